This design comes from an exercise in tuning for small area, a short achievable clock period and few clock cycles per item on the open sky130 flow, not from production work. RTL that was checked went through simulation tests only; none was proved equivalent to the original. The runs stand in the order in which they began. Some may have run side by side, so a run need not build on the results above it, and the first need not be the original design. The series may have gaps, and a smaller design here may also do less where the tests do not look. For runs 2 to 8, 11 to 13, 19 and 22, only the layout was checked, not whether the RTL still works. Power figures rest on the tool's default switching activity, not on a simulated workload.

==> flow/design.v <==
module feq_recip (
    input  wire        clk,
    input  wire        rst,         
    input  wire        in_valid,
    output wire        in_ready,
    input  wire [15:0] a_raw,       
    input  wire [15:0] b_raw,       
    output reg         out_valid,
    input  wire        out_ready,
    output reg  [31:0] out_re,      
    output reg  [31:0] out_im,      
    output reg  [3:0]  out_sh,      
    output reg         out_dead
);
    localparam [2:0] S_IDLE = 3'd0,
                     S_SQ   = 3'd1,
                     S_NORM = 3'd2,
                     S_DIV  = 3'd3,
                     S_RND  = 3'd4,
                     S_MUL  = 3'd5,
                     S_OUT  = 3'd6;
    reg  [2:0]  state;
    reg  [15:0] a_r, b_r;
    reg  [31:0] d_r;         
    reg  [4:0]  e_r;         
    reg  [31:0] dn_r;        
    reg  [32:0] rem_r;       
    reg  [30:0] q_r;         
    reg  [4:0]  bit_r;       
    assign in_ready = (state == S_IDLE);
    wire signed [31:0] a_sq = $signed(a_r) * $signed(a_r);
    wire signed [31:0] b_sq = $signed(b_r) * $signed(b_r);
    wire        [31:0] d_sum = a_sq + b_sq;
    reg [4:0] msb;
    integer k;
    always @* begin
        msb = 5'd0;
        for (k = 0; k < 31; k = k + 1)
            if (d_r[k])
                msb = k[4:0];
    end
    wire        d_dead = (d_r < 32'd4);
    wire [4:0]  e_norm = d_r[31] ? 5'd0 : (5'd30 - msb);
    wire        div_ge  = (rem_r >= {1'b0, dn_r});
    wire [32:0] div_sub = rem_r - {1'b0, dn_r};
    wire [32:0] g_rem   = div_sub;
    wire        g_round = div_ge && ((g_rem != 33'd0) || q_r[0]);
    wire [3:0]         half = e_r[4:1];
    wire signed [47:0] p_re = $signed(a_r) * $signed({1'b0, q_r});
    wire signed [47:0] p_b  = $signed(b_r) * $signed({1'b0, q_r});
    wire signed [47:0] p_im = -p_b;
    wire signed [61:0] s_re = $signed(p_re) <<< half;
    wire signed [61:0] s_im = $signed(p_im) <<< half;
    wire        [31:0] m_re, m_im;
    feq_round_sat u_rs_re (.x(s_re), .y(m_re));
    feq_round_sat u_rs_im (.x(s_im), .y(m_im));
    always @(posedge clk) begin
        if (rst) begin
            state     <= S_IDLE;
            out_valid <= 1'b0;
        end else begin
            case (state)
                S_IDLE: begin
                    if (in_valid) begin
                        a_r   <= a_raw;
                        b_r   <= b_raw;
                        state <= S_SQ;
                    end
                end
                S_SQ: begin
                    d_r   <= d_sum;
                    state <= S_NORM;
                end
                S_NORM: begin
                    if (d_dead) begin
                        out_re    <= 32'd0;
                        out_im    <= 32'd0;
                        out_sh    <= 4'd0;
                        out_dead  <= 1'b1;
                        out_valid <= 1'b1;
                        state     <= S_OUT;
                    end else begin
                        e_r   <= e_norm;
                        dn_r  <= d_r << e_norm;
                        rem_r <= 33'h0_4000_0000;    
                        q_r   <= 31'd0;
                        bit_r <= 5'd30;
                        state <= S_DIV;
                    end
                end
                S_DIV: begin
                    if (div_ge) begin
                        rem_r       <= {div_sub[31:0], 1'b0};
                        q_r[bit_r]  <= 1'b1;
                    end else begin
                        rem_r       <= {rem_r[31:0], 1'b0};
                    end
                    if (bit_r == 5'd0)
                        state <= S_RND;
                    else
                        bit_r <= bit_r - 5'd1;
                end
                S_RND: begin
                    if (g_round)
                        q_r <= q_r + 31'd1;
                    state <= S_MUL;
                end
                S_MUL: begin
                    out_re    <= m_re;
                    out_im    <= m_im;
                    out_sh    <= e_r - {1'b0, half};
                    out_dead  <= 1'b0;
                    out_valid <= 1'b1;
                    state     <= S_OUT;
                end
                S_OUT: begin
                    if (out_ready) begin
                        out_valid <= 1'b0;
                        state     <= S_IDLE;
                    end
                end
                default: state <= S_IDLE;
            endcase
        end
    end
endmodule
module feq_round_sat (
    input  wire signed [61:0] x,
    output reg         [31:0] y
);
    wire signed [46:0] t  = x[61:15];           
    wire        [14:0] f  = x[14:0];
    wire               up = (f > 15'h4000) || ((f == 15'h4000) && t[0]);
    wire signed [47:0] r  = $signed(t) + $signed({47'd0, up});
    always @* begin
        if (r > 48'sh0000_7FFF_FFFF)
            y = 32'h7FFF_FFFF;
        else if (r < -48'sh0000_8000_0000)
            y = 32'h8000_0000;
        else
            y = r[31:0];
    end
endmodule
==> flow/run.sh <==
#!/bin/bash
# synth_recipe.tcl (not shown) runs the flow's synth.tcl, then flattens the netlist and writes it again
# the make line also repeats each setting of config.mk as NAME=value (left out here)
make -C /OpenROAD-flow-scripts/flow DESIGN_CONFIG=/design/flow/config.mk WORK_HOME=/design/flow/orfs CLKGATE_MAP_FILE= SYNTH_SCRIPT=/design/flow/synth_recipe.tcl finish
==> flow/config.mk <==
export PLATFORM = sky130hd
export DESIGN_NAME = feq_recip
export DESIGN_NICKNAME = feq_recip
export VERILOG_FILES = /design/flow/design.v
export SDC_FILE = /design/flow/constraint.sdc
export NUM_CORES = 4
export LEC_CHECK = 0
export CAP_MARGIN = 20
export CORE_MARGIN = 2
export CORE_UTILIZATION = 40
export SLEW_MARGIN = 20
export SYNTH_HIERARCHICAL = 0
==> flow/constraint.sdc <==
create_clock -name core_clock -period 12.0 [get_ports {clk}]
set_input_delay 2.4000 -clock core_clock [delete_from_list [all_inputs] [get_ports {clk}]]
set_output_delay 2.4000 -clock core_clock [all_outputs]
set_load 0.01 [all_outputs]
==> results.toml, run 1 <==
[sta]
period_minus_slack_ns = 11.39
slew_headroom = 0.176
final_max_slew_viol_count = 0
finalSetupTns_ns = 0
worst_slew_pin_slew_ns = 1.23
rsz0062_at_grt = "false"
final_hold_viol_count = 0
finalCritPeriodShare = 0.949
setup_viol = 0
skew_ns = 0.0238
timing.fmax_ghz = 0.0878

[final_layout]
final_common_cell = "inv_1"
final-instance-count-excl-fill = 11375
finalNetCount = 10701
postLayoutCoreUtil = 0.425
drive_above_1_share = 0.0570
final_cell_mix = "inv_1, fa_1, nand2_1"
fill_cells = 19312
area_growth_pct = 6.01

[worst_setup_path]
reg2reg_depth = 31
startpoint = "b_r[5]"
end_kind = "register"
worstPathRequired_ns = 12.36
critPathKind = "reg -> reg"
cpMaxStageDelayCell = "a211oi_1"
critical_path.startpoint_type = "register"
reg2reg_setup_slack_ns = 0.61
critical_path_arrival_ns = 11.76
crit_path_end = "out_im[8]"
crit_path_max_incr_delay_ns = 0.79
r2r_start = "b_r[5]"
path_common_cell = "fa_1"
r2r-end = "out_im[8]"
crit_fanout = 32

[status]
status = "complete, no violations"

[clock_tree]
cts_tree = "done"
cts_setup_buffers = 0
cts_hold_buf = 0
cts_resized = 0
cts_inserted_buffers = 29
path_clk_slew_ns = 0.06
htreeDepth = 1
clock_latency_ns = 0.65
cts-root-buf = "clkbuf_16"
clockBufferDepth = 3
clkSinkCount = 242

[placement]
io_buffers = 106
placed_cells = 11316
place_congestion = 0.981
dp_hpwl_um = 198000

[floorplan]
rows = 162
core_mm2 = 0.194
io_pins = 107
die_w_um = 445
die_area_mm2 = 0.198
die_y_um = 445
start_util = 0.401

[synthesis]
synth-edff-count = 238
synth-main-ff-cell = "edfxtp_1"
yosys.area.top_type_share = 0.344
synth_area_mm2 = 0.0779
ys_seq_area_frac = 0.0927
avgSynthCellArea_um2 = 8.66
synth_warnings = 2
synth_area_leader_cell = "fa_1"
syn_nets = 10898
async_reset_ff_frac = 0
ys_ff_latch = 242
synthCells = 9004
synth_cell_types = 129
netlist_top_cells_area = "fa_1, edfxtp_1, inv_1, ha_1, nand2_1"

[detailed_routing]
num_vias = 63962
drtIter0Drc = 5327
vias_per_cell = 5.62
firstDrtPassIters = 7
totalWireLength_um = 244000
ant_nets = 0
drc = 0
post_drt_wl_per_cell_um = 21.5

[grt]
overflow = 0
grt_pass1_vias = 67090
gr-usage-all-layers = 0.249
antenna_found_initial = 15
grt_max_degree = 78
grt_first_pass_wirelength_um = 387000

[worst_hold_path]
min_path_type = "reg -> reg"

[flow_run]
max_cap_viol_count = 0
flip-flops by register name, indices dropped and copies added, names as in the netlist:
| signal | cells |
|---|---|
| out_re | 32 |
| q_r | 31 |
| out_im | 32 |
| state | 3 |
| rem_r | 32 |
| dn_r | 32 |
| bit_r | 5 |
| out_dead | 1 |
| d_r | 32 |
| b_r | 16 |
| out_sh | 4 |
| out_valid | 1 |
| a_r | 16 |
| e_r | 5 |
cell usage after synthesis (all sizes together) (83+ instances only):
cell type,instances
mux2i,162
clkbuf,398
a21o,97
ha,518
xnor2,138
a211oi,83
nor2,433
nand2,985
buf,124
nand3,143
and2,585
o21ai,279
nor3,141
a21oi,298
edfxtp,238
inv,1742
fa,1340
how the worst min path moves through the flow:
stage | start | end | slack, ns | depth (start not counted)
floorplan | rem_r[29] | rem_r[30] | 0.56 | 2
global placement | rem_r[23] | rem_r[24] | 0.59 | 2
detailed placement | rem_r[5] | rem_r[6] | 0.61 | 2
CTS | rem_r[22] | rem_r[23] | 0.62 | 2
global route | rem_r[27] | rem_r[28] | 0.67 | 2
finish | rem_r[21] | rem_r[22] | 0.61 | 2
critical path, delay by kind of cell, from the launching register on:
| family | cells | cell delay (ns) |
|---|---|---|
| AOI/OAI and AO/OA | 9 | 3.02 |
| adders and majority gates | 7 | 3.66 |
| muxes | 2 | 0.37 |
| buffers and inverters | 6 | 1.13 |
| DFF | 1 | 0.64 |
| and+or+nand+nor | 7 | 2.21 |
logic make-up after synthesis:
kind of cell,share of synthesized area
xor gates and xnor gates,0.0228
DFF,0.0927
adders and majority gates,0.427
AOI/OAI and AO/OA,0.136
and+or+nand+nor,0.177
other,0.0000481
muxes,0.0314
buffers and inverters,0.112
metrics by stage:
step / worst slack [ns] / instance area (um^2) / hold WS (ns)
2_1_floorplan: 3.02 / 77900 / 0.562
3_3_place_gp: 0.676 / 81500 / 0.592
3_5_place_dp: 0.660 / 81600 / 0.606
4_1_cts: 0.580 / 82600 / 0.623
5_1_grt: 0.0198 / 82600 / 0.665
6_report: 0.609 / 82600 / 0.613
layer usage:
metal,vias to the layer above,GRT usage,part of all wire
met2,2268,0.423,0.48
met5,-,0,0.00017
met3,445,0.0360,0.071
li1,28814,-,-
met1,32429,0.322,0.41
met4,6,0.0867,0.038
final cells by class:
cell class,instances,area (um^2),area share
diodes,4,10.0,0.000121
clock buffers,35,748,0.00906
clock inverters,18,231,0.00280
inverters,1747,6560,0.0794
multi-input cells,6493,62100,0.751
flip-flops and latches,242,7230,0.0875
well taps,2542,3180,0.0385
repair buffers,294,2590,0.0313
Testbench counts, summed over its fixed seeds: cycles 84,774, items 2,400.
Power of run 1 is not shown: default switching activity piles up to over one toggle a cycle in this logic, so the estimate is an artifact.
==> run 2, diff against run 1 <==
==> flow/design.v (replaced) <==
module feq_recip (
    input  wire        clk,
    input  wire        rst,         
    input  wire        in_valid,
    output wire        in_ready,
    input  wire [15:0] a_raw,       
    input  wire [15:0] b_raw,       
    output reg         out_valid,
    input  wire        out_ready,
    output wire [31:0] out_re,      
    output wire [31:0] out_im,      
    output reg  [3:0]  out_sh,      
    output reg         out_dead
);
    reg         s1_busy;
    reg  [3:0]  s1_cnt;             
    reg         dead1;
    reg  [3:0]  hp;                 
    reg  [15:0] as_r, bs_r;
    reg  [31:0] sq_r;               
    assign in_ready = ~s1_busy;
    wire s1_fin = s1_cnt[3];
    wire a_small = (a_raw[15:1] == 15'd0) | (a_raw == 16'hFFFF);
    wire b_small = (b_raw[15:1] == 15'd0) | (b_raw == 16'hFFFF);
    wire red2 = (as_r[15] == as_r[14]) & (bs_r[15] == bs_r[14]);
    wire red5 = ((as_r[15:11] == 5'b00000) | (as_r[15:11] == 5'b11111)) &
                ((bs_r[15:11] == 5'b00000) | (bs_r[15:11] == 5'b11111));
    wire normed = dead1 | ~red2;
    wire [16:0] ax = {as_r, 1'b0};
    wire [16:0] bx = {bs_r, 1'b0};
    wire [2:0]  j  = 3'd7 - s1_cnt[2:0];
    wire [2:0]  da = ax[{j, 1'b0} +: 3];
    wire [2:0]  db = bx[{j, 1'b0} +: 3];
    wire a_one = da[1] ^ da[0];
    wire a_two = (da == 3'b011) | (da == 3'b100);
    wire a_neg = da[2] & ~(da[1] & da[0]);
    wire b_one = db[1] ^ db[0];
    wire b_two = (db == 3'b011) | (db == 3'b100);
    wire b_neg = db[2] & ~(db[1] & db[0]);
    wire [31:0] a_ext = {{16{as_r[15]}}, as_r};
    wire [31:0] b_ext = {{16{bs_r[15]}}, bs_r};
    wire [31:0] a_mag = a_one ? a_ext : a_two ? {a_ext[30:0], 1'b0} : 32'd0;
    wire [31:0] b_mag = b_one ? b_ext : b_two ? {b_ext[30:0], 1'b0} : 32'd0;
    wire [31:0] a_trm = a_neg ? ~a_mag : a_mag;
    wire [31:0] b_trm = b_neg ? ~b_mag : b_mag;
    wire [31:0] sq4   = (s1_cnt[2:0] == 3'd0) ? 32'd0 : {sq_r[29:0], 2'b00};
    wire [31:0] sq_nx = (sq4 | {30'd0, a_neg & b_neg, a_neg ^ b_neg}) + a_trm + b_trm;
    reg         s2_div;             
    reg  [3:0]  s2_cnt;
    reg  [31:0] dn_r;               
    reg  [31:0] rem_r;
    reg  [16:0] am_r, bm_r;         
    reg  [3:0]  sh2;
    reg         dead2;
    reg         qh_r, ql_r;         
    reg         acc_en, acc_first, acc_last;
    reg  [47:0] pr_r, pi_r;         
    wire stall   = acc_en & acc_first & out_valid & ~out_ready;
    wire handoff = s1_busy & s1_fin & ~s2_div;
    wire        e0  = sq_r[31] | sq_r[30];
    wire        e1  = ~e0 & sq_r[29];
    wire        e2  = ~e0 & ~sq_r[29];
    wire [31:0] dnn = e0 ? sq_r : e1 ? {sq_r[30:0], 1'b0} : {sq_r[29:0], 2'b00};
    wire [32:0] t1   = {1'b0, rem_r} - {1'b0, dn_r};
    wire        q1   = ~t1[32];
    wire [31:0] r1   = q1 ? t1[31:0] : rem_r;
    wire [31:0] rem1 = {r1[30:0], 1'b0};
    wire [32:0] t2   = {1'b0, rem1} - {1'b0, dn_r};
    wire        q2   = ~t2[32];
    wire [31:0] r2   = q2 ? t2[31:0] : rem1;
    wire [31:0] rem2 = {r2[30:0], 1'b0};
    wire [47:0] am_ext = {{31{am_r[16]}}, am_r};
    wire [47:0] bm_ext = {{31{bm_r[16]}}, bm_r};
    wire [47:0] am2    = {am_ext[46:0], 1'b0};
    wire [47:0] bm2    = {bm_ext[46:0], 1'b0};
    wire [47:0] pr4    = acc_first ? 48'd0 : {pr_r[45:0], 2'b00};
    wire [47:0] pi4    = acc_first ? 48'd0 : {pi_r[45:0], 2'b00};
    wire [47:0] pr_h   = qh_r ? am2 : 48'd0;
    wire [47:0] pr_l   = ql_r ? (acc_last ? am2 : am_ext) : 48'd0;
    wire [47:0] pi_h   = qh_r ? ~bm2 : 48'd0;
    wire [47:0] pi_l   = ql_r ? ~(acc_last ? bm2 : bm_ext) : 48'd0;
    wire [47:0] pr_nx  = pr4 + pr_h + pr_l;
    wire [47:0] pi_nx  = (pi4 | {46'd0, qh_r & ql_r, qh_r ^ ql_r}) + pi_h + pi_l;
    wire up_re = (pr_r[15:1] > 15'h4000) | ((pr_r[15:1] == 15'h4000) & pr_r[16]);
    wire up_im = (pi_r[15:1] > 15'h4000) | ((pi_r[15:1] == 15'h4000) & pi_r[16]);
    assign out_re = pr_r[47:16] + {31'd0, up_re};
    assign out_im = pi_r[47:16] + {31'd0, up_im};
    always @(posedge clk) begin
        if (rst) begin
            s1_busy <= 1'b0;
        end else if (~s1_busy) begin
            if (in_valid)
                s1_busy <= 1'b1;
        end else if (handoff) begin
            s1_busy <= 1'b0;
        end
        if (~s1_busy) begin
            as_r   <= a_raw;
            bs_r   <= b_raw;
            dead1  <= a_small & b_small;
            hp     <= 4'd0;
            s1_cnt <= 4'd0;
        end else if (~s1_fin) begin
            if (normed) begin
                sq_r   <= sq_nx;
                s1_cnt <= s1_cnt + 4'd1;
            end else if (red5) begin
                as_r <= {as_r[11:0], 4'd0};
                bs_r <= {bs_r[11:0], 4'd0};
                hp   <= hp + 4'd4;
            end else begin
                as_r <= {as_r[14:0], 1'b0};
                bs_r <= {bs_r[14:0], 1'b0};
                hp   <= hp + 4'd1;
            end
        end
        if (handoff) begin
            dn_r  <= dnn;
            rem_r <= 32'h4000_0000;
            am_r  <= dead1 ? 17'd0 : e2 ? {as_r, 1'b0} : {as_r[15], as_r};
            bm_r  <= dead1 ? 17'd0 : e2 ? {bs_r, 1'b0} : {bs_r[15], bs_r};
            sh2   <= dead1 ? 4'd0 : hp + {3'd0, ~e0};
            dead2 <= dead1;
        end
        if (rst) begin
            s2_div <= 1'b0;
            acc_en <= 1'b0;
        end else if (~stall) begin
            if (handoff) begin
                s2_div <= 1'b1;
                s2_cnt <= 4'd0;
            end else if (s2_div) begin
                rem_r  <= rem2;
                s2_cnt <= s2_cnt + 4'd1;
                if (s2_cnt == 4'd15)
                    s2_div <= 1'b0;
            end
            acc_en    <= s2_div;
            acc_first <= (s2_cnt == 4'd0);
            acc_last  <= (s2_cnt == 4'd15);
            qh_r      <= q1;
            ql_r      <= q2;
        end
        if (acc_en & ~stall) begin
            pr_r <= pr_nx;
            pi_r <= pi_nx;
            if (acc_first) begin
                out_sh   <= sh2;
                out_dead <= dead2;
            end
        end
        if (rst)
            out_valid <= 1'b0;
        else if (acc_en & acc_last & ~stall)
            out_valid <= 1'b1;
        else if (out_ready)
            out_valid <= 1'b0;
    end
endmodule
==> results.toml, run 2 <==
[floorplan]
rows = 95
core_mm2 = 0.0673
io_pins = 107
die_w_um = 265
die_area_mm2 = 0.0702
die_y_um = 265
start_util = 0.405

[grt]
overflow = 0
grt_pass1_vias = 21377
grt_first_pass_wirelength_um = 111000
antenna_found_initial = 1
grt_max_degree = 61
gr-usage-all-layers = 0.193

[sta]
final_hold_viol_count = 0
period_minus_slack_ns = 6.74
finalCritPeriodShare = 0.561
final_max_slew_viol_count = 0
setup_viol = 0
slew_headroom = 0.259
timing.fmax_ghz = 0.148
worst_slew_pin_slew_ns = 1.11
skew_ns = 0.0217
rsz0062_at_grt = "false"
finalSetupTns_ns = 0

[placement]
dp_hpwl_um = 51200
io_buffers = 106
placed_area_mm2 = 0.0291
place_congestion = 0.914

[detailed_routing]
post_drt_wl_per_cell_um = 17.5
firstDrtPassIters = 6
vias_per_cell = 5.53
ant_nets = 0
drtIter0Drc = 1520
totalWireLength_um = 67900
drc = 0
num_vias = 21500

[worst_setup_path]
critical_path_arrival_ns = 7.06
cp_cell_sequence = "mux2i_1, mux2i_1, nor2_1, a21o_1, ha_1, nor2_1, a22oi_1, xnor2_1, fa_1, ha_1, or3_1, a311oi_2, o21bai_1, a41oi_1, o21ai_1, a221oi_2, o2111ai_1, a21oi_1, xnor2_1"
cpMaxStageDelayCell = "dfxtp_1"
crit_fanout = 19
critical_path.startpoint_type = "register"
crit_path_max_incr_delay_ns = 0.89
worstPathRequired_ns = 12.32
end_kind = "register"
critPathKind = "reg -> reg"

[final_layout]
regArea_mm2 = 0.00824
top_regs = "pi_r: 48 flops, pr_r: 48 flops"
final_common_cell = "nand2_1"
fill_cells = 6355
diodes = 0
multi_input_area_mm2 = 0.0180
final_area_mm2 = 0.0304
finalNetCount = 3350
area_growth_pct = 11.8
drive_above_1_share = 0.0557
final_cell_mix = "nand2_1, edfxtp_1, a21oi_1"

[clock_tree]
clkSinkCount = 289
path_clk_slew_ns = 0.06
clockBufferDepth = 3
cts_tree = "done"
cts-root-buf = "clkbuf_16"
cts_resized = 0
clock_latency_ns = 0.57
htreeDepth = 2
cts_setup_buffers = 0
cts_hold_buf = 0
cts_inserted_buffers = 39

[synthesis]
synth_area_leader_cell = "edfxtp_1"
synth_fa_ha_area_frac = 0.186
synthCells = 2930
synth_most_common_cell = "nand2_1"
synth_comb_area_leader = "adder cells"
yosys.area.top_type_share = 0.270
yosys.area_share.simple = 0.171
netlist_top_cells_area = "edfxtp_1, fa_1, ha_1, xnor2_1, nand2_1"
ys_seq_area_frac = 0.302
syn_nets = 3294
avgSynthCellArea_um2 = 9.30
synth_compound_area_frac = 0.168
synth-main-ff-cell = "edfxtp_1"
synth_cell_types = 91
synth_warnings = 1
async_reset_ff_frac = 0
synth_area_mm2 = 0.0272
ys_top_cells_by_count = "nand2_1, edfxtp_1, a21oi_1, ha_1, xnor2_1"
synthXorXnorAreaFrac = 0.0849
ys_ff_latch = 289
synth.area.mux_share = 0.0488
synth-edff-count = 245

[flow_run]
max_cap_viol_count = 0

[pwr]
power_density_mw_per_mm2 = 209
vdd_ir_drop_max_mv = 0.256
p_leak_nw = 12.8

[worst_hold_path]
min_path_type = "reg -> reg"

[status]
status = "complete, no violations"
## run 2: changes by cell type in the layout (fill, tap and decap cells not counted), moves of 72 or more
cell,before,now
and2_1,584,45
buf_4,178,25
fa_1,1340,127
ha_1,518,201
inv_1,1735,155
mux2i_1,162,74
nand2_1,984,324
nand3_1,142,70
nor2_1,429,176
nor3_1,134,34
o21ai_0,211,121
## run 2: cell type report
type                    instances  share of cell area
multi-input cells            2368               0.591
flip-flops and latches        289               0.271
repair buffers                131              0.0410
clock buffers                  56              0.0375
well taps                     873              0.0359
inverters                     157              0.0194
clock inverters                15             0.00493
## run 2: worst max-delay path, delay by kind of cell (launching register included)
family          cells  cell delay, ns
compound gates      9            2.27
xor+xnor            2            0.44
fa+ha+maj           3            1.23
flops               1            0.89
mux                 2            0.38
simple gates        3            1.30
## run 2: metal layers
metal / wire (um) / GRT usage
met1: 32000 / 0.268
met2: 31200 / 0.314
met3: 2960 / 0.0231
met4: 1750 / 0.0596
met5: 13 / 0
## run 2: logic make-up (layout without fill, tap and decap cells)
group,Yosys count,count (layout)
and+or+nand+nor,956,956
AOI/OAI and AO/OA,700,700
adders and majority gates,328,328
DFF,289,289
buffers and inverters,273,359
xor gates and xnor gates,264,264
muxes,120,120
## run 2: worst paths after layout
check / end / start / slack (ns) / cells past startpoint
setup / recovery: sq_r[28] / s1_cnt[1] / 5.26 / 19
setup reg to reg: sq_r[28] / s1_cnt[1] / 5.26 / 19
hold reg to reg: out_dead / dead2 / 0.42 / 0
hold / removal: out_dead / dead2 / 0.42 / 0
## run 2: where the power goes
part | switching (mW) | internal [mW]
sequential | 0.129 | 1.43
combinational | 2.05 | 1.56
clock | 0.475 | 0.707
## run 2: stage by stage
stage / setup WS, ns / instances / hold WS, ns / utilization / power, mW
final: 5.26 / 3889 / 0.416 / 0.452 / 6.35
after global routing: 4.80 / 3889 / 0.439 / 0.452 / 6.86
after CTS: 5.38 / 3889 / 0.418 / 0.452 / 6.37
after detailed placement: 5.36 / 3818 / 0.406 / 0.433 / 5.15
after global placement: 5.54 / 3818 / 0.411 / 0.433 / 5.08
after floorplan: 4.51 / 2930 / 0.400 / - / 4.40
==> run 3, diff against run 2 <==
==> flow/design.v (replaced) <==
module feq_recip (
    input  wire        clk,
    input  wire        rst,         
    input  wire        in_valid,
    output wire        in_ready,
    input  wire [15:0] a_raw,       
    input  wire [15:0] b_raw,       
    output reg         out_valid,
    input  wire        out_ready,
    output wire [31:0] out_re,      
    output wire [31:0] out_im,      
    output reg  [3:0]  out_sh,      
    output reg         out_dead
);
    reg         s1_busy;
    reg  [2:0]  s1_cnt;             
    reg         dead1;
    reg  [3:0]  hp;                 
    reg  [15:0] as_r, bs_r;
    reg  [31:0] sq_r;               
    assign in_ready = ~s1_busy;
    wire s1_fin = s1_cnt[2];
    wire a_small = (a_raw[15:1] == 15'd0) | (a_raw == 16'hFFFF);
    wire b_small = (b_raw[15:1] == 15'd0) | (b_raw == 16'hFFFF);
    wire red2 = (as_r[15] == as_r[14]) & (bs_r[15] == bs_r[14]);
    wire red3 = ((as_r[15:13] == 3'b000) | (as_r[15:13] == 3'b111)) &
                ((bs_r[15:13] == 3'b000) | (bs_r[15:13] == 3'b111));
    wire red5 = ((as_r[15:11] == 5'b00000) | (as_r[15:11] == 5'b11111)) &
                ((bs_r[15:11] == 5'b00000) | (bs_r[15:11] == 5'b11111));
    wire normed = dead1 | ~red2;
    wire [16:0] ax = {as_r, 1'b0};
    wire [16:0] bx = {bs_r, 1'b0};
    reg  [4:0]  wa, wb;
    always @* begin
        case (s1_cnt[1:0])
            2'd0: begin wa = ax[16:12]; wb = bx[16:12]; end
            2'd1: begin wa = ax[12:8];  wb = bx[12:8];  end
            2'd2: begin wa = ax[8:4];   wb = bx[8:4];   end
            default: begin wa = ax[4:0]; wb = bx[4:0];  end
        endcase
    end
    function [32:0] booth_sq;       
        input [2:0]  dg;
        input [31:0] x;
        reg one, two, neg;
        reg [31:0] m;
        begin
            one = dg[1] ^ dg[0];
            two = (dg == 3'b011) | (dg == 3'b100);
            neg = dg[2] & ~(dg[1] & dg[0]);
            m   = one ? x : two ? {x[30:0], 1'b0} : 32'd0;
            booth_sq = {neg, neg ? ~m : m};
        end
    endfunction
    wire [31:0] a_ext = {{16{as_r[15]}}, as_r};
    wire [31:0] b_ext = {{16{bs_r[15]}}, bs_r};
    wire [32:0] ta_h = booth_sq(wa[4:2], a_ext);
    wire [32:0] ta_l = booth_sq(wa[2:0], a_ext);
    wire [32:0] tb_h = booth_sq(wb[4:2], b_ext);
    wire [32:0] tb_l = booth_sq(wb[2:0], b_ext);
    wire [3:0]  negs = {1'b0, ta_h[32], 2'b00} + {1'b0, tb_h[32], 2'b00} +
                       {3'b000, ta_l[32]} + {3'b000, tb_l[32]};
    wire [31:0] sq16 = (s1_cnt[1:0] == 2'd0) ? 32'd0 : {sq_r[27:0], 4'd0};
    wire [31:0] sq_nx = (sq16 | {28'd0, negs}) +
                        {ta_h[29:0], 2'b00} + ta_l[31:0] +
                        {tb_h[29:0], 2'b00} + tb_l[31:0];
    reg         s2_busy;            
    reg         s2_fin;             
    reg  [2:0]  s2_cnt;
    reg  [31:0] dn_r;               
    reg  [34:0] ws_r, wc_r;         
    reg  [31:0] qp_r, qm_r;         
    reg  [16:0] a2_r, b2_r;
    reg  [3:0]  sh2;
    reg         dead2;
    reg         s3_busy;
    reg  [3:0]  s3_cnt;
    wire s3_free   = ~s3_busy | (s3_cnt == 4'd8);
    wire s2_pass   = s2_busy & s2_fin & s3_free;
    wire s2_free   = ~s2_busy | s2_pass;
    wire handoff   = s1_busy & s1_fin & s2_free;
    wire        e0  = sq_r[31] | sq_r[30];
    wire        e2  = ~e0 & ~sq_r[29];
    wire [31:0] dnn = e0 ? sq_r : sq_r[29] ? {sq_r[30:0], 1'b0} : {sq_r[29:0], 2'b00};
    wire [34:0] dv   = {2'b00, dn_r, 1'b0};
    reg  [34:0] ws_n, wc_n, ys, yc, mm, cy;
    reg  [31:0] qp_n, qm_n;
    reg  [3:0]  est;
    reg  [4:0]  bi;
    reg         sp, sn;
    integer k;
    always @* begin
        ws_n = ws_r;
        wc_n = wc_r;
        qp_n = qp_r;
        qm_n = qm_r;
        for (k = 0; k < 4; k = k + 1) begin
            bi  = 5'd31 - {s2_cnt, 2'b00} - k[4:0];
            ys  = {ws_n[33:0], dn_r[bi]};
            yc  = {wc_n[33:0], 1'b0};
            est = ys[34:31] + yc[34:31];
            sp  = ~est[3];                      
            sn  = est[3] & (est != 4'b1111);    
            mm  = sp ? ~dv : sn ? dv : 35'd0;
            cy  = (ys & yc) | (ys & mm) | (yc & mm);
            ws_n = ys ^ yc ^ mm;
            wc_n = {cy[33:0], sp};
            if (sp) begin
                qm_n = {qp_n[30:0], 1'b0};
                qp_n = {qp_n[30:0], 1'b1};
            end else if (sn) begin
                qp_n = {qm_n[30:0], 1'b1};
                qm_n = {qm_n[30:0], 1'b0};
            end else begin
                qp_n = {qp_n[30:0], 1'b0};
                qm_n = {qm_n[30:0], 1'b1};
            end
        end
    end
    wire [34:0] wsum  = ws_r + wc_r;
    wire [30:0] q_fin = wsum[34] ? qm_r[30:0] : qp_r[30:0];
    reg  [30:0] q3;
    reg  [16:0] a3, b3;             
    reg         ap, bp;             
    reg  [33:0] vr, vi;             
    reg         zr, zi;             
    reg  [2:0]  hr, hi;             
    reg  [3:0]  sh3;
    reg         dead3;
    wire s3_go = s3_busy & ((s3_cnt != 4'd0) | ~out_valid | out_ready);
    function [34:0] booth_q;        
        input [2:0]  dg;
        input [30:0] x;
        input        flip;          
        reg one, two, neg;
        reg [33:0] m;
        begin
            one = dg[1] ^ dg[0];
            two = (dg == 3'b011) | (dg == 3'b100);
            neg = (dg[2] & ~(dg[1] & dg[0])) ^ (flip & (one | two));
            m   = one ? {3'b000, x} : two ? {2'b00, x, 1'b0} : 34'd0;
            booth_q = {neg, neg ? ~m : m};
        end
    endfunction
    wire [34:0] tr = booth_q({a3[1:0], ap}, q3, 1'b0);
    wire [34:0] ti = booth_q({b3[1:0], bp}, q3, 1'b1);
    wire [33:0] vr0 = (s3_cnt == 4'd0) ? 34'h0_0000_4000 : vr;
    wire [33:0] vi0 = (s3_cnt == 4'd0) ? 34'h0_0000_4000 : vi;
    wire [33:0] sr  = vr0 + tr[33:0] + {33'd0, tr[34]};
    wire [33:0] si  = vi0 + ti[33:0] + {33'd0, ti[34]};
    assign out_re = {vr[28:0], hr[2], hr[1], hr[0] & ~zr};
    assign out_im = {vi[28:0], hi[2], hi[1], hi[0] & ~zi};
    always @(posedge clk) begin
        if (rst)
            s1_busy <= 1'b0;
        else if (~s1_busy)
            s1_busy <= in_valid;
        else if (handoff)
            s1_busy <= 1'b0;
        if (~s1_busy) begin
            as_r   <= a_raw;
            bs_r   <= b_raw;
            dead1  <= a_small & b_small;
            hp     <= 4'd0;
            s1_cnt <= 3'd0;
        end else if (~s1_fin) begin
            if (normed) begin
                sq_r   <= sq_nx;
                s1_cnt <= s1_cnt + 3'd1;
            end else if (red5) begin
                as_r <= {as_r[11:0], 4'd0};
                bs_r <= {bs_r[11:0], 4'd0};
                hp   <= hp + 4'd4;
            end else if (red3) begin
                as_r <= {as_r[13:0], 2'd0};
                bs_r <= {bs_r[13:0], 2'd0};
                hp   <= hp + 4'd2;
            end else begin
                as_r <= {as_r[14:0], 1'b0};
                bs_r <= {bs_r[14:0], 1'b0};
                hp   <= hp + 4'd1;
            end
        end
        if (rst)
            s2_busy <= 1'b0;
        else if (handoff)
            s2_busy <= 1'b1;
        else if (s2_pass)
            s2_busy <= 1'b0;
        if (handoff) begin
            dn_r   <= dnn;
            ws_r   <= 35'h0_2000_0000;      
            wc_r   <= 35'd0;
            qp_r   <= 32'd0;
            qm_r   <= 32'hFFFF_FFFF;
            s2_cnt <= 3'd0;
            s2_fin <= 1'b0;
            a2_r   <= dead1 ? 17'd0 : e2 ? {as_r, 1'b0} : {as_r[15], as_r};
            b2_r   <= dead1 ? 17'd0 : e2 ? {bs_r, 1'b0} : {bs_r[15], bs_r};
            sh2    <= dead1 ? 4'd0 : hp + {3'd0, ~e0};
            dead2  <= dead1;
        end else if (s2_busy & ~s2_fin) begin
            ws_r   <= ws_n;
            wc_r   <= wc_n;
            qp_r   <= qp_n;
            qm_r   <= qm_n;
            s2_cnt <= s2_cnt + 3'd1;
            s2_fin <= (s2_cnt == 3'd7);
        end
        if (rst)
            s3_busy <= 1'b0;
        else if (s2_pass)
            s3_busy <= 1'b1;
        else if (s3_busy & (s3_cnt == 4'd8))
            s3_busy <= 1'b0;
        if (s2_pass) begin
            q3     <= q_fin;
            a3     <= a2_r;
            b3     <= b2_r;
            ap     <= 1'b0;
            bp     <= 1'b0;
            sh3    <= sh2;
            dead3  <= dead2;
            s3_cnt <= 4'd0;
        end else if (s3_go) begin
            a3     <= {a3[16], a3[16], a3[16:2]};
            b3     <= {b3[16], b3[16], b3[16:2]};
            ap     <= a3[1];
            bp     <= b3[1];
            s3_cnt <= s3_cnt + 4'd1;
        end
        if (s3_go) begin
            vr     <= {sr[33], sr[33], sr[33:2]};
            vi     <= {si[33], si[33], si[33:2]};
            case (s3_cnt)
                4'd0: begin
                    zr <= (sr[1:0] == 2'b00);
                    zi <= (si[1:0] == 2'b00);
                    out_sh   <= sh3;
                    out_dead <= dead3;
                end
                4'd7: begin
                    zr <= zr & ~sr[0];
                    zi <= zi & ~si[0];
                    hr[0] <= sr[1];
                    hi[0] <= si[1];
                end
                4'd8: begin
                    hr[2:1] <= sr[1:0];
                    hi[2:1] <= si[1:0];
                end
                default: begin
                    zr <= zr & (sr[1:0] == 2'b00);
                    zi <= zi & (si[1:0] == 2'b00);
                end
            endcase
        end
        if (rst)
            out_valid <= 1'b0;
        else if (s3_go & (s3_cnt == 4'd8))
            out_valid <= 1'b1;
        else if (out_ready)
            out_valid <= 1'b0;
    end
endmodule
==> results.toml, run 3 <==
[status]
status = "complete, no violations"

[sta]
finalSetupTns_ns = 0
period_minus_slack_ns = 10.97
timing.fmax_ghz = 0.0912
worst_slew_pin_slew_ns = 1.10
rsz0062_at_grt = "false"
timing.final.ws_setup_ns = 1.03
skew_ns = 0.0320
final_hold_viol_count = 0
slew_headroom = 0.267
final_max_slew_viol_count = 0
finalCritPeriodShare = 0.914
setup_viol = 0

[synthesis]
synth_comb_area_leader = "adder cells"
yosys.area.top_type_share = 0.251
ys_seq_area_frac = 0.341
synth_most_common_cell = "nand2_1"
async_reset_ff_frac = 0
synth_area_mm2 = 0.0339
synth_warnings = 1
yosys.area_share.simple = 0.142
synthXorXnorAreaFrac = 0.0517
synth_cell_types = 83
ys_ff_latch = 436
syn_nets = 4062
netlist_top_cells_area = "edfxtp_1, fa_1, dfxtp_1, ha_1, nand2_1"
synth_area_leader_cell = "edfxtp_1"
synthCells = 3660
synth.area.mux_share = 0.0592
synth-edff-count = 283
avgSynthCellArea_um2 = 9.27
synth_compound_area_frac = 0.159
ys_top_cells_by_count = "nand2_1, a21oi_1, edfxtp_1, inv_1, clkbuf_1"
synth-main-ff-cell = "edfxtp_1"
synth_fa_ha_area_frac = 0.179

[detailed_routing]
top_layer_used = "met4"
wl_met1_um = 40300
post_drt_wl_per_cell_um = 18.7
firstDrtPassIters = 6
ant_nets = 0
drtIter0Drc = 1660
met2WireLength_um = 42200
vias_per_cell = 5.36
num_vias = 25388
totalWireLength_um = 88800
wl_met3_um = 3910
drc = 0

[clock_tree]
cts-root-buf = "clkbuf_16"
cts_hold_buf = 0
cts_inserted_buffers = 53
htreeDepth = 2
path_clk_slew_ns = 0.06
cts_setup_buffers = 0
clock_latency_ns = 0.62
cts_tree = "done"
clockBufferDepth = 3
cts_resized = 0
clkSinkCount = 436

[placement]
place_congestion = 0.886
post-place-ws_ns = 1.12
placed_cells = 4636
io_buffers = 106
dp_hpwl_um = 63600

[worst_hold_path]
whs_path_depth = 0
worstHoldStart = "sh3[2]"
whs_endpoint = "out_sh[2]"
min_path_type = "reg -> reg"

[final_layout]
finalNetCount = 3960
diodes = 0
area_growth_pct = 9.70
final_cell_mix = "nand2_1, a21oi_1, edfxtp_1"
final_common_cell = "nand2_1"
top_regs = "wc_r: 35 flops, ws_r: 35 flops"
final-instance-count-excl-fill = 4736
postLayoutCoreUtil = 0.444
drive_above_1_share = 0.0689

[grt]
grt_pass1_vias = 24838
gr-usage-all-layers = 0.205
overflow = 0
grt_first_pass_wirelength_um = 142000
grt_max_degree = 86
antenna_found_initial = 0

[worst_setup_path]
critPathKind = "reg -> reg"
r2r_start = "wc_r[30]"
critical_path_arrival_ns = 11.49
cpMaxStageDelayCell = "xnor2_1"
r2r-end = "qm_r[29]"
reg2reg_setup_slack_ns = 1.03
crit_fanout = 39
worstPathRequired_ns = 12.53
crit_path_max_incr_delay_ns = 0.74
critical_path.startpoint_type = "register"
reg2reg_depth = 40
end_kind = "register"

[floorplan]
rows = 106
io_pins = 107
die_w_um = 295
core_mm2 = 0.0838
die_y_um = 295
start_util = 0.405
die_area_mm2 = 0.0871

[flow_run]
max_cap_viol_count = 0
-- run 3: cell count changes after synthesis, moves of 43 or more --
cell,before,now
nor3_1,35,79
clkbuf_1,94,222
nor2b_1,103,56
xnor2_1,191,122
buf_4,1,62
a21oi_1,214,310
nand2_1,324,520
fa_1,127,199
inv_1,155,241
dfxtp_1,44,153
a22oi_1,33,98
nand2b_1,70,27
-- run 3: through the flow --
stage | cell area (um^2) | hold WS (ns)
after detailed placement | 35400 | 0.407
final | 37200 | 0.420
after floorplan | 33900 | 0.400
after CTS | 37200 | 0.415
after global placement | 35400 | 0.403
after global routing | 37200 | 0.427
-- run 3: logic make-up (layout without fill, tap and decap cells) --
logic type / count (synthesis) / after routing
AND/OR/NAND/NOR: 1080 / 1080
adder cells (fa/ha/maj): 366 / 366
flip-flops: 436 / 436
buffers and inverters: 553 / 495
AO/OA/AOI/OAI: 851 / 851
multiplexers: 177 / 177
XOR/XNOR: 197 / 197
-- run 3: how the worst max path moves through the flow --
stage | slack (ns) | cells after the start | end | from
final | 1.03 | 40 | qm_r[29] | wc_r[30]
after CTS | 1.04 | 40 | qm_r[29] | wc_r[30]
after global routing | 0.03 | 40 | qm_r[25] | wc_r[30]
after global placement | 1.33 | 40 | qm_r[29] | ws_r[30]
after floorplan | 2.03 | 41 | ws_r[32] | ws_r[30]
after detailed placement | 1.12 | 40 | qm_r[29] | wc_r[30]
-- run 3: critical path: cells and delay by family, from the launching register on --
kind | cells | cell delay [ns]
compound gates | 11 | 2.24
xor+xnor | 7 | 2.43
fa+ha+maj | 8 | 2.91
buf+inv | 8 | 1.72
flops | 1 | 0.36
simple gates | 6 | 1.18
-- run 3: area by class of cell --
class	instances	area (um^2)
clock buffers	66	1450
repair buffers	151	1400
fillers	8178	46600
multi-input cells	2671	20100
flip-flops and latches	436	11600
inverters	245	925
clock inverters	33	335
well taps	1134	1420
-- run 3: per-layer routing --
layer  GRT usage  vias to the layer above
met5           0                        -
met4      0.0587                        0
met3      0.0227                      133
met2       0.343                      615
met1       0.279                    12228
li1            -                    12412
Power of run 3 is left out: the tool's default activity adds up to more than one toggle a clock period on the data nets, which glitch-free logic cannot reach.
==> run 4, diff against run 3 <==
==> flow/design.v: back to that of run 2 <==
--- a/flow/config.mk
+++ b/flow/config.mk
@@ -6,7 +6,9 @@
 export NUM_CORES = 4
 export LEC_CHECK = 0
+export ABC_CLOCK_PERIOD_IN_PS = 4000
 export CAP_MARGIN = 20
 export CORE_MARGIN = 2
 export CORE_UTILIZATION = 40
+export SETUP_SLACK_MARGIN = 5
 export SLEW_MARGIN = 20
 export SYNTH_HIERARCHICAL = 0
==> results.toml, run 4 <==
[status]
status = "complete, no violations"

[pwr]
p_leak_nw = 12.8
p_comb_frac = 0.573
power.total_mw = 6.26
power.internal_mw = 3.65
switching_share = 0.417
switchingPower_mw = 2.61
power_density_mw_per_mm2 = 206
vdd_ir_drop_max_mv = 0.261
p_clk_frac = 0.177
power_frac_seq = 0.250

[placement]
io_buffers = 106
dp_hpwl_um = 50100
place_congestion = 0.901

[floorplan]
io_pins = 107
start_util = 0.405
die_area_mm2 = 0.0702
rows = 95
core_mm2 = 0.0673
die_y_um = 265
die_w_um = 265

[synthesis]
synthXorXnorAreaFrac = 0.0849
ys_top_cells_by_count = "nand2_1, edfxtp_1, a21oi_1, ha_1, xnor2_1"
synth_area_mm2 = 0.0272
netlist_top_cells_area = "edfxtp_1, fa_1, ha_1, xnor2_1, nand2_1"
ys_ff_latch = 289
synth_area_leader_cell = "edfxtp_1"
syn_nets = 3294
synth_cell_types = 91
yosys.area.top_type_share = 0.270
async_reset_ff_frac = 0
synthCells = 2930
synth-main-ff-cell = "edfxtp_1"
synth_compound_area_frac = 0.168
yosys.area_share.simple = 0.171
synth_comb_area_leader = "adder cells"
ys_seq_area_frac = 0.302
synth.area.mux_share = 0.0488
synth_warnings = 1
synth_most_common_cell = "nand2_1"
synth-edff-count = 245
avgSynthCellArea_um2 = 9.30
synth_fa_ha_area_frac = 0.186

[final_layout]
multi_input_area_mm2 = 0.0180
final_cell_mix = "nand2_1, edfxtp_1, a21oi_1"
regArea_mm2 = 0.00824
top_regs = "pi_r: 48 flops, pr_r: 48 flops"
diodes = 0
finalNetCount = 3348
drive_above_1_share = 0.0548
area_growth_pct = 11.5
final_common_cell = "nand2_1"
fill_cells = 6352

[clock_tree]
cts-root-buf = "clkbuf_16"
cts_inserted_buffers = 37
cts_resized = 0
clockBufferDepth = 3
path_clk_slew_ns = 0.06
cts_setup_buffers = 0
clkSinkCount = 289
cts_tree = "done"
cts_hold_buf = 0
clock_latency_ns = 0.58
htreeDepth = 2

[sta]
final_hold_viol_count = 0
skew_ns = 0.0262
setup_viol = 0
rsz0062_at_grt = "false"
timing.fmax_ghz = 0.150
finalSetupTns_ns = 0
worst_slew_pin_slew_ns = 1.07
finalCritPeriodShare = 0.555
period_minus_slack_ns = 6.66
slew_headroom = 0.287
final_max_slew_viol_count = 0

[worst_setup_path]
critical_path_arrival_ns = 7.11
critPathKind = "reg -> reg"
crit_fanout = 36
reg2reg_setup_slack_ns = 5.34
worstPathRequired_ns = 12.46
critical_path.startpoint_type = "register"
r2r-end = "rem_r[27]"
reg2reg_depth = 23
end_kind = "register"
r2r_start = "dn_r[0]"

[grt]
grt_max_degree = 80
antenna_found_initial = 0
grt_first_pass_wirelength_um = 109000
overflow = 0
grt_pass1_vias = 21144
gr-usage-all-layers = 0.188

[detailed_routing]
drc = 0
firstDrtPassIters = 5
num_vias = 21474
totalWireLength_um = 66700
drtIter0Drc = 1318
ant_nets = 0
vias_per_cell = 5.53
post_drt_wl_per_cell_um = 17.2

[worst_hold_path]
worstHoldStart = "dead2"
whs_path_depth = 0
whs_endpoint = "out_dead"
min_path_type = "reg -> reg"

[flow_run]
max_cap_viol_count = 0
[run 4: how the worst max path moves through the flow]
stage | from | to | slack (ns) | depth (start not counted)
after floorplan | ql_r | pi_r[47] | 5.70 | 14
after global placement | dn_r[0] | rem_r[17] | 5.42 | 23
after detailed placement | dn_r[0] | rem_r[27] | 5.25 | 23
after CTS | dn_r[0] | rem_r[27] | 5.20 | 23
after global routing | dn_r[0] | rem_r[27] | 5.05 | 23
final | dn_r[0] | rem_r[27] | 5.34 | 23
[run 4: layer usage]
| layer | global-route usage | up-vias | share of wire |
|---|---|---|---|
| li1 | - | 10554 | - |
| met2 | 0.312 | 459 | 0.46 |
| met3 | 0.0248 | 97 | 0.047 |
| met4 | 0.0508 | 0 | 0.022 |
| met5 | 0 | - | 0 |
| met1 | 0.258 | 10364 | 0.47 |
[run 4: area by class of cell]
class,count,area share
multi-input cells,2369,0.593
flip-flops and latches,289,0.271
repair buffers,130,0.0409
well taps,873,0.0360
clock buffers,54,0.0349
inverters,157,0.0194
clock inverters,13,0.00441
[run 4: cells by family after synthesis]
kind of cell,count (synthesis)
simple gates,956
compound gates,700
fa+ha+maj,328
flops,289
buf+inv,273
xor+xnor,264
mux,120
[run 4: stage by stage]
step                setup slack (ns)  utilization  instance area (um^2)  cells  hold WS [ns]
floorplan                       5.70            -                 27200   2930         0.400
global placement                5.42        0.433                 29100   3817         0.404
detailed placement              5.25        0.433                 29100   3817         0.407
CTS                             5.20        0.451                 30300   3884         0.438
global route                    5.05        0.451                 30400   3885         0.457
finish                          5.34        0.451                 30400   3885         0.442
[run 4: worst max-delay path: stages (launching register included)]
cell	delay (ns)
edfxtp_1	0.46
ha_1	0.26
fa_1	0.42
nor2b_1	0.19
o31ai_2	0.12
a211oi_2	0.42
o21ai_4	0.14
a31oi_2	0.38
o41ai_4	0.16
nand2_8	0.26
mux2i_1	0.34
inv_1	0.09
fa_1	0.39
nor2b_1	0.22
o31a_1	0.24
o2111ai_1	0.22
o211ai_1	0.34
a21oi_1	0.17
a21oi_2	0.33
a31oi_4	0.24
buf_4	0.27
inv_2	0.24
nor2_1	0.17
a221o_1	0.40
[run 4: power by group through the flow]
| stage | combinational, mW | clock (mW) | sequential [mW] |
|---|---|---|---|
| 2_1_floorplan | 2.89 | 0 | 1.51 |
| 3_3_place_gp | 3.48 | 0 | 1.58 |
| 3_5_place_dp | 3.55 | 0 | 1.58 |
| 4_1_cts | 3.58 | 1.14 | 1.56 |
| 5_1_grt | 4.03 | 1.18 | 1.58 |
| 6_report | 3.58 | 1.11 | 1.56 |
==> run 5, diff against run 4 <==
==> flow/design.v (replaced) <==
module feq_recip (
    input  wire        clk,
    input  wire        rst,         
    input  wire        in_valid,
    output wire        in_ready,
    input  wire [15:0] a_raw,       
    input  wire [15:0] b_raw,       
    output reg         out_valid,
    input  wire        out_ready,
    output wire [31:0] out_re,      
    output wire [31:0] out_im,      
    output reg  [3:0]  out_sh,      
    output reg         out_dead
);
    reg         s1_busy;
    reg  [2:0]  s1_cnt;             
    reg         dead1;
    reg  [3:0]  hp;                 
    reg  [15:0] as_r, bs_r;
    reg  [31:0] sq_r;               
    assign in_ready = ~s1_busy;
    wire s1_fin = s1_cnt[2];
    wire a_small = (a_raw[15:1] == 15'd0) | (a_raw == 16'hFFFF);
    wire b_small = (b_raw[15:1] == 15'd0) | (b_raw == 16'hFFFF);
    wire red2 = (as_r[15] == as_r[14]) & (bs_r[15] == bs_r[14]);
    wire red3 = ((as_r[15:13] == 3'b000) | (as_r[15:13] == 3'b111)) &
                ((bs_r[15:13] == 3'b000) | (bs_r[15:13] == 3'b111));
    wire red5 = ((as_r[15:11] == 5'b00000) | (as_r[15:11] == 5'b11111)) &
                ((bs_r[15:11] == 5'b00000) | (bs_r[15:11] == 5'b11111));
    wire normed = dead1 | ~red2;
    wire [16:0] ax = {as_r, 1'b0};
    wire [16:0] bx = {bs_r, 1'b0};
    reg  [4:0]  wa, wb;
    always @* begin
        case (s1_cnt[1:0])
            2'd0: begin wa = ax[16:12]; wb = bx[16:12]; end
            2'd1: begin wa = ax[12:8];  wb = bx[12:8];  end
            2'd2: begin wa = ax[8:4];   wb = bx[8:4];   end
            default: begin wa = ax[4:0]; wb = bx[4:0];  end
        endcase
    end
    function [32:0] booth_sq;       
        input [2:0]  dg;
        input [31:0] x;
        reg one, two, neg;
        reg [31:0] m;
        begin
            one = dg[1] ^ dg[0];
            two = (dg == 3'b011) | (dg == 3'b100);
            neg = dg[2] & ~(dg[1] & dg[0]);
            m   = one ? x : two ? {x[30:0], 1'b0} : 32'd0;
            booth_sq = {neg, neg ? ~m : m};
        end
    endfunction
    wire [31:0] a_ext = {{16{as_r[15]}}, as_r};
    wire [31:0] b_ext = {{16{bs_r[15]}}, bs_r};
    wire [32:0] ta_h = booth_sq(wa[4:2], a_ext);
    wire [32:0] ta_l = booth_sq(wa[2:0], a_ext);
    wire [32:0] tb_h = booth_sq(wb[4:2], b_ext);
    wire [32:0] tb_l = booth_sq(wb[2:0], b_ext);
    wire [3:0]  negs = {1'b0, ta_h[32], 2'b00} + {1'b0, tb_h[32], 2'b00} +
                       {3'b000, ta_l[32]} + {3'b000, tb_l[32]};
    wire [31:0] sq16 = (s1_cnt[1:0] == 2'd0) ? 32'd0 : {sq_r[27:0], 4'd0};
    wire [31:0] sq_nx = (sq16 | {28'd0, negs}) +
                        {ta_h[29:0], 2'b00} + ta_l[31:0] +
                        {tb_h[29:0], 2'b00} + tb_l[31:0];
    reg         s2_busy;            
    reg         s2_fin;             
    reg  [2:0]  s2_cnt;
    reg  [31:0] dn_r;               
    reg  [34:0] ws_r, wc_r;         
    reg  [31:0] qp_r, qm_r;         
    reg  [16:0] a2_r, b2_r;
    reg  [3:0]  sh2;
    reg         dead2;
    reg         s3_busy;
    reg  [3:0]  s3_cnt;
    wire s3_free   = ~s3_busy | (s3_cnt == 4'd8);
    wire s2_pass   = s2_busy & s2_fin & s3_free;
    wire s2_free   = ~s2_busy | s2_pass;
    wire handoff   = s1_busy & s1_fin & s2_free;
    wire        e0  = sq_r[31] | sq_r[30];
    wire        e2  = ~e0 & ~sq_r[29];
    wire [31:0] dnn = e0 ? sq_r : sq_r[29] ? {sq_r[30:0], 1'b0} : {sq_r[29:0], 2'b00};
    wire [34:0] dv = {2'b00, dn_r, 1'b0};
    reg  [3:0]  bd;                     
    always @* begin
        case (s2_cnt)
            3'd0: bd = dn_r[31:28];
            3'd1: bd = dn_r[27:24];
            3'd2: bd = dn_r[23:20];
            3'd3: bd = dn_r[19:16];
            3'd4: bd = dn_r[15:12];
            3'd5: bd = dn_r[11:8];
            3'd6: bd = dn_r[7:4];
            default: bd = dn_r[3:0];
        endcase
    end
    reg  [34:0] ws_n, wc_n, ys, yc, mm, cy;
    reg  [3:0]  est;
    reg  [3:0]  dp, dm;                 
    reg         sp, sn;
    integer k;
    always @* begin
        ws_n = ws_r;
        wc_n = wc_r;
        for (k = 0; k < 4; k = k + 1) begin
            ys  = {ws_n[33:0], bd[3 - k]};
            yc  = {wc_n[33:0], 1'b0};
            est = ys[34:31] + yc[34:31];
            sp  = ~est[3];                      
            sn  = est[3] & (est != 4'b1111);    
            mm  = sp ? ~dv : sn ? dv : 35'd0;
            cy  = (ys & yc) | (ys & mm) | (yc & mm);
            ws_n = ys ^ yc ^ mm;
            wc_n = {cy[33:0], sp};
            dp[3 - k] = sp;
            dm[3 - k] = sn;
        end
    end
    wire [4:0]  dv4  = {1'b0, dp} - {1'b0, dm};
    wire [4:0]  dv4m = dv4 - 5'd1;
    wire [31:0] qp_n = {dv4[4]  ? qm_r[27:0] : qp_r[27:0], dv4[3:0]};
    wire [31:0] qm_n = {dv4m[4] ? qm_r[27:0] : qp_r[27:0], dv4m[3:0]};
    wire [34:0] wsum  = ws_r + wc_r;
    wire [30:0] q_fin = wsum[34] ? qm_r[30:0] : qp_r[30:0];
    reg  [30:0] q3;
    reg  [16:0] a3, b3;             
    reg         ap, bp;             
    reg  [33:0] vr, vi;             
    reg         zr, zi;             
    reg  [2:0]  hr, hi;             
    reg  [3:0]  sh3;
    reg         dead3;
    wire s3_go = s3_busy & ((s3_cnt != 4'd0) | ~out_valid | out_ready);
    function [34:0] booth_q;        
        input [2:0]  dg;
        input [30:0] x;
        input        flip;          
        reg one, two, neg;
        reg [33:0] m;
        begin
            one = dg[1] ^ dg[0];
            two = (dg == 3'b011) | (dg == 3'b100);
            neg = (dg[2] & ~(dg[1] & dg[0])) ^ (flip & (one | two));
            m   = one ? {3'b000, x} : two ? {2'b00, x, 1'b0} : 34'd0;
            booth_q = {neg, neg ? ~m : m};
        end
    endfunction
    wire [34:0] tr = booth_q({a3[1:0], ap}, q3, 1'b0);
    wire [34:0] ti = booth_q({b3[1:0], bp}, q3, 1'b1);
    wire [33:0] vr0 = (s3_cnt == 4'd0) ? 34'h0_0000_4000 : vr;
    wire [33:0] vi0 = (s3_cnt == 4'd0) ? 34'h0_0000_4000 : vi;
    wire [33:0] sr  = vr0 + tr[33:0] + {33'd0, tr[34]};
    wire [33:0] si  = vi0 + ti[33:0] + {33'd0, ti[34]};
    assign out_re = {vr[28:0], hr[2], hr[1], hr[0] & ~zr};
    assign out_im = {vi[28:0], hi[2], hi[1], hi[0] & ~zi};
    always @(posedge clk) begin
        if (rst)
            s1_busy <= 1'b0;
        else if (~s1_busy)
            s1_busy <= in_valid;
        else if (handoff)
            s1_busy <= 1'b0;
        if (~s1_busy) begin
            as_r   <= a_raw;
            bs_r   <= b_raw;
            dead1  <= a_small & b_small;
            hp     <= 4'd0;
            s1_cnt <= 3'd0;
        end else if (~s1_fin) begin
            if (normed) begin
                sq_r   <= sq_nx;
                s1_cnt <= s1_cnt + 3'd1;
            end else if (red5) begin
                as_r <= {as_r[11:0], 4'd0};
                bs_r <= {bs_r[11:0], 4'd0};
                hp   <= hp + 4'd4;
            end else if (red3) begin
                as_r <= {as_r[13:0], 2'd0};
                bs_r <= {bs_r[13:0], 2'd0};
                hp   <= hp + 4'd2;
            end else begin
                as_r <= {as_r[14:0], 1'b0};
                bs_r <= {bs_r[14:0], 1'b0};
                hp   <= hp + 4'd1;
            end
        end
        if (rst)
            s2_busy <= 1'b0;
        else if (handoff)
            s2_busy <= 1'b1;
        else if (s2_pass)
            s2_busy <= 1'b0;
        if (handoff) begin
            dn_r   <= dnn;
            ws_r   <= 35'h0_2000_0000;      
            wc_r   <= 35'd0;
            qp_r   <= 32'd0;
            qm_r   <= 32'hFFFF_FFFF;
            s2_cnt <= 3'd0;
            s2_fin <= 1'b0;
            a2_r   <= dead1 ? 17'd0 : e2 ? {as_r, 1'b0} : {as_r[15], as_r};
            b2_r   <= dead1 ? 17'd0 : e2 ? {bs_r, 1'b0} : {bs_r[15], bs_r};
            sh2    <= dead1 ? 4'd0 : hp + {3'd0, ~e0};
            dead2  <= dead1;
        end else if (s2_busy & ~s2_fin) begin
            ws_r   <= ws_n;
            wc_r   <= wc_n;
            qp_r   <= qp_n;
            qm_r   <= qm_n;
            s2_cnt <= s2_cnt + 3'd1;
            s2_fin <= (s2_cnt == 3'd7);
        end
        if (rst)
            s3_busy <= 1'b0;
        else if (s2_pass)
            s3_busy <= 1'b1;
        else if (s3_busy & (s3_cnt == 4'd8))
            s3_busy <= 1'b0;
        if (s2_pass) begin
            q3     <= q_fin;
            a3     <= a2_r;
            b3     <= b2_r;
            ap     <= 1'b0;
            bp     <= 1'b0;
            sh3    <= sh2;
            dead3  <= dead2;
            s3_cnt <= 4'd0;
        end else if (s3_go) begin
            a3     <= {a3[16], a3[16], a3[16:2]};
            b3     <= {b3[16], b3[16], b3[16:2]};
            ap     <= a3[1];
            bp     <= b3[1];
            s3_cnt <= s3_cnt + 4'd1;
        end
        if (s3_go) begin
            vr     <= {sr[33], sr[33], sr[33:2]};
            vi     <= {si[33], si[33], si[33:2]};
            case (s3_cnt)
                4'd0: begin
                    zr <= (sr[1:0] == 2'b00);
                    zi <= (si[1:0] == 2'b00);
                    out_sh   <= sh3;
                    out_dead <= dead3;
                end
                4'd7: begin
                    zr <= zr & ~sr[0];
                    zi <= zi & ~si[0];
                    hr[0] <= sr[1];
                    hi[0] <= si[1];
                end
                4'd8: begin
                    hr[2:1] <= sr[1:0];
                    hi[2:1] <= si[1:0];
                end
                default: begin
                    zr <= zr & (sr[1:0] == 2'b00);
                    zi <= zi & (si[1:0] == 2'b00);
                end
            endcase
        end
        if (rst)
            out_valid <= 1'b0;
        else if (s3_go & (s3_cnt == 4'd8))
            out_valid <= 1'b1;
        else if (out_ready)
            out_valid <= 1'b0;
    end
endmodule
==> results.toml, run 5 <==
[status]
status = "complete, no violations"

[worst_setup_path]
cpMaxStageDelayCell = "fa_1"
r2r-end = "qm_r[16]"
r2r_start = "wc_r[30]"
crit_path_max_incr_delay_ns = 0.53
end_kind = "register"
critical_path.top_delay_family = "adder cells"
reg2reg_depth = 47
critPathKind = "reg -> reg"
cp_num_buf_inv = 9
reg2reg_setup_slack_ns = 2.75
critical_path_arrival_ns = 9.73
worstPathRequired_ns = 12.48
critical_path.startpoint_type = "register"
crit_fanout = 13
path_common_cell = "ha_4"

[worst_hold_path]
whs_endpoint = "dead3"
worstHoldStart = "dead2"
min_path_type = "reg -> reg"
whs_path_depth = 0

[floorplan]
start_util = 0.404
rows = 106
core_mm2 = 0.0837
die_w_um = 295
die_area_mm2 = 0.0869
io_pins = 107
die_y_um = 295

[final_layout]
final_common_cell = "nand2_1"
fill_cells = 7945
finalNetCount = 4046
final_cell_mix = "nand2_1, a21oi_1, edfxtp_1"
drive_above_1_share = 0.123
diodes = 0
area_growth_pct = 14.3
final-instance-count-excl-fill = 4817
top_regs = "wc_r: 35 flops, ws_r: 35 flops"

[sta]
setup_viol = 0
period_minus_slack_ns = 9.25
final_hold_viol_count = 0
slew_headroom = 0.297
finalSetupTns_ns = 0
timing.fmax_ghz = 0.108
worst_slew_pin_slew_ns = 1.05
final_max_slew_viol_count = 0
skew_ns = 0.0344
finalCritPeriodShare = 0.771
rsz0062_at_grt = "true"

[detailed_routing]
vias_per_cell = 5.29
totalWireLength_um = 83700
wl_met1_um = 38900
ant_nets = 0
drtIter0Drc = 1701
top_layer_used = "met4"
drc = 0
wl_met3_um = 4250
firstDrtPassIters = 8
num_vias = 25485
met2WireLength_um = 38400
post_drt_wl_per_cell_um = 17.4

[synthesis]
async_reset_ff_frac = 0
synth-main-ff-cell = "edfxtp_1"
synth_most_common_cell = "nand2_1"
synth-edff-count = 283
yosys.area.top_type_share = 0.251
synth_area_leader_cell = "edfxtp_1"
syn_nets = 4066
ys_top_cells_by_count = "nand2_1, a21oi_1, edfxtp_1, nor2_1, inv_1"
synthCells = 3659
synth_cell_types = 82
ys_seq_area_frac = 0.342
avgSynthCellArea_um2 = 9.25
synth_warnings = 1
ys_ff_latch = 436
synth_area_mm2 = 0.0338
netlist_top_cells_area = "edfxtp_1, fa_1, dfxtp_1, ha_1, nand2_1"

[grt]
overflow = 0
grt_max_degree = 106
grt_pass1_vias = 24290
grt_first_pass_wirelength_um = 135000
antenna_found_initial = 0
gr-usage-all-layers = 0.192

[placement]
place_congestion = 0.904
dp_hpwl_um = 58300
io_buffers = 106
placed_cells = 4637

[clock_tree]
path_clk_slew_ns = 0.06
clkSinkCount = 436
cts-root-buf = "clkbuf_16"
htreeDepth = 2
cts_hold_buf = 0
cts_tree = "done"
clock_latency_ns = 0.62
clockBufferDepth = 3
cts_inserted_buffers = 52

[flow_run]
max_cap_viol_count = 0
==> run 5: worst max path at each step <==
stage / endpoint / slack (ns) / from / cells after the start
after floorplan: qm_r[11] / 2.36 / wc_r[30] / 51
after global placement: qm_r[7] / 1.41 / wc_r[30] / 45
after detailed placement: qm_r[6] / 1.13 / wc_r[30] / 45
after CTS: qm_r[29] / 2.79 / ws_r[30] / 48
after global routing: qm_r[6] / 2.37 / wc_r[30] / 47
final: qm_r[16] / 2.75 / wc_r[30] / 47
==> run 5: layer usage <==
| metal | vias up | track usage |
|---|---|---|
| li1 | 12561 | - |
| met5 | - | 0 |
| met1 | 12197 | 0.272 |
| met4 | 0 | 0.0528 |
| met2 | 608 | 0.308 |
| met3 | 119 | 0.0250 |
==> run 5: kinds of logic after synthesis <==
| kind of cell | after synthesis | synth area share |
|---|---|---|
| AOI/OAI and AO/OA | 845 | 0.153 |
| xor gates and xnor gates | 204 | 0.0544 |
| adders and majority gates | 371 | 0.181 |
| buffers and inverters | 538 | 0.0673 |
| DFF | 436 | 0.342 |
| muxes | 208 | 0.0649 |
| and+or+nand+nor | 1057 | 0.137 |
==> run 5: cell type report <==
type                       count  area [um^2]  share of cell area
clock buffer                  64         1470              0.0381
clock inverter                34          330             0.00855
inverter                     237          911              0.0236
multi-input combinational   2687        20700               0.536
sequential                   436        11600               0.299
tap                         1134         1420              0.0367
timing repair buffer         225         2240              0.0579
==> run 5: timing repair <==
action	CTS	global route
gates cloned	8	0
pin swaps	39	39
setup buffers	47	26
setup endpoints to repair	148	138
gates resized for setup	68	39
hold endpoints to repair	0	0
==> run 5: stage by stage <==
step / hold WS (ns) / cell area (um^2) / setup WS (ns) / util
6_report: 0.407 / 38700 / 2.75 / 0.462
5_1_grt: 0.427 / 38700 / 2.37 / 0.462
3_5_place_dp: 0.406 / 35500 / 1.13 / 0.425
3_3_place_gp: 0.403 / 35500 / 1.41 / 0.425
2_1_floorplan: 0.400 / 34200 / 2.36 / -
4_1_cts: 0.412 / 38200 / 2.79 / 0.457
Power of run 5 is left out: the tool's default activity adds up to more than one toggle a clock period on the data nets, which glitch-free logic cannot reach.
==> run 6, diff against run 5 <==
==> flow/design.v (replaced) <==
module feq_recip (
    input  wire        clk,
    input  wire        rst,         
    input  wire        in_valid,
    output wire        in_ready,
    input  wire [15:0] a_raw,       
    input  wire [15:0] b_raw,       
    output reg         out_valid,
    input  wire        out_ready,
    output wire [31:0] out_re,      
    output wire [31:0] out_im,      
    output reg  [3:0]  out_sh,      
    output reg         out_dead
);
    reg         s1_busy;
    reg  [3:0]  s1_cnt;             
    reg         dead1;
    reg  [3:0]  hp;                 
    reg         e2_r, ez_r;         
    reg  [15:0] as_r, bs_r;
    reg  [31:0] sq_r;               
    assign in_ready = ~s1_busy;
    wire s1_fin = (s1_cnt == 4'd9);
    wire a_small = (a_raw[15:1] == 15'd0) | (a_raw == 16'hFFFF);
    wire b_small = (b_raw[15:1] == 15'd0) | (b_raw == 16'hFFFF);
    wire red2 = (as_r[15] == as_r[14]) & (bs_r[15] == bs_r[14]);
    wire red3 = ((as_r[15:13] == 3'b000) | (as_r[15:13] == 3'b111)) &
                ((bs_r[15:13] == 3'b000) | (bs_r[15:13] == 3'b111));
    wire red5 = ((as_r[15:11] == 5'b00000) | (as_r[15:11] == 5'b11111)) &
                ((bs_r[15:11] == 5'b00000) | (bs_r[15:11] == 5'b11111));
    wire normed = dead1 | ~red2;
    wire [16:0] ax = {as_r, 1'b0};
    wire [16:0] bx = {bs_r, 1'b0};
    reg  [2:0]  wa, wb;
    always @* begin
        case (s1_cnt[2:0])
            3'd0: begin wa = ax[16:14]; wb = bx[16:14]; end
            3'd1: begin wa = ax[14:12]; wb = bx[14:12]; end
            3'd2: begin wa = ax[12:10]; wb = bx[12:10]; end
            3'd3: begin wa = ax[10:8];  wb = bx[10:8];  end
            3'd4: begin wa = ax[8:6];   wb = bx[8:6];   end
            3'd5: begin wa = ax[6:4];   wb = bx[6:4];   end
            3'd6: begin wa = ax[4:2];   wb = bx[4:2];   end
            default: begin wa = ax[2:0]; wb = bx[2:0]; end
        endcase
    end
    wire sqm = ~s1_cnt[3];          
    function [32:0] booth_sq;       
        input [2:0]  dg;
        input [31:0] x;
        input        en;
        reg one, two, neg;
        reg [31:0] m;
        begin
            one = en & (dg[1] ^ dg[0]);
            two = en & ((dg == 3'b011) | (dg == 3'b100));
            neg = en & dg[2] & ~(dg[1] & dg[0]);
            m   = one ? x : two ? {x[30:0], 1'b0} : 32'd0;
            booth_sq = {neg, neg ? ~m : m};
        end
    endfunction
    wire [32:0] ta = booth_sq(wa, {{16{as_r[15]}}, as_r}, sqm);
    wire [32:0] tb = booth_sq(wb, {{16{bs_r[15]}}, bs_r}, sqm);
    wire [31:0] sq4 = (s1_cnt[2:0] == 3'd0) ? 32'd0 : {sq_r[29:0], 2'b00};
    wire [32:0] op_x = sqm ? {1'b0, sq4 | {30'd0, ta[32] & tb[32], ta[32] ^ tb[32]}}
                           : {1'b0, sq_r};
    wire [32:0] op_y = sqm ? {1'b0, ta[31:0]} : {sq_r, 1'b0};
    wire [32:0] s1_sum = op_x + op_y + {1'b0, tb[31:0]};
    wire        e0  = sq_r[31] | sq_r[30];
    wire [31:0] dnn = e0 ? sq_r : sq_r[29] ? {sq_r[30:0], 1'b0} : {sq_r[29:0], 2'b00};
    reg         s2_busy;
    reg  [3:0]  s2_cnt;
    reg  [31:0] dn_r;               
    reg  [32:0] d3_r;               
    reg  [31:0] rem_r;              
    reg  [28:0] q_r;                
    reg  [16:0] a2_r, b2_r;
    reg  [3:0]  sh2;
    reg         dead2;
    reg         s3_busy;
    reg  [3:0]  s3_cnt;
    wire s3_free = ~s3_busy | (s3_cnt == 4'd8);
    wire s2_last = s2_busy & (s2_cnt == 4'd15);
    wire s2_go   = s2_busy & (~s2_last | s3_free);
    wire s2_pass = s2_last & s3_free;
    wire s2_free = ~s2_busy | s2_pass;
    wire handoff = s1_busy & s1_fin & s2_free;
    reg  [1:0] bd;
    always @* begin
        case (s2_cnt)
            4'd0:  bd = dn_r[31:30];
            4'd1:  bd = dn_r[29:28];
            4'd2:  bd = dn_r[27:26];
            4'd3:  bd = dn_r[25:24];
            4'd4:  bd = dn_r[23:22];
            4'd5:  bd = dn_r[21:20];
            4'd6:  bd = dn_r[19:18];
            4'd7:  bd = dn_r[17:16];
            4'd8:  bd = dn_r[15:14];
            4'd9:  bd = dn_r[13:12];
            4'd10: bd = dn_r[11:10];
            4'd11: bd = dn_r[9:8];
            4'd12: bd = dn_r[7:6];
            4'd13: bd = dn_r[5:4];
            4'd14: bd = dn_r[3:2];
            default: bd = dn_r[1:0];
        endcase
    end
    wire [34:0] y   = {1'b0, rem_r, bd};
    wire [34:0] t1  = y - {2'b00, dn_r, 1'b0};
    wire [34:0] t2  = y - {1'b0, dn_r, 2'b00};
    wire [34:0] t3  = y - {1'b0, d3_r, 1'b0};
    wire [1:0]  dg  = ~t3[34] ? 2'd3 : ~t2[34] ? 2'd2 : ~t1[34] ? 2'd1 : 2'd0;
    wire [31:0] rem_n = ~t3[34] ? t3[31:0] : ~t2[34] ? t2[31:0] :
                        ~t1[34] ? t1[31:0] : y[31:0];
    wire [30:0] q_fin = {q_r, dg};
    reg  [30:0] q3;
    reg  [16:0] a3, b3;             
    reg         ap, bp;             
    reg  [33:0] vr, vi;             
    reg         zr, zi;             
    reg  [2:0]  hr, hi;             
    reg  [3:0]  sh3;
    reg         dead3;
    wire s3_go = s3_busy & ((s3_cnt != 4'd0) | ~out_valid | out_ready);
    function [34:0] booth_q;        
        input [2:0]  dg;
        input [30:0] x;
        input        flip;          
        reg one, two, neg;
        reg [33:0] m;
        begin
            one = dg[1] ^ dg[0];
            two = (dg == 3'b011) | (dg == 3'b100);
            neg = (dg[2] & ~(dg[1] & dg[0])) ^ (flip & (one | two));
            m   = one ? {3'b000, x} : two ? {2'b00, x, 1'b0} : 34'd0;
            booth_q = {neg, neg ? ~m : m};
        end
    endfunction
    wire [34:0] tr = booth_q({a3[1:0], ap}, q3, 1'b0);
    wire [34:0] ti = booth_q({b3[1:0], bp}, q3, 1'b1);
    wire [33:0] vr0 = (s3_cnt == 4'd0) ? 34'h0_0000_4000 : vr;
    wire [33:0] vi0 = (s3_cnt == 4'd0) ? 34'h0_0000_4000 : vi;
    wire [33:0] sr  = vr0 + tr[33:0] + {33'd0, tr[34]};
    wire [33:0] si  = vi0 + ti[33:0] + {33'd0, ti[34]};
    assign out_re = {vr[28:0], hr[2], hr[1], hr[0] & ~zr};
    assign out_im = {vi[28:0], hi[2], hi[1], hi[0] & ~zi};
    always @(posedge clk) begin
        if (rst)
            s1_busy <= 1'b0;
        else if (~s1_busy)
            s1_busy <= in_valid;
        else if (handoff)
            s1_busy <= 1'b0;
        if (~s1_busy) begin
            as_r   <= a_raw;
            bs_r   <= b_raw;
            dead1  <= a_small & b_small;
            hp     <= 4'd0;
            s1_cnt <= 4'd0;
        end else if (~normed) begin
            if (red5) begin
                as_r <= {as_r[11:0], 4'd0};
                bs_r <= {bs_r[11:0], 4'd0};
                hp   <= hp + 4'd4;
            end else if (red3) begin
                as_r <= {as_r[13:0], 2'd0};
                bs_r <= {bs_r[13:0], 2'd0};
                hp   <= hp + 4'd2;
            end else begin
                as_r <= {as_r[14:0], 1'b0};
                bs_r <= {bs_r[14:0], 1'b0};
                hp   <= hp + 4'd1;
            end
        end else if (sqm) begin
            sq_r   <= s1_sum[31:0];
            s1_cnt <= s1_cnt + 4'd1;
        end else if (~s1_fin) begin
            sq_r   <= dnn;
            e2_r   <= ~e0 & ~sq_r[29];
            ez_r   <= ~e0;
            s1_cnt <= 4'd9;
        end
        if (rst)
            s2_busy <= 1'b0;
        else if (handoff)
            s2_busy <= 1'b1;
        else if (s2_pass)
            s2_busy <= 1'b0;
        if (handoff) begin
            dn_r   <= sq_r;
            d3_r   <= s1_sum;
            rem_r  <= 32'h2000_0000;        
            q_r    <= 29'd0;
            s2_cnt <= 4'd0;
            a2_r   <= dead1 ? 17'd0 : e2_r ? {as_r, 1'b0} : {as_r[15], as_r};
            b2_r   <= dead1 ? 17'd0 : e2_r ? {bs_r, 1'b0} : {bs_r[15], bs_r};
            sh2    <= dead1 ? 4'd0 : hp + {3'd0, ez_r};
            dead2  <= dead1;
        end else if (s2_go & ~s2_last) begin
            rem_r  <= rem_n;
            q_r    <= {q_r[26:0], dg};
            s2_cnt <= s2_cnt + 4'd1;
        end
        if (rst)
            s3_busy <= 1'b0;
        else if (s2_pass)
            s3_busy <= 1'b1;
        else if (s3_busy & (s3_cnt == 4'd8))
            s3_busy <= 1'b0;
        if (s2_pass) begin
            q3     <= q_fin;
            a3     <= a2_r;
            b3     <= b2_r;
            ap     <= 1'b0;
            bp     <= 1'b0;
            sh3    <= sh2;
            dead3  <= dead2;
            s3_cnt <= 4'd0;
        end else if (s3_go) begin
            a3     <= {a3[16], a3[16], a3[16:2]};
            b3     <= {b3[16], b3[16], b3[16:2]};
            ap     <= a3[1];
            bp     <= b3[1];
            s3_cnt <= s3_cnt + 4'd1;
        end
        if (s3_go) begin
            vr <= {sr[33], sr[33], sr[33:2]};
            vi <= {si[33], si[33], si[33:2]};
            case (s3_cnt)
                4'd0: begin
                    zr <= (sr[1:0] == 2'b00);
                    zi <= (si[1:0] == 2'b00);
                    out_sh   <= sh3;
                    out_dead <= dead3;
                end
                4'd7: begin
                    zr <= zr & ~sr[0];
                    zi <= zi & ~si[0];
                    hr[0] <= sr[1];
                    hi[0] <= si[1];
                end
                4'd8: begin
                    hr[2:1] <= sr[1:0];
                    hi[2:1] <= si[1:0];
                end
                default: begin
                    zr <= zr & (sr[1:0] == 2'b00);
                    zi <= zi & (si[1:0] == 2'b00);
                end
            endcase
        end
        if (rst)
            out_valid <= 1'b0;
        else if (s3_go & (s3_cnt == 4'd8))
            out_valid <= 1'b1;
        else if (out_ready)
            out_valid <= 1'b0;
    end
endmodule
--- a/flow/config.mk
+++ b/flow/config.mk
@@ -6,9 +6,7 @@
 export NUM_CORES = 4
 export LEC_CHECK = 0
-export ABC_CLOCK_PERIOD_IN_PS = 4000
 export CAP_MARGIN = 20
 export CORE_MARGIN = 2
 export CORE_UTILIZATION = 40
-export SETUP_SLACK_MARGIN = 5
 export SLEW_MARGIN = 20
 export SYNTH_HIERARCHICAL = 0
==> results.toml, run 6 <==
[synthesis]
synth-edff-count = 318
yosys.area.top_type_share = 0.308
ys_seq_area_frac = 0.361
synthCells = 3404
synth_area_leader_cell = "edfxtp_1"
synth_cell_types = 85
avgSynthCellArea_um2 = 9.11
synth_warnings = 1
synth-main-ff-cell = "edfxtp_1"
synth_area_mm2 = 0.0310
async_reset_ff_frac = 0
ys_ff_latch = 401
netlist_top_cells_area = "edfxtp_1, ha_1, dfxtp_1, nand2_1, a21oi_1"
syn_nets = 3694
ys_top_cells_by_count = "nand2_1, edfxtp_1, a21oi_1, nor2_1, ha_1"
synth_most_common_cell = "nand2_1"

[clock_tree]
htreeDepth = 2
clock_latency_ns = 0.61
cts_tree = "done"
clockBufferDepth = 3
cts_hold_buf = 0
cts_setup_buffers = 0
cts_resized = 0
cts-root-buf = "clkbuf_16"
path_clk_slew_ns = 0.06
clkSinkCount = 401
cts_inserted_buffers = 48

[worst_setup_path]
r2r-end = "sq_r[31]"
crit_path_max_incr_delay_ns = 0.75
worstPathRequired_ns = 12.36
critPathKind = "reg -> reg"
cpMaxStageDelayCell = "nor2b_2"
critical_path.startpoint_type = "register"
cp_cell_sequence = "inv_1, ha_1, or4_1, o21a_1, ha_1, nor2b_2, and2_1, ha_1, mux2_2, fa_1, ha_1, fa_1, a21o_1, a21oi_1, o21ai_0, a211o_1, nand3_1, a211o_1, nor2_1, o22a_1, xor2_1, a21o_1"
critical_path_arrival_ns = 7.36
path_common_cell = "ha_1"
reg2reg_setup_slack_ns = 5.00
reg2reg_depth = 22
r2r_start = "s1_cnt[2]"
crit_fanout = 18
end_kind = "register"

[floorplan]
die_area_mm2 = 0.0798
start_util = 0.402
core_mm2 = 0.0771
io_pins = 107
die_y_um = 282
die_w_um = 282
rows = 102

[grt]
grt_first_pass_wirelength_um = 130000
gr-usage-all-layers = 0.203
antenna_found_initial = 1
overflow = 0
grt_pass1_vias = 23307
grt_max_degree = 113

[final_layout]
finalNetCount = 3635
area_growth_pct = 10.4
final_common_cell = "nand2_1"
drive_above_1_share = 0.0612
largest_register = "d3_r"
final_cell_mix = "nand2_1, edfxtp_1, a21oi_1"
largest_reg_flops = 33

[detailed_routing]
met2WireLength_um = 38500
totalWireLength_um = 82000
vias_per_cell = 5.53
post_drt_wl_per_cell_um = 18.5
firstDrtPassIters = 8
wl_met1_um = 37800
top_layer_used = "met4"
drc = 0
num_vias = 24497
drtIter0Drc = 1889
ant_nets = 0
wl_met3_um = 3580

[worst_hold_path]
whs_endpoint = "out_sh[2]"
whs_path_depth = 0
worstHoldStart = "sh3[2]"
min_path_type = "reg -> reg"

[placement]
dp_hpwl_um = 60200
io_buffers = 106
place_congestion = 0.896

[pwr]
vdd_ir_drop_max_mv = 0.228
power_density_mw_per_mm2 = 273
power.total_mw = 9.36
p_leak_nw = 14.0

[sta]
rsz0062_at_grt = "false"
final_max_slew_viol_count = 0
setup_viol = 0
worst_slew_pin_slew_ns = 1.07
period_minus_slack_ns = 7.00
final_hold_viol_count = 0
finalSetupTns_ns = 0
slew_headroom = 0.289
timing.fmax_ghz = 0.143
skew_ns = 0.0343
holdWs_ns = 0.419
finalCritPeriodShare = 0.583

[flow_run]
max_cap_viol_count = 0

[status]
status = "complete, no violations"
run 6: cell types whose count changed in the layout (fill, tap and decap cells not counted), sizes merged, moves of 37 or more:
cell   change
xnor2     +50
o21ai     -37
and2      +59
a21oi     -48
inv       -57
nor2b     -76
fa       -161
nand2    -143
buf       -84
mux2      -52
ha        +44
a21o      +77
dfxtp     -70
run 6: worst max path at each step:
stage,start,end,depth (start not counted)
finish,s1_cnt[2],sq_r[31],22
global route,s1_cnt[2],sq_r[30],21
CTS,s1_cnt[2],sq_r[30],21
detailed placement,s1_cnt[2],sq_r[30],21
global placement,s1_cnt[2],sq_r[30],21
floorplan,s1_cnt[2],sq_r[31],26
run 6: cell families after synthesis:
kind of cell | after synthesis | synth area share
adders and majority gates | 254 | 0.112
DFF | 401 | 0.361
AOI/OAI and AO/OA | 974 | 0.209
muxes | 137 | 0.0466
xor gates and xnor gates | 231 | 0.0652
buffers and inverters | 427 | 0.0595
and+or+nand+nor | 980 | 0.146
run 6: final cells by class:
type,count,area (um^2)
Fill cell,7484,42800
Multi-Input combinational cell,2576,18100
Sequential cell,401,11200
Clock buffer,57,1320
Timing Repair Buffer,140,1320
Antenna cell,1,2.50
Clock inverter,33,350
Inverter,178,673
Tap cell,1040,1300
run 6: metrics by stage:
| stage | instances | setup WS [ns] | utilization | area, um^2 |
|---|---|---|---|---|
| global placement | 4335 | 4.92 | 0.422 | 32600 |
| detailed placement | 4335 | 4.81 | 0.422 | 32600 |
| global route | 4425 | 4.55 | 0.444 | 34200 |
| floorplan | 3404 | 5.52 | - | 31000 |
| CTS | 4425 | 4.77 | 0.444 | 34200 |
| finish | 4426 | 5.00 | 0.444 | 34200 |
run 6: metal layers:
| layer | vias to the layer above | global-route usage |
|---|---|---|
| met5 | - | 0 |
| met4 | 0 | 0.0606 |
| li1 | 12175 | - |
| met2 | 594 | 0.341 |
| met3 | 121 | 0.0232 |
| met1 | 11607 | 0.275 |
run 6: worst max-delay path, delay by kind of cell (launching register included):
kind	cells	cell delay (ns)
XOR/XNOR	1	0.16
buffers and inverters	1	0.19
AO/OA/AOI/OAI	8	1.82
AND/OR/NAND/NOR	5	1.85
multiplexers	1	0.28
adder cells (fa/ha/maj)	6	1.89
flip-flops	1	0.56
run 6: power breakdown:
| part | switching [mW] | internal, mW | total [mW] |
|---|---|---|---|
| sequential | 0.230 | 2.14 | 2.37 |
| combinational | 3.12 | 2.34 | 5.47 |
| clock | 0.634 | 0.886 | 1.52 |
| total | 3.99 | 5.37 | 9.36 |
==> run 7, diff against run 6 <==
==> flow/flow/run.sh (new file) <==
#!/bin/bash
# Standard ORFS layout, with timing repair asked to leave extra setup
# slack (the clock and constraints are the design's own).
set -euo pipefail
export SETUP_SLACK_MARGIN=${MARGIN:-8}
bash standard.sh > standard.log 2>&1 || { tail -50 standard.log; exit 1; }
==> flow/standard.sh (new file) <==
#!/bin/bash
# synth_recipe.tcl (not shown) runs the flow's synth.tcl, then flattens the netlist and writes it again
# the make line also repeats each setting of config.mk as NAME=value (left out here)
make -C /OpenROAD-flow-scripts/flow DESIGN_CONFIG=/design/flow/config.mk WORK_HOME=/design/flow/orfs CLKGATE_MAP_FILE= SYNTH_SCRIPT=/design/flow/synth_recipe.tcl "${@:-finish}"
removed: flow/run.sh
==> results.toml, run 7 <==
[status]
status = "complete, no violations"

[final_layout]
drive_above_1_share = 0.209
final_area_mm2 = 0.0389
largest_reg_flops = 33
largest_register = "d3_r"
final_cell_mix = "nand2_1, edfxtp_1, a21oi_1"
area_growth_pct = 25.3
postLayoutCoreUtil = 0.504
fill_cells = 7030
final_common_cell = "nand2_1"
regArea_mm2 = 0.0112
diodes = 0
final-instance-count-excl-fill = 4672
finalNetCount = 3883
multi_input_area_mm2 = 0.0202

[sta]
finalSetupTns_ns = 0
final_max_slew_viol_count = 0
worst_slew_pin_slew_ns = 0.939
period_minus_slack_ns = 5.58
finalCritPeriodShare = 0.465
rsz0062_at_grt = "true"
timing.final.ws_setup_ns = 6.42
slew_headroom = 0.369
skew_ns = 0.0297
final_hold_viol_count = 0
timing.fmax_ghz = 0.179
setup_viol = 0

[clock_tree]
clkSinkCount = 401
clock_latency_ns = 0.63
cts_hold_buf = 0
htreeDepth = 2
clockBufferDepth = 3
cts-root-buf = "clkbuf_16"
path_clk_slew_ns = 0.06
cts_inserted_buffers = 47
cts_tree = "done"

[grt]
gr-usage-all-layers = 0.221
grt_first_pass_wirelength_um = 141000
antenna_found_initial = 0
grt_pass1_vias = 25205
grt_max_degree = 79
overflow = 0

[placement]
placed_cells = 4333
placed_area_mm2 = 0.0328
post-place-ws_ns = 5.93
dp_hpwl_um = 61000
io_buffers = 106
place_congestion = 0.922

[pwr]
power_density_mw_per_mm2 = 294
p_clk_frac = 0.134
power_frac_seq = 0.209
p_comb_frac = 0.658
p_leak_nw = 15.8
vdd_ir_drop_max_mv = 0.279
switching_share = 0.416
switchingPower_mw = 4.76
power.internal_mw = 6.68

[worst_setup_path]
critical_path.startpoint_type = "register"
crit_path_end = "sq_r[31]"
startpoint = "s1_cnt[1]"
crit_path_max_incr_delay_ns = 0.55
end_kind = "register"
critical_path_depth = 27
cpMaxStageDelayCell = "fa_1"
worstPathRequired_ns = 12.37
r2r_start = "s1_cnt[1]"
cp_num_buf_inv = 4
critPathKind = "reg -> reg"
r2r-end = "sq_r[31]"
path_common_cell = "a21oi_2"
reg2reg_depth = 27
critical_path.top_delay_family = "compound AO/OA/AOI/OAI gates"
crit_fanout = 7
reg2reg_setup_slack_ns = 6.42
critical_path_arrival_ns = 5.96

[floorplan]
die_area_mm2 = 0.0798
rows = 102
die_w_um = 282
start_util = 0.402
die_y_um = 282
core_mm2 = 0.0771
io_pins = 107

[synthesis]
netlist_top_cells_area = "edfxtp_1, ha_1, dfxtp_1, nand2_1, a21oi_1"
syn_nets = 3694
synth-main-ff-cell = "edfxtp_1"
synth-edff-count = 318
synthCells = 3404
async_reset_ff_frac = 0
ys_top_cells_by_count = "nand2_1, edfxtp_1, a21oi_1, nor2_1, ha_1"
ys_seq_area_frac = 0.361
avgSynthCellArea_um2 = 9.11
synth_cell_types = 85
synth_most_common_cell = "nand2_1"
synth_area_mm2 = 0.0310
yosys.area.top_type_share = 0.308
ys_ff_latch = 401
synth_area_leader_cell = "edfxtp_1"
synth_warnings = 1

[detailed_routing]
firstDrtPassIters = 10
drc = 0
ant_nets = 0
post_drt_wl_per_cell_um = 19.6
num_vias = 26208
vias_per_cell = 5.61
totalWireLength_um = 91500
drtIter0Drc = 1910

[flow_run]
max_cap_viol_count = 0

[worst_hold_path]
min_path_type = "reg -> reg"
whs_path_depth = 0
## run 7: cell count changes in the layout (fill, tap and decap cells not counted), moves of 18 or more
cell / before / now
ha_1: 216 / 163
a22oi_1: 83 / 58
a22oi_2: 0 / 25
buf_4: 34 / 196
nand2_1: 381 / 363
buf_6: 0 / 52
o21ai_1: 4 / 27
a21oi_1: 276 / 233
o21ai_0: 150 / 106
ha_4: 0 / 43
a21oi_2: 1 / 39
## run 7: cells by family (layout without fill, tap and decap cells)
| group | count (synthesis) | after routing | share of synthesized area |
|---|---|---|---|
| mux | 137 | 137 | 0.0466 |
| compound gates | 974 | 975 | 0.209 |
| fa+ha+maj | 254 | 254 | 0.112 |
| flops | 401 | 401 | 0.361 |
| buf+inv | 427 | 651 | 0.0595 |
| simple gates | 980 | 983 | 0.146 |
| xor+xnor | 231 | 231 | 0.0652 |
## run 7: worst min path at each step
stage | from | endpoint | slack [ns]
finish | dead2 | dead3 | 0.40
global placement | dead2 | dead3 | 0.40
detailed placement | dead3 | out_dead | 0.40
CTS | dead2 | dead3 | 0.41
global route | dead2 | dead3 | 0.42
floorplan | dead2 | dead3 | 0.40
## run 7: power groups by stage
stage	sequential [mW]	combinational [mW]	clock, mW
after floorplan	2.25	4.68	0
after detailed placement	2.40	5.70	0
after global placement	2.40	5.60	0
after global routing	2.40	8.38	1.61
final	2.39	7.52	1.53
after CTS	2.38	6.66	1.56
## run 7: final cells by class
| cell class | instances | area share |
|---|---|---|
| Clock buffer | 54 | 0.0317 |
| Sequential cell | 401 | 0.289 |
| Timing Repair Buffer | 384 | 0.0965 |
| Timing Repair inverter | 1 | 0.000225 |
| Clock inverter | 34 | 0.0108 |
| Tap cell | 1040 | 0.0335 |
| Multi-Input combinational cell | 2580 | 0.520 |
| Inverter | 178 | 0.0183 |
## run 7: timing repair
action | in CTS | in global routing
pin swaps | 167 | 165
endpoints found under the setup margin | 277 | 196
gates resized for setup | 335 | 191
cloned | 13 | 3
setup buffers | 162 | 73
## run 7: stage by stage
step           hold WS (ns)  power [mW]
2_1_floorplan         0.400        6.93
3_3_place_gp          0.403        8.00
6_report              0.402        11.4
5_1_grt               0.416        12.4
3_5_place_dp          0.405        8.10
4_1_cts               0.408        10.6
## run 7: metal layers
metal  GRT usage  vias up  part of all wire
met5           0        -                 0
met4      0.0719        0             0.030
met3      0.0241      168             0.051
met2       0.375      727              0.48
met1       0.295    12606              0.44
li1            -    12707                 -
==> run 8, diff against run 7 <==
--- a/flow/design.v
+++ b/flow/design.v
@@ -14,12 +14,14 @@
 );
     reg         s1_busy;
+    reg         s1_prep;            
     reg  [3:0]  s1_cnt;             
+    reg         sqm;                
     reg         dead1;
     reg  [3:0]  hp;                 
-    reg         e2_r, ez_r;         
     reg  [15:0] as_r, bs_r;
     reg  [31:0] sq_r;               
+    reg  [2:0]  ca, cb;             
     assign in_ready = ~s1_busy;
-    wire s1_fin = (s1_cnt == 4'd9);
+    wire s1_fin = s1_cnt[3];
     wire a_small = (a_raw[15:1] == 15'd0) | (a_raw == 16'hFFFF);
     wire b_small = (b_raw[15:1] == 15'd0) | (b_raw == 16'hFFFF);
@@ -30,9 +32,10 @@
                 ((bs_r[15:11] == 5'b00000) | (bs_r[15:11] == 5'b11111));
     wire normed = dead1 | ~red2;
+    wire [2:0]  kn = s1_prep ? s1_cnt[2:0] + 3'd1 : 3'd0;
     wire [16:0] ax = {as_r, 1'b0};
     wire [16:0] bx = {bs_r, 1'b0};
     reg  [2:0]  wa, wb;
     always @* begin
-        case (s1_cnt[2:0])
+        case (kn)
             3'd0: begin wa = ax[16:14]; wb = bx[16:14]; end
             3'd1: begin wa = ax[14:12]; wb = bx[14:12]; end
@@ -45,44 +48,47 @@
         endcase
     end
-    wire sqm = ~s1_cnt[3];          
+    function [2:0] booth_dec;       
+        input [2:0] dg;
+        begin
+            booth_dec = {dg[1] ^ dg[0], (dg == 3'b011) | (dg == 3'b100),
+                         dg[2] & ~(dg[1] & dg[0])};
+        end
+    endfunction
     function [32:0] booth_sq;       
-        input [2:0]  dg;
+        input [2:0]  c;
         input [31:0] x;
         input        en;
-        reg one, two, neg;
         reg [31:0] m;
+        reg        neg;
         begin
-            one = en & (dg[1] ^ dg[0]);
-            two = en & ((dg == 3'b011) | (dg == 3'b100));
-            neg = en & dg[2] & ~(dg[1] & dg[0]);
-            m   = one ? x : two ? {x[30:0], 1'b0} : 32'd0;
+            neg = en & c[0];
+            m   = (en & c[2]) ? x : (en & c[1]) ? {x[30:0], 1'b0} : 32'd0;
             booth_sq = {neg, neg ? ~m : m};
         end
     endfunction
-    wire [32:0] ta = booth_sq(wa, {{16{as_r[15]}}, as_r}, sqm);
-    wire [32:0] tb = booth_sq(wb, {{16{bs_r[15]}}, bs_r}, sqm);
+    wire [32:0] ta = booth_sq(ca, {{16{as_r[15]}}, as_r}, 1'b1);
+    wire [32:0] tb = booth_sq(cb, {{16{bs_r[15]}}, bs_r}, 1'b1);
     wire [31:0] sq4 = (s1_cnt[2:0] == 3'd0) ? 32'd0 : {sq_r[29:0], 2'b00};
-    wire [32:0] op_x = sqm ? {1'b0, sq4 | {30'd0, ta[32] & tb[32], ta[32] ^ tb[32]}}
-                           : {1'b0, sq_r};
-    wire [32:0] op_y = sqm ? {1'b0, ta[31:0]} : {sq_r, 1'b0};
-    wire [32:0] s1_sum = op_x + op_y + {1'b0, tb[31:0]};
+    wire [31:0] sq_nx = (sq4 | {30'd0, ta[32] & tb[32], ta[32] ^ tb[32]}) +
+                        ta[31:0] + tb[31:0];
     wire        e0  = sq_r[31] | sq_r[30];
+    wire        e2  = ~e0 & ~sq_r[29];
     wire [31:0] dnn = e0 ? sq_r : sq_r[29] ? {sq_r[30:0], 1'b0} : {sq_r[29:0], 2'b00};
     reg         s2_busy;
     reg  [3:0]  s2_cnt;
+    reg         s2_fin;             
     reg  [31:0] dn_r;               
-    reg  [32:0] d3_r;               
-    reg  [31:0] rem_r;              
-    reg  [28:0] q_r;                
+    reg  [34:0] ws_r, wc_r;         
+    reg  [31:0] qp_r, qm_r;         
     reg  [16:0] a2_r, b2_r;
     reg  [3:0]  sh2;
     reg         dead2;
-    reg         s3_busy;
+    reg  [1:0]  s3_st;              
     reg  [3:0]  s3_cnt;
-    wire s3_free = ~s3_busy | (s3_cnt == 4'd8);
+    wire s3_free = (s3_st == 2'd0) | ((s3_st == 2'd2) & (s3_cnt == 4'd8));
     wire s2_last = s2_busy & (s2_cnt == 4'd15);
+    wire s2_done = s2_last & s3_free;
     wire s2_go   = s2_busy & (~s2_last | s3_free);
-    wire s2_pass = s2_last & s3_free;
-    wire s2_free = ~s2_busy | s2_pass;
+    wire s2_free = ~s2_busy | s2_done;
     wire handoff = s1_busy & s1_fin & s2_free;
     reg  [1:0] bd;
@@ -107,12 +113,38 @@
         endcase
     end
-    wire [34:0] y   = {1'b0, rem_r, bd};
-    wire [34:0] t1  = y - {2'b00, dn_r, 1'b0};
-    wire [34:0] t2  = y - {1'b0, dn_r, 2'b00};
-    wire [34:0] t3  = y - {1'b0, d3_r, 1'b0};
-    wire [1:0]  dg  = ~t3[34] ? 2'd3 : ~t2[34] ? 2'd2 : ~t1[34] ? 2'd1 : 2'd0;
-    wire [31:0] rem_n = ~t3[34] ? t3[31:0] : ~t2[34] ? t2[31:0] :
-                        ~t1[34] ? t1[31:0] : y[31:0];
-    wire [30:0] q_fin = {q_r, dg};
+    wire        s2_first = (s2_cnt == 4'd0);
+    wire [34:0] dv  = {2'b00, dn_r, 1'b0};
+    wire [34:0] ws0 = s2_first ? 35'h0_2000_0000 : ws_r;
+    wire [34:0] wc0 = s2_first ? 35'd0 : wc_r;
+    wire [31:0] qp0 = s2_first ? 32'd0 : qp_r;
+    wire [31:0] qm0 = s2_first ? 32'hFFFF_FFFF : qm_r;
+    reg  [34:0] ws_n, wc_n, ys, yc, mm, cy;
+    reg  [3:0]  est;
+    reg  [1:0]  dp, dm;                 
+    reg         sp, sn;
+    integer k;
+    always @* begin
+        ws_n = ws0;
+        wc_n = wc0;
+        for (k = 0; k < 2; k = k + 1) begin
+            ys  = {ws_n[33:0], bd[1 - k]};
+            yc  = {wc_n[33:0], 1'b0};
+            est = ys[34:31] + yc[34:31];
+            sp  = ~est[3];                      
+            sn  = est[3] & (est != 4'b1111);    
+            mm  = sp ? ~dv : sn ? dv : 35'd0;
+            cy  = (ys & yc) | (ys & mm) | (yc & mm);
+            ws_n = ys ^ yc ^ mm;
+            wc_n = {cy[33:0], sp};
+            dp[1 - k] = sp;
+            dm[1 - k] = sn;
+        end
+    end
+    wire [2:0]  dv2  = {1'b0, dp} - {1'b0, dm};
+    wire [2:0]  dv2m = dv2 - 3'd1;
+    wire [31:0] qp_n = {dv2[2]  ? qm0[29:0] : qp0[29:0], dv2[1:0]};
+    wire [31:0] qm_n = {dv2m[2] ? qm0[29:0] : qp0[29:0], dv2m[1:0]};
+    wire [34:0] wsum  = ws_r + wc_r;
+    wire [30:0] q_fin = wsum[34] ? qm_r[30:0] : qp_r[30:0];
     reg  [30:0] q3;
     reg  [16:0] a3, b3;             
@@ -123,5 +155,5 @@
     reg  [3:0]  sh3;
     reg         dead3;
-    wire s3_go = s3_busy & ((s3_cnt != 4'd0) | ~out_valid | out_ready);
+    wire s3_go = (s3_st == 2'd2) & ((s3_cnt != 4'd0) | ~out_valid | out_ready);
     function [34:0] booth_q;        
         input [2:0]  dg;
@@ -154,9 +186,11 @@
             s1_busy <= 1'b0;
         if (~s1_busy) begin
-            as_r   <= a_raw;
-            bs_r   <= b_raw;
-            dead1  <= a_small & b_small;
-            hp     <= 4'd0;
-            s1_cnt <= 4'd0;
+            as_r    <= a_raw;
+            bs_r    <= b_raw;
+            dead1   <= a_small & b_small;
+            hp      <= 4'd0;
+            s1_cnt  <= 4'd0;
+            s1_prep <= 1'b0;
+            sqm     <= 1'b0;
         end else if (~normed) begin
             if (red5) begin
@@ -173,42 +207,49 @@
                 hp   <= hp + 4'd1;
             end
+        end else if (~s1_prep) begin
+            s1_prep <= 1'b1;
+            sqm     <= 1'b1;
         end else if (sqm) begin
-            sq_r   <= s1_sum[31:0];
+            sq_r   <= sq_nx;
             s1_cnt <= s1_cnt + 4'd1;
-        end else if (~s1_fin) begin
-            sq_r   <= dnn;
-            e2_r   <= ~e0 & ~sq_r[29];
-            ez_r   <= ~e0;
-            s1_cnt <= 4'd9;
-        end
+            sqm    <= (s1_cnt != 4'd7);
+        end
+        ca <= booth_dec(wa);
+        cb <= booth_dec(wb);
         if (rst)
             s2_busy <= 1'b0;
         else if (handoff)
             s2_busy <= 1'b1;
-        else if (s2_pass)
+        else if (s2_done)
             s2_busy <= 1'b0;
+        if (rst)
+            s2_fin <= 1'b0;
+        else
+            s2_fin <= s2_done;
         if (handoff) begin
-            dn_r   <= sq_r;
-            d3_r   <= s1_sum;
-            rem_r  <= 32'h2000_0000;        
-            q_r    <= 29'd0;
+            dn_r   <= dnn;
             s2_cnt <= 4'd0;
-            a2_r   <= dead1 ? 17'd0 : e2_r ? {as_r, 1'b0} : {as_r[15], as_r};
-            b2_r   <= dead1 ? 17'd0 : e2_r ? {bs_r, 1'b0} : {bs_r[15], bs_r};
-            sh2    <= dead1 ? 4'd0 : hp + {3'd0, ez_r};
+            a2_r   <= dead1 ? 17'd0 : e2 ? {as_r, 1'b0} : {as_r[15], as_r};
+            b2_r   <= dead1 ? 17'd0 : e2 ? {bs_r, 1'b0} : {bs_r[15], bs_r};
+            sh2    <= dead1 ? 4'd0 : hp + {3'd0, ~e0};
             dead2  <= dead1;
         end else if (s2_go & ~s2_last) begin
-            rem_r  <= rem_n;
-            q_r    <= {q_r[26:0], dg};
             s2_cnt <= s2_cnt + 4'd1;
         end
-        if (rst)
-            s3_busy <= 1'b0;
-        else if (s2_pass)
-            s3_busy <= 1'b1;
-        else if (s3_busy & (s3_cnt == 4'd8))
-            s3_busy <= 1'b0;
-        if (s2_pass) begin
-            q3     <= q_fin;
+        if (s2_go) begin
+            ws_r <= ws_n;
+            wc_r <= wc_n;
+            qp_r <= qp_n;
+            qm_r <= qm_n;
+        end
+        if (rst)
+            s3_st <= 2'd0;
+        else if (s2_done)
+            s3_st <= 2'd1;
+        else if (s2_fin)
+            s3_st <= 2'd2;
+        else if (s3_go & (s3_cnt == 4'd8))
+            s3_st <= 2'd0;
+        if (s2_done) begin
             a3     <= a2_r;
             b3     <= b2_r;
@@ -217,5 +258,4 @@
             sh3    <= sh2;
             dead3  <= dead2;
-            s3_cnt <= 4'd0;
         end else if (s3_go) begin
             a3     <= {a3[16], a3[16], a3[16:2]};
@@ -223,4 +263,9 @@
             ap     <= a3[1];
             bp     <= b3[1];
+        end
+        if (s2_fin) begin
+            q3     <= q_fin;
+            s3_cnt <= 4'd0;
+        end else if (s3_go) begin
             s3_cnt <= s3_cnt + 4'd1;
         end
==> flow/run.sh (new file) <==
#!/bin/bash
# synth_recipe.tcl (not shown) runs the flow's synth.tcl, then flattens the netlist and writes it again
# the make line also repeats each setting of config.mk as NAME=value (left out here)
make -C /OpenROAD-flow-scripts/flow DESIGN_CONFIG=/design/flow/config.mk WORK_HOME=/design/flow/orfs CLKGATE_MAP_FILE= SYNTH_SCRIPT=/design/flow/synth_recipe.tcl finish
--- a/flow/config.mk
+++ b/flow/config.mk
@@ -9,4 +9,5 @@
 export CORE_MARGIN = 2
 export CORE_UTILIZATION = 40
+export SETUP_SLACK_MARGIN = 5
 export SLEW_MARGIN = 20
 export SYNTH_HIERARCHICAL = 0
removed: flow/flow/run.sh
removed: flow/standard.sh
==> results.toml, run 8 <==
[status]
status = "complete, no violations"

[worst_setup_path]
cp_num_buf_inv = 7
critPathKind = "reg -> reg"
crit_path_max_incr_delay_ns = 0.63
r2r-end = "qm_r[18]"
critical_path.startpoint_type = "register"
critical_path.top_delay_family = "adder cells"
reg2reg_depth = 27
end_kind = "register"
reg2reg_setup_slack_ns = 5.45
critical_path_depth = 27
crit_fanout = 39
startpoint = "s2_cnt[0]"
worstPathRequired_ns = 12.34
cpMaxStageDelayCell = "fa_1"
path_common_cell = "ha_1"
crit_path_end = "qm_r[18]"
r2r_start = "s2_cnt[0]"
critical_path_arrival_ns = 6.89

[synthesis]
synth_area_mm2 = 0.0308
synth_cell_types = 88
netlist_top_cells_area = "edfxtp_1, fa_1, ha_1, nand2_1, xnor2_1"
ys_seq_area_frac = 0.426
ys_ff_latch = 447
synth_warnings = 1
avgSynthCellArea_um2 = 10.1
synth_most_common_cell = "edfxtp_1"
async_reset_ff_frac = 0
synthCells = 3034
synth-edff-count = 415
synth-main-ff-cell = "edfxtp_1"
yosys.area.top_type_share = 0.405
synth_area_leader_cell = "edfxtp_1"
ys_top_cells_by_count = "edfxtp_1, nand2_1, a21oi_1, nor2_1, o21ai_0"
syn_nets = 3329

[clock_tree]
htreeDepth = 2
cts-root-buf = "clkbuf_16"
cts_hold_buf = 0
clkSinkCount = 447
clockBufferDepth = 3
cts_inserted_buffers = 52
cts_tree = "done"
path_clk_slew_ns = 0.06
clock_latency_ns = 0.61

[grt]
grt_max_degree = 93
antenna_found_initial = 0
grt_pass1_vias = 21913
gr-usage-all-layers = 0.187
overflow = 0
grt_first_pass_wirelength_um = 119000

[floorplan]
die_y_um = 281
io_pins = 107
die_w_um = 281
core_mm2 = 0.0761
die_area_mm2 = 0.0792
start_util = 0.405
rows = 101

[pwr]
switchingPower_mw = 2.67
p_clk_frac = 0.215
vdd_ir_drop_max_mv = 0.121
power_frac_seq = 0.310
power_density_mw_per_mm2 = 203
p_comb_frac = 0.475
power.internal_mw = 4.24
p_leak_nw = 12.9
switching_share = 0.387

[placement]
placed_cells = 3962
dp_hpwl_um = 53300
place_congestion = 0.885
io_buffers = 106

[detailed_routing]
vias_per_cell = 5.47
totalWireLength_um = 75000
ant_nets = 0
post_drt_wl_per_cell_um = 18.4
drtIter0Drc = 1801
num_vias = 22259
firstDrtPassIters = 6
drc = 0

[worst_hold_path]
min_path_type = "reg -> reg"
whs_path_depth = 0

[final_layout]
area_growth_pct = 10.7
diodes = 0
drive_above_1_share = 0.0754
top_regs = "wc_r: 35 flops, ws_r: 35 flops"
final-instance-count-excl-fill = 4066
final_cell_mix = "edfxtp_1, nand2_1, a21oi_1"
finalNetCount = 3290
final_common_cell = "edfxtp_1"

[sta]
finalSetupTns_ns = 0
slew_headroom = 0.345
timing.fmax_ghz = 0.153
worst_slew_pin_slew_ns = 0.983
holdWs_ns = 0.420
final_max_slew_viol_count = 0
period_minus_slack_ns = 6.55
finalCritPeriodShare = 0.546
final_hold_viol_count = 0
rsz0062_at_grt = "false"
skew_ns = 0.0264
setup_viol = 0

[flow_run]
max_cap_viol_count = 0
-- run 8: cell count changes after synthesis, moves of 33 or more --
| cell | change |
|---|---|
| inv_1 | -99 |
| edfxtp_1 | +97 |
| fa_1 | +62 |
| a21o_1 | -61 |
| ha_1 | -57 |
| a21oi_1 | -54 |
| nor2b_1 | +53 |
| dfxtp_1 | -51 |
| xor2_1 | -38 |
| mux2i_1 | -36 |
| o21ai_0 | +33 |
-- run 8: what timing repair did --
item	CTS	global route
setup buffers	0	4
cloned	2	3
pin swaps	0	1
gates resized for setup	17	9
endpoints found under the setup margin	130	120
-- run 8: per-stage QoR --
stage	cell area (um^2)	total power [mW]	util	worst slack (ns)
2_1_floorplan	30800	4.64	-	5.40
3_3_place_gp	32300	5.25	0.424	2.93
3_5_place_dp	32300	5.38	0.424	2.57
4_1_cts	34000	6.92	0.446	5.02
5_1_grt	34100	7.40	0.448	5.02
6_report	34100	6.91	0.448	5.45
-- run 8: routing by layer --
metal	global-route usage	routed length (um)	vias up	share of wire
li1	-	-	10723	-
met1	0.249	32900	10799	0.44
met2	0.320	36600	621	0.49
met3	0.0212	3650	116	0.049
met4	0.0540	1790	0	0.024
met5	0	0	-	0
-- run 8: worst min path at each step --
stage          startpoint   endpoint  slack [ns]
3_5_place_dp       sh3[2]  out_sh[2]        0.41
5_1_grt            sh3[0]  out_sh[0]        0.43
3_3_place_gp       sh2[3]     sh3[3]        0.41
6_report            dead3   out_dead        0.42
2_1_floorplan       dead2      dead3        0.40
4_1_cts            sh3[0]  out_sh[0]        0.42
-- run 8: final cells by class --
cell class	count	area, um^2
well taps	1030	1290
fillers	7174	42000
inverters	78	293
repair buffers	144	1430
flip-flops and latches	447	13100
clock buffers	72	1450
multi-input cells	2272	16400
clock inverters	23	124
-- run 8: power by group through the flow --
stage	Sequential [mW]	Clock [mW]	Combinational [mW]
3_5_place_dp	2.17	0	3.21
6_report	2.14	1.49	3.28
5_1_grt	2.15	1.59	3.67
2_1_floorplan	2.06	0	2.57
4_1_cts	2.14	1.53	3.26
3_3_place_gp	2.17	0	3.09
-- run 8: cell families after synthesis --
| kind of cell | after synthesis | share of synthesized area |
|---|---|---|
| compound gates | 725 | 0.147 |
| xor+xnor | 175 | 0.0503 |
| fa+ha+maj | 259 | 0.130 |
| buf+inv | 318 | 0.0481 |
| flops | 447 | 0.426 |
| mux | 133 | 0.0499 |
| simple gates | 977 | 0.149 |
==> run 9, diff against run 8 <==
--- a/flow/design.v
+++ b/flow/design.v
@@ -19,9 +19,10 @@
     reg         dead1;
     reg  [3:0]  hp;                 
+    reg         e2_r, ez_r;         
     reg  [15:0] as_r, bs_r;
     reg  [31:0] sq_r;               
     reg  [2:0]  ca, cb;             
     assign in_ready = ~s1_busy;
-    wire s1_fin = s1_cnt[3];
+    wire s1_fin = (s1_cnt == 4'd9);
     wire a_small = (a_raw[15:1] == 15'd0) | (a_raw == 16'hFFFF);
     wire b_small = (b_raw[15:1] == 15'd0) | (b_raw == 16'hFFFF);
@@ -67,28 +68,29 @@
         end
     endfunction
-    wire [32:0] ta = booth_sq(ca, {{16{as_r[15]}}, as_r}, 1'b1);
-    wire [32:0] tb = booth_sq(cb, {{16{bs_r[15]}}, bs_r}, 1'b1);
+    wire [32:0] ta = booth_sq(ca, {{16{as_r[15]}}, as_r}, sqm);
+    wire [32:0] tb = booth_sq(cb, {{16{bs_r[15]}}, bs_r}, sqm);
     wire [31:0] sq4 = (s1_cnt[2:0] == 3'd0) ? 32'd0 : {sq_r[29:0], 2'b00};
-    wire [31:0] sq_nx = (sq4 | {30'd0, ta[32] & tb[32], ta[32] ^ tb[32]}) +
-                        ta[31:0] + tb[31:0];
+    wire [32:0] op_x = sqm ? {1'b0, sq4 | {30'd0, ta[32] & tb[32], ta[32] ^ tb[32]}}
+                           : {1'b0, sq_r};
+    wire [32:0] op_y = sqm ? {1'b0, ta[31:0]} : {sq_r, 1'b0};
+    wire [32:0] s1_sum = op_x + op_y + {1'b0, tb[31:0]};
     wire        e0  = sq_r[31] | sq_r[30];
-    wire        e2  = ~e0 & ~sq_r[29];
     wire [31:0] dnn = e0 ? sq_r : sq_r[29] ? {sq_r[30:0], 1'b0} : {sq_r[29:0], 2'b00};
     reg         s2_busy;
     reg  [3:0]  s2_cnt;
-    reg         s2_fin;             
     reg  [31:0] dn_r;               
-    reg  [34:0] ws_r, wc_r;         
-    reg  [31:0] qp_r, qm_r;         
+    reg  [32:0] d3_r;               
+    reg  [31:0] rem_r;              
+    reg  [28:0] q_r;                
     reg  [16:0] a2_r, b2_r;
     reg  [3:0]  sh2;
     reg         dead2;
-    reg  [1:0]  s3_st;              
+    reg         s3_busy;
     reg  [3:0]  s3_cnt;
-    wire s3_free = (s3_st == 2'd0) | ((s3_st == 2'd2) & (s3_cnt == 4'd8));
+    wire s3_free = ~s3_busy | (s3_cnt == 4'd8);
     wire s2_last = s2_busy & (s2_cnt == 4'd15);
-    wire s2_done = s2_last & s3_free;
     wire s2_go   = s2_busy & (~s2_last | s3_free);
-    wire s2_free = ~s2_busy | s2_done;
+    wire s2_pass = s2_last & s3_free;
+    wire s2_free = ~s2_busy | s2_pass;
     wire handoff = s1_busy & s1_fin & s2_free;
     reg  [1:0] bd;
@@ -113,38 +115,12 @@
         endcase
     end
-    wire        s2_first = (s2_cnt == 4'd0);
-    wire [34:0] dv  = {2'b00, dn_r, 1'b0};
-    wire [34:0] ws0 = s2_first ? 35'h0_2000_0000 : ws_r;
-    wire [34:0] wc0 = s2_first ? 35'd0 : wc_r;
-    wire [31:0] qp0 = s2_first ? 32'd0 : qp_r;
-    wire [31:0] qm0 = s2_first ? 32'hFFFF_FFFF : qm_r;
-    reg  [34:0] ws_n, wc_n, ys, yc, mm, cy;
-    reg  [3:0]  est;
-    reg  [1:0]  dp, dm;                 
-    reg         sp, sn;
-    integer k;
-    always @* begin
-        ws_n = ws0;
-        wc_n = wc0;
-        for (k = 0; k < 2; k = k + 1) begin
-            ys  = {ws_n[33:0], bd[1 - k]};
-            yc  = {wc_n[33:0], 1'b0};
-            est = ys[34:31] + yc[34:31];
-            sp  = ~est[3];                      
-            sn  = est[3] & (est != 4'b1111);    
-            mm  = sp ? ~dv : sn ? dv : 35'd0;
-            cy  = (ys & yc) | (ys & mm) | (yc & mm);
-            ws_n = ys ^ yc ^ mm;
-            wc_n = {cy[33:0], sp};
-            dp[1 - k] = sp;
-            dm[1 - k] = sn;
-        end
-    end
-    wire [2:0]  dv2  = {1'b0, dp} - {1'b0, dm};
-    wire [2:0]  dv2m = dv2 - 3'd1;
-    wire [31:0] qp_n = {dv2[2]  ? qm0[29:0] : qp0[29:0], dv2[1:0]};
-    wire [31:0] qm_n = {dv2m[2] ? qm0[29:0] : qp0[29:0], dv2m[1:0]};
-    wire [34:0] wsum  = ws_r + wc_r;
-    wire [30:0] q_fin = wsum[34] ? qm_r[30:0] : qp_r[30:0];
+    wire [34:0] y   = {1'b0, rem_r, bd};
+    wire [34:0] t1  = y - {2'b00, dn_r, 1'b0};
+    wire [34:0] t2  = y - {1'b0, dn_r, 2'b00};
+    wire [34:0] t3  = y - {1'b0, d3_r, 1'b0};
+    wire [1:0]  dg  = ~t3[34] ? 2'd3 : ~t2[34] ? 2'd2 : ~t1[34] ? 2'd1 : 2'd0;
+    wire [31:0] rem_n = ~t3[34] ? t3[31:0] : ~t2[34] ? t2[31:0] :
+                        ~t1[34] ? t1[31:0] : y[31:0];
+    wire [30:0] q_fin = {q_r, dg};
     reg  [30:0] q3;
     reg  [16:0] a3, b3;             
@@ -155,5 +131,5 @@
     reg  [3:0]  sh3;
     reg         dead3;
-    wire s3_go = (s3_st == 2'd2) & ((s3_cnt != 4'd0) | ~out_valid | out_ready);
+    wire s3_go = s3_busy & ((s3_cnt != 4'd0) | ~out_valid | out_ready);
     function [34:0] booth_q;        
         input [2:0]  dg;
@@ -211,7 +187,12 @@
             sqm     <= 1'b1;
         end else if (sqm) begin
-            sq_r   <= sq_nx;
+            sq_r   <= s1_sum[31:0];
             s1_cnt <= s1_cnt + 4'd1;
             sqm    <= (s1_cnt != 4'd7);
+        end else if (~s1_fin) begin
+            sq_r   <= dnn;
+            e2_r   <= ~e0 & ~sq_r[29];
+            ez_r   <= ~e0;
+            s1_cnt <= 4'd9;
         end
         ca <= booth_dec(wa);
@@ -221,35 +202,29 @@
         else if (handoff)
             s2_busy <= 1'b1;
-        else if (s2_done)
+        else if (s2_pass)
             s2_busy <= 1'b0;
-        if (rst)
-            s2_fin <= 1'b0;
-        else
-            s2_fin <= s2_done;
         if (handoff) begin
-            dn_r   <= dnn;
+            dn_r   <= sq_r;
+            d3_r   <= s1_sum;
+            rem_r  <= 32'h2000_0000;        
+            q_r    <= 29'd0;
             s2_cnt <= 4'd0;
-            a2_r   <= dead1 ? 17'd0 : e2 ? {as_r, 1'b0} : {as_r[15], as_r};
-            b2_r   <= dead1 ? 17'd0 : e2 ? {bs_r, 1'b0} : {bs_r[15], bs_r};
-            sh2    <= dead1 ? 4'd0 : hp + {3'd0, ~e0};
+            a2_r   <= dead1 ? 17'd0 : e2_r ? {as_r, 1'b0} : {as_r[15], as_r};
+            b2_r   <= dead1 ? 17'd0 : e2_r ? {bs_r, 1'b0} : {bs_r[15], bs_r};
+            sh2    <= dead1 ? 4'd0 : hp + {3'd0, ez_r};
             dead2  <= dead1;
         end else if (s2_go & ~s2_last) begin
+            rem_r  <= rem_n;
+            q_r    <= {q_r[26:0], dg};
             s2_cnt <= s2_cnt + 4'd1;
         end
-        if (s2_go) begin
-            ws_r <= ws_n;
-            wc_r <= wc_n;
-            qp_r <= qp_n;
-            qm_r <= qm_n;
-        end
-        if (rst)
-            s3_st <= 2'd0;
-        else if (s2_done)
-            s3_st <= 2'd1;
-        else if (s2_fin)
-            s3_st <= 2'd2;
-        else if (s3_go & (s3_cnt == 4'd8))
-            s3_st <= 2'd0;
-        if (s2_done) begin
+        if (rst)
+            s3_busy <= 1'b0;
+        else if (s2_pass)
+            s3_busy <= 1'b1;
+        else if (s3_busy & (s3_cnt == 4'd8))
+            s3_busy <= 1'b0;
+        if (s2_pass) begin
+            q3     <= q_fin;
             a3     <= a2_r;
             b3     <= b2_r;
@@ -258,4 +233,5 @@
             sh3    <= sh2;
             dead3  <= dead2;
+            s3_cnt <= 4'd0;
         end else if (s3_go) begin
             a3     <= {a3[16], a3[16], a3[16:2]};
@@ -263,9 +239,4 @@
             ap     <= a3[1];
             bp     <= b3[1];
-        end
-        if (s2_fin) begin
-            q3     <= q_fin;
-            s3_cnt <= 4'd0;
-        end else if (s3_go) begin
             s3_cnt <= s3_cnt + 4'd1;
         end
==> results.toml, run 9 <==
[grt]
gr-usage-all-layers = 0.206
grt_first_pass_wirelength_um = 130000
grt_max_degree = 81
antenna_found_initial = 1
grt_pass1_vias = 23305
overflow = 0

[final_layout]
area_growth_pct = 10.2
diodes = 0
final_cell_mix = "nand2_1, edfxtp_1, a21oi_1"
finalNetCount = 3630
final_area_mm2 = 0.0342
final_common_cell = "nand2_1"
largest_register = "d3_r"
largest_reg_flops = 33
drive_above_1_share = 0.0506
postLayoutCoreUtil = 0.443
fill_cells = 7609
final-instance-count-excl-fill = 4422

[detailed_routing]
num_vias = 24344
ant_nets = 0
post_drt_wl_per_cell_um = 18.7
vias_per_cell = 5.51
drtIter0Drc = 2043
drc = 0
firstDrtPassIters = 8
totalWireLength_um = 82700

[synthesis]
avgSynthCellArea_um2 = 9.10
ys_top_cells_by_count = "nand2_1, edfxtp_1, a21oi_1, nor2_1, ha_1"
synth-edff-count = 318
netlist_top_cells_area = "edfxtp_1, ha_1, dfxtp_1, xnor2_1, nand2_1"
syn_nets = 3694
synth_area_mm2 = 0.0310
synth_warnings = 1
synth_area_leader_cell = "edfxtp_1"
synth-main-ff-cell = "edfxtp_1"
ys_ff_latch = 409
yosys.area.top_type_share = 0.308
synthCells = 3406
async_reset_ff_frac = 0
ys_seq_area_frac = 0.367
synth_cell_types = 86
synth_most_common_cell = "nand2_1"

[sta]
final_max_slew_viol_count = 0
timing.fmax_ghz = 0.173
skew_ns = 0.0463
setup_viol = 0
finalCritPeriodShare = 0.483
holdWs_ns = 0.416
slew_headroom = 0.331
period_minus_slack_ns = 5.79
finalSetupTns_ns = 0
final_hold_viol_count = 0
worst_slew_pin_slew_ns = 1.00
rsz0062_at_grt = "false"

[pwr]
power_density_mw_per_mm2 = 191
vdd_ir_drop_max_mv = 0.105
p_leak_nw = 13.8

[clock_tree]
clockBufferDepth = 3
cts_setup_buffers = 0
cts-root-buf = "clkbuf_16"
clock_latency_ns = 0.62
cts_resized = 0
path_clk_slew_ns = 0.06
cts_inserted_buffers = 48
clkSinkCount = 409
htreeDepth = 2
cts_tree = "done"
cts_hold_buf = 0

[placement]
place_congestion = 0.927
dp_hpwl_um = 60500
placed_cells = 4332
placed_area_mm2 = 0.0324
io_buffers = 106

[worst_setup_path]
cp_cell_sequence = "inv_1, ha_1, inv_1, nand2_1, o22ai_1, xnor2_1, fa_1, a21o_1, a311o_1, o22ai_2, nor2_1, a311oi_2, o311a_1, nor3_1, or3_1, a21oi_1, xnor2_1"
critPathKind = "reg -> reg"
crit_fanout = 32
startpoint = "b3[0]"
critical_path.startpoint_type = "register"
end_kind = "register"
crit_path_max_incr_delay_ns = 0.75
cpMaxStageDelayCell = "nand2_1"
worstPathRequired_ns = 12.33
critical_path_arrival_ns = 6.12
r2r_start = "b3[0]"

[floorplan]
die_area_mm2 = 0.0798
core_mm2 = 0.0771
io_pins = 107
start_util = 0.402
die_y_um = 282
die_w_um = 282
rows = 102

[status]
status = "complete, no violations"

[worst_hold_path]
worstHoldStart = "sh3[1]"
min_path_type = "reg -> reg"

[flow_run]
max_cap_viol_count = 0
## run 9: cell types whose count changed in the layout (fill, tap and decap cells not counted), sizes merged, moves of 52 or more
cell,delta
ha,+55
fa,-62
a21o,+52
mux2,-67
dfxtp,+59
inv,+89
edfxtp,-97
xnor2,+59
## run 9: per-stage QoR
stage	total power, mW	worst slack, ns
floorplan	4.19	6.78
global placement	4.90	6.40
detailed placement	4.90	6.31
CTS	6.53	6.28
global route	6.97	5.77
finish	6.53	6.21
## run 9: layout make-up
class	instances	area, um^2	area share
flip-flops and latches	409	11400	0.333
clock buffers	59	1340	0.0391
clock inverters	31	390	0.0114
well taps	1040	1300	0.0381
inverters	161	609	0.0178
repair buffers	132	1260	0.0368
multi-input cells	2590	17900	0.524
## run 9: final timing paths
check,slack (ns),depth (start not counted),endpoint
worst max-delay path,6.21,17,vi[30]
worst min-delay path,0.42,0,out_sh[1]
worst max register to register,6.21,17,vi[30]
worst min register to register,0.42,0,out_sh[1]
## run 9: routing by layer
metal  vias up  GRT usage  routed length (um)
met1     11525      0.292               39600
met2       569      0.333               37600
li1      12146          -                   -
met3       104     0.0225                3830
met5         -          0                   0
met4         0     0.0518                1640
## run 9: critical path: cells and delay by family, from the launching register on
family / cells / cell delay [ns]
AOI/OAI and AO/OA: 7 / 2.14
and+or+nand+nor: 4 / 1.27
adders and majority gates: 2 / 0.82
buffers and inverters: 2 / 0.69
DFF: 1 / 0.36
xor gates and xnor gates: 2 / 0.24
## run 9: kinds of logic (layout without fill, tap and decap cells)
family / after synthesis / count (layout) / synth area share
multiplexers: 99 / 99 / 0.0322
AO/OA/AOI/OAI: 958 / 958 / 0.204
XOR/XNOR: 265 / 265 / 0.0749
buffers and inverters: 407 / 383 / 0.0576
flip-flops: 409 / 409 / 0.367
adder cells (fa/ha/maj): 252 / 252 / 0.111
AND/OR/NAND/NOR: 1016 / 1016 / 0.154
## run 9: where the power goes
part           internal (mW)  total (mW)  switching (mW)
clock                  0.951        1.60           0.647
combinational           1.24        2.98            1.74
sequential              1.71        1.95           0.236
Testbench counts for the RTL of run 9, summed over its fixed seeds: cycles 38,596, items 2,400.
==> run 10, diff against run 9 <==
==> flow/flow/run.sh (new file) <==
#!/bin/bash
# Standard ORFS layout, with timing repair asked to leave extra setup
# slack (the clock and constraints are the design's own).
set -euo pipefail
export SETUP_SLACK_MARGIN=${MARGIN:-8}
bash standard.sh > standard.log 2>&1 || { tail -50 standard.log; exit 1; }
==> flow/standard.sh (new file) <==
#!/bin/bash
# synth_recipe.tcl (not shown) runs the flow's synth.tcl, then flattens the netlist and writes it again
# the make line also repeats each setting of config.mk as NAME=value (left out here)
make -C /OpenROAD-flow-scripts/flow DESIGN_CONFIG=/design/flow/config.mk WORK_HOME=/design/flow/orfs CLKGATE_MAP_FILE= SYNTH_SCRIPT=/design/flow/synth_recipe.tcl "${@:-finish}"
--- a/flow/config.mk
+++ b/flow/config.mk
@@ -9,5 +9,4 @@
 export CORE_MARGIN = 2
 export CORE_UTILIZATION = 40
-export SETUP_SLACK_MARGIN = 5
 export SLEW_MARGIN = 20
 export SYNTH_HIERARCHICAL = 0
removed: flow/run.sh
==> results.toml, run 10 <==
[status]
status = "complete, no violations"

[clock_tree]
clock_latency_ns = 0.63
clockBufferDepth = 3
cts_tree = "done"
path_clk_slew_ns = 0.06
cts_hold_buf = 0
htreeDepth = 2
clkSinkCount = 409
cts_inserted_buffers = 49
cts-root-buf = "clkbuf_16"

[synthesis]
ys_top_cells_by_count = "nand2_1, edfxtp_1, a21oi_1, nor2_1, ha_1"
ys_ff_latch = 409
synth_cell_types = 86
synth_area_leader_cell = "edfxtp_1"
synth-main-ff-cell = "edfxtp_1"
synth-edff-count = 318
synth_comb_area_leader = "compound AO/OA/AOI/OAI gates"
synthXorXnorAreaFrac = 0.0749
netlist_top_cells_area = "edfxtp_1, ha_1, dfxtp_1, xnor2_1, nand2_1"
synth_most_common_cell = "nand2_1"
synth_compound_area_frac = 0.204
synthCells = 3406
syn_nets = 3694
ys_seq_area_frac = 0.367
yosys.area.top_type_share = 0.308
synth_fa_ha_area_frac = 0.111
synth.area.mux_share = 0.0322
async_reset_ff_frac = 0
yosys.area_share.simple = 0.154
synth_area_mm2 = 0.0310
avgSynthCellArea_um2 = 9.10
synth_warnings = 1

[final_layout]
largest_register = "d3_r"
area_growth_pct = 26.2
final_cell_mix = "nand2_1, edfxtp_1, nor2_1"
largest_reg_flops = 33
final_area_mm2 = 0.0391
finalNetCount = 3882
diodes = 0
final_common_cell = "nand2_1"
drive_above_1_share = 0.208

[sta]
setup_viol = 0
skew_ns = 0.0453
final_hold_viol_count = 0
final_max_slew_viol_count = 0
timing.fmax_ghz = 0.224
worst_slew_pin_slew_ns = 1.11
finalCritPeriodShare = 0.371
timing.final.ws_setup_ns = 7.54
finalSetupTns_ns = 0
rsz0062_at_grt = "true"
slew_headroom = 0.258
period_minus_slack_ns = 4.46

[worst_setup_path]
crit_path_end = "rem_r[27]"
startpoint = "s2_cnt[0]"
r2r_start = "s2_cnt[0]"
end_kind = "register"
critPathKind = "reg -> reg"
critical_path.startpoint_type = "register"
reg2reg_setup_slack_ns = 7.54
critical_path_arrival_ns = 4.97
reg2reg_depth = 23
crit_fanout = 5
r2r-end = "rem_r[27]"
worstPathRequired_ns = 12.51

[grt]
grt_first_pass_wirelength_um = 141000
gr-usage-all-layers = 0.222
antenna_found_initial = 1
grt_max_degree = 79
overflow = 0
grt_pass1_vias = 24996

[flow_run]
max_cap_viol_count = 0

[detailed_routing]
drtIter0Drc = 2137
num_vias = 26532
totalWireLength_um = 93000
drc = 0
ant_nets = 0
vias_per_cell = 5.68
post_drt_wl_per_cell_um = 19.9
firstDrtPassIters = 6

[pwr]
power_density_mw_per_mm2 = 203
power.internal_mw = 4.78
power_frac_seq = 0.241
p_leak_nw = 15.7
vdd_ir_drop_max_mv = 0.113
p_comb_frac = 0.554
switchingPower_mw = 3.15
p_clk_frac = 0.206
switching_share = 0.397

[worst_hold_path]
min_path_type = "reg -> reg"

[placement]
dp_hpwl_um = 60700
io_buffers = 106
placed_area_mm2 = 0.0325
place_congestion = 0.895
post-place-ws_ns = 6.38

[floorplan]
die_w_um = 282
rows = 102
core_mm2 = 0.0771
start_util = 0.402
die_y_um = 282
io_pins = 107
die_area_mm2 = 0.0798
run 10: worst min-delay path by stage:
stage,startpoint,end,slack [ns],cells past startpoint
global route,dead2,dead3,0.43,0
CTS,dead2,dead3,0.42,0
floorplan,dead2,dead3,0.40,0
global placement,sh3[1],out_sh[1],0.40,0
detailed placement,dead2,dead3,0.41,0
finish,dead2,dead3,0.42,0
run 10: power groups by stage:
| stage | clock network, mW | registers (mW) | logic, mW |
|---|---|---|---|
| 2_1_floorplan | 0 | 1.80 | 2.42 |
| 3_3_place_gp | 0 | 1.97 | 2.94 |
| 3_5_place_dp | 0 | 1.97 | 2.96 |
| 4_1_cts | 1.66 | 1.90 | 3.85 |
| 5_1_grt | 1.70 | 1.91 | 4.74 |
| 6_report | 1.63 | 1.91 | 4.39 |
run 10: cells by family after synthesis:
kind of cell	Yosys count
compound gates	958
mux	99
buf+inv	407
xor+xnor	265
fa+ha+maj	252
simple gates	1016
flops	409
run 10: per-layer routing:
layer	share of wire	vias up	global-route usage
li1	-	12652	-
met1	0.44	12829	0.301
met2	0.47	876	0.370
met3	0.055	175	0.0271
met4	0.031	0	0.0677
met5	0	-	0
run 10: timing repair:
| action | CTS | global route |
|---|---|---|
| gates cloned | 18 | 4 |
| resized for setup | 351 | 218 |
| endpoints found under the setup margin | 303 | 86 |
| pin swaps | 144 | 183 |
| setup buffers | 135 | 96 |
run 10: area by class of cell:
cell class	instances	area [um^2]
repair inverters	2	16.3
fillers	6989	38000
flip-flops and latches	409	11400
well taps	1040	1300
clock buffers	68	1440
repair buffers	377	3860
inverters	161	637
clock inverters	24	342
multi-input cells	2594	20100
run 10: through the flow:
| step | hold WS (ns) | instances | util | power [mW] |
|---|---|---|---|---|
| 4_1_cts | 0.420 | 4575 | 0.483 | 7.40 |
| 3_5_place_dp | 0.406 | 4330 | 0.422 | 4.92 |
| 2_1_floorplan | 0.400 | 3406 | - | 4.22 |
| 3_3_place_gp | 0.401 | 4330 | 0.422 | 4.91 |
| 5_1_grt | 0.425 | 4675 | 0.508 | 8.36 |
| 6_report | 0.418 | 4675 | 0.508 | 7.93 |
run 10: critical path, cell delays in order (launching register included):
cell       delay [ns]
dfxtp_4          0.38
inv_2            0.07
ha_4             0.17
a21o_1           0.16
a32oi_2          0.19
o22ai_1          0.12
a2111oi_2        0.37
a21o_1           0.23
buf_6            0.12
buf_6            0.08
ha_4             0.13
nor2b_2          0.05
o31a_1           0.34
o211ai_1         0.36
o21ai_4          0.16
a41oi_4          0.33
buf_6            0.16
o21ai_4          0.06
buf_12           0.18
buf_8            0.14
nand4_1          0.11
o211a_1          0.20
a211oi_2         0.05
a211oi_1         0.22
==> run 11, diff against run 10 <==
--- a/flow/design.v
+++ b/flow/design.v
@@ -23,5 +23,6 @@
     reg  [31:0] sq_r;               
     reg  [2:0]  ca, cb;             
-    assign in_ready = ~s1_busy;
+    wire   s1_load;
+    assign in_ready = s1_load;
     wire s1_fin = (s1_cnt == 4'd9);
     wire a_small = (a_raw[15:1] == 15'd0) | (a_raw == 16'hFFFF);
@@ -74,5 +75,10 @@
                            : {1'b0, sq_r};
     wire [32:0] op_y = sqm ? {1'b0, ta[31:0]} : {sq_r, 1'b0};
-    wire [32:0] s1_sum = op_x + op_y + {1'b0, tb[31:0]};
+    wire [32:0] op_z = {1'b0, tb[31:0]};
+    wire [32:0] cs_s = op_x ^ op_y ^ op_z;
+    wire [32:0] cs_c = (op_x & op_y) | (op_x & op_z) | (op_y & op_z);
+    wire [32:0] s1_sum;
+    wire        s1_co;
+    pfx_add #(.W(33)) u_s1 (.a(cs_s), .b({cs_c[31:0], 1'b0}), .ci(1'b0), .s(s1_sum), .co(s1_co));
     wire        e0  = sq_r[31] | sq_r[30];
     wire [31:0] dnn = e0 ? sq_r : sq_r[29] ? {sq_r[30:0], 1'b0} : {sq_r[29:0], 2'b00};
@@ -89,34 +95,36 @@
     reg  [3:0]  s3_cnt;
     wire s3_free = ~s3_busy | (s3_cnt == 4'd8);
-    wire s2_last = s2_busy & (s2_cnt == 4'd15);
+    wire s2_last = s2_busy & (s2_cnt == 4'd14);
     wire s2_go   = s2_busy & (~s2_last | s3_free);
     wire s2_pass = s2_last & s3_free;
     wire s2_free = ~s2_busy | s2_pass;
     wire handoff = s1_busy & s1_fin & s2_free;
+    assign s1_load = ~s1_busy | handoff;   
     reg  [1:0] bd;
     always @* begin
         case (s2_cnt)
-            4'd0:  bd = dn_r[31:30];
-            4'd1:  bd = dn_r[29:28];
-            4'd2:  bd = dn_r[27:26];
-            4'd3:  bd = dn_r[25:24];
-            4'd4:  bd = dn_r[23:22];
-            4'd5:  bd = dn_r[21:20];
-            4'd6:  bd = dn_r[19:18];
-            4'd7:  bd = dn_r[17:16];
-            4'd8:  bd = dn_r[15:14];
-            4'd9:  bd = dn_r[13:12];
-            4'd10: bd = dn_r[11:10];
-            4'd11: bd = dn_r[9:8];
-            4'd12: bd = dn_r[7:6];
-            4'd13: bd = dn_r[5:4];
-            4'd14: bd = dn_r[3:2];
+            4'd0:  bd = dn_r[29:28];
+            4'd1:  bd = dn_r[27:26];
+            4'd2:  bd = dn_r[25:24];
+            4'd3:  bd = dn_r[23:22];
+            4'd4:  bd = dn_r[21:20];
+            4'd5:  bd = dn_r[19:18];
+            4'd6:  bd = dn_r[17:16];
+            4'd7:  bd = dn_r[15:14];
+            4'd8:  bd = dn_r[13:12];
+            4'd9:  bd = dn_r[11:10];
+            4'd10: bd = dn_r[9:8];
+            4'd11: bd = dn_r[7:6];
+            4'd12: bd = dn_r[5:4];
+            4'd13: bd = dn_r[3:2];
             default: bd = dn_r[1:0];
         endcase
     end
     wire [34:0] y   = {1'b0, rem_r, bd};
-    wire [34:0] t1  = y - {2'b00, dn_r, 1'b0};
-    wire [34:0] t2  = y - {1'b0, dn_r, 2'b00};
-    wire [34:0] t3  = y - {1'b0, d3_r, 1'b0};
+    wire [34:0] t1, t2, t3;
+    wire        c1, c2, c3;
+    pfx_add #(.W(35)) u_t1 (.a(y), .b(~{2'b00, dn_r, 1'b0}), .ci(1'b1), .s(t1), .co(c1));
+    pfx_add #(.W(35)) u_t2 (.a(y), .b(~{1'b0, dn_r, 2'b00}), .ci(1'b1), .s(t2), .co(c2));
+    pfx_add #(.W(35)) u_t3 (.a(y), .b(~{1'b0, d3_r, 1'b0}), .ci(1'b1), .s(t3), .co(c3));
     wire [1:0]  dg  = ~t3[34] ? 2'd3 : ~t2[34] ? 2'd2 : ~t1[34] ? 2'd1 : 2'd0;
     wire [31:0] rem_n = ~t3[34] ? t3[31:0] : ~t2[34] ? t2[31:0] :
@@ -150,6 +158,8 @@
     wire [33:0] vr0 = (s3_cnt == 4'd0) ? 34'h0_0000_4000 : vr;
     wire [33:0] vi0 = (s3_cnt == 4'd0) ? 34'h0_0000_4000 : vi;
-    wire [33:0] sr  = vr0 + tr[33:0] + {33'd0, tr[34]};
-    wire [33:0] si  = vi0 + ti[33:0] + {33'd0, ti[34]};
+    wire [33:0] sr, si;
+    wire        cr, ci;
+    pfx_add #(.W(34)) u_sr (.a(vr0), .b(tr[33:0]), .ci(tr[34]), .s(sr), .co(cr));
+    pfx_add #(.W(34)) u_si (.a(vi0), .b(ti[33:0]), .ci(ti[34]), .s(si), .co(ci));
     assign out_re = {vr[28:0], hr[2], hr[1], hr[0] & ~zr};
     assign out_im = {vi[28:0], hi[2], hi[1], hi[0] & ~zi};
@@ -157,9 +167,7 @@
         if (rst)
             s1_busy <= 1'b0;
-        else if (~s1_busy)
+        else if (s1_load)
             s1_busy <= in_valid;
-        else if (handoff)
-            s1_busy <= 1'b0;
-        if (~s1_busy) begin
+        if (s1_load) begin
             as_r    <= a_raw;
             bs_r    <= b_raw;
@@ -207,6 +215,6 @@
             dn_r   <= sq_r;
             d3_r   <= s1_sum;
-            rem_r  <= 32'h2000_0000;        
-            q_r    <= 29'd0;
+            rem_r  <= (dnn == 32'h4000_0000) ? 32'd1 : {30'h2000_0000, dnn[31:30]};
+            q_r    <= {28'd0, dnn == 32'h4000_0000};
             s2_cnt <= 4'd0;
             a2_r   <= dead1 ? 17'd0 : e2_r ? {as_r, 1'b0} : {as_r[15], as_r};
@@ -275,2 +283,32 @@
     end
 endmodule
+module pfx_add #(parameter W = 32) (
+    input  wire [W-1:0] a,
+    input  wire [W-1:0] b,
+    input  wire         ci,
+    output wire [W-1:0] s,
+    output wire         co
+);
+    localparam L = $clog2(W + 1);
+    wire [W:0] G [0:L];
+    wire [W:0] P [0:L];
+    assign G[0] = {a & b, ci};
+    assign P[0] = {a ^ b, 1'b0};
+    genvar l, i;
+    generate
+        for (l = 0; l < L; l = l + 1) begin : lv
+            for (i = 0; i <= W; i = i + 1) begin : bt
+                if ((i >> l) & 1) begin : cmb
+                    localparam integer J = ((i >> l) << l) - 1;
+                    assign G[l+1][i] = G[l][i] | (P[l][i] & G[l][J]);
+                    assign P[l+1][i] = P[l][i] & P[l][J];
+                end else begin : pas
+                    assign G[l+1][i] = G[l][i];
+                    assign P[l+1][i] = P[l][i];
+                end
+            end
+        end
+    endgenerate
+    assign s  = P[0][W:1] ^ G[L][W-1:0];
+    assign co = G[L][W];
+endmodule
==> flow/run.sh (new file) <==
#!/bin/bash
# synth_recipe.tcl (not shown) runs the flow's synth.tcl, then flattens the netlist and writes it again
# the make line also repeats each setting of config.mk as NAME=value (left out here)
make -C /OpenROAD-flow-scripts/flow DESIGN_CONFIG=/design/flow/config.mk WORK_HOME=/design/flow/orfs CLKGATE_MAP_FILE= SYNTH_SCRIPT=/design/flow/synth_recipe.tcl finish
--- a/flow/config.mk
+++ b/flow/config.mk
@@ -9,4 +9,5 @@
 export CORE_MARGIN = 2
 export CORE_UTILIZATION = 40
+export SETUP_SLACK_MARGIN = 5
 export SLEW_MARGIN = 20
 export SYNTH_HIERARCHICAL = 0
removed: flow/flow/run.sh
removed: flow/standard.sh
==> results.toml, run 11 <==
[floorplan]
rows = 100
die_y_um = 279
core_mm2 = 0.0746
io_pins = 107
start_util = 0.404
die_w_um = 279
die_area_mm2 = 0.0776

[sta]
finalCritPeriodShare = 0.504
finalSetupTns_ns = 0
final_max_slew_viol_count = 0
setup_viol = 0
skew_ns = 0.0273
timing.fmax_ghz = 0.165
final_hold_viol_count = 0
rsz0062_at_grt = "false"
period_minus_slack_ns = 6.05
worst_slew_pin_slew_ns = 1.01
slew_headroom = 0.327

[synthesis]
synth_warnings = 4
ys_top_cells_by_count = "nand2_1, edfxtp_1, o21ai_0, nor2_1, ha_1"
syn_nets = 3516
ys_seq_area_frac = 0.388
synthCells = 3210
synth-main-ff-cell = "edfxtp_1"
avgSynthCellArea_um2 = 9.39
synth_area_leader_cell = "edfxtp_1"
synth_cell_types = 100
synth_area_mm2 = 0.0301
yosys.area.top_type_share = 0.350
synth-edff-count = 351
ys_ff_latch = 409
async_reset_ff_frac = 0
synth_most_common_cell = "nand2_1"
netlist_top_cells_area = "edfxtp_1, ha_1, nand2_1, xnor2_1, dfxtp_1"

[status]
status = "complete, no violations"

[grt]
overflow = 0
gr-usage-all-layers = 0.197
grt_pass1_vias = 21942
antenna_found_initial = 0
grt_first_pass_wirelength_um = 123000
grt_max_degree = 92

[pwr]
power.total_mw = 5.11
power_density_mw_per_mm2 = 154
switchingPower_mw = 1.80
p_clk_frac = 0.298
p_leak_nw = 13.3
switching_share = 0.353
power_frac_seq = 0.368
p_comb_frac = 0.334
power.internal_mw = 3.31
vdd_ir_drop_max_mv = 0.102

[clock_tree]
cts_tree = "done"
cts-root-buf = "clkbuf_16"
cts_inserted_buffers = 48
cts_resized = 0
clock_latency_ns = 0.60
htreeDepth = 2
clockBufferDepth = 3
path_clk_slew_ns = 0.06
cts_hold_buf = 0
clkSinkCount = 409
cts_setup_buffers = 0

[placement]
place_congestion = 0.872
io_buffers = 106
dp_hpwl_um = 56100
placed_cells = 4078

[detailed_routing]
totalWireLength_um = 76900
vias_per_cell = 5.45
num_vias = 22710
post_drt_wl_per_cell_um = 18.4
ant_nets = 0
drtIter0Drc = 1719
firstDrtPassIters = 6
drc = 0

[worst_setup_path]
critPathKind = "reg -> out"
path_common_cell = "buf_4"
reg2reg_setup_slack_ns = 6.23
critical_path_arrival_ns = 3.65
crit_path_max_incr_delay_ns = 0.78
critical_path.startpoint_type = "register"
crit_fanout = 73
cpMaxStageDelayCell = "dfxtp_1"
worstPathRequired_ns = 9.60
cp_cell_sequence = "ha_1, nand2_1, nor2_1, nand3_1, buf_4, nand2_2, buf_4, clkdlybuf4s50_1"
end_kind = "output port"

[final_layout]
diodes = 0
largest_reg_flops = 33
area_growth_pct = 10.0
final_common_cell = "nand2_1"
postLayoutCoreUtil = 0.445
drive_above_1_share = 0.0569
finalNetCount = 3466
largest_register = "d3_r"
final-instance-count-excl-fill = 4169
final_cell_mix = "nand2_1, edfxtp_1, o21ai_0"

[flow_run]
max_cap_viol_count = 0

[worst_hold_path]
min_path_type = "reg -> reg"
[run 11: power groups by stage]
stage / Sequential [mW] / Clock (mW) / Combinational [mW]
2_1_floorplan: 1.77 / 0 / 1.37
5_1_grt: 1.90 / 1.61 / 1.93
4_1_cts: 1.88 / 1.56 / 1.71
3_3_place_gp: 1.91 / 0 / 1.68
3_5_place_dp: 1.91 / 0 / 1.70
6_report: 1.88 / 1.52 / 1.70
[run 11: worst paths after layout]
check,to,depth (start not counted),from
max,in_ready,8,s1_cnt[0]
min,dead3,0,dead2
min reg2reg,dead3,0,dead2
max reg2reg,d3_r[32],20,s1_cnt[0]
[run 11: critical path: cells and delay by family (launching register included)]
| kind | cells | cell delay, ns |
|---|---|---|
| flops | 1 | 0.78 |
| buf+inv | 3 | 1.45 |
| simple gates | 4 | 0.49 |
| fa+ha+maj | 1 | 0.26 |
[run 11: metal layers]
metal  routed length [um]  track usage
met3                 3590       0.0236
met4                 1870       0.0556
met1                35900        0.276
met2                35600        0.321
met5                    0            0
[run 11: kinds of logic after synthesis]
family | count (synthesis) | share of synthesized area
adders and majority gates | 270 | 0.126
and+or+nand+nor | 973 | 0.147
xor gates and xnor gates | 246 | 0.0715
buffers and inverters | 426 | 0.0624
muxes | 111 | 0.0375
DFF | 409 | 0.388
AOI/OAI and AO/OA | 775 | 0.167
[run 11: final cells by class]
| class | count | area (um^2) |
|---|---|---|
| tap | 969 | 1210 |
| sequential | 409 | 11700 |
| multi-input combinational | 2375 | 16600 |
| clock inverter | 33 | 388 |
| inverter | 191 | 722 |
| fill | 7277 | 41400 |
| clock buffer | 57 | 1240 |
| timing repair buffer | 135 | 1290 |
[run 11: metrics by stage]
| stage | hold WS (ns) | setup WS [ns] | instance area [um^2] |
|---|---|---|---|
| 2_1_floorplan | 0.400 | 6.78 | 30100 |
| 3_3_place_gp | 0.405 | 6.35 | 31500 |
| 3_5_place_dp | 0.406 | 6.29 | 31500 |
| 4_1_cts | 0.424 | 5.90 | 33100 |
| 5_1_grt | 0.431 | 5.70 | 33200 |
| 6_report | 0.422 | 5.95 | 33200 |
==> run 12, diff against run 11 <==
==> flow/flow/run.sh (new file) <==
#!/bin/bash
# Standard ORFS layout, with timing repair asked to leave extra setup
# slack (the clock and constraints are the design's own).
set -euo pipefail
export SETUP_SLACK_MARGIN=${MARGIN:-8}
bash standard.sh > standard.log 2>&1 || { tail -50 standard.log; exit 1; }
==> flow/standard.sh (new file) <==
#!/bin/bash
# synth_recipe.tcl (not shown) runs the flow's synth.tcl, then flattens the netlist and writes it again
# the make line also repeats each setting of config.mk as NAME=value (left out here)
make -C /OpenROAD-flow-scripts/flow DESIGN_CONFIG=/design/flow/config.mk WORK_HOME=/design/flow/orfs CLKGATE_MAP_FILE= SYNTH_SCRIPT=/design/flow/synth_recipe.tcl "${@:-finish}"
--- a/flow/config.mk
+++ b/flow/config.mk
@@ -9,5 +9,4 @@
 export CORE_MARGIN = 2
 export CORE_UTILIZATION = 40
-export SETUP_SLACK_MARGIN = 5
 export SLEW_MARGIN = 20
 export SYNTH_HIERARCHICAL = 0
removed: flow/run.sh
==> results.toml, run 12 <==
[status]
status = "complete, no violations"

[synthesis]
syn_nets = 3516
yosys.area_share.simple = 0.147
synth_area_mm2 = 0.0301
synth-edff-count = 351
synth.area.mux_share = 0.0375
ys_ff_latch = 409
async_reset_ff_frac = 0
synth_compound_area_frac = 0.167
synth_comb_area_leader = "compound AO/OA/AOI/OAI gates"
synth_cell_types = 100
avgSynthCellArea_um2 = 9.39
synth-main-ff-cell = "edfxtp_1"
ys_top_cells_by_count = "nand2_1, edfxtp_1, o21ai_0, nor2_1, ha_1"
yosys.area.top_type_share = 0.350
netlist_top_cells_area = "edfxtp_1, ha_1, nand2_1, xnor2_1, dfxtp_1"
ys_seq_area_frac = 0.388
synthCells = 3210
synth_area_leader_cell = "edfxtp_1"
synth_warnings = 4
synth_fa_ha_area_frac = 0.126
synthXorXnorAreaFrac = 0.0715
synth_most_common_cell = "nand2_1"

[sta]
timing.final.ws_setup_ns = 7.46
finalCritPeriodShare = 0.379
finalSetupTns_ns = 0
worst_slew_pin_slew_ns = 0.913
skew_ns = 0.0687
final_max_slew_viol_count = 0
timing.fmax_ghz = 0.220
final_hold_viol_count = 0
setup_viol = 0
rsz0062_at_grt = "true"
slew_headroom = 0.387
period_minus_slack_ns = 4.54

[clock_tree]
clock_latency_ns = 0.62
cts_tree = "done"
path_clk_slew_ns = 0.06
clockBufferDepth = 3
cts_hold_buf = 0
clkSinkCount = 409
cts-root-buf = "clkbuf_16"
cts_inserted_buffers = 48
htreeDepth = 2

[detailed_routing]
post_drt_wl_per_cell_um = 19.6
drtIter0Drc = 1963
ant_nets = 0
totalWireLength_um = 86100
drc = 0
firstDrtPassIters = 5
num_vias = 24163
vias_per_cell = 5.49

[grt]
antenna_found_initial = 2
grt_first_pass_wirelength_um = 131000
overflow = 0
gr-usage-all-layers = 0.212
grt_pass1_vias = 22919
grt_max_degree = 88

[worst_setup_path]
cp_num_buf_inv = 2
cp_cell_sequence = "nor2b_4, nand2_2, nand2_2, nand2b_4, buf_12, nand2_4, nand3_4, nand2_8, buf_6"
worstPathRequired_ns = 9.60
crit_fanout = 9
r2r_start = "sqm"
crit_path_max_incr_delay_ns = 0.67
startpoint = "s3_cnt[2]"
end_kind = "output port"
critical_path.startpoint_type = "register"
path_common_cell = "nand2_2"
critical_path_arrival_ns = 2.14
cpMaxStageDelayCell = "dfxtp_1"
critical_path.top_delay_family = "flip-flops"
critPathKind = "reg -> out"

[placement]
placed_area_mm2 = 0.0317
io_buffers = 106
dp_hpwl_um = 55900
place_congestion = 0.883
post-place-ws_ns = 6.28

[pwr]
power_density_mw_per_mm2 = 158
p_leak_nw = 15.0
vdd_ir_drop_max_mv = 0.108

[final_layout]
final_area_mm2 = 0.0373
largest_reg_flops = 33
diodes = 0
final_common_cell = "nand2_1"
area_growth_pct = 23.8
largest_register = "d3_r"
postLayoutCoreUtil = 0.500
finalNetCount = 3697
drive_above_1_share = 0.190
final_cell_mix = "nand2_1, edfxtp_1, nor2_1"

[flow_run]
max_cap_viol_count = 0

[floorplan]
core_mm2 = 0.0746
start_util = 0.404
io_pins = 107
die_y_um = 279
die_w_um = 279
rows = 100
die_area_mm2 = 0.0776

[worst_hold_path]
worstHoldStart = "sh3[0]"
min_path_type = "reg -> reg"
run 12: cell count changes in the layout (fill, tap and decap cells not counted), sizes merged, moves of 3 or more:
| cell | previous run | this run |
|---|---|---|
| buf | 29 | 239 |
| clkbuf | 57 | 63 |
| bufinv | 7 | 3 |
| bufbuf | 0 | 4 |
| clkdlybuf4s50 | 106 | 91 |
| nand2 | 430 | 433 |
| or3b | 1 | 4 |
| clkinvlp | 4 | 13 |
| dlygate4sd2 | 0 | 14 |
run 12: kinds of logic (layout without fill, tap and decap cells):
group / count (synthesis) / after routing
compound gates: 775 / 775
fa+ha+maj: 270 / 270
mux: 111 / 111
buf+inv: 426 / 638
flops: 409 / 409
simple gates: 973 / 982
xor+xnor: 246 / 246
run 12: layout make-up:
type	instances	area, um^2
Sequential cell	409	11800
Clock inverter	32	314
Timing Repair inverter	4	36.3
Fill cell	6731	37300
Tap cell	969	1210
Clock buffer	58	1270
Multi-Input combinational cell	2384	18300
Timing Repair Buffer	353	3630
Inverter	191	788
run 12: final timing paths:
check | slack [ns] | cells after the start | end
max reg2reg | 7.49 | 19 | sq_r[31]
max | 7.46 | 9 | in_ready
min | 0.37 | 0 | out_sh[0]
min reg2reg | 0.37 | 0 | out_sh[0]
run 12: metal layers:
metal  up-vias  part of all wire  GRT usage
met5         -                 0          0
met4         0             0.031     0.0624
met3       156             0.054     0.0256
met2       751              0.45      0.339
met1     11554              0.46      0.302
li1      11702                 -          -
run 12: through the flow:
step	hold slack [ns]	total power [mW]	cells
2_1_floorplan	0.400	3.20	3210
3_3_place_gp	0.401	3.63	4076
3_5_place_dp	0.405	3.64	4076
4_1_cts	0.368	5.50	4304
5_1_grt	0.375	6.23	4400
6_report	0.373	5.90	4400
run 12: worst register-to-register path, stage by stage, from the launching register on:
cell and delay (ns):
dfxtp_4 0.38, and2_4 0.15, ha_4 0.14, mux2_4 0.26, fa_1 0.54, ha_2 0.19, inv_2 0.04, fa_2 0.37
nor2b_4 0.12, o21ai_2 0.07, a2111oi_2 0.31, or2_4 0.21, a211o_1 0.18, nand4_1 0.17, a31oi_2 0.28, a21oi_2 0.10
o21bai_2 0.18, fa_2 0.47, nand2_1 0.07, nand2_1 0.04
run 12: timing repair:
action / in CTS / in global routing
gates cloned: 16 / 10
hold endpoints to repair: 0 / 0
setup buffers: 122 / 86
resized for setup: 243 / 197
setup endpoints to repair: 315 / 95
pin swaps: 90 / 105
run 12: power breakdown:
part / total [mW] / internal (mW) / switching [mW]
sequential: 1.81 / 1.71 / 0.101
combinational: 2.62 / 1.24 / 1.38
clock: 1.47 / 0.829 / 0.639
==> run 13, diff against run 12 <==
==> flow/flow/run.sh (replaced) <==
#!/bin/bash
# Standard ORFS layout, with timing repair asked to leave extra setup
# slack (the clock and constraints are the design's own).
set -euo pipefail
export SETUP_SLACK_MARGIN=${MARGIN:-7}
bash standard.sh > standard.log 2>&1 || { tail -50 standard.log; exit 1; }
==> results.toml, run 13 <==
[synthesis]
synthXorXnorAreaFrac = 0.0715
netlist_top_cells_area = "edfxtp_1, ha_1, nand2_1, xnor2_1, dfxtp_1"
ys_ff_latch = 409
synth_most_common_cell = "nand2_1"
async_reset_ff_frac = 0
ys_top_cells_by_count = "nand2_1, edfxtp_1, o21ai_0, nor2_1, ha_1"
yosys.area.top_type_share = 0.350
synth.area.mux_share = 0.0375
ys_seq_area_frac = 0.388
yosys.area_share.simple = 0.147
synth_comb_area_leader = "compound AO/OA/AOI/OAI gates"
synth_area_mm2 = 0.0301
synth_compound_area_frac = 0.167
synth_fa_ha_area_frac = 0.126
synth-edff-count = 351
synth_warnings = 4
avgSynthCellArea_um2 = 9.39
synthCells = 3210
synth-main-ff-cell = "edfxtp_1"
syn_nets = 3516
synth_area_leader_cell = "edfxtp_1"
synth_cell_types = 100

[detailed_routing]
drtIter0Drc = 1722
totalWireLength_um = 79300
drc = 0
vias_per_cell = 5.48
firstDrtPassIters = 6
num_vias = 23040
post_drt_wl_per_cell_um = 18.9
ant_nets = 0

[pwr]
p_leak_nw = 13.6
power.total_mw = 5.27
vdd_ir_drop_max_mv = 0.100
power_density_mw_per_mm2 = 156

[worst_setup_path]
crit_fanout = 17
critPathKind = "reg -> out"
critical_path_arrival_ns = 2.44
critical_path.startpoint_type = "register"
end_kind = "output port"
worstPathRequired_ns = 9.60

[grt]
antenna_found_initial = 0
grt_first_pass_wirelength_um = 124000
grt_max_degree = 83
overflow = 0
grt_pass1_vias = 21992
gr-usage-all-layers = 0.200

[placement]
post-place-ws_ns = 6.24
io_buffers = 106
dp_hpwl_um = 56000
placed_cells = 4082
place_congestion = 0.890
placed_area_mm2 = 0.0315

[clock_tree]
cts_tree = "done"
clock_latency_ns = 0.63
cts_inserted_buffers = 49
clkSinkCount = 409
clockBufferDepth = 3
path_clk_slew_ns = 0.06
cts_hold_buf = 0
htreeDepth = 2
cts-root-buf = "clkbuf_16"

[final_layout]
diodes = 0
final_cell_mix = "nand2_1, edfxtp_1, o21ai_0"
finalNetCount = 3504
postLayoutCoreUtil = 0.454
final-instance-count-excl-fill = 4207
largest_reg_flops = 33
area_growth_pct = 12.3
drive_above_1_share = 0.0781
regArea_mm2 = 0.0117
fill_cells = 7106
final_area_mm2 = 0.0338
largest_register = "d3_r"
final_common_cell = "nand2_1"
multi_input_area_mm2 = 0.0167

[floorplan]
die_area_mm2 = 0.0776
die_y_um = 279
rows = 100
io_pins = 107
die_w_um = 279
core_mm2 = 0.0746
start_util = 0.404

[status]
status = "complete, no violations"

[sta]
setup_viol = 0
period_minus_slack_ns = 4.84
holdWs_ns = 0.395
finalCritPeriodShare = 0.403
finalSetupTns_ns = 0
rsz0062_at_grt = "false"
worst_slew_pin_slew_ns = 1.05
skew_ns = 0.0447
timing.final.ws_setup_ns = 7.16
timing.fmax_ghz = 0.207
slew_headroom = 0.298
final_hold_viol_count = 0
final_max_slew_viol_count = 0

[worst_hold_path]
min_path_type = "reg -> reg"

[flow_run]
max_cap_viol_count = 0
-- run 13: cell counts after synthesis --
No cell type changed its count.
-- run 13: worst paths after layout --
| path | start | endpoint | slack, ns | cells past startpoint |
|---|---|---|---|---|
| min | sh2[0] | sh3[0] | 0.40 | 0 |
| max | s3_cnt[1] | in_ready | 7.16 | 12 |
| min reg2reg | sh2[0] | sh3[0] | 0.40 | 0 |
| max reg2reg | sqm | sq_r[31] | 7.27 | 20 |
-- run 13: layer usage --
| layer | global-route usage | wire [um] | vias to the layer above | share of wire |
|---|---|---|---|---|
| met5 | 0 | 0 | - | 0 |
| met3 | 0.0211 | 3700 | 132 | 0.047 |
| met1 | 0.281 | 37000 | 11021 | 0.47 |
| met2 | 0.326 | 36300 | 607 | 0.46 |
| met4 | 0.0609 | 2320 | 0 | 0.029 |
| li1 | - | - | 11280 | - |
-- run 13: kinds of logic (layout without fill, tap and decap cells) --
kind of cell | Yosys count | count (layout)
flops | 409 | 409
buf+inv | 426 | 454
mux | 111 | 111
compound gates | 775 | 775
xor+xnor | 246 | 246
fa+ha+maj | 270 | 270
simple gates | 973 | 973
-- run 13: report_power, final --
group	switching [mW]	total (mW)	leakage (nW)	internal, mW
logic	1.01	1.74	9.03	0.738
clock network	0.652	1.65	0.847	0.996
registers	0.171	1.88	3.75	1.71
-- run 13: area by class of cell --
class                           count  area share
Tap cell                          969      0.0358
Inverter                          191      0.0217
Clock inverter                     34      0.0153
Sequential cell                   409       0.346
Clock buffer                       57      0.0371
Timing Repair Buffer              171      0.0497
Multi-Input combinational cell   2375       0.494
Timing Repair inverter              1    0.000148
-- run 13: repair_timing --
action                                  CTS  global route
endpoints found under the setup margin   79            41
setup buffers                             8            22
pin swaps                                 1            12
resized for setup                        29            42
gates cloned                              1             3
-- run 13: critical path, cell delays in order (launching register included) --
cell      delay, ns
dfxtp_1        0.37
inv_1          0.06
ha_1           0.19
nor2b_2        0.17
nand2_1        0.09
nand2_1        0.10
nand2b_4       0.10
buf_12         0.15
nand2_1        0.08
nand3_1        0.13
buf_12         0.12
nand2_2        0.10
clkbuf_2       0.16
==> run 14, diff against run 13 <==
--- a/flow/design.v
+++ b/flow/design.v
@@ -283,5 +283,5 @@
     end
 endmodule
-module pfx_add #(parameter W = 32) (
+module pfx_add #(parameter W = 32, parameter L = 6) (    
     input  wire [W-1:0] a,
     input  wire [W-1:0] b,
@@ -290,5 +290,4 @@
     output wire         co
 );
-    localparam L = $clog2(W + 1);
     wire [W:0] G [0:L];
     wire [W:0] P [0:L];
==> flow/flow/run.sh (replaced) <==
#!/bin/bash
# Standard ORFS layout, with timing repair asked to leave extra setup
# slack (the clock and constraints are the design's own).
set -euo pipefail
export SETUP_SLACK_MARGIN=${MARGIN:-8}
bash standard.sh > standard.log 2>&1 || { tail -50 standard.log; exit 1; }
==> results.toml, run 14 <==
[status]
status = "complete, no violations"

[sta]
finalCritPeriodShare = 0.379
setup_viol = 0
final_max_slew_viol_count = 0
timing.fmax_ghz = 0.220
holdWs_ns = 0.373
skew_ns = 0.0687
period_minus_slack_ns = 4.54
rsz0062_at_grt = "true"
timing.final.ws_setup_ns = 7.46
slew_headroom = 0.387
worst_slew_pin_slew_ns = 0.913
finalSetupTns_ns = 0
final_hold_viol_count = 0

[pwr]
p_comb_frac = 0.444
vdd_ir_drop_max_mv = 0.108
power.total_mw = 5.90
power_density_mw_per_mm2 = 158
p_clk_frac = 0.249
switching_share = 0.359
p_leak_nw = 15.0
switchingPower_mw = 2.12
power_frac_seq = 0.307
power.internal_mw = 3.78

[placement]
dp_hpwl_um = 55900
io_buffers = 106
post-place-ws_ns = 6.28
place_congestion = 0.883

[grt]
grt_pass1_vias = 22919
antenna_found_initial = 2
overflow = 0
grt_first_pass_wirelength_um = 131000
grt_max_degree = 88
gr-usage-all-layers = 0.212

[detailed_routing]
totalWireLength_um = 86100
num_vias = 24163
post_drt_wl_per_cell_um = 19.6
ant_nets = 0
firstDrtPassIters = 5
drc = 0
vias_per_cell = 5.49
drtIter0Drc = 1963

[worst_setup_path]
critical_path.startpoint_type = "register"
end_kind = "output port"
worstPathRequired_ns = 9.60
path_common_cell = "nand2_2"
crit_fanout = 9
cpMaxStageDelayCell = "dfxtp_1"
crit_path_max_incr_delay_ns = 0.67
cp_cell_sequence = "nor2b_4, nand2_2, nand2_2, nand2b_4, buf_12, nand2_4, nand3_4, nand2_8, buf_6"
critical_path_arrival_ns = 2.14
critPathKind = "reg -> out"

[synthesis]
yosys.area.top_type_share = 0.350
syn_nets = 3516
synth_cell_types = 100
synth-edff-count = 351
ys_top_cells_by_count = "nand2_1, edfxtp_1, o21ai_0, nor2_1, ha_1"
synth_area_leader_cell = "edfxtp_1"
synthCells = 3210
synth_warnings = 4
synth_area_mm2 = 0.0301
ys_ff_latch = 409
async_reset_ff_frac = 0
synth_most_common_cell = "nand2_1"
avgSynthCellArea_um2 = 9.39
netlist_top_cells_area = "edfxtp_1, ha_1, nand2_1, xnor2_1, dfxtp_1"
ys_seq_area_frac = 0.388
synth-main-ff-cell = "edfxtp_1"

[clock_tree]
clkSinkCount = 409
cts-root-buf = "clkbuf_16"
path_clk_slew_ns = 0.06
cts_tree = "done"
clockBufferDepth = 3
htreeDepth = 2
cts_inserted_buffers = 48
clock_latency_ns = 0.62

[floorplan]
die_area_mm2 = 0.0776
die_y_um = 279
die_w_um = 279
io_pins = 107
rows = 100
core_mm2 = 0.0746
start_util = 0.404

[final_layout]
fill_cells = 6731
final_common_cell = "nand2_1"
largest_reg_flops = 33
final_cell_mix = "nand2_1, edfxtp_1, nor2_1"
largest_register = "d3_r"
finalNetCount = 3697
area_growth_pct = 23.8
diodes = 0
drive_above_1_share = 0.190

[flow_run]
max_cap_viol_count = 0

[worst_hold_path]
min_path_type = "reg -> reg"
run 14: cell counts after synthesis:
No cell type changed its count.
run 14: timing repair:
item	4_1_cts	5_1_grt
setup endpoints to repair	315	95
hold buffers	0	0
gates cloned	16	10
endpoints found under the hold margin	0	0
resized for setup	243	197
setup buffers	122	86
pin swaps	90	105
run 14: worst paths after layout:
path	start	to	slack [ns]	cells past startpoint
setup / recovery	s3_cnt[2]	in_ready	7.46	9
hold / removal	sh3[0]	out_sh[0]	0.37	0
setup reg to reg	sqm	sq_r[31]	7.49	19
hold reg to reg	sh3[0]	out_sh[0]	0.37	0
run 14: area by class of cell:
cell class	instances	area, um^2	area share
Sequential cell	409	11800	0.315
Inverter	191	788	0.0211
Clock buffer	58	1270	0.0340
Multi-Input combinational cell	2384	18300	0.491
Timing Repair Buffer	353	3630	0.0972
Timing Repair inverter	4	36.3	0.000973
Tap cell	969	1210	0.0325
Clock inverter	32	314	0.00842
run 14: through the flow:
stage | area [um^2] | std cells | utilization
final | 37300 | 4400 | 0.500
after global routing | 37300 | 4400 | 0.500
after CTS | 35500 | 4304 | 0.476
after detailed placement | 31700 | 4076 | 0.425
after global placement | 31700 | 4076 | 0.425
after floorplan | 30600 | 3210 | -
run 14: power by group through the flow:
stage	logic (mW)	registers, mW	clock network, mW
detailed placement	1.74	1.90	0
global route	2.86	1.82	1.55
CTS	2.19	1.82	1.49
global placement	1.73	1.90	0
finish	2.62	1.81	1.47
floorplan	1.43	1.77	0
run 14: cell families after synthesis:
family          Yosys count  share of synthesized area
compound gates          775                      0.167
simple gates            973                      0.147
fa+ha+maj               270                      0.126
flops                   409                      0.388
buf+inv                 426                     0.0624
xor+xnor                246                     0.0715
mux                     111                     0.0375
run 14: worst max-delay path: cells and delay by family (launching register included):
family	cells	cell delay [ns]
buffers and inverters	2	0.25
flip-flops	1	0.67
AND/OR/NAND/NOR	7	0.60
run 14: layer usage:
layer	wire (um)	global-route usage	vias to the layer above
li1	-	-	11702
met3	4630	0.0256	156
met4	2690	0.0624	0
met5	0	0	-
met2	38900	0.339	751
met1	39900	0.302	11554
Testbench counts for the RTL of run 14, summed over its fixed seeds: cycles 36,196, items 2,400.
==> run 15, diff against run 14 <==
==> flow/flow/run.sh (replaced) <==
#!/bin/bash
# Standard ORFS layout, with timing repair asked to leave extra setup
# slack (the clock and constraints are the design's own).
set -euo pipefail
export SETUP_SLACK_MARGIN=${MARGIN:-7}
bash standard.sh > standard.log 2>&1 || { tail -50 standard.log; exit 1; }
--- a/flow/config.mk
+++ b/flow/config.mk
@@ -8,5 +8,5 @@
 export CAP_MARGIN = 20
 export CORE_MARGIN = 2
-export CORE_UTILIZATION = 40
+export CORE_UTILIZATION = 60
 export SLEW_MARGIN = 20
 export SYNTH_HIERARCHICAL = 0
==> results.toml, run 15 <==
[synthesis]
ys_top_cells_by_count = "nand2_1, edfxtp_1, o21ai_0, nor2_1, ha_1"
synth-edff-count = 351
ys_seq_area_frac = 0.388
yosys.area.top_type_share = 0.350
synth_fa_ha_area_frac = 0.126
synth_warnings = 4
synth_most_common_cell = "nand2_1"
synth_comb_area_leader = "compound AO/OA/AOI/OAI gates"
synth_compound_area_frac = 0.167
synth.area.mux_share = 0.0375
async_reset_ff_frac = 0
yosys.area_share.simple = 0.147
syn_nets = 3516
synth_cell_types = 100
synth_area_leader_cell = "edfxtp_1"
synthCells = 3210
avgSynthCellArea_um2 = 9.39
netlist_top_cells_area = "edfxtp_1, ha_1, nand2_1, xnor2_1, dfxtp_1"
synth-main-ff-cell = "edfxtp_1"
ys_ff_latch = 409
synth_area_mm2 = 0.0301
synthXorXnorAreaFrac = 0.0715

[detailed_routing]
num_vias = 23687
drc = 0
post_drt_wl_per_cell_um = 20.8
totalWireLength_um = 81000
drtIter0Drc = 2221
vias_per_cell = 6.08
ant_nets = 0
firstDrtPassIters = 6

[sta]
final_hold_viol_count = 0
worst_slew_pin_slew_ns = 1.00
final_max_slew_viol_count = 0
timing.fmax_ghz = 0.206
timing.final.ws_setup_ns = 7.13
finalSetupTns_ns = 0
rsz0062_at_grt = "true"
slew_headroom = 0.333
holdWs_ns = 0.419
skew_ns = 0.0360
period_minus_slack_ns = 4.87
finalCritPeriodShare = 0.405
setup_viol = 0

[placement]
dp_hpwl_um = 56900
io_buffers = 106
post-place-ws_ns = 5.89
place_congestion = 0.917
placed_cells = 3779

[clock_tree]
cts_tree = "done"
clkSinkCount = 409
clock_latency_ns = 0.61
cts-root-buf = "clkbuf_16"
path_clk_slew_ns = 0.06
htreeDepth = 2
clockBufferDepth = 3
cts_hold_buf = 0
cts_inserted_buffers = 47

[floorplan]
io_pins = 107
core_mm2 = 0.0499
die_area_mm2 = 0.0520
start_util = 0.605
die_y_um = 228
rows = 82
die_w_um = 228

[final_layout]
fill_cells = 4009
final_common_cell = "nand2_1"
final-instance-count-excl-fill = 3898
diodes = 0
drive_above_1_share = 0.0778
finalNetCount = 3493
area_growth_pct = 10.9
final_cell_mix = "nand2_1, edfxtp_1, o21ai_0"
largest_reg_flops = 33
largest_register = "d3_r"

[worst_setup_path]
worstPathRequired_ns = 9.60
crit_fanout = 19
critPathKind = "reg -> out"
critical_path.startpoint_type = "register"
end_kind = "output port"
critical_path_arrival_ns = 2.47
reg2reg_setup_slack_ns = 7.22

[flow_run]
max_cap_viol_count = 0

[pwr]
switching_share = 0.347
power.internal_mw = 3.39
power_density_mw_per_mm2 = 156
vdd_ir_drop_max_mv = 0.160
p_clk_frac = 0.304
p_leak_nw = 13.6
switchingPower_mw = 1.81
power_frac_seq = 0.362
p_comb_frac = 0.334
power.total_mw = 5.20

[grt]
gr-usage-all-layers = 0.303
antenna_found_initial = 0
overflow = 0
grt_max_degree = 92
grt_first_pass_wirelength_um = 126000
grt_pass1_vias = 22705

[worst_hold_path]
min_path_type = "reg -> reg"

[status]
status = "complete, no violations"
-- run 15: cell counts after synthesis --
Identical to the previous run, type by type.
-- run 15: final timing paths --
check | start | end | cells after the start
worst max-delay path | s3_cnt[0] | in_ready | 12
worst min register to register | sh3[2] | out_sh[2] | 0
worst min-delay path | sh3[2] | out_sh[2] | 0
worst max register to register | sqm | sq_r[31] | 19
-- run 15: repair_timing --
| item | 4_1_cts | 5_1_grt |
|---|---|---|
| setup buffers | 13 | 11 |
| gates cloned | 5 | 0 |
| endpoints found under the setup margin | 100 | 41 |
| pin swaps | 3 | 8 |
| resized for setup | 40 | 33 |
-- run 15: per-stage QoR --
step,cell area (um^2),util
after floorplan,30100,-
after global placement,31100,0.624
final,33400,0.670
after CTS,33200,0.666
after global routing,33400,0.670
after detailed placement,31100,0.624
-- run 15: layer usage --
| layer | vias up | global-route usage | wire, um |
|---|---|---|---|
| met5 | - | 0 | 0 |
| met4 | 0 | 0.0938 | 2390 |
| met3 | 130 | 0.0444 | 5960 |
| met2 | 887 | 0.484 | 36700 |
| met1 | 11378 | 0.429 | 35900 |
| li1 | 11292 | - | - |
-- run 15: area by class of cell --
type,count,area [um^2],share of cell area
Sequential cell,409,11700,0.351
Clock inverter,25,353,0.0106
Tap cell,672,841,0.0252
Timing Repair Buffer,161,1650,0.0493
Inverter,191,731,0.0219
Multi-Input combinational cell,2376,16800,0.502
Clock buffer,63,1350,0.0404
Timing Repair inverter,1,5.00,0.000150
-- run 15: logic make-up (layout without fill, tap and decap cells) --
family	count (synthesis)	count (layout)
adders and majority gates	270	270
AOI/OAI and AO/OA	775	776
muxes	111	111
buffers and inverters	426	441
xor gates and xnor gates	246	246
DFF	409	409
and+or+nand+nor	973	973
-- run 15: power by group through the flow --
| stage | sequential (mW) | combinational, mW | clock, mW |
|---|---|---|---|
| 2_1_floorplan | 1.77 | 1.37 | 0 |
| 3_3_place_gp | 1.90 | 1.59 | 0 |
| 3_5_place_dp | 1.91 | 1.65 | 0 |
| 4_1_cts | 1.88 | 1.69 | 1.60 |
| 5_1_grt | 1.89 | 1.94 | 1.65 |
| 6_report | 1.88 | 1.74 | 1.58 |
-- run 15: critical path: stages, from the launching register on --
cell             delay [ns]
dfxtp_4                0.35
inv_1                  0.05
ha_1                   0.17
nor2b_4                0.16
nand2_2                0.09
nand2_2                0.11
nand2b_4               0.07
buf_12                 0.15
nand2_1                0.10
nand3_2                0.10
nand2_2                0.11
buf_12                 0.16
clkdlybuf4s15_2        0.23
==> run 16, diff against run 15 <==
--- a/flow/config.mk
+++ b/flow/config.mk
@@ -8,5 +8,5 @@
 export CAP_MARGIN = 20
 export CORE_MARGIN = 2
-export CORE_UTILIZATION = 60
+export CORE_UTILIZATION = 40
 export SLEW_MARGIN = 20
 export SYNTH_HIERARCHICAL = 0
==> results.toml, run 16 <==
[status]
status = "complete, no violations"

[sta]
rsz0062_at_grt = "false"
setup_viol = 0
skew_ns = 0.0447
finalSetupTns_ns = 0
period_minus_slack_ns = 4.84
final_hold_viol_count = 0
timing.fmax_ghz = 0.207
worst_slew_pin_slew_ns = 1.05
final_max_slew_viol_count = 0
finalCritPeriodShare = 0.403
holdWs_ns = 0.395
slew_headroom = 0.298

[detailed_routing]
num_vias = 23040
ant_nets = 0
drc = 0
post_drt_wl_per_cell_um = 18.9
vias_per_cell = 5.48
totalWireLength_um = 79300
drtIter0Drc = 1722
firstDrtPassIters = 6

[clock_tree]
clkSinkCount = 409
clockBufferDepth = 3
htreeDepth = 2
path_clk_slew_ns = 0.06
cts_inserted_buffers = 49
cts_tree = "done"
clock_latency_ns = 0.63
cts-root-buf = "clkbuf_16"

[final_layout]
final_cell_mix = "nand2_1, edfxtp_1, o21ai_0"
fill_cells = 7106
postLayoutCoreUtil = 0.454
largest_reg_flops = 33
final-instance-count-excl-fill = 4207
final_area_mm2 = 0.0338
drive_above_1_share = 0.0781
diodes = 0
largest_register = "d3_r"
finalNetCount = 3504
area_growth_pct = 12.3
final_common_cell = "nand2_1"

[worst_setup_path]
worstPathRequired_ns = 9.60
cpMaxStageDelayCell = "dfxtp_1"
reg2reg_depth = 20
path_common_cell = "nand2_1"
crit_fanout = 17
reg2reg_setup_slack_ns = 7.27
critPathKind = "reg -> out"
r2r_start = "sqm"
r2r-end = "sq_r[31]"
critical_path.startpoint_type = "register"
cp_cell_sequence = "inv_1, ha_1, nor2b_2, nand2_1, nand2_1, nand2b_4, buf_12, nand2_1, nand3_1, buf_12, nand2_2, clkbuf_2"
critical_path_arrival_ns = 2.44
end_kind = "output port"
crit_path_max_incr_delay_ns = 0.37

[synthesis]
netlist_top_cells_area = "edfxtp_1, ha_1, nand2_1, xnor2_1, dfxtp_1"
ys_top_cells_by_count = "nand2_1, edfxtp_1, o21ai_0, nor2_1, ha_1"
ys_ff_latch = 409
ys_seq_area_frac = 0.388
synth-edff-count = 351
synth_cell_types = 100
avgSynthCellArea_um2 = 9.39
yosys.area.top_type_share = 0.350
synth_area_mm2 = 0.0301
synth_area_leader_cell = "edfxtp_1"
synth-main-ff-cell = "edfxtp_1"
synth_warnings = 4
synthCells = 3210
synth_most_common_cell = "nand2_1"
syn_nets = 3516
async_reset_ff_frac = 0

[grt]
antenna_found_initial = 0
gr-usage-all-layers = 0.200
grt_max_degree = 83
overflow = 0
grt_pass1_vias = 21992
grt_first_pass_wirelength_um = 124000

[pwr]
p_leak_nw = 13.6
power_density_mw_per_mm2 = 156
vdd_ir_drop_max_mv = 0.100

[floorplan]
io_pins = 107
die_area_mm2 = 0.0776
die_w_um = 279
start_util = 0.404
die_y_um = 279
core_mm2 = 0.0746
rows = 100

[placement]
io_buffers = 106
placed_area_mm2 = 0.0315
place_congestion = 0.890
placed_cells = 4082
dp_hpwl_um = 56000

[worst_hold_path]
min_path_type = "reg -> reg"
whs_endpoint = "sh3[0]"
whs_path_depth = 0
worstHoldStart = "sh2[0]"

[flow_run]
max_cap_viol_count = 0
run 16: cell counts after synthesis:
Identical to the previous run, type by type.
run 16: logic make-up after synthesis:
kind of cell | Yosys count | synth area share
mux | 111 | 0.0375
fa+ha+maj | 270 | 0.126
xor+xnor | 246 | 0.0715
buf+inv | 426 | 0.0624
compound gates | 775 | 0.167
simple gates | 973 | 0.147
flops | 409 | 0.388
run 16: worst max-delay path by stage:
stage	start	endpoint	slack, ns	cells past startpoint
final	s3_cnt[1]	in_ready	7.16	12
after global routing	cb[0]	sq_r[31]	6.97	19
after floorplan	s1_cnt[0]	d3_r[32]	7.04	21
after CTS	s3_cnt[0]	in_ready	6.74	12
after detailed placement	b3[0]	vi[29]	6.24	18
after global placement	b3[0]	vi[29]	6.26	18
run 16: per-stage QoR:
step,power (mW),setup slack (ns)
after global routing,5.59,6.97
after CTS,5.25,6.74
final,5.27,7.16
after floorplan,3.14,7.04
after global placement,3.55,6.26
after detailed placement,3.58,6.24
run 16: timing repair:
action                                  in CTS  in global routing
gates resized for setup                     29                 42
setup buffers                                8                 22
cloned                                       1                  3
endpoints found under the setup margin      79                 41
hold buffers                                 0                  0
pin swaps                                    1                 12
run 16: layout make-up:
| cell class | count | area [um^2] | area share |
|---|---|---|---|
| Clock buffer | 57 | 1260 | 0.0371 |
| Clock inverter | 34 | 518 | 0.0153 |
| Inverter | 191 | 733 | 0.0217 |
| Multi-Input combinational cell | 2375 | 16700 | 0.494 |
| Sequential cell | 409 | 11700 | 0.346 |
| Tap cell | 969 | 1210 | 0.0358 |
| Timing Repair Buffer | 171 | 1680 | 0.0497 |
| Timing Repair inverter | 1 | 5.00 | 0.000148 |
run 16: worst max-delay path, delay by kind of cell, from the launching register on:
kind                       cells  cell delay (ns)
adders and majority gates      1             0.19
buffers and inverters          4             0.49
DFF                            1             0.37
and+or+nand+nor                7             0.77
run 16: routing by layer:
layer	global-route usage	vias to the layer above	part of all wire
met1	0.281	11021	0.47
met4	0.0609	0	0.029
li1	-	11280	-
met3	0.0211	132	0.047
met2	0.326	607	0.46
met5	0	-	0
run 16: power breakdown:
| group | leakage, nW | switching (mW) | internal (mW) |
|---|---|---|---|
| clock network | 0.847 | 0.652 | 0.996 |
| registers | 3.75 | 0.171 | 1.71 |
| logic | 9.03 | 1.01 | 0.738 |
==> run 17, diff against run 16 <==
==> flow/flow/run.sh (replaced) <==
#!/bin/bash
# Standard ORFS layout, with timing repair asked to leave extra setup
# slack (the clock and constraints are the design's own).
set -euo pipefail
export SETUP_SLACK_MARGIN=${MARGIN:-6.5}
bash standard.sh > standard.log 2>&1 || { tail -50 standard.log; exit 1; }
==> results.toml, run 17 <==
[status]
status = "complete, no violations"

[synthesis]
synth_warnings = 4
async_reset_ff_frac = 0
synth_area_mm2 = 0.0301
synthCells = 3210
ys_seq_area_frac = 0.388
synth-main-ff-cell = "edfxtp_1"
netlist_top_cells_area = "edfxtp_1, ha_1, nand2_1, xnor2_1, dfxtp_1"
synth_cell_types = 100
ys_ff_latch = 409
synth-edff-count = 351
syn_nets = 3516
synth_area_leader_cell = "edfxtp_1"
synth_most_common_cell = "nand2_1"
ys_top_cells_by_count = "nand2_1, edfxtp_1, o21ai_0, nor2_1, ha_1"
yosys.area.top_type_share = 0.350
avgSynthCellArea_um2 = 9.39

[floorplan]
core_mm2 = 0.0746
start_util = 0.404
io_pins = 107
die_y_um = 279
rows = 100
die_w_um = 279
die_area_mm2 = 0.0776

[worst_setup_path]
cp_num_buf_inv = 4
r2r-end = "rem_r[31]"
crit_fanout = 37
critical_path_arrival_ns = 2.77
cp_cell_sequence = "inv_1, ha_1, nor2b_1, nand2_1, nand2_1, nand2b_1, nand2_1, nand3_1, buf_6, nand2_2, buf_12, dlymetal6s2s_1"
reg2reg_depth = 19
path_common_cell = "nand2_1"
cpMaxStageDelayCell = "dfxtp_1"
critical_path.top_delay_family = "simple AND/OR/NAND/NOR gates"
worstPathRequired_ns = 9.60
reg2reg_setup_slack_ns = 6.87
r2r_start = "s2_cnt[0]"
critical_path.startpoint_type = "register"
end_kind = "output port"
critPathKind = "reg -> out"
crit_path_max_incr_delay_ns = 0.39

[grt]
antenna_found_initial = 1
grt_max_degree = 92
grt_pass1_vias = 22011
overflow = 0
grt_first_pass_wirelength_um = 123000
gr-usage-all-layers = 0.198

[detailed_routing]
firstDrtPassIters = 5
ant_nets = 0
drtIter0Drc = 1747
totalWireLength_um = 77600
num_vias = 22758
post_drt_wl_per_cell_um = 18.6
drc = 0
vias_per_cell = 5.45

[clock_tree]
htreeDepth = 2
cts_inserted_buffers = 48
clkSinkCount = 409
clockBufferDepth = 3
cts-root-buf = "clkbuf_16"
cts_tree = "done"
cts_hold_buf = 0
clock_latency_ns = 0.60
path_clk_slew_ns = 0.06

[final_layout]
final_cell_mix = "nand2_1, edfxtp_1, o21ai_0"
finalNetCount = 3474
largest_reg_flops = 33
final_common_cell = "nand2_1"
diodes = 0
drive_above_1_share = 0.0630
area_growth_pct = 10.6
largest_register = "d3_r"
fill_cells = 7268

[sta]
timing.final.ws_setup_ns = 6.83
rsz0062_at_grt = "true"
final_max_slew_viol_count = 0
finalCritPeriodShare = 0.431
slew_headroom = 0.328
finalSetupTns_ns = 0
period_minus_slack_ns = 5.17
final_hold_viol_count = 0
holdWs_ns = 0.423
worst_slew_pin_slew_ns = 1.01
setup_viol = 0
timing.fmax_ghz = 0.193
skew_ns = 0.0259

[pwr]
power_density_mw_per_mm2 = 154
p_leak_nw = 13.4
vdd_ir_drop_max_mv = 0.103

[placement]
post-place-ws_ns = 6.29
io_buffers = 106
dp_hpwl_um = 56100
place_congestion = 0.872

[worst_hold_path]
min_path_type = "reg -> reg"
worstHoldStart = "dead2"
whs_path_depth = 0
whs_endpoint = "dead3"

[flow_run]
max_cap_viol_count = 0
[run 17: cell counts after synthesis]
Identical to the previous run, type by type.
[run 17: how the worst max path moves through the flow]
stage                   start   endpoint  slack [ns]  depth (start not counted)
detailed placement  s1_cnt[0]   sq_r[31]        6.29                         19
finish              s3_cnt[0]   in_ready        6.83                         12
floorplan           out_ready  s3_cnt[3]        6.78                          7
global route            b3[0]     vi[29]        6.46                         18
CTS                 s2_cnt[0]   in_ready        6.33                         10
global placement        b3[0]     vi[29]        6.35                         18
[run 17: per-stage QoR]
| stage | util | std cells | total power, mW | instance area [um^2] |
|---|---|---|---|---|
| finish | 0.447 | 4177 | 5.13 | 33300 |
| global route | 0.447 | 4177 | 5.45 | 33300 |
| CTS | 0.445 | 4169 | 5.15 | 33200 |
| detailed placement | 0.423 | 4078 | 3.60 | 31500 |
| global placement | 0.423 | 4078 | 3.58 | 31500 |
| floorplan | - | 3210 | 3.14 | 30100 |
[run 17: cell families (layout without fill, tap and decap cells)]
family | count (synthesis) | count (layout) | share of synthesized area
compound gates | 775 | 775 | 0.167
xor+xnor | 246 | 246 | 0.0715
fa+ha+maj | 270 | 270 | 0.126
buf+inv | 426 | 424 | 0.0624
flops | 409 | 409 | 0.388
mux | 111 | 111 | 0.0375
simple gates | 973 | 973 | 0.147
[run 17: layout make-up]
class                      instances  area (um^2)  share of cell area
sequential                       409        11700               0.351
multi-input combinational       2375        16600               0.499
tap                              969         1210              0.0364
timing repair buffer             143         1400              0.0420
inverter                         191          733              0.0220
clock inverter                    33          388              0.0116
clock buffer                      57         1240              0.0374
[run 17: repair_timing]
item	in CTS	in global routing
gates resized for setup	6	17
endpoints found under the setup margin	6	24
setup buffers	0	7
gates cloned	1	0
[run 17: layer usage]
metal	GRT usage	share of wire
met2	0.322	0.46
met1	0.277	0.47
met4	0.0562	0.024
met3	0.0248	0.049
met5	0	0.00015
[run 17: power by group]
part,internal (mW),switching (mW)
clock,0.898,0.626
sequential,1.71,0.177
combinational,0.715,1.01
total,3.32,1.81
==> run 18, diff against run 17 <==
==> flow/flow/run.sh (replaced) <==
#!/bin/bash
# Standard ORFS layout, with timing repair asked to leave extra setup
# slack (the clock and constraints are the design's own).
set -euo pipefail
export SETUP_SLACK_MARGIN=${MARGIN:-7.5}
bash standard.sh > standard.log 2>&1 || { tail -50 standard.log; exit 1; }
==> results.toml, run 18 <==
[status]
status = "complete, no violations"

[synthesis]
ys_top_cells_by_count = "nand2_1, edfxtp_1, o21ai_0, nor2_1, ha_1"
syn_nets = 3516
yosys.area.top_type_share = 0.350
async_reset_ff_frac = 0
ys_seq_area_frac = 0.388
netlist_top_cells_area = "edfxtp_1, ha_1, nand2_1, xnor2_1, dfxtp_1"
synth_warnings = 4
ys_ff_latch = 409
synth_area_mm2 = 0.0301
synth_cell_types = 100
synth_most_common_cell = "nand2_1"
synth-main-ff-cell = "edfxtp_1"
synthCells = 3210
synth-edff-count = 351
synth_area_leader_cell = "edfxtp_1"
avgSynthCellArea_um2 = 9.39

[grt]
gr-usage-all-layers = 0.211
antenna_found_initial = 0
grt_first_pass_wirelength_um = 131000
grt_max_degree = 107
overflow = 0
grt_pass1_vias = 22951

[pwr]
power_density_mw_per_mm2 = 156
vdd_ir_drop_max_mv = 0.106
p_leak_nw = 14.2

[final_layout]
area_growth_pct = 16.6
diodes = 0
postLayoutCoreUtil = 0.471
final-instance-count-excl-fill = 4300
drive_above_1_share = 0.121
fill_cells = 7072
largest_reg_flops = 33
largest_register = "d3_r"
finalNetCount = 3597
final_cell_mix = "nand2_1, edfxtp_1, nor2_1"
final_common_cell = "nand2_1"

[detailed_routing]
vias_per_cell = 5.51
num_vias = 23702
met2WireLength_um = 39000
totalWireLength_um = 83400
wl_met3_um = 4480
ant_nets = 0
drtIter0Drc = 1948
drc = 0
firstDrtPassIters = 5
post_drt_wl_per_cell_um = 19.4
top_layer_used = "met4"
wl_met1_um = 37900

[clock_tree]
cts_tree = "done"
cts-root-buf = "clkbuf_16"
cts_inserted_buffers = 49
clock_latency_ns = 0.63
path_clk_slew_ns = 0.06
htreeDepth = 2
cts_hold_buf = 0
clkSinkCount = 409
clockBufferDepth = 3

[worst_setup_path]
crit_path_max_incr_delay_ns = 0.37
cp_num_buf_inv = 5
crit_fanout = 6
cp_cell_sequence = "inv_4, ha_4, nand4_1, nand2b_4, buf_12, nand2_4, nand3_4, buf_12, nand2_8, buf_12, buf_6"
critical_path.top_delay_family = "simple AND/OR/NAND/NOR gates"
critical_path.startpoint_type = "register"
worstPathRequired_ns = 9.60
cpMaxStageDelayCell = "dfxtp_4"
path_common_cell = "buf_12"
end_kind = "output port"
critPathKind = "reg -> out"
critical_path_arrival_ns = 2.27

[floorplan]
die_w_um = 279
die_y_um = 279
rows = 100
io_pins = 107
start_util = 0.404
die_area_mm2 = 0.0776
core_mm2 = 0.0746

[sta]
holdWs_ns = 0.406
final_max_slew_viol_count = 0
setup_viol = 0
worst_slew_pin_slew_ns = 0.948
period_minus_slack_ns = 4.67
skew_ns = 0.0420
timing.fmax_ghz = 0.214
rsz0062_at_grt = "true"
finalCritPeriodShare = 0.389
finalSetupTns_ns = 0
slew_headroom = 0.368
final_hold_viol_count = 0

[placement]
io_buffers = 106
dp_hpwl_um = 56700
placed_cells = 4079
place_congestion = 0.892

[worst_hold_path]
min_path_type = "reg -> reg"

[flow_run]
max_cap_viol_count = 0
-- run 18: timing repair --
item,4_1_cts,5_1_grt
endpoints found under the hold margin,0,0
endpoints found under the setup margin,137,49
pin swaps,32,39
setup buffers,67,54
resized for setup,118,64
gates cloned,8,1
-- run 18: worst paths after layout --
path | from | endpoint | slack [ns] | cells past startpoint
setup / recovery | s2_cnt[0] | in_ready | 7.33 | 11
hold reg to reg | dead3 | out_dead | 0.41 | 0
hold / removal | dead3 | out_dead | 0.41 | 0
setup reg to reg | sqm | sq_r[31] | 7.54 | 19
-- run 18: layer usage --
layer  vias to the layer above  track usage
li1                      11484            -
met4                         0       0.0565
met3                       132       0.0282
met5                         -            0
met2                       686        0.349
met1                     11400        0.290
-- run 18: final cells by class --
type                    instances  area, um^2  share of cell area
multi-input cells            2377       17100               0.487
clock inverters                24         323             0.00918
well taps                     969        1210              0.0345
clock buffers                  67        1440              0.0409
flip-flops and latches        409       11700               0.334
repair inverters                1        7.51            0.000214
repair buffers                262        2550              0.0727
inverters                     191         743              0.0211
-- run 18: stage by stage --
step           power, mW  cell area [um^2]  worst slack [ns]
2_1_floorplan       3.16             30300              7.47
3_3_place_gp        3.58             31500              6.26
3_5_place_dp        3.60             31500              6.23
4_1_cts             5.35             34400              7.33
5_1_grt             5.80             35200              7.24
6_report            5.48             35200              7.33
-- run 18: report_power, final --
group          internal [mW]  switching (mW)  total (mW)
Clock                  0.954           0.646        1.60
Combinational          0.882            1.17        2.05
Sequential              1.71           0.121        1.83
-- run 18: logic make-up (layout without fill, tap and decap cells) --
logic type                 count (synthesis)  count (layout)  share of synthesized area
AOI/OAI and AO/OA                        775             775                      0.167
xor gates and xnor gates                 246             246                     0.0715
adders and majority gates                270             270                      0.126
buffers and inverters                    426             545                     0.0624
DFF                                      409             409                      0.388
muxes                                    111             111                     0.0375
and+or+nand+nor                          973             975                      0.147
==> run 19, diff against run 18 <==
--- a/flow/design.v
+++ b/flow/design.v
@@ -19,5 +19,4 @@
     reg         dead1;
     reg  [3:0]  hp;                 
-    reg         e2_r, ez_r;         
     reg  [15:0] as_r, bs_r;
     reg  [31:0] sq_r;               
@@ -25,5 +24,5 @@
     wire   s1_load;
     assign in_ready = s1_load;
-    wire s1_fin = (s1_cnt == 4'd9);
+    wire s1_fin = s1_cnt[3];
     wire a_small = (a_raw[15:1] == 15'd0) | (a_raw == 16'hFFFF);
     wire b_small = (b_raw[15:1] == 15'd0) | (b_raw == 16'hFFFF);
@@ -69,34 +68,32 @@
         end
     endfunction
-    wire [32:0] ta = booth_sq(ca, {{16{as_r[15]}}, as_r}, sqm);
-    wire [32:0] tb = booth_sq(cb, {{16{bs_r[15]}}, bs_r}, sqm);
+    wire [32:0] ta = booth_sq(ca, {{16{as_r[15]}}, as_r}, 1'b1);
+    wire [32:0] tb = booth_sq(cb, {{16{bs_r[15]}}, bs_r}, 1'b1);
     wire [31:0] sq4 = (s1_cnt[2:0] == 3'd0) ? 32'd0 : {sq_r[29:0], 2'b00};
-    wire [32:0] op_x = sqm ? {1'b0, sq4 | {30'd0, ta[32] & tb[32], ta[32] ^ tb[32]}}
-                           : {1'b0, sq_r};
-    wire [32:0] op_y = sqm ? {1'b0, ta[31:0]} : {sq_r, 1'b0};
-    wire [32:0] op_z = {1'b0, tb[31:0]};
-    wire [32:0] cs_s = op_x ^ op_y ^ op_z;
-    wire [32:0] cs_c = (op_x & op_y) | (op_x & op_z) | (op_y & op_z);
-    wire [32:0] s1_sum;
-    wire        s1_co;
-    pfx_add #(.W(33)) u_s1 (.a(cs_s), .b({cs_c[31:0], 1'b0}), .ci(1'b0), .s(s1_sum), .co(s1_co));
+    wire [31:0] op_x = sq4 | {30'd0, ta[32] & tb[32], ta[32] ^ tb[32]};
+    wire [31:0] cs_s = op_x ^ ta[31:0] ^ tb[31:0];
+    wire [31:0] cs_c = (op_x & ta[31:0]) | (op_x & tb[31:0]) | (ta[31:0] & tb[31:0]);
+    wire [31:0] sq_nx;
+    wire        sq_co;
+    pfx_add #(.W(32)) u_sq (.a(cs_s), .b({cs_c[30:0], 1'b0}), .ci(1'b0), .s(sq_nx), .co(sq_co));
     wire        e0  = sq_r[31] | sq_r[30];
+    wire        e2  = ~e0 & ~sq_r[29];
     wire [31:0] dnn = e0 ? sq_r : sq_r[29] ? {sq_r[30:0], 1'b0} : {sq_r[29:0], 2'b00};
     reg         s2_busy;
     reg  [3:0]  s2_cnt;
+    reg         s2_fin;             
     reg  [31:0] dn_r;               
-    reg  [32:0] d3_r;               
-    reg  [31:0] rem_r;              
-    reg  [28:0] q_r;                
+    reg  [34:0] ws_r, wc_r;         
+    reg  [31:0] qp_r, qm_r;         
     reg  [16:0] a2_r, b2_r;
     reg  [3:0]  sh2;
     reg         dead2;
-    reg         s3_busy;
+    reg  [1:0]  s3_st;              
     reg  [3:0]  s3_cnt;
-    wire s3_free = ~s3_busy | (s3_cnt == 4'd8);
+    wire s3_free = (s3_st == 2'd0) | ((s3_st == 2'd2) & (s3_cnt == 4'd8));
     wire s2_last = s2_busy & (s2_cnt == 4'd14);
+    wire s2_done = s2_last & s3_free;
     wire s2_go   = s2_busy & (~s2_last | s3_free);
-    wire s2_pass = s2_last & s3_free;
-    wire s2_free = ~s2_busy | s2_pass;
+    wire s2_free = ~s2_busy | s2_done;
     wire handoff = s1_busy & s1_fin & s2_free;
     assign s1_load = ~s1_busy | handoff;   
@@ -121,14 +118,46 @@
         endcase
     end
-    wire [34:0] y   = {1'b0, rem_r, bd};
-    wire [34:0] t1, t2, t3;
-    wire        c1, c2, c3;
-    pfx_add #(.W(35)) u_t1 (.a(y), .b(~{2'b00, dn_r, 1'b0}), .ci(1'b1), .s(t1), .co(c1));
-    pfx_add #(.W(35)) u_t2 (.a(y), .b(~{1'b0, dn_r, 2'b00}), .ci(1'b1), .s(t2), .co(c2));
-    pfx_add #(.W(35)) u_t3 (.a(y), .b(~{1'b0, d3_r, 1'b0}), .ci(1'b1), .s(t3), .co(c3));
-    wire [1:0]  dg  = ~t3[34] ? 2'd3 : ~t2[34] ? 2'd2 : ~t1[34] ? 2'd1 : 2'd0;
-    wire [31:0] rem_n = ~t3[34] ? t3[31:0] : ~t2[34] ? t2[31:0] :
-                        ~t1[34] ? t1[31:0] : y[31:0];
-    wire [30:0] q_fin = {q_r, dg};
+    wire        s2_first = (s2_cnt == 4'd0);
+    wire [34:0] dv1 = {2'b00, dn_r, 1'b0};
+    wire [34:0] dv2 = {1'b0, dn_r, 2'b00};
+    wire [34:0] ws0 = s2_first ? {3'b000, 30'h2000_0000, dn_r[31:30] + 2'd1} : ws_r;
+    wire [34:0] wc0 = s2_first ? ~dv1 : wc_r;
+    wire [31:0] qp0 = s2_first ? 32'd1 : qp_r;
+    wire [31:0] qm0 = s2_first ? 32'd0 : qm_r;
+    wire [34:0] ys  = {ws0[32:0], bd};
+    wire [34:0] yc  = {wc0[32:0], 2'b00};
+    wire [6:0]  est = ys[34:28] + yc[34:28];
+    wire [2:0]  idx = dn_r[31] ? 3'd7 : dn_r[29:27];
+    reg  signed [7:0] m2, m1, m0, mn;
+    always @* begin
+        case (idx)
+            3'd0: begin m2 = 12; m1 = 3; m0 = -5; mn = -13; end
+            3'd1: begin m2 = 14; m1 = 4; m0 = -6; mn = -15; end
+            3'd2: begin m2 = 15; m1 = 4; m0 = -6; mn = -16; end
+            3'd3: begin m2 = 16; m1 = 4; m0 = -7; mn = -18; end
+            3'd4: begin m2 = 18; m1 = 5; m0 = -8; mn = -20; end
+            3'd5: begin m2 = 19; m1 = 5; m0 = -8; mn = -21; end
+            3'd6: begin m2 = 20; m1 = 5; m0 = -9; mn = -23; end
+            3'd7: begin m2 = 22; m1 = 6; m0 = -10; mn = -25; end
+            default: begin m2 = 0; m1 = 0; m0 = 0; mn = 0; end
+        endcase
+    end
+    wire signed [7:0] es = {est[6], est};
+    wire        kp2 = (es >= m2);
+    wire        kp1 = (es >= m1) & ~kp2;
+    wire        kn1 = (es < m0) & (es >= mn);
+    wire        kn2 = (es < mn);
+    wire [34:0] mul = (kp2 | kn2) ? dv2 : (kp1 | kn1) ? dv1 : 35'd0;
+    wire        kpos = kp2 | kp1;
+    wire        kneg = kn2 | kn1;
+    wire [34:0] mm  = kpos ? ~mul : mul;
+    wire [34:0] cy  = (ys & yc) | (ys & mm) | (yc & mm);
+    wire [34:0] ws_n = ys ^ yc ^ mm;
+    wire [34:0] wc_n = {cy[33:0], kpos};
+    wire [1:0]  kl  = kp2 ? 2'd2 : kp1 ? 2'd1 : kn1 ? 2'd3 : kn2 ? 2'd2 : 2'd0;
+    wire [31:0] qp_n = {kneg ? qm0[29:0] : qp0[29:0], kl};
+    wire [31:0] qm_n = {(kneg | ~kpos) ? qm0[29:0] : qp0[29:0], kl - 2'd1};
+    wire [34:0] wsum  = ws_r + wc_r;
+    wire [30:0] q_fin = wsum[34] ? qm_r[30:0] : qp_r[30:0];
     reg  [30:0] q3;
     reg  [16:0] a3, b3;             
@@ -139,5 +168,5 @@
     reg  [3:0]  sh3;
     reg         dead3;
-    wire s3_go = s3_busy & ((s3_cnt != 4'd0) | ~out_valid | out_ready);
+    wire s3_go = (s3_st == 2'd2) & ((s3_cnt != 4'd0) | ~out_valid | out_ready);
     function [34:0] booth_q;        
         input [2:0]  dg;
@@ -195,12 +224,7 @@
             sqm     <= 1'b1;
         end else if (sqm) begin
-            sq_r   <= s1_sum[31:0];
+            sq_r   <= sq_nx;
             s1_cnt <= s1_cnt + 4'd1;
             sqm    <= (s1_cnt != 4'd7);
-        end else if (~s1_fin) begin
-            sq_r   <= dnn;
-            e2_r   <= ~e0 & ~sq_r[29];
-            ez_r   <= ~e0;
-            s1_cnt <= 4'd9;
         end
         ca <= booth_dec(wa);
@@ -210,29 +234,35 @@
         else if (handoff)
             s2_busy <= 1'b1;
-        else if (s2_pass)
+        else if (s2_done)
             s2_busy <= 1'b0;
+        if (rst)
+            s2_fin <= 1'b0;
+        else
+            s2_fin <= s2_done;
         if (handoff) begin
-            dn_r   <= sq_r;
-            d3_r   <= s1_sum;
-            rem_r  <= (dnn == 32'h4000_0000) ? 32'd1 : {30'h2000_0000, dnn[31:30]};
-            q_r    <= {28'd0, dnn == 32'h4000_0000};
+            dn_r   <= dnn;
             s2_cnt <= 4'd0;
-            a2_r   <= dead1 ? 17'd0 : e2_r ? {as_r, 1'b0} : {as_r[15], as_r};
-            b2_r   <= dead1 ? 17'd0 : e2_r ? {bs_r, 1'b0} : {bs_r[15], bs_r};
-            sh2    <= dead1 ? 4'd0 : hp + {3'd0, ez_r};
+            a2_r   <= dead1 ? 17'd0 : e2 ? {as_r, 1'b0} : {as_r[15], as_r};
+            b2_r   <= dead1 ? 17'd0 : e2 ? {bs_r, 1'b0} : {bs_r[15], bs_r};
+            sh2    <= dead1 ? 4'd0 : hp + {3'd0, ~e0};
             dead2  <= dead1;
         end else if (s2_go & ~s2_last) begin
-            rem_r  <= rem_n;
-            q_r    <= {q_r[26:0], dg};
             s2_cnt <= s2_cnt + 4'd1;
         end
+        if (s2_go) begin
+            ws_r <= ws_n;
+            wc_r <= wc_n;
+            qp_r <= qp_n;
+            qm_r <= qm_n;
+        end
         if (rst)
-            s3_busy <= 1'b0;
-        else if (s2_pass)
-            s3_busy <= 1'b1;
-        else if (s3_busy & (s3_cnt == 4'd8))
-            s3_busy <= 1'b0;
-        if (s2_pass) begin
-            q3     <= q_fin;
+            s3_st <= 2'd0;
+        else if (s2_done)
+            s3_st <= 2'd1;
+        else if (s2_fin)
+            s3_st <= 2'd2;
+        else if (s3_go & (s3_cnt == 4'd8))
+            s3_st <= 2'd0;
+        if (s2_done) begin
             a3     <= a2_r;
             b3     <= b2_r;
@@ -241,5 +271,4 @@
             sh3    <= sh2;
             dead3  <= dead2;
-            s3_cnt <= 4'd0;
         end else if (s3_go) begin
             a3     <= {a3[16], a3[16], a3[16:2]};
@@ -247,4 +276,9 @@
             ap     <= a3[1];
             bp     <= b3[1];
+        end
+        if (s2_fin) begin
+            q3     <= q_fin;
+            s3_cnt <= 4'd0;
+        end else if (s3_go) begin
             s3_cnt <= s3_cnt + 4'd1;
         end
==> flow/flow/run.sh (replaced) <==
#!/bin/bash
# Standard ORFS layout, with timing repair asked to leave extra setup
# slack (the clock and constraints are the design's own).
set -euo pipefail
export SETUP_SLACK_MARGIN=${MARGIN:-7}
bash standard.sh > standard.log 2>&1 || { tail -50 standard.log; exit 1; }
==> results.toml, run 19 <==
[status]
status = "complete, no violations"

[synthesis]
synth_area_mm2 = 0.0305
syn_nets = 3337
synth-main-ff-cell = "edfxtp_1"
ys_ff_latch = 447
async_reset_ff_frac = 0
synth_warnings = 3
avgSynthCellArea_um2 = 10.0
synth_cell_types = 88
ys_top_cells_by_count = "nand2_1, edfxtp_1, ha_1, a21oi_1, inv_1"
netlist_top_cells_area = "edfxtp_1, ha_1, nand2_1, fa_1, xnor2_1"
synthCells = 3047
ys_seq_area_frac = 0.429
synth_most_common_cell = "nand2_1"
synth-edff-count = 415
yosys.area.top_type_share = 0.408
synth_area_leader_cell = "edfxtp_1"

[pwr]
power.internal_mw = 4.40
p_leak_nw = 14.0
p_comb_frac = 0.473
power_density_mw_per_mm2 = 198
switching_share = 0.373
switchingPower_mw = 2.62
p_clk_frac = 0.225
vdd_ir_drop_max_mv = 0.111
power_frac_seq = 0.301

[final_layout]
drive_above_1_share = 0.116
top_regs = "wc_r: 35 flops, ws_r: 35 flops"
postLayoutCoreUtil = 0.468
diodes = 0
area_growth_pct = 16.1
finalNetCount = 3371
final_cell_mix = "nand2_1, edfxtp_1, a21oi_1"
final_common_cell = "nand2_1"

[floorplan]
core_mm2 = 0.0757
io_pins = 107
start_util = 0.403
rows = 101
die_area_mm2 = 0.0785
die_w_um = 280
die_y_um = 280

[clock_tree]
cts-root-buf = "clkbuf_16"
cts_inserted_buffers = 50
clockBufferDepth = 3
clock_latency_ns = 0.63
cts_hold_buf = 0
cts_tree = "done"
clkSinkCount = 447
path_clk_slew_ns = 0.06
htreeDepth = 2

[sta]
rsz0062_at_grt = "true"
final_hold_viol_count = 0
period_minus_slack_ns = 5.04
timing.fmax_ghz = 0.198
skew_ns = 0.0307
setup_viol = 0
finalSetupTns_ns = 0
holdWs_ns = 0.422
finalCritPeriodShare = 0.420
final_max_slew_viol_count = 0
slew_headroom = 0.252
worst_slew_pin_slew_ns = 1.12

[detailed_routing]
firstDrtPassIters = 6
ant_nets = 0
totalWireLength_um = 79200
drc = 0
post_drt_wl_per_cell_um = 19.3
num_vias = 22514
vias_per_cell = 5.49
drtIter0Drc = 1698

[worst_hold_path]
whs_path_depth = 0
min_path_type = "reg -> reg"
whs_endpoint = "out_sh[0]"
worstHoldStart = "sh3[0]"

[grt]
antenna_found_initial = 1
overflow = 0
grt_max_degree = 82
grt_first_pass_wirelength_um = 123000
gr-usage-all-layers = 0.195
grt_pass1_vias = 22824

[worst_setup_path]
critPathKind = "reg -> reg"
end_kind = "register"
reg2reg_setup_slack_ns = 6.96
critical_path.startpoint_type = "register"
worstPathRequired_ns = 12.36
crit_fanout = 6
r2r_start = "s2_cnt[1]"
r2r-end = "ws_r[6]"
critical_path_arrival_ns = 5.41
startpoint = "s2_cnt[1]"
reg2reg_depth = 21

[placement]
dp_hpwl_um = 50700
place_congestion = 0.850
io_buffers = 106

[flow_run]
max_cap_viol_count = 0
[run 19: changes by cell type in the layout (fill, tap and decap cells not counted), sizes merged, moves of 27 or more]
cell,change
ha,-38
nand2,+38
mux2i,+27
a21boi,+31
o21ai,-65
nor2,-66
a21o,-38
buf,-52
and2,+36
edfxtp,+64
[run 19: cells by family (layout without fill, tap and decap cells)]
family / count (synthesis) / after routing / share of synthesized area
flops: 447 / 447 / 0.429
xor+xnor: 221 / 221 / 0.0643
compound gates: 615 / 615 / 0.126
buf+inv: 404 / 477 / 0.0597
fa+ha+maj: 256 / 256 / 0.124
mux: 162 / 162 / 0.0553
simple gates: 942 / 945 / 0.142
[run 19: through the flow]
| stage | power [mW] | std cells | worst slack [ns] | area (um^2) |
|---|---|---|---|---|
| after floorplan | 4.37 | 3047 | 6.49 | 30600 |
| after global placement | 4.87 | 3921 | 5.38 | 31900 |
| after detailed placement | 4.99 | 3921 | 5.31 | 31900 |
| after CTS | 6.80 | 4059 | 6.90 | 34600 |
| after global routing | 7.50 | 4101 | 6.79 | 35400 |
| final | 7.02 | 4101 | 6.96 | 35400 |
[run 19: layout make-up]
cell class	count	area (um^2)
flip-flops and latches	447	13100
repair buffers	216	2450
repair inverters	3	25.0
clock buffers	58	1280
clock inverters	36	392
inverters	164	654
fillers	6922	40300
multi-input cells	2199	16300
well taps	978	1220
[run 19: worst max-delay path by stage]
stage                     endpoint  slack, ns
after CTS                 in_ready       6.90
after floorplan           in_ready       6.49
final                      ws_r[6]       6.96
after global routing      ws_r[24]       6.79
after global placement    ws_r[33]       5.38
after detailed placement  ws_r[33]       5.31
[run 19: what timing repair did]
action	CTS	global route
setup endpoints to repair	163	95
setup buffers	27	35
pin swaps	16	40
gates cloned	17	7
gates resized for setup	74	99
[run 19: critical path, stage by stage (launching register included)]
cell,delay (ns)
dfxtp_4,0.35
inv_4,0.07
ha_4,0.15
or3b_4,0.40
buf_12,0.15
and2_4,0.16
ha_4,0.16
fa_2,0.59
buf_6,0.11
ha_4,0.19
nor2b_4,0.14
o311ai_2,0.21
a21boi_1,0.08
or2_1,0.23
maj3_2,0.32
a31o_4,0.31
buf_12,0.16
buf_16,0.13
mux2i_2,0.16
xnor2_2,0.15
fa_1,0.53
inv_1,0.04
[run 19: layer usage]
metal	vias to the layer above	track usage	part of all wire
li1	10735	-	-
met1	11079	0.250	0.43
met2	557	0.341	0.50
met3	141	0.0292	0.048
met4	2	0.0531	0.025
met5	-	0	0.00016
[run 19: power by group through the flow]
| stage | combinational (mW) | clock (mW) | sequential, mW |
|---|---|---|---|
| floorplan | 2.34 | 0 | 2.03 |
| detailed placement | 2.85 | 0 | 2.14 |
| CTS | 3.08 | 1.61 | 2.11 |
| global route | 3.70 | 1.67 | 2.12 |
| finish | 3.32 | 1.58 | 2.12 |
| global placement | 2.73 | 0 | 2.14 |
==> run 20, diff against run 19 <==
==> flow/design.v: back to that of run 14 <==
==> flow/run.sh (new file) <==
#!/bin/bash
# synth_recipe.tcl (not shown) runs the flow's synth.tcl, then flattens the netlist and writes it again
# the make line also repeats each setting of config.mk as NAME=value (left out here)
make -C /OpenROAD-flow-scripts/flow DESIGN_CONFIG=/design/flow/config.mk WORK_HOME=/design/flow/orfs CLKGATE_MAP_FILE= SYNTH_SCRIPT=/design/flow/synth_recipe.tcl finish
--- a/flow/config.mk
+++ b/flow/config.mk
@@ -9,4 +9,5 @@
 export CORE_MARGIN = 2
 export CORE_UTILIZATION = 40
+export SETUP_SLACK_MARGIN = 5
 export SLEW_MARGIN = 20
 export SYNTH_HIERARCHICAL = 0
removed: flow/flow/run.sh
removed: flow/standard.sh
==> results.toml, run 20 <==
[worst_setup_path]
startpoint = "s1_cnt[0]"
reg2reg_setup_slack_ns = 6.23
path_common_cell = "buf_4"
critical_path_depth = 8
cpMaxStageDelayCell = "dfxtp_1"
crit_fanout = 73
critical_path.startpoint_type = "register"
cp_cell_sequence = "ha_1, nand2_1, nor2_1, nand3_1, buf_4, nand2_2, buf_4, clkdlybuf4s50_1"
r2r-end = "d3_r[32]"
reg2reg_depth = 20
end_kind = "output port"
r2r_start = "s1_cnt[0]"
critPathKind = "reg -> out"
cp_num_buf_inv = 3
crit_path_max_incr_delay_ns = 0.78
crit_path_end = "in_ready"
critical_path.top_delay_family = "buffers and inverters"
worstPathRequired_ns = 9.60
critical_path_arrival_ns = 3.65

[placement]
io_buffers = 106
dp_hpwl_um = 56100
placed_cells = 4078
place_congestion = 0.872

[floorplan]
die_y_um = 279
io_pins = 107
rows = 100
start_util = 0.404
die_area_mm2 = 0.0776
die_w_um = 279
core_mm2 = 0.0746

[clock_tree]
clock_latency_ns = 0.60
cts_setup_buffers = 0
clkSinkCount = 409
cts-root-buf = "clkbuf_16"
clockBufferDepth = 3
cts_tree = "done"
cts_hold_buf = 0
path_clk_slew_ns = 0.06
cts_resized = 0
htreeDepth = 2
cts_inserted_buffers = 48

[detailed_routing]
totalWireLength_um = 76900
vias_per_cell = 5.45
drtIter0Drc = 1719
drc = 0
firstDrtPassIters = 6
post_drt_wl_per_cell_um = 18.4
num_vias = 22710
ant_nets = 0

[synthesis]
synth-main-ff-cell = "edfxtp_1"
async_reset_ff_frac = 0
synth_cell_types = 100
synthCells = 3210
synth_compound_area_frac = 0.167
ys_top_cells_by_count = "nand2_1, edfxtp_1, o21ai_0, nor2_1, ha_1"
synth_warnings = 4
synth_comb_area_leader = "compound AO/OA/AOI/OAI gates"
synth_fa_ha_area_frac = 0.126
synth_area_mm2 = 0.0301
synth-edff-count = 351
ys_ff_latch = 409
yosys.area_share.simple = 0.147
synth.area.mux_share = 0.0375
synthXorXnorAreaFrac = 0.0715
ys_seq_area_frac = 0.388
yosys.area.top_type_share = 0.350
avgSynthCellArea_um2 = 9.39
syn_nets = 3516
synth_area_leader_cell = "edfxtp_1"
netlist_top_cells_area = "edfxtp_1, ha_1, nand2_1, xnor2_1, dfxtp_1"
synth_most_common_cell = "nand2_1"

[grt]
gr-usage-all-layers = 0.197
grt_max_degree = 92
use_met3 = 0.0236
grtUsageMet1 = 0.276
grt_first_pass_wirelength_um = 123000
overflow = 0
grt_pass1_vias = 21942
antenna_found_initial = 0
top_usage_layer = "met2"
grtUsageMet2 = 0.321

[sta]
setup_viol = 0
final_max_slew_viol_count = 0
period_minus_slack_ns = 6.05
finalCritPeriodShare = 0.504
timing.fmax_ghz = 0.165
holdWs_ns = 0.422
worst_slew_pin_slew_ns = 1.01
final_hold_viol_count = 0
rsz0062_at_grt = "false"
finalSetupTns_ns = 0
skew_ns = 0.0273
slew_headroom = 0.327

[pwr]
power.internal_mw = 3.31
p_leak_nw = 13.3
vdd_ir_drop_max_mv = 0.102
switchingPower_mw = 1.80
p_comb_frac = 0.334
p_clk_frac = 0.298
power_frac_seq = 0.368
power_density_mw_per_mm2 = 154
switching_share = 0.353

[final_layout]
final_common_cell = "nand2_1"
largest_reg_flops = 33
finalNetCount = 3466
drive_above_1_share = 0.0569
largest_register = "d3_r"
final-instance-count-excl-fill = 4169
final_cell_mix = "nand2_1, edfxtp_1, o21ai_0"
diodes = 0
area_growth_pct = 10.0

[status]
status = "complete, no violations"

[worst_hold_path]
min_path_type = "reg -> reg"

[flow_run]
max_cap_viol_count = 0
-- run 20: cell count changes after synthesis, moves of 25 or more --
cell / previous run / this run
nor2_1: 153 / 218
edfxtp_1: 415 / 351
o21ai_0: 160 / 219
nand2_1: 469 / 428
a21o_1: 38 / 76
ha_1: 176 / 214
and2_1: 105 / 68
dfxtp_1: 32 / 58
mux2i_1: 121 / 95
inv_1: 161 / 186
nor2b_1: 21 / 46
-- run 20: worst min path at each step --
stage / to / from / depth (start not counted)
floorplan: dead3 / dead2 / 0
global placement: sh3[1] / sh2[1] / 0
detailed placement: out_sh[0] / sh3[0] / 0
CTS: sh3[3] / sh2[3] / 0
global route: dead3 / dead2 / 0
finish: dead3 / dead2 / 0
-- run 20: routing by layer --
metal  routed length, um  vias up
li1                    -    11218
met1               35900    10856
met2               35600      523
met3                3590      113
met4                1870        0
met5                   0        -
-- run 20: power by group through the flow --
| stage | logic, mW | registers, mW | clock network (mW) |
|---|---|---|---|
| after global routing | 1.93 | 1.90 | 1.61 |
| after detailed placement | 1.70 | 1.91 | 0 |
| final | 1.70 | 1.88 | 1.52 |
| after global placement | 1.68 | 1.91 | 0 |
| after floorplan | 1.37 | 1.77 | 0 |
| after CTS | 1.71 | 1.88 | 1.56 |
-- run 20: cell families (layout without fill, tap and decap cells) --
| family | count (synthesis) | count (layout) |
|---|---|---|
| compound gates | 775 | 775 |
| xor+xnor | 246 | 246 |
| fa+ha+maj | 270 | 270 |
| buf+inv | 426 | 416 |
| flops | 409 | 409 |
| mux | 111 | 111 |
| simple gates | 973 | 973 |
-- run 20: area by class of cell --
type | instances | area (um^2)
tap | 969 | 1210
sequential | 409 | 11700
fill | 7277 | 41400
clock buffer | 57 | 1240
inverter | 191 | 722
multi-input combinational | 2375 | 16600
clock inverter | 33 | 388
timing repair buffer | 135 | 1290
-- run 20: through the flow --
stage | total power, mW | utilization | worst slack, ns | area [um^2]
6_report | 5.11 | 0.445 | 5.95 | 33200
5_1_grt | 5.43 | 0.445 | 5.70 | 33200
4_1_cts | 5.14 | 0.444 | 5.90 | 33100
3_5_place_dp | 3.60 | 0.423 | 6.29 | 31500
3_3_place_gp | 3.58 | 0.423 | 6.35 | 31500
2_1_floorplan | 3.14 | - | 6.78 | 30100
Testbench counts for the RTL of run 20, summed over its fixed seeds: cycles 36,196, items 2,400.
==> run 21, diff against run 20 <==
==> flow/flow/run.sh (new file) <==
#!/bin/bash
# Standard ORFS layout, with timing repair asked to leave extra setup
# slack (the clock and constraints are the design's own).
set -euo pipefail
export SETUP_SLACK_MARGIN=${MARGIN:-7}
bash standard.sh > standard.log 2>&1 || { tail -50 standard.log; exit 1; }
==> flow/standard.sh (new file) <==
#!/bin/bash
# synth_recipe.tcl (not shown) runs the flow's synth.tcl, then flattens the netlist and writes it again
# the make line also repeats each setting of config.mk as NAME=value (left out here)
make -C /OpenROAD-flow-scripts/flow DESIGN_CONFIG=/design/flow/config.mk WORK_HOME=/design/flow/orfs CLKGATE_MAP_FILE= SYNTH_SCRIPT=/design/flow/synth_recipe.tcl "${@:-finish}"
--- a/flow/config.mk
+++ b/flow/config.mk
@@ -9,5 +9,6 @@
 export CORE_MARGIN = 2
 export CORE_UTILIZATION = 40
-export SETUP_SLACK_MARGIN = 5
+export CTS_BUF_LIST = sky130_fd_sc_hd__clkbuf_4 sky130_fd_sc_hd__clkbuf_8
+export CTS_CLUSTER_SIZE = 30
 export SLEW_MARGIN = 20
 export SYNTH_HIERARCHICAL = 0
removed: flow/run.sh
==> results.toml, run 21 <==
[grt]
grt_pass1_vias = 22352
grt_first_pass_wirelength_um = 125000
top_usage_layer = "met2"
grt_max_degree = 83
use_met3 = 0.0259
antenna_found_initial = 1
gr-usage-all-layers = 0.202
grtUsageMet1 = 0.279
overflow = 0
grtUsageMet2 = 0.328

[synthesis]
synth-edff-count = 351
ys_ff_latch = 409
synth_area_mm2 = 0.0301
ys_seq_area_frac = 0.388
syn_nets = 3516
synth_warnings = 4
netlist_top_cells_area = "edfxtp_1, ha_1, nand2_1, xnor2_1, dfxtp_1"
async_reset_ff_frac = 0
synth_most_common_cell = "nand2_1"
synth_area_leader_cell = "edfxtp_1"
synth_cell_types = 100
synthCells = 3210
yosys.area.top_type_share = 0.350
ys_top_cells_by_count = "nand2_1, edfxtp_1, o21ai_0, nor2_1, ha_1"
synth-main-ff-cell = "edfxtp_1"
avgSynthCellArea_um2 = 9.39

[final_layout]
final_common_cell = "nand2_1"
final_area_mm2 = 0.0338
finalNetCount = 3534
area_growth_pct = 12.1
largest_register = "d3_r"
final_cell_mix = "nand2_1, edfxtp_1, o21ai_0"
final-instance-count-excl-fill = 4256
largest_reg_flops = 33
fill_cells = 7164
drive_above_1_share = 0.0925

[worst_setup_path]
critical_path_arrival_ns = 2.59
path_common_cell = "nand2_1"
critical_path.startpoint_type = "register"
end_kind = "output port"
critPathKind = "reg -> out"
cp_cell_sequence = "inv_1, ha_1, nor2b_1, nand2_1, nand2_1, nand2b_4, buf_12, nand2_1, nand3_1, buf_12, nand2_2, clkbuf_2"
crit_path_max_incr_delay_ns = 0.34
crit_fanout = 17
cpMaxStageDelayCell = "dfxtp_1"
worstPathRequired_ns = 9.60

[clock_tree]
htreeDepth = 3
cts-root-buf = "clkbuf_8"
path_clk_slew_ns = 0.06
cts_tree = "done"
clkSinkCount = 409
clock_latency_ns = 0.72
cts_inserted_buffers = 77
clockBufferDepth = 3

[sta]
timing.final.ws_setup_ns = 7.01
final_hold_viol_count = 0
finalCritPeriodShare = 0.416
timing.fmax_ghz = 0.200
final_max_slew_viol_count = 0
slew_headroom = 0.287
setup_viol = 0
skew_ns = 0.0796
rsz0062_at_grt = "true"
period_minus_slack_ns = 4.99
worst_slew_pin_slew_ns = 1.07
finalSetupTns_ns = 0

[placement]
post-place-ws_ns = 6.24
placed_area_mm2 = 0.0315
placed_cells = 4082
place_congestion = 0.890
dp_hpwl_um = 56000
io_buffers = 106

[pwr]
power_density_mw_per_mm2 = 152
power.total_mw = 5.14
p_leak_nw = 13.7
vdd_ir_drop_max_mv = 0.0759

[detailed_routing]
totalWireLength_um = 80000
firstDrtPassIters = 7
drc = 0
post_drt_wl_per_cell_um = 18.8
ant_nets = 0
vias_per_cell = 5.46
drtIter0Drc = 1749
num_vias = 23218

[floorplan]
io_pins = 107
rows = 100
die_y_um = 279
start_util = 0.404
die_area_mm2 = 0.0776
core_mm2 = 0.0746
die_w_um = 279

[status]
status = "complete, no violations"

[flow_run]
max_cap_viol_count = 0

[worst_hold_path]
min_path_type = "reg -> reg"
==> run 21: cell counts after synthesis <==
No cell type changed its count.
==> run 21: through the flow <==
stage | hold slack, ns | utilization
floorplan | 0.400 | -
CTS | 0.417 | 0.449
global route | 0.430 | 0.453
finish | 0.417 | 0.453
detailed placement | 0.405 | 0.423
global placement | 0.402 | 0.423
==> run 21: cells by family (layout without fill, tap and decap cells) <==
group                    after synthesis  in the layout  synth area share
AO/OA/AOI/OAI                        775            775             0.167
XOR/XNOR                             246            246            0.0715
adder cells (fa/ha/maj)              270            270             0.126
buffers and inverters                426            501            0.0624
flip-flops                           409            409             0.388
multiplexers                         111            111            0.0375
other                                  0              1                 0
AND/OR/NAND/NOR                      973            974             0.147
==> run 21: area by class of cell <==
| type | count | area [um^2] | share of cell area |
|---|---|---|---|
| antenna | 1 | 2.50 | 0.0000741 |
| clock inverter | 41 | 438 | 0.0130 |
| tap | 969 | 1210 | 0.0359 |
| timing repair inverter | 1 | 5.00 | 0.000148 |
| clock buffer | 96 | 1230 | 0.0365 |
| inverter | 191 | 733 | 0.0217 |
| multi-input combinational | 2376 | 16700 | 0.495 |
| timing repair buffer | 172 | 1700 | 0.0504 |
| sequential | 409 | 11700 | 0.347 |
==> run 21: power breakdown <==
part / internal (mW) / switching (mW)
logic: 0.742 / 1.01
clock network: 0.857 / 0.648
registers: 1.71 / 0.171
==> run 21: worst max-delay path: cells and delay by family, from the launching register on <==
| kind | cells | cell delay, ns |
|---|---|---|
| flops | 1 | 0.34 |
| fa+ha+maj | 1 | 0.16 |
| simple gates | 7 | 0.86 |
| buf+inv | 4 | 0.55 |
==> run 21: final timing paths <==
check        slack (ns)  cells past startpoint         to  startpoint
max                7.01                     12   in_ready   s3_cnt[0]
min                0.42                      0     sh3[2]      sh2[2]
max reg2reg        7.24                     19  rem_r[31]   s2_cnt[0]
min reg2reg        0.42                      0     sh3[2]      sh2[2]
==> run 21: timing repair <==
action                                  4_1_cts  5_1_grt
pin swaps                                     1        9
setup buffers                                11       20
endpoints found under the setup margin       80       39
gates cloned                                  2        3
endpoints found under the hold margin         0        0
gates resized for setup                      38       36
hold buffers                                  0        0
==> run 21: routing by layer <==
metal / share of wire / vias up
met5: 0 / -
met4: 0.029 / 0
met3: 0.050 / 137
met2: 0.46 / 631
met1: 0.46 / 11085
li1: - / 11365
==> run 22, diff against run 21 <==
--- a/flow/design.v
+++ b/flow/design.v
@@ -134,5 +134,5 @@
     reg  [16:0] a3, b3;             
     reg         ap, bp;             
-    reg  [33:0] vr, vi;             
+    reg  [30:0] vr, vi;             
     reg         zr, zi;             
     reg  [2:0]  hr, hi;             
@@ -156,10 +156,10 @@
     wire [34:0] tr = booth_q({a3[1:0], ap}, q3, 1'b0);
     wire [34:0] ti = booth_q({b3[1:0], bp}, q3, 1'b1);
-    wire [33:0] vr0 = (s3_cnt == 4'd0) ? 34'h0_0000_4000 : vr;
-    wire [33:0] vi0 = (s3_cnt == 4'd0) ? 34'h0_0000_4000 : vi;
-    wire [33:0] sr, si;
+    wire [32:0] vr0 = (s3_cnt == 4'd0) ? 33'h0_0000_4000 : {{2{vr[30]}}, vr};
+    wire [32:0] vi0 = (s3_cnt == 4'd0) ? 33'h0_0000_4000 : {{2{vi[30]}}, vi};
+    wire [32:0] sr, si;             
     wire        cr, ci;
-    pfx_add #(.W(34)) u_sr (.a(vr0), .b(tr[33:0]), .ci(tr[34]), .s(sr), .co(cr));
-    pfx_add #(.W(34)) u_si (.a(vi0), .b(ti[33:0]), .ci(ti[34]), .s(si), .co(ci));
+    pfx_add #(.W(33)) u_sr (.a(vr0), .b(tr[32:0]), .ci(tr[34]), .s(sr), .co(cr));
+    pfx_add #(.W(33)) u_si (.a(vi0), .b(ti[32:0]), .ci(ti[34]), .s(si), .co(ci));
     assign out_re = {vr[28:0], hr[2], hr[1], hr[0] & ~zr};
     assign out_im = {vi[28:0], hi[2], hi[1], hi[0] & ~zi};
@@ -250,6 +250,6 @@
         end
         if (s3_go) begin
-            vr <= {sr[33], sr[33], sr[33:2]};
-            vi <= {si[33], si[33], si[33:2]};
+            vr <= sr[32:2];
+            vi <= si[32:2];
             case (s3_cnt)
                 4'd0: begin
--- a/flow/config.mk
+++ b/flow/config.mk
@@ -9,6 +9,4 @@
 export CORE_MARGIN = 2
 export CORE_UTILIZATION = 40
-export CTS_BUF_LIST = sky130_fd_sc_hd__clkbuf_4 sky130_fd_sc_hd__clkbuf_8
-export CTS_CLUSTER_SIZE = 30
 export SLEW_MARGIN = 20
 export SYNTH_HIERARCHICAL = 0
==> results.toml, run 22 <==
[detailed_routing]
ant_nets = 0
num_vias = 23065
post_drt_wl_per_cell_um = 19.8
firstDrtPassIters = 6
totalWireLength_um = 82500
vias_per_cell = 5.53
drtIter0Drc = 2080
drc = 0

[synthesis]
ys_top_cells_by_count = "nand2_1, edfxtp_1, ha_1, o21ai_0, inv_1"
synth_warnings = 3
synth_area_leader_cell = "edfxtp_1"
async_reset_ff_frac = 0
synth-main-ff-cell = "edfxtp_1"
synthCells = 3164
synth_most_common_cell = "nand2_1"
avgSynthCellArea_um2 = 9.41
syn_nets = 3466
synth_area_mm2 = 0.0298
synth_cell_types = 84
netlist_top_cells_area = "edfxtp_1, ha_1, nand2_1, xnor2_1, dfxtp_1"
synth-edff-count = 349
ys_seq_area_frac = 0.391
yosys.area.top_type_share = 0.352
ys_ff_latch = 407

[final_layout]
largest_register = "d3_r"
area_growth_pct = 13.2
postLayoutCoreUtil = 0.455
final_cell_mix = "nand2_1, edfxtp_1, o21ai_0"
fill_cells = 7089
diodes = 0
finalNetCount = 3465
final_common_cell = "nand2_1"
largest_reg_flops = 33
drive_above_1_share = 0.0815

[floorplan]
die_area_mm2 = 0.0767
die_y_um = 277
rows = 100
io_pins = 107
start_util = 0.402
core_mm2 = 0.0741
die_w_um = 277

[clock_tree]
cts_hold_buf = 0
clock_latency_ns = 0.61
cts_tree = "done"
clkSinkCount = 407
htreeDepth = 2
clockBufferDepth = 3
cts_inserted_buffers = 48
cts-root-buf = "clkbuf_16"
path_clk_slew_ns = 0.06

[sta]
worst_slew_pin_slew_ns = 1.06
period_minus_slack_ns = 4.77
rsz0062_at_grt = "true"
timing.fmax_ghz = 0.209
final_hold_viol_count = 0
finalCritPeriodShare = 0.398
setup_viol = 0
finalSetupTns_ns = 0
final_max_slew_viol_count = 0
skew_ns = 0.0248
slew_headroom = 0.295

[worst_setup_path]
critical_path.startpoint_type = "register"
critPathKind = "reg -> out"
crit_fanout = 17
critical_path_arrival_ns = 2.37
worstPathRequired_ns = 9.60
end_kind = "output port"

[placement]
dp_hpwl_um = 57800
io_buffers = 106
place_congestion = 0.854

[grt]
grt_max_degree = 84
overflow = 0
antenna_found_initial = 0
grt_pass1_vias = 21970
grt_first_pass_wirelength_um = 127000
gr-usage-all-layers = 0.207

[pwr]
vdd_ir_drop_max_mv = 0.112
power_density_mw_per_mm2 = 155
power.total_mw = 5.23
p_leak_nw = 13.5

[status]
status = "complete, no violations"

[flow_run]
max_cap_viol_count = 0

[worst_hold_path]
min_path_type = "reg -> reg"
[run 22: final cells by class]
class	count	area (um^2)	share of cell area
clock buffer	64	1330	0.0395
tap	969	1210	0.0360
timing repair buffer	185	1830	0.0542
sequential	407	11700	0.346
multi-input combinational	2321	16500	0.490
inverter	199	762	0.0226
timing repair inverter	1	5.00	0.000148
clock inverter	26	377	0.0112
[run 22: repair_timing]
action / in CTS / in global routing
pin swaps: 5 / 15
gates resized for setup: 43 / 57
gates cloned: 1 / 4
endpoints found under the setup margin: 66 / 43
setup buffers: 8 / 34
[run 22: stage by stage]
step | area [um^2] | hold WS, ns | instances | setup slack [ns]
after global placement | 31200 | 0.402 | 4035 | 6.16
after global routing | 33700 | 0.427 | 4172 | 6.95
after CTS | 33200 | 0.417 | 4134 | 6.89
final | 33700 | 0.415 | 4172 | 7.23
after floorplan | 29800 | 0.400 | 3164 | 7.00
after detailed placement | 31200 | 0.405 | 4035 | 6.11
[run 22: power breakdown]
group / switching [mW] / total (mW) / internal [mW]
Sequential: 0.152 / 1.85 / 1.70
Combinational: 1.04 / 1.79 / 0.745
Clock: 0.631 / 1.59 / 0.960
[run 22: cells by family after synthesis]
family / count (synthesis) / synth area share
AO/OA/AOI/OAI: 756 / 0.163
buffers and inverters: 436 / 0.0631
flip-flops: 407 / 0.391
adder cells (fa/ha/maj): 266 / 0.126
AND/OR/NAND/NOR: 938 / 0.144
XOR/XNOR: 248 / 0.0729
multiplexers: 113 / 0.0399
[run 22: critical path: stages, from the launching register on]
cell and delay (ns):
dfxtp_2 0.36, inv_2 0.09, ha_4 0.19, nand4_1 0.22, nand2b_4 0.23, buf_12 0.15
nand2_1 0.11, nand3_2 0.12, nand2_4 0.15, clkbuf_2 0.15
[run 22: path summary, 6_finish.rpt]
kind	start	to	slack (ns)	cells past startpoint
hold / removal	sh3[2]	out_sh[2]	0.42	0
setup / recovery	s2_cnt[0]	in_ready	7.23	9
setup reg to reg	s2_cnt[1]	rem_r[24]	7.23	19
hold reg to reg	sh3[2]	out_sh[2]	0.42	0
[run 22: metal layers]
metal  global-route usage  share of wire
met2                0.348           0.48
met4               0.0613          0.029
met1                0.279           0.44
met5                    0              0
met3               0.0269          0.051
==> run 23, diff against run 22 <==
--- a/flow/design.v
+++ b/flow/design.v
@@ -19,5 +19,4 @@
     reg         dead1;
     reg  [3:0]  hp;                 
-    reg         e2_r, ez_r;         
     reg  [15:0] as_r, bs_r;
     reg  [31:0] sq_r;               
@@ -25,5 +24,5 @@
     wire   s1_load;
     assign in_ready = s1_load;
-    wire s1_fin = (s1_cnt == 4'd9);
+    wire s1_fin = s1_cnt[3];
     wire a_small = (a_raw[15:1] == 15'd0) | (a_raw == 16'hFFFF);
     wire b_small = (b_raw[15:1] == 15'd0) | (b_raw == 16'hFFFF);
@@ -69,22 +68,19 @@
         end
     endfunction
-    wire [32:0] ta = booth_sq(ca, {{16{as_r[15]}}, as_r}, sqm);
-    wire [32:0] tb = booth_sq(cb, {{16{bs_r[15]}}, bs_r}, sqm);
+    wire [32:0] ta = booth_sq(ca, {{16{as_r[15]}}, as_r}, 1'b1);
+    wire [32:0] tb = booth_sq(cb, {{16{bs_r[15]}}, bs_r}, 1'b1);
     wire [31:0] sq4 = (s1_cnt[2:0] == 3'd0) ? 32'd0 : {sq_r[29:0], 2'b00};
-    wire [32:0] op_x = sqm ? {1'b0, sq4 | {30'd0, ta[32] & tb[32], ta[32] ^ tb[32]}}
-                           : {1'b0, sq_r};
-    wire [32:0] op_y = sqm ? {1'b0, ta[31:0]} : {sq_r, 1'b0};
-    wire [32:0] op_z = {1'b0, tb[31:0]};
-    wire [32:0] cs_s = op_x ^ op_y ^ op_z;
-    wire [32:0] cs_c = (op_x & op_y) | (op_x & op_z) | (op_y & op_z);
-    wire [32:0] s1_sum;
-    wire        s1_co;
-    pfx_add #(.W(33)) u_s1 (.a(cs_s), .b({cs_c[31:0], 1'b0}), .ci(1'b0), .s(s1_sum), .co(s1_co));
+    wire [31:0] op_x = sq4 | {30'd0, ta[32] & tb[32], ta[32] ^ tb[32]};
+    wire [31:0] cs_s = op_x ^ ta[31:0] ^ tb[31:0];
+    wire [31:0] cs_c = (op_x & ta[31:0]) | (op_x & tb[31:0]) | (ta[31:0] & tb[31:0]);
+    wire [31:0] sq_nx;
+    wire        sq_co;
+    pfx_add #(.W(32)) u_sq (.a(cs_s), .b({cs_c[30:0], 1'b0}), .ci(1'b0), .s(sq_nx), .co(sq_co));
     wire        e0  = sq_r[31] | sq_r[30];
+    wire        e2  = ~e0 & ~sq_r[29];
     wire [31:0] dnn = e0 ? sq_r : sq_r[29] ? {sq_r[30:0], 1'b0} : {sq_r[29:0], 2'b00};
     reg         s2_busy;
     reg  [3:0]  s2_cnt;
     reg  [31:0] dn_r;               
-    reg  [32:0] d3_r;               
     reg  [31:0] rem_r;              
     reg  [28:0] q_r;                
@@ -126,5 +122,9 @@
     pfx_add #(.W(35)) u_t1 (.a(y), .b(~{2'b00, dn_r, 1'b0}), .ci(1'b1), .s(t1), .co(c1));
     pfx_add #(.W(35)) u_t2 (.a(y), .b(~{1'b0, dn_r, 2'b00}), .ci(1'b1), .s(t2), .co(c2));
-    pfx_add #(.W(35)) u_t3 (.a(y), .b(~{1'b0, d3_r, 1'b0}), .ci(1'b1), .s(t3), .co(c3));
+    wire [34:0] n4  = ~{1'b0, dn_r, 2'b00};
+    wire [34:0] n2  = ~{2'b00, dn_r, 1'b0};
+    wire [34:0] c6s = y ^ n4 ^ n2;
+    wire [34:0] c6c = (y & n4) | (y & n2) | (n4 & n2);
+    pfx_add #(.W(35)) u_t3 (.a(c6s), .b({c6c[33:0], 1'b1}), .ci(1'b1), .s(t3), .co(c3));
     wire [1:0]  dg  = ~t3[34] ? 2'd3 : ~t2[34] ? 2'd2 : ~t1[34] ? 2'd1 : 2'd0;
     wire [31:0] rem_n = ~t3[34] ? t3[31:0] : ~t2[34] ? t2[31:0] :
@@ -195,12 +195,7 @@
             sqm     <= 1'b1;
         end else if (sqm) begin
-            sq_r   <= s1_sum[31:0];
+            sq_r   <= sq_nx;
             s1_cnt <= s1_cnt + 4'd1;
             sqm    <= (s1_cnt != 4'd7);
-        end else if (~s1_fin) begin
-            sq_r   <= dnn;
-            e2_r   <= ~e0 & ~sq_r[29];
-            ez_r   <= ~e0;
-            s1_cnt <= 4'd9;
         end
         ca <= booth_dec(wa);
@@ -213,12 +208,11 @@
             s2_busy <= 1'b0;
         if (handoff) begin
-            dn_r   <= sq_r;
-            d3_r   <= s1_sum;
+            dn_r   <= dnn;
             rem_r  <= (dnn == 32'h4000_0000) ? 32'd1 : {30'h2000_0000, dnn[31:30]};
             q_r    <= {28'd0, dnn == 32'h4000_0000};
             s2_cnt <= 4'd0;
-            a2_r   <= dead1 ? 17'd0 : e2_r ? {as_r, 1'b0} : {as_r[15], as_r};
-            b2_r   <= dead1 ? 17'd0 : e2_r ? {bs_r, 1'b0} : {bs_r[15], bs_r};
-            sh2    <= dead1 ? 4'd0 : hp + {3'd0, ez_r};
+            a2_r   <= dead1 ? 17'd0 : e2 ? {as_r, 1'b0} : {as_r[15], as_r};
+            b2_r   <= dead1 ? 17'd0 : e2 ? {bs_r, 1'b0} : {bs_r[15], bs_r};
+            sh2    <= dead1 ? 4'd0 : hp + {3'd0, ~e0};
             dead2  <= dead1;
         end else if (s2_go & ~s2_last) begin
==> results.toml, run 23 <==
[worst_setup_path]
critical_path.startpoint_type = "register"
crit_fanout = 17
critPathKind = "reg -> out"
critical_path_arrival_ns = 2.49
worstPathRequired_ns = 9.60
end_kind = "output port"

[placement]
io_buffers = 106
place_congestion = 0.905
dp_hpwl_um = 52100
placed_cells = 3866

[sta]
period_minus_slack_ns = 4.89
worst_slew_pin_slew_ns = 1.06
holdWs_ns = 0.425
slew_headroom = 0.289
finalCritPeriodShare = 0.407
timing.fmax_ghz = 0.205
rsz0062_at_grt = "false"
skew_ns = 0.0245
final_max_slew_viol_count = 0
finalSetupTns_ns = 0
final_hold_viol_count = 0
setup_viol = 0

[floorplan]
die_y_um = 270
start_util = 0.405
io_pins = 107
core_mm2 = 0.0701
die_w_um = 270
die_area_mm2 = 0.0731
rows = 97

[pwr]
power.internal_mw = 3.40
p_clk_frac = 0.284
p_comb_frac = 0.384
switching_share = 0.349
p_leak_nw = 12.7
switchingPower_mw = 1.83
power_density_mw_per_mm2 = 164
vdd_ir_drop_max_mv = 0.125
power_frac_seq = 0.332
power.total_mw = 5.23

[synthesis]
synth_area_mm2 = 0.0284
ys_seq_area_frac = 0.373
ys_ff_latch = 372
syn_nets = 3351
netlist_top_cells_area = "edfxtp_1, ha_1, fa_1, nand2_1, xnor2_1"
avgSynthCellArea_um2 = 9.40
synth_most_common_cell = "nand2_1"
ys_top_cells_by_count = "nand2_1, edfxtp_1, a21oi_1, ha_1, nor2_1"
synth_area_leader_cell = "edfxtp_1"
async_reset_ff_frac = 0
synth-main-ff-cell = "edfxtp_1"
synth_warnings = 4
synth-edff-count = 314
synth_cell_types = 95
synthCells = 3021
yosys.area.top_type_share = 0.332

[grt]
overflow = 0
grt_first_pass_wirelength_um = 117000
gr-usage-all-layers = 0.195
antenna_found_initial = 0
grt_max_degree = 76
grt_pass1_vias = 21640

[final_layout]
diodes = 0
postLayoutCoreUtil = 0.454
final_cell_mix = "nand2_1, edfxtp_1, a21oi_1"
drive_above_1_share = 0.0692
top_regs = "dn_r: 32 flops, rem_r: 32 flops, sq_r: 32 flops"
final_common_cell = "nand2_1"
area_growth_pct = 12.3
finalNetCount = 3326
final-instance-count-excl-fill = 3974

[detailed_routing]
ant_nets = 0
firstDrtPassIters = 5
drc = 0
post_drt_wl_per_cell_um = 18.4
drtIter0Drc = 1561
wl_met3_um = 3940
met2WireLength_um = 33800
top_layer_used = "met4"
num_vias = 22004
vias_per_cell = 5.54
wl_met1_um = 33700
totalWireLength_um = 73300

[clock_tree]
cts_inserted_buffers = 46
path_clk_slew_ns = 0.06
cts_tree = "done"
clock_latency_ns = 0.59
htreeDepth = 2
clockBufferDepth = 3
clkSinkCount = 372
cts-root-buf = "clkbuf_16"

[status]
status = "complete, no violations"

[flow_run]
max_cap_viol_count = 0

[worst_hold_path]
min_path_type = "reg -> reg"
-- run 23: cells by family (layout without fill, tap and decap cells) --
logic type,Yosys count,after routing,synth area share
AOI/OAI and AO/OA,699,699,0.157
xor gates and xnor gates,256,256,0.0790
adders and majority gates,294,294,0.152
buffers and inverters,362,373,0.0571
DFF,372,372,0.373
muxes,73,73,0.0260
and+or+nand+nor,965,967,0.156
-- run 23: power groups by stage --
stage	logic [mW]	clock network (mW)	registers (mW)
after global placement	1.90	0	1.76
final	2.01	1.48	1.73
after CTS	2.00	1.52	1.73
after global routing	2.28	1.56	1.75
after floorplan	1.65	0	1.65
after detailed placement	1.98	0	1.76
-- run 23: worst max-delay path: stages, from the launching register on --
cell	delay [ns]
dfxtp_2	0.33
inv_1	0.10
ha_4	0.15
nor2b_2	0.15
nand2_1	0.09
nand2_2	0.12
nand2b_4	0.07
buf_12	0.15
nand2_2	0.10
nand3_4	0.11
buf_12	0.17
nand2_4	0.11
buf_12	0.13
clkbuf_2	0.12
-- run 23: layout make-up --
cell class                 count  area (um^2)
multi-input combinational   2289        16400
clock buffer                  63         1340
fill                        6619        38300
timing repair buffer         150         1540
sequential                   372        10600
inverter                     136          517
clock inverter                23          284
timing repair inverter         1         5.00
tap                          940         1180
-- run 23: repair_timing --
item,4_1_cts,5_1_grt
gates cloned,6,1
endpoints found under the setup margin,49,47
resized for setup,34,32
setup buffers,2,13
hold buffers,0,0
pin swaps,0,9
-- run 23: per-layer routing --
| layer | GRT usage | up-vias |
|---|---|---|
| met4 | 0.0599 | 0 |
| met2 | 0.318 | 624 |
| met5 | 0 | - |
| li1 | - | 10583 |
| met3 | 0.0273 | 111 |
| met1 | 0.269 | 10686 |
-- run 23: final timing paths --
path | endpoint | slack (ns) | depth (start not counted) | start
worst max-delay path | in_ready | 7.11 | 13 | s3_cnt[1]
worst min-delay path | sh3[1] | 0.43 | 0 | sh2[1]
worst max register to register | rem_r[7] | 7.28 | 20 | s2_cnt[1]
worst min register to register | sh3[1] | 0.43 | 0 | sh2[1]
-- run 23: stage by stage --
stage / worst slack, ns / cell area, um^2
6_report: 7.11 / 31900
5_1_grt: 6.99 / 31900
4_1_cts: 6.82 / 31700
3_5_place_dp: 5.84 / 29800
2_1_floorplan: 6.90 / 28400
3_3_place_gp: 5.94 / 29800
Testbench counts for the RTL of run 23, summed over its fixed seeds: cycles 36,188, items 2,400.
==> run 24, diff against run 23 <==
==> flow/flow/run.sh (replaced) <==
#!/bin/bash
# Standard ORFS layout, with timing repair asked to leave extra setup
# slack (the clock and constraints are the design's own).
set -euo pipefail
export SETUP_SLACK_MARGIN=${MARGIN:-7.5}
bash standard.sh > standard.log 2>&1 || { tail -50 standard.log; exit 1; }
==> results.toml, run 24 <==
[worst_setup_path]
startpoint = "b3[0]"
critical_path.startpoint_type = "register"
r2r-end = "vi[30]"
worstPathRequired_ns = 12.34
r2r_start = "b3[0]"
end_kind = "register"
critPathKind = "reg -> reg"
reg2reg_setup_slack_ns = 7.37
crit_fanout = 6
critical_path_arrival_ns = 4.98
reg2reg_depth = 20

[synthesis]
synth_warnings = 4
netlist_top_cells_area = "edfxtp_1, ha_1, fa_1, nand2_1, xnor2_1"
synth_area_mm2 = 0.0284
syn_nets = 3351
synth-main-ff-cell = "edfxtp_1"
synth_cell_types = 95
async_reset_ff_frac = 0
synth_most_common_cell = "nand2_1"
synthCells = 3021
yosys.area.top_type_share = 0.332
synth_area_leader_cell = "edfxtp_1"
ys_top_cells_by_count = "nand2_1, edfxtp_1, a21oi_1, ha_1, nor2_1"
ys_seq_area_frac = 0.373
ys_ff_latch = 372
avgSynthCellArea_um2 = 9.40
synth-edff-count = 314

[sta]
timing.fmax_ghz = 0.216
skew_ns = 0.0256
finalSetupTns_ns = 0
slew_headroom = 0.193
final_max_slew_viol_count = 0
setup_viol = 0
period_minus_slack_ns = 4.63
rsz0062_at_grt = "true"
final_hold_viol_count = 0
finalCritPeriodShare = 0.386
worst_slew_pin_slew_ns = 1.21

[detailed_routing]
vias_per_cell = 5.57
drtIter0Drc = 1676
ant_nets = 0
totalWireLength_um = 77200
post_drt_wl_per_cell_um = 19.1
firstDrtPassIters = 6
num_vias = 22496
drc = 0

[grt]
grt_pass1_vias = 21979
overflow = 0
grt_first_pass_wirelength_um = 120000
gr-usage-all-layers = 0.202
grt_max_degree = 76
antenna_found_initial = 0

[clock_tree]
cts_inserted_buffers = 47
cts-root-buf = "clkbuf_16"
clockBufferDepth = 3
cts_tree = "done"
clkSinkCount = 372
htreeDepth = 2
path_clk_slew_ns = 0.06
clock_latency_ns = 0.59

[floorplan]
start_util = 0.405
rows = 97
die_w_um = 270
core_mm2 = 0.0701
die_y_um = 270
io_pins = 107
die_area_mm2 = 0.0731

[placement]
placed_area_mm2 = 0.0298
io_buffers = 106
place_congestion = 0.895
placed_cells = 3865
dp_hpwl_um = 52400

[final_layout]
final_common_cell = "nand2_1"
final-instance-count-excl-fill = 4040
regArea_mm2 = 0.0106
finalNetCount = 3390
fill_cells = 6555
top_regs = "dn_r: 32 flops, rem_r: 32 flops, sq_r: 32 flops"
multi_input_area_mm2 = 0.0168
final_cell_mix = "nand2_1, edfxtp_1, a21oi_1"
final_area_mm2 = 0.0330
area_growth_pct = 16.2
drive_above_1_share = 0.107
postLayoutCoreUtil = 0.470

[pwr]
power_frac_seq = 0.330
vdd_ir_drop_max_mv = 0.117
p_leak_nw = 13.1
switching_share = 0.353
p_clk_frac = 0.278
power_density_mw_per_mm2 = 160
switchingPower_mw = 1.87
p_comb_frac = 0.391
power.internal_mw = 3.43

[flow_run]
max_cap_viol_count = 0

[status]
status = "complete, no violations"

[worst_hold_path]
worstHoldStart = "sh2[3]"
whs_path_depth = 0
min_path_type = "reg -> reg"
whs_endpoint = "sh3[3]"
-- run 24: per-stage QoR --
stage                     power [mW]  hold WS, ns  setup WS (ns)
final                           5.29        0.417           7.37
after global routing            5.65        0.426           7.09
after detailed placement        3.73        0.407           5.90
after global placement          3.65        0.401           5.95
after floorplan                 3.30        0.400           7.42
after CTS                       5.26        0.425           7.38
-- run 24: power by group through the flow --
| stage | clock [mW] | sequential (mW) | combinational (mW) |
|---|---|---|---|
| 6_report | 1.47 | 1.75 | 2.07 |
| 5_1_grt | 1.55 | 1.76 | 2.34 |
| 4_1_cts | 1.51 | 1.75 | 2.01 |
| 3_5_place_dp | 0 | 1.77 | 1.96 |
| 3_3_place_gp | 0 | 1.77 | 1.89 |
| 2_1_floorplan | 0 | 1.65 | 1.65 |
-- run 24: how the worst max path moves through the flow --
stage | slack [ns] | end
after floorplan | 7.42 | sq_r[27]
after global placement | 5.95 | vi[30]
after detailed placement | 5.90 | vi[30]
after CTS | 7.38 | in_ready
after global routing | 7.09 | vi[30]
final | 7.37 | vi[30]
-- run 24: per-layer routing --
layer,vias up,routed length (um),track usage
met2,635,36400,0.332
li1,10733,-,-
met1,11014,35100,0.280
met3,114,3830,0.0255
met5,-,0,0
met4,0,1840,0.0545
-- run 24: cell families after synthesis --
family | after synthesis | share of synthesized area
adder cells (fa/ha/maj) | 294 | 0.152
XOR/XNOR | 256 | 0.0790
AND/OR/NAND/NOR | 965 | 0.156
AO/OA/AOI/OAI | 699 | 0.157
flip-flops | 372 | 0.373
multiplexers | 73 | 0.0260
buffers and inverters | 362 | 0.0571
-- run 24: cell type report --
class                           instances  area share
Multi-Input combinational cell       2293       0.510
Sequential cell                       372       0.322
Timing Repair Buffer                  209      0.0665
Clock buffer                           62      0.0428
Tap cell                              940      0.0357
Inverter                              136      0.0160
Clock inverter                         26     0.00679
Timing Repair inverter                  1    0.000228
Antenna cell                            1   0.0000759
-- run 24: worst max-delay path: stages, from the launching register on --
cell        delay (ns)
edfxtp_1          0.43
inv_2             0.07
ha_4              0.28
clkinvlp_4        0.17
buf_8             0.18
o22ai_2           0.17
xnor2_1           0.12
ha_2              0.24
a2111o_1          0.45
a311oi_2          0.31
o31ai_2           0.14
a2111oi_2         0.33
o31a_2            0.25
o21a_4            0.14
nor2_2            0.05
a2111oi_4         0.30
o21bai_2          0.13
a21oi_2           0.17
fa_2              0.24
xor2_2            0.14
xnor2_1           0.07
-- run 24: timing repair --
| item | CTS | global route |
|---|---|---|
| setup buffers | 20 | 49 |
| setup endpoints to repair | 81 | 52 |
| pin swaps | 18 | 47 |
| hold buffers | 0 | 0 |
| gates cloned | 9 | 8 |
| gates resized for setup | 98 | 76 |

## separate check: timing with driven ports
In the flow no input, the clock included, has a driving cell. The finished layouts below were timed again as built, in two steps. Step 1, drivers: a clkbuf_16 drives clk and a buf_2 each remaining input, both assumed. Step 2, shift: input delay + t, output delay - t, t = (earliest + latest rising clock arrival at the registers) / 2. This alone moves slack from input paths to output paths. Slacks: ideal ports / drivers / drivers and shift; pairs: ideal ports / drivers.
run	t, ns	setup WS [ns]	clock arrival spread, ns
run 1	0.726	0.609 / 0.609 / 0.609	0.025 / 0.024
run 2	0.615	5.264 / 5.264 / 5.264	0.023 / 0.022
run 3	0.669	1.033 / 1.033 / 1.033	0.034 / 0.033
run 4	0.626	5.344 / 5.344 / 5.344	0.028 / 0.028
run 5	0.672	2.749 / 2.749 / 2.749	0.037 / 0.037
run 6	0.657	5.003 / 5.003 / 5.003	0.035 / 0.036
run 7	0.675	6.415 / 6.415 / 6.415	0.030 / 0.030
run 8	0.661	5.453 / 5.453 / 5.453	0.028 / 0.029
run 9	0.662	6.206 / 6.206 / 6.206	0.051 / 0.050
run 10	0.670	7.543 / 7.543 / 7.446	0.045 / 0.045
run 11	0.655	5.951 / 5.886 / 6.226	0.027 / 0.027
run 12	0.649	7.456 / 7.396 / 7.493	0.070 / 0.071
run 13	0.669	7.163 / 7.099 / 7.021	0.045 / 0.045
run 14	0.649	7.456 / 7.396 / 7.493	0.070 / 0.071
run 15	0.653	7.134 / 7.075 / 7.216	0.036 / 0.036
run 16	0.669	7.163 / 7.099 / 7.021	0.045 / 0.045
run 17	0.656	6.829 / 6.764 / 6.867	0.026 / 0.026
run 18	0.672	7.329 / 7.265 / 7.290	0.042 / 0.042
run 19	0.675	6.956 / 6.956 / 6.956	0.037 / 0.036
run 20	0.655	5.951 / 5.886 / 6.226	0.027 / 0.027
run 21	0.738	7.009 / 6.946 / 6.930	0.080 / 0.079
run 22	0.661	7.226 / 7.160 / 7.142	0.027 / 0.027
run 23	0.637	7.114 / 7.056 / 7.168	0.027 / 0.026
run 24	0.641	7.365 / 7.312 / 7.209	0.027 / 0.027
After both steps setup and hold are still met in every run listed. For run 24, which loses most, drivers alone change the setup slack by -0.053 ns; drivers and shift together by -0.156 ns.
